Source: an optimization exercise on an open RTL-to-GDS flow (aim: small area). Production flows keep margins and buffers that such runs may drop. Where RTL was checked, it was by simulation tests only, not by an equivalence proof against the original. Order is by start time. A run may have started before the one above it ended, and the first run may already hold edits. The series may have gaps, and a smaller design here may also do less where the tests do not look. Only the layout flow was run in runs 1 and 3; the RTL was not checked for function there. No activity file was given, so power comes from the tool's default toggle rates.

==> flow/design.v <==
module cvu_crc (
    input  wire [1:0]  poly,     
    input  wire [31:0] val,      
    input  wire [31:0] data,     
    input  wire [2:0]  nbytes,   
    output reg  [31:0] val_out
);
    function [31:0] crc32_byte(input [31:0] c_in, input [7:0] b);
        integer i;
        reg [31:0] c;
        begin
            c = c_in ^ {24'd0, b};
            for (i = 0; i < 8; i = i + 1)
                c = c[0] ? ((c >> 1) ^ 32'hEDB88320) : (c >> 1);
            crc32_byte = c;
        end
    endfunction
    function [31:0] crc32c_byte(input [31:0] c_in, input [7:0] b);
        integer i;
        reg [31:0] c;
        begin
            c = c_in ^ {24'd0, b};
            for (i = 0; i < 8; i = i + 1)
                c = c[0] ? ((c >> 1) ^ 32'h82F63B78) : (c >> 1);
            crc32c_byte = c;
        end
    endfunction
    function [15:0] crc16_byte(input [15:0] c_in, input [7:0] b);
        integer i;
        reg [15:0] c;
        begin
            c = c_in ^ {b, 8'd0};
            for (i = 0; i < 8; i = i + 1)
                c = c[15] ? ((c << 1) ^ 16'h1021) : (c << 1);
            crc16_byte = c;
        end
    endfunction
    function [7:0] crc8_byte(input [7:0] c_in, input [7:0] b);
        integer i;
        reg [7:0] c;
        begin
            c = c_in ^ b;
            for (i = 0; i < 8; i = i + 1)
                c = c[7] ? ((c << 1) ^ 8'h2F) : (c << 1);
            crc8_byte = c;
        end
    endfunction
    function [31:0] fold_byte(input [1:0] p, input [31:0] c, input [7:0] b);
        case (p)
            2'd0: fold_byte = crc32_byte(c, b);
            2'd1: fold_byte = crc32c_byte(c, b);
            2'd2: fold_byte = {16'd0, crc16_byte(c[15:0], b)};
            default: fold_byte = {24'd0, crc8_byte(c[7:0], b)};
        endcase
    endfunction
    wire [31:0] v1 = fold_byte(poly, val, data[7:0]);
    wire [31:0] v2 = fold_byte(poly, v1,  data[15:8]);
    wire [31:0] v3 = fold_byte(poly, v2,  data[23:16]);
    wire [31:0] v4 = fold_byte(poly, v3,  data[31:24]);
    always @* begin
        case (nbytes)
            3'd1:    val_out = v1;
            3'd2:    val_out = v2;
            default: val_out = v4;
        endcase
    end
endmodule
module cvu (
    input  wire        clk,
    input  wire        rst,        
    input  wire        sel,        
    input  wire        we,
    input  wire [5:0]  widx,       
    input  wire [31:0] wdata,
    output reg  [31:0] rdata,
    output reg         done        
);
    localparam W_CTRL   = 6'h00;
    localparam W_CMD    = 6'h01;
    localparam W_VAL    = 6'h02;
    localparam W_RESULT = 6'h03;
    localparam W_TX     = 6'h04;
    localparam W_RX     = 6'h05;
    localparam W_LAST   = 6'h06;
    localparam W_EXPECT = 6'h07;
    localparam W_STAT   = 6'h08;
    localparam W_REJ    = 6'h09;
    localparam W_DATA1  = 6'h0C;
    localparam W_DATA2  = 6'h0D;
    localparam W_DATA4  = 6'h0E;
    reg [1:0]  poly;
    reg        alive_en;
    reg        mode;
    reg [3:0]  window;
    reg        sync;
    reg [31:0] val;
    reg [31:0] result;
    reg [15:0] alive_tx;
    reg [15:0] alive_rx;
    reg [15:0] alive_last;
    reg [31:0] expect_v;
    reg        st_pass;
    reg        st_crc_bad;
    reg        st_alive_bad;
    reg [31:0] rej;
    reg [31:0] mask;
    reg [31:0] init_v;
    reg [31:0] xorout;
    always @* begin
        case (poly)
            2'd0, 2'd1: begin mask = 32'hFFFF_FFFF; init_v = 32'hFFFF_FFFF; xorout = 32'hFFFF_FFFF; end
            2'd2:       begin mask = 32'h0000_FFFF; init_v = 32'h0000_FFFF; xorout = 32'h0000_0000; end
            default:    begin mask = 32'h0000_00FF; init_v = 32'h0000_00FF; xorout = 32'h0000_00FF; end
        endcase
    end
    wire wr = sel & we;
    wire rd = sel & ~we;
    wire do_start  = wr && widx == W_CMD && wdata[0];
    wire do_finish = wr && widx == W_CMD && wdata[1];
    wire do_clrrej = wr && widx == W_CMD && wdata[2];
    wire [31:0] val_cur = val & mask;
    reg  [2:0]  nbytes;
    always @* begin
        case (widx)
            W_DATA1: nbytes = 3'd1;
            W_DATA2: nbytes = 3'd2;
            default: nbytes = 3'd4;
        endcase
    end
    wire do_data = wr && (widx == W_DATA1 || widx == W_DATA2 || widx == W_DATA4);
    wire [31:0] val_folded;
    cvu_crc u_fold (
        .poly(poly), .val(val_cur), .data(wdata), .nbytes(nbytes), .val_out(val_folded)
    );
    wire [15:0] alive_sel = mode ? alive_rx : alive_tx;
    wire [31:0] val_alive;
    cvu_crc u_alive (
        .poly(poly), .val(init_v), .data({16'd0, alive_sel}), .nbytes(3'd2), .val_out(val_alive)
    );
    wire [31:0] val_start = alive_en ? val_alive : init_v;
    wire [31:0] res_new   = (val_cur ^ xorout) & mask;
    wire        crc_bad   = res_new != (expect_v & mask);
    wire [15:0] d         = alive_rx - alive_last;
    wire [3:0]  win       = (window == 4'd0) ? 4'd1 : window;
    wire        in_window = (d != 16'd0) && (d <= {12'd0, win});
    wire        alive_bad = alive_en && !sync && !in_window;
    wire        pass      = !crc_bad && !alive_bad;
    always @(posedge clk) begin
        if (rst) begin
            poly         <= 2'd0;
            alive_en     <= 1'b0;
            mode         <= 1'b0;
            window       <= 4'd4;
            sync         <= 1'b0;
            val          <= 32'd0;
            result       <= 32'd0;
            alive_tx     <= 16'd0;
            alive_rx     <= 16'd0;
            alive_last   <= 16'd0;
            expect_v     <= 32'd0;
            st_pass      <= 1'b0;
            st_crc_bad   <= 1'b0;
            st_alive_bad <= 1'b0;
            rej          <= 32'd0;
            done         <= 1'b0;
        end else begin
            done <= do_finish;
            if (wr) begin
                case (widx)
                    W_CTRL: begin
                        poly     <= wdata[1:0];
                        alive_en <= wdata[2];
                        mode     <= wdata[3];
                        window   <= wdata[7:4];
                        sync     <= wdata[8];
                    end
                    W_VAL:    val        <= wdata & mask;
                    W_TX:     alive_tx   <= wdata[15:0];
                    W_RX:     alive_rx   <= wdata[15:0];
                    W_LAST:   alive_last <= wdata[15:0];
                    W_EXPECT: expect_v   <= wdata & mask;
                    default: ;
                endcase
            end
            if (do_data)
                val <= val_folded;
            if (do_finish) begin
                result <= res_new;
                if (!mode) begin
                    st_pass      <= 1'b0;
                    st_crc_bad   <= 1'b0;
                    st_alive_bad <= 1'b0;
                    if (alive_en)
                        alive_tx <= alive_tx + 16'd1;
                end else begin
                    st_pass      <= pass;
                    st_crc_bad   <= crc_bad;
                    st_alive_bad <= alive_bad;
                    if (pass && alive_en) begin
                        alive_last <= alive_rx;
                        sync       <= 1'b0;
                    end
                    if (!pass && rej != 32'hFFFF_FFFF)
                        rej <= rej + 32'd1;
                end
            end
            if (do_start)
                val <= val_start;
            if (do_clrrej)
                rej <= 32'd0;
        end
    end
    always @* begin
        rdata = 32'd0;
        if (rd) begin
            case (widx)
                W_CTRL:   rdata = {23'd0, sync, window, mode, alive_en, poly};
                W_VAL:    rdata = val & mask;
                W_RESULT: rdata = result & mask;
                W_TX:     rdata = {16'd0, alive_tx};
                W_RX:     rdata = {16'd0, alive_rx};
                W_LAST:   rdata = {16'd0, alive_last};
                W_EXPECT: rdata = expect_v & mask;
                W_STAT:   rdata = {29'd0, st_alive_bad, st_crc_bad, st_pass};
                W_REJ:    rdata = rej;
                default:  rdata = 32'd0;
            endcase
        end
    end
endmodule
module cvu_pair (
    input  wire        clk,
    input  wire        rst,
    input  wire        sel,
    input  wire        we,
    input  wire [6:0]  addr,
    input  wire [31:0] wdata,
    output wire [31:0] rdata,
    output wire [1:0]  done
);
    wire [31:0] rdata2, rdata3;
    cvu u_cvu2 (
        .clk(clk), .rst(rst),
        .sel(sel & ~addr[6]), .we(we), .widx(addr[5:0]), .wdata(wdata),
        .rdata(rdata2), .done(done[0])
    );
    cvu u_cvu3 (
        .clk(clk), .rst(rst),
        .sel(sel & addr[6]), .we(we), .widx(addr[5:0]), .wdata(wdata),
        .rdata(rdata3), .done(done[1])
    );
    assign rdata = rdata2 | rdata3;
endmodule
==> flow/run.sh <==
#!/bin/bash
# synth_recipe.tcl (not shown) runs the flow's synth.tcl, then flattens the netlist and writes it again
# the make line also repeats each setting of config.mk as NAME=value (left out here)
make -C /OpenROAD-flow-scripts/flow DESIGN_CONFIG=/design/flow/config.mk WORK_HOME=/design/flow/orfs CLKGATE_MAP_FILE= SYNTH_SCRIPT=/design/flow/synth_recipe.tcl finish
==> flow/config.mk <==
export PLATFORM = sky130hd
export DESIGN_NAME = cvu_pair
export DESIGN_NICKNAME = cvu_pair
export VERILOG_FILES = /design/flow/design.v
export SDC_FILE = /design/flow/constraint.sdc
export NUM_CORES = 4
export LEC_CHECK = 0
export CAP_MARGIN = 20
export CORE_MARGIN = 2
export CORE_UTILIZATION = 40
export PLACE_DENSITY = 0.6
export SLEW_MARGIN = 20
==> flow/constraint.sdc <==
create_clock -name core_clock -period 10.0 [get_ports {clk}]
set_input_delay 2.0000 -clock core_clock [delete_from_list [all_inputs] [get_ports {clk}]]
set_output_delay 2.0000 -clock core_clock [all_outputs]
set_load 0.01 [all_outputs]
==> results of run 1 <==
-- path summary, 6_finish.rpt --
path / startpoint / to
worst max register to register: u_cvu3.val[3]$_SDFFE_PP0P_ / u_cvu3.val[1]$_SDFFE_PP0P_
worst min-delay path: u_cvu3.result[3]$_SDFFE_PP0P_ / u_cvu3.result[3]$_SDFFE_PP0P_
worst max-delay path: wdata[2] / u_cvu3.val[1]$_SDFFE_PP0P_
worst min register to register: u_cvu3.result[3]$_SDFFE_PP0P_ / u_cvu3.result[3]$_SDFFE_PP0P_
-- tightest hold or removal path: stages, from the launching register on --
cell and delay [ps]:
dfxtp_1 310, nand2_1 50, a21oi_1 50
-- registers in the layout (all words and copies together) (netlist names), 2 cells and up --
signal,cells
u_cvu2.expect_v,32
u_cvu2.rej,32
u_cvu2.result,32
u_cvu2.val,32
u_cvu3.expect_v,32
u_cvu3.rej,32
u_cvu3.result,32
u_cvu3.val,32
u_cvu2.alive_last,16
u_cvu2.alive_rx,16
u_cvu2.alive_tx,16
u_cvu3.alive_last,16
u_cvu3.alive_rx,16
u_cvu3.alive_tx,16
u_cvu2.window,4
u_cvu3.window,4
u_cvu2.poly,2
u_cvu3.poly,2
-- synthesized netlist by cell type, types with 29 or more instances --
cell type	count	area, um^2
o22ai_1	80	500
o21ai_0	270	1350
xnor3_1	193	4350
xor2_1	481	4210
a221oi_1	61	534
and2_1	33	206
nor2_1	615	2310
inv_1	95	357
mux2i_1	123	1230
and3_1	76	475
nor3_1	136	681
a31oi_1	33	206
ha_1	45	563
nand4_1	29	181
a22oi_1	102	766
a21oi_1	453	2270
clkbuf_1	384	1440
nand3_1	112	561
o211ai_1	39	293
a211oi_1	97	728
a311oi_1	31	272
o221ai_1	46	403
buf_2	35	175
a222oi_1	54	541
or3_1	34	213
dfxtp_1	378	7570
nand2_1	569	2140
buf_1	74	278
xnor2_1	1128	9880
xnor2_2	40	651
-- metal layers --
metal  wire length (um)  part of all wire [%]  GRT usage, %
met5                106                 0.044             0
met4              15300                   6.3          18.4
met3              31500                    13          9.88
met2              97300                    40          50.2
met1              96500                    40          48.0
-- through the flow --
stage | hold WS [ps] | worst slack [ps] | std cells
global placement | 439 | -64.8 | 7942
global route | 466 | 34.6 | 8029
finish | 455 | 223 | 8031
CTS | 452 | 460 | 8027
floorplan | 431 | 906 | 6380
detailed placement | 445 | -133 | 7942
-- cells by family after synthesis --
kind of cell	share of synthesized area, %
flip-flops	14.8
multiplexers	3.06
buffers and inverters	4.84
AO/OA/AOI/OAI	20.2
adder cells (fa/ha/maj)	1.18
XOR/XNOR	40.9
AND/OR/NAND/NOR	15.1
-- layout make-up --
class	instances	area, um^2	area share, %
flip-flops and latches	378	7580	13.5
multi-input cells	5383	41400	73.5
clock buffers	61	1280	2.27
diodes	3	7.51	0.0133
repair buffers	419	3360	5.96
inverters	101	380	0.675
clock inverters	24	230	0.409
well taps	1662	2080	3.69
==> qor.yml, run 1 <==
critical_path:
  path_buf_inv: 3
  slowest_stage: "xor2_1"
  crit_top_cell: "xor2_1"
  critPathRequiredTime_ps: 10470
  cp_cell_sequence: "buf_2 -> xor2_1 -> xnor3_1 -> xor3_1 -> a221oi_1 -> a21boi_1 -> nor2_8 -> buf_4 -> xor2_1 -> xnor3_1 -> o221ai_2 -> xor2_4 -> xnor3_1 -> xnor2_1 -> o21ai_0 -> o311ai_1 -> a221oi_2 -> buf_4 -> xor2_1 -> xor2_1 -> xor2_1 -> o2111ai_1 -> a31oi_1 -> a211o_1"
  worstPathMaxFanout: 9
  crit_family: "XOR/XNOR gates"
  slowest_delay_ps: 640
  cp-end-kind: "register"
  critical_path_class: "input pin to register"
  r2r.worst_path.cells: 22
  cp.depth: 24
  crit_arrival_ps: 10250
  cp-start-kind: "input pin"
  reg2reg_slack_ps: 1040
yosys:
  synth.avg_cell_area_um2: 8.04
  synth_nets: 6470
  yosys_warnings: 2
  synth_edf_count: 0
  ys_ff_latch: 378
  ys_seq_area_share_pct: 14.8
  synth.cell_area_um2: 51300
  synth_cell_types: 112
  async_flop_share_pct: 0
  synthCells: 6380
  synthFlopType: "dfxtp_1"
final_layout:
  final_common_cell: "xnor2_1"
  drive_gt1_share_pct: 10.4
  final_cell_mix: "1126 x xnor2_1, 603 x nor2_1, 564 x nand2_1"
  fin_area_um2: 56300
  fillers: 12600
  syn_to_final_growth_pct: 9.82
  finalNetCount: 6419
  utilization_pct: 44.2
route:
  ant_nets: 0
  vias_per_cell: 6.41
  drc: 0
  num_vias: 51500
  drt_pass1_iterations: 8
  drt-initial-drc-count: 8767
  routedWlPerCell_um: 30.0
  finalWirelength_mm: 241
clocking:
  cts_max_level: 2
  clockRootBuffer: "clkbuf_16"
  cts.repair.resized: 0
  cts_buffers: 46
  worst_skew_pair.late_latency_ps: 620
  ctsHoldBuffers: 0
  path_clk_slew_ps: 60
  cts_tree: "built"
  clock-sinks: 378
  cts_setup_buffers: 0
  cts_buffer_depth: 3
sta:
  setup_tns_ps: 0
  clock.fmax_mhz: 102
  rsz0062_at_grt: "no"
  clock_skew_ps: 33.4
  slew_violations: 0
  period_share_pct: 97.8
  min_period_ps: 9780
  tightestPinTransition_ps: 1240
  setup_viol: 0
  final-hold-violation-count: 0
  slew_headroom_pct: 16.8
die:
  die_area_um2: 131000
  rows: 131
  coreArea_um2: 127000
  initial_core_util_pct: 40.3
  io_pins: 77
  die_w_um: 362
  die_y_um: 362
place:
  place_hpwl_mm: 177
  detailed_place.area_um2: 54800
  io_buffers: 76
  gp_congestion: 1.05
run_status:
  outcome: "complete, no violations"
global_routing:
  grt_pass1_wl_mm: 344
  grt_max_degree: 184
  grt_pass1_vias: 47500
  overflow: 0
  grt_util_all_layers_pct: 35.3
  grt_antenna_before_repair: 13
hold_path:
  hold_path_class: "register to register"
  whs_path_depth: 2
run:
  drv_cap: 0
Power of run 1 is not shown: default switching activity piles up to over one toggle a cycle in this logic, so the estimate is an artifact.
==> run 2: changes to the inputs <==
==> flow/design.v (replaced) <==
module cvu_crc (
    input  wire [1:0]  poly,
    input  wire [31:0] val,
    input  wire [31:0] data,
    input  wire [1:0]  nb,
    output reg  [31:0] val_out
);
    function [31:0] fold_byte(input [1:0] p, input [31:0] c_in, input [7:0] b);
        integer i;
        reg [31:0] c;
        begin
            case (p)
                2'd0, 2'd1: begin
                    c = c_in ^ {24'd0, b};
                    for (i = 0; i < 8; i = i + 1)
                        c = c[0] ? ((c >> 1) ^ (p[0] ? 32'h82F63B78 : 32'hEDB88320)) : (c >> 1);
                end
                2'd2: begin
                    c = {16'd0, c_in[15:0] ^ {b, 8'd0}};
                    for (i = 0; i < 8; i = i + 1)
                        c = c[15] ? (((c << 1) ^ 32'h1021) & 32'hFFFF) : ((c << 1) & 32'hFFFF);
                end
                default: begin
                    c = {24'd0, c_in[7:0] ^ b};
                    for (i = 0; i < 8; i = i + 1)
                        c = c[7] ? (((c << 1) ^ 32'h2F) & 32'hFF) : ((c << 1) & 32'hFF);
                end
            endcase
            fold_byte = c;
        end
    endfunction
    wire [31:0] v1 = fold_byte(poly, val, data[7:0]);
    wire [31:0] v2 = fold_byte(poly, v1,  data[15:8]);
    wire [31:0] v3 = fold_byte(poly, v2,  data[23:16]);
    wire [31:0] v4 = fold_byte(poly, v3,  data[31:24]);
    always @* begin
        casez (nb)
            2'b00:   val_out = v1;
            2'b01:   val_out = v2;
            default: val_out = v4;
        endcase
    end
endmodule
module cvu (
    input  wire        clk,
    input  wire        rst,
    input  wire        me,
    input  wire        e_ctrl, e_val, e_res, e_tx, e_rx, e_last, e_sync, e_exp, e_rej, e_stat,
    input  wire [31:0] wd,           
    input  wire [31:0] val_new,
    input  wire [31:0] res_new,
    input  wire [15:0] tx_new,
    input  wire [15:0] last_new,
    input  wire [31:0] exp_new,
    input  wire [31:0] rej_new,
    input  wire [2:0]  stat_new,
    output reg  [1:0]  poly,
    output reg         aen,
    output reg         mode,
    output reg  [3:0]  win,
    output reg         sync,
    output reg  [31:0] val,
    output reg  [31:0] res,
    output reg  [15:0] tx,
    output reg  [15:0] rx,
    output reg  [15:0] last,
    output reg  [31:0] expv,
    output reg  [2:0]  stat,
    output reg  [31:0] rej,
    output reg         done
);
    always @(posedge clk) begin
        if (rst | (me & e_ctrl)) begin
            poly <= wd[1:0];
            aen  <= wd[2];
            mode <= wd[3];
            win  <= {wd[7], wd[6] | rst, wd[5:4]};
        end
        if (rst | (me & e_ctrl))
            sync <= wd[8];
        else if (me & e_sync)
            sync <= 1'b0;
        if (rst | (me & e_val))  val  <= val_new;
        if (rst | (me & e_res))  res  <= res_new;
        if (rst | (me & e_stat)) stat <= stat_new;
        if (rst | (me & e_tx))   tx   <= tx_new;
        if (rst | (me & e_rx))   rx   <= wd[15:0];
        if (rst | (me & e_last)) last <= last_new;
        if (rst | (me & e_exp))  expv <= exp_new;
        if (rst | (me & e_rej))  rej  <= rej_new;
        done <= ~rst & me & e_res;
    end
endmodule
module cvu_pair (
    input  wire        clk,
    input  wire        rst,
    input  wire        sel,
    input  wire        we,
    input  wire [6:0]  addr,
    input  wire [31:0] wdata,
    output reg  [31:0] rdata,
    output wire [1:0]  done
);
    localparam W_CTRL   = 6'h00;
    localparam W_CMD    = 6'h01;
    localparam W_VAL    = 6'h02;
    localparam W_RESULT = 6'h03;
    localparam W_TX     = 6'h04;
    localparam W_RX     = 6'h05;
    localparam W_LAST   = 6'h06;
    localparam W_EXPECT = 6'h07;
    localparam W_STAT   = 6'h08;
    localparam W_REJ    = 6'h09;
    localparam W_DATA1  = 6'h0C;
    localparam W_DATA2  = 6'h0D;
    localparam W_DATA4  = 6'h0E;
    wire [5:0] widx = addr[5:0];
    wire       u    = addr[6];
    wire       wr   = sel & we;
    wire [1:0]  poly0, poly1;
    wire        aen0, aen1, mode0, mode1, sync0, sync1;
    wire [3:0]  win0, win1;
    wire [31:0] val0, val1, res0, res1, exp0, exp1, rej0, rej1;
    wire [15:0] tx0, tx1, rx0, rx1, last0, last1;
    wire [2:0]  stat0, stat1;
    wire [1:0]  poly_s = u ? poly1 : poly0;
    wire        aen_s  = u ? aen1  : aen0;
    wire        mode_s = u ? mode1 : mode0;
    wire        sync_s = u ? sync1 : sync0;
    wire [3:0]  win_s  = u ? win1  : win0;
    wire [31:0] val_s  = u ? val1  : val0;
    wire [31:0] res_s  = u ? res1  : res0;
    wire [31:0] exp_s  = u ? exp1  : exp0;
    wire [31:0] rej_s  = u ? rej1  : rej0;
    wire [15:0] tx_s   = u ? tx1   : tx0;
    wire [15:0] rx_s   = u ? rx1   : rx0;
    wire [15:0] last_s = u ? last1 : last0;
    wire [2:0]  stat_s = u ? stat1 : stat0;
    wire w16 = ~poly_s[1] | ~poly_s[0];    
    wire w32 = ~poly_s[1];                 
    wire [31:0] mask = {{16{w32}}, {8{w16}}, 8'hFF};
    wire i_ctrl = widx == W_CTRL;
    wire i_cmd  = widx == W_CMD;
    wire i_val  = widx == W_VAL;
    wire i_tx   = widx == W_TX;
    wire i_rx   = widx == W_RX;
    wire i_last = widx == W_LAST;
    wire i_exp  = widx == W_EXPECT;
    wire i_d1   = widx == W_DATA1;
    wire i_d2   = widx == W_DATA2;
    wire i_d4   = widx == W_DATA4;
    wire i_data = i_d1 | i_d2 | i_d4;
    wire start  = i_cmd & wdata[0];
    wire finish = i_cmd & wdata[1];
    wire clrrej = i_cmd & wdata[2];
    wire [15:0] alive_s = mode_s ? rx_s : tx_s;
    wire [31:0] fold_in = i_data ? val_s : 32'hFFFF_FFFF;
    wire [31:0] fold_d  = i_data ? wdata : {16'd0, alive_s};
    wire [1:0]  fold_n  = i_data ? {i_d4, i_d2} : 2'b01;
    wire [31:0] folded;
    cvu_crc u_crc (.poly(poly_s), .val(fold_in), .data(fold_d), .nb(fold_n), .val_out(folded));
    wire [31:0] val_new = rst ? 32'd0 :
                          i_val ? (wdata & mask) :
                          (i_cmd & ~aen_s) ? mask : folded;
    wire [31:0] xorout  = {{16{w32}}, {8{w32}}, {8{w32 | poly_s[0]}}};
    wire [31:0] res_new = rst ? 32'd0 : (val_s ^ xorout) & mask;
    wire [31:0] diff    = res_new ^ exp_s;
    wire        crc_bad = (|diff[7:0]) | (w16 & |diff[15:8]) | (w32 & |diff[31:16]);
    wire [15:0] d       = rx_s - last_s;
    wire [3:0]  win     = (win_s == 4'd0) ? 4'd1 : win_s;
    wire        in_win  = (d[15:4] == 12'd0) && (d[3:0] != 4'd0) && (d[3:0] <= win);
    wire        alive_bad = aen_s & ~sync_s & ~in_win;
    wire        pass    = ~crc_bad & ~alive_bad;
    wire [2:0]  stat_new = (rst | ~mode_s) ? 3'd0 : {alive_bad, crc_bad, pass};
    wire [15:0] tx_new   = rst ? 16'd0 : i_tx ? wdata[15:0] : tx_s + 16'd1;
    wire [15:0] last_new = rst ? 16'd0 : i_last ? wdata[15:0] : rx_s;
    wire [31:0] rej_new  = (rst | clrrej) ? 32'd0 : rej_s + 32'd1;
    wire        rej_max  = &rej_s;
    wire [31:0] wd_g     = rst ? 32'd0 : wdata;
    wire [31:0] exp_new  = wd_g & mask;
    wire e_ctrl = wr & i_ctrl;
    wire e_val  = wr & (i_val | i_data | start);
    wire e_res  = wr & finish;
    wire e_tx   = wr & (i_tx | (finish & ~mode_s & aen_s));
    wire e_rx   = wr & i_rx;
    wire e_last = wr & (i_last | (finish & mode_s & pass & aen_s));
    wire e_sync = wr & finish & mode_s & pass & aen_s;
    wire e_exp  = wr & i_exp;
    wire e_rej  = wr & (clrrej | (finish & mode_s & ~pass & ~rej_max));
    cvu u_cvu2 (
        .clk(clk), .rst(rst), .me(~u),
        .e_ctrl(e_ctrl), .e_val(e_val), .e_res(e_res), .e_tx(e_tx), .e_rx(e_rx),
        .e_last(e_last), .e_sync(e_sync), .e_exp(e_exp), .e_rej(e_rej), .e_stat(e_res),
        .wd(wd_g), .val_new(val_new), .res_new(res_new), .tx_new(tx_new),
        .last_new(last_new), .exp_new(exp_new), .rej_new(rej_new), .stat_new(stat_new),
        .poly(poly0), .aen(aen0), .mode(mode0), .win(win0), .sync(sync0),
        .val(val0), .res(res0), .tx(tx0), .rx(rx0), .last(last0), .expv(exp0),
        .stat(stat0), .rej(rej0), .done(done[0])
    );
    cvu u_cvu3 (
        .clk(clk), .rst(rst), .me(u),
        .e_ctrl(e_ctrl), .e_val(e_val), .e_res(e_res), .e_tx(e_tx), .e_rx(e_rx),
        .e_last(e_last), .e_sync(e_sync), .e_exp(e_exp), .e_rej(e_rej), .e_stat(e_res),
        .wd(wd_g), .val_new(val_new), .res_new(res_new), .tx_new(tx_new),
        .last_new(last_new), .exp_new(exp_new), .rej_new(rej_new), .stat_new(stat_new),
        .poly(poly1), .aen(aen1), .mode(mode1), .win(win1), .sync(sync1),
        .val(val1), .res(res1), .tx(tx1), .rx(rx1), .last(last1), .expv(exp1),
        .stat(stat1), .rej(rej1), .done(done[1])
    );
    reg [31:0] rd_raw;
    always @* begin
        case (widx)
            W_CTRL:   rd_raw = {23'd0, sync_s, win_s, mode_s, aen_s, poly_s};
            W_VAL:    rd_raw = val_s;
            W_RESULT: rd_raw = res_s;
            W_TX:     rd_raw = {16'd0, tx_s};
            W_RX:     rd_raw = {16'd0, rx_s};
            W_LAST:   rd_raw = {16'd0, last_s};
            W_EXPECT: rd_raw = exp_s;
            W_STAT:   rd_raw = {29'd0, stat_s};
            W_REJ:    rd_raw = rej_s;
            default:  rd_raw = 32'd0;
        endcase
        rdata = rd_raw & (mask | ~{32{i_val | (widx == W_RESULT) | i_exp}});
    end
endmodule
==> qor.yml, run 2 <==
sta:
  fin_ws_ps: 160  # -63.9 ps
  period_share_pct: 98.4  # +0.64 points
  hold_ws_ps: 757  # +302 ps
  setup_viol: 0  # unchanged
  min_period_ps: 9840  # +63.9 ps
  tightestPinTransition_ps: 1150  # -95.4 ps
  final-hold-violation-count: 0  # unchanged
  slew_headroom_pct: 23.3  # +6.5 points
  slew_violations: 0  # unchanged
  clock.fmax_mhz: 102  # -0.65%
  clock_skew_ps: 12.1  # -21.3 ps
clocking:
  cts_buffer_depth: 3  # unchanged
  path_clk_slew_ps: 60  # about the same
  cts_buffers: 36  # -22%
  cts_max_level: 2  # unchanged
  cts_tree: "built"
  worst_skew_pair.late_latency_ps: 550  # -70 ps
  clockRootBuffer: "clkbuf_16"
  clock-sinks: 378  # unchanged
global_routing:
  grt.busiest_layer: "met2"
  grt_max_degree: 74  # -60%
  grt_antenna_before_repair: 7  # -6
  grt.met3_usage_pct: 3.70  # -6.2 points
  grt_pass1_vias: 26900  # -43%
  overflow: 0  # unchanged
  use_met2_pct: 47.7  # -2.5 points
  grt_pass1_wl_mm: 184  # -47%
  grt_util_all_layers_pct: 30.4  # -4.8 points
  grt_util_met1_pct: 41.4  # -6.6 points
yosys:
  synth_nets: 3210  # -50%
  yosysMostFrequentCell: "xnor2_1"
  synth.cell_area_um2: 31800  # -38%
  synth.avg_cell_area_um2: 10.1  # +26%
  synth_top_area_cell: "edfxtp_1"
  ys_seq_area_share_pct: 35.6  # +21 points
  synthTopCellsByArea: "edfxtp_1 35%, xnor2_1 13%, mux2i_1 6.7%, xor2_1 4.2%, xnor3_1 4.0%"
  ys_ff_latch: 378  # unchanged
  synth_edf_count: 376  # +376
  yosys_warnings: 3  # +1
  synth_common_cells: "478 x xnor2_1, 376 x edfxtp_1, 319 x nor2_1"
  async_flop_share_pct: 0  # unchanged
  synthCells: 3145  # -51%
  synthFlopType: "edfxtp_1"
  yosys.area.top_type_share_pct: 35.5  # +16 points
  synth_cell_types: 113  # +0.89%
place:
  pre_cts_slack_ps: -969  # -836 ps
  gp_congestion: 0.998  # -4.6%
  place_hpwl_mm: 99.8  # -44%
  io_buffers: 76  # unchanged
route:
  finalWirelength_mm: 129  # -47%
  ant_nets: 0  # unchanged
  routedWlPerCell_um: 26.6  # -11%
  drt-initial-drc-count: 3346  # -62%
  num_vias: 28200  # -45%
  vias_per_cell: 5.82  # -9.3%
  drc: 0  # unchanged
  drt_pass1_iterations: 7  # -1
hold_path:
  whs_path_depth: 2  # unchanged
  worstHoldEndpoint: "u_cvu3.rej[0]$_DFFE_PP_"
  hold_path_class: "register to register"
  hp-start: "u_cvu2.rej[0]$_DFFE_PP_"
critical_path:
  slowest_delay_ps: 530  # -110 ps
  worstPathMaxFanout: 18  # +9
  critical_path_class: "input pin to register"
  slowest_stage: "xnor3_2"
  r2r.worst_path.cells: 32  # +45%
  crit_arrival_ps: 10120  # -130 ps
  r2r_start: "u_cvu3.mode$_DFFE_PP_"
  crit_family: "XOR/XNOR gates"
  path_buf_inv: 9  # +6
  reg2reg_to: "u_cvu3.val[16]$_DFFE_PP_"
  cp-start-kind: "input pin"
  critPathRequiredTime_ps: 10280  # -190 ps
  reg2reg_slack_ps: 1530  # +490 ps
  crit_top_cell: "buf_4"
  cp-end-kind: "register"
die:
  die_w_um: 286  # -21%
  die_y_um: 286  # -21%
  io_pins: 77  # unchanged
  coreArea_um2: 78900  # -38%
  die_area_um2: 81900  # -38%
  rows: 103  # -21%
  initial_core_util_pct: 40.4  # +0.10 points
final_layout:
  syn_to_final_growth_pct: 27.9
  utilization_pct: 51.7  # +7.4 points
  finalNetCount: 3833  # -40%
  final_common_cell: "buf_4"
  final_cell_mix: "678 x buf_4, 450 x xnor2_1, 376 x edfxtp_1"
  drive_gt1_share_pct: 27.5  # +17 points
  antennaDiodeCount: 0  # -3
run:
  drv_cap: 0  # unchanged
run_status:
  outcome: "complete, no violations"
[run 2: cell count changes in the layout (fill, tap and decap cells not counted), sizes merged, moves of 104 or more]
cell,previous run,this run
dfxtp,378,2
o21ai,280,117
edfxtp,0,376
xnor3,200,60
xnor2,1192,500
buf,357,707
xor2,500,157
nor2,623,328
a21oi,457,147
mux2i,123,227
nand2,569,209
[run 2: layout make-up]
type / count / area, um^2
clock buffer: 40 / 916
clock inverter: 23 / 191
fill: 7211 / 38100
inverter: 34 / 128
multi-input combinational: 2536 / 20500
sequential: 378 / 11300
tap: 1050 / 1310
timing repair buffer: 782 / 6330
[run 2: per-stage QoR]
step / instance area [um^2] / setup TNS [ps] / std cells
detailed placement: 38300 / -40540 / 4728
global route: 40700 / -60.5 / 4843
floorplan: 31900 / -3.85 / 3145
global placement: 38300 / -38860 / 4728
CTS: 39500 / 0 / 4793
finish: 40700 / 0 / 4843
[run 2: kinds of logic (layout without fill, tap and decap cells)]
family	Yosys count	count (layout)	synth area share, %
xor gates and xnor gates	733	733	24.6
AOI/OAI and AO/OA	652	652	13.9
muxes	281	281	9.37
buffers and inverters	231	879	3.15
DFF	378	378	35.6
and+or+nand+nor	848	848	12.5
adders and majority gates	22	22	0.888
[run 2: routing by layer]
metal | up-vias | share of wire [%]
met5 | - | 0.018
met4 | 4 | 5.7
met3 | 305 | 8.5
met2 | 1484 | 45
met1 | 13700 | 41
li1 | 12600 | -
[run 2: worst max path at each step]
stage | depth (start not counted) | end | start | slack, ps
finish | 35 | u_cvu3.val[16]$_DFFE_PP_ | addr[0] | 160
global route | 34 | u_cvu3.val[2]$_DFFE_PP_ | addr[0] | -20
CTS | 34 | u_cvu2.val[20]$_DFFE_PP_ | addr[2] | 9
detailed placement | 34 | u_cvu2.val[20]$_DFFE_PP_ | addr[2] | -970
global placement | 35 | u_cvu2.val[20]$_DFFE_PP_ | addr[2] | -930
floorplan | 29 | u_cvu2.val[20]$_DFFE_PP_ | addr[6] | -2
[run 2: worst register-to-register path, delay by kind of cell (launching register included)]
family          cells  cell delay [ps]
flops               1              420
simple gates        3              440
compound gates      8             2080
buf+inv             6             1000
mux                 3              950
xor+xnor           12             3300
[run 2: what timing repair did]
action	CTS	global route
cloned	0	1
pin swaps	4	64
setup buffers	2	48
endpoints found under the setup margin	52	64
gates resized for setup	21	148
hold buffers	0	0
Power of run 2 is left out for the same reason.
==> run 3: changes to the inputs <==
--- a/flow/design.v
+++ b/flow/design.v
@@ -3,43 +3,144 @@
     input  wire [31:0] val,
     input  wire [31:0] data,
     input  wire [1:0]  nb,
-    output reg  [31:0] val_out
-);
-    function [31:0] fold_byte(input [1:0] p, input [31:0] c_in, input [7:0] b);
-        integer i;
-        reg [31:0] c;
-        begin
-            case (p)
-                2'd0, 2'd1: begin
-                    c = c_in ^ {24'd0, b};
-                    for (i = 0; i < 8; i = i + 1)
-                        c = c[0] ? ((c >> 1) ^ (p[0] ? 32'h82F63B78 : 32'hEDB88320)) : (c >> 1);
-                end
-                2'd2: begin
-                    c = {16'd0, c_in[15:0] ^ {b, 8'd0}};
-                    for (i = 0; i < 8; i = i + 1)
-                        c = c[15] ? (((c << 1) ^ 32'h1021) & 32'hFFFF) : ((c << 1) & 32'hFFFF);
-                end
-                default: begin
-                    c = {24'd0, c_in[7:0] ^ b};
-                    for (i = 0; i < 8; i = i + 1)
-                        c = c[7] ? (((c << 1) ^ 32'h2F) & 32'hFF) : ((c << 1) & 32'hFF);
-                end
-            endcase
-            fold_byte = c;
-        end
-    endfunction
-    wire [31:0] v1 = fold_byte(poly, val, data[7:0]);
-    wire [31:0] v2 = fold_byte(poly, v1,  data[15:8]);
-    wire [31:0] v3 = fold_byte(poly, v2,  data[23:16]);
-    wire [31:0] v4 = fold_byte(poly, v3,  data[31:24]);
-    always @* begin
-        casez (nb)
-            2'b00:   val_out = v1;
-            2'b01:   val_out = v2;
-            default: val_out = v4;
-        endcase
-    end
+    output wire [31:0] val_out
+);
+    wire n1 = ~nb[1] & ~nb[0];
+    wire n2 = ~nb[1] &  nb[0];
+    wire n4 =  nb[1];
+    wire [31:0] x = val ^ data;
+    wire [31:0] y32 = {n4 ? x[31:24] : n2 ? x[15:8] : x[7:0],
+                       n4 ? x[23:16] : {8{n2}} & x[7:0],
+                       x[15:0] & {16{n4}}};
+    wire [31:0] z32 = n1 ? {8'd0, val[31:8]} : n2 ? {16'd0, val[31:16]} : 32'd0;
+    wire [31:0] ta, tc;
+    cvu_t32a u_ta (.y(y32), .t(ta));
+    cvu_t32c u_tc (.y(y32), .t(tc));
+    wire [31:0] r32 = z32 ^ (poly[0] ? tc : ta);
+    wire [15:0] c16 = val[15:0];
+    wire [7:0]  h16 = c16[15:8] ^ data[7:0];
+    wire [31:0] y16 = {n4 ? (c16 ^ {data[7:0], data[15:8]}) : 16'd0,
+                       n4 ? data[23:16] : {8{n2}} & h16,
+                       n4 ? data[31:24] : n2 ? (c16[7:0] ^ data[15:8]) : h16};
+    wire [15:0] t16;
+    cvu_t16 u_t16 (.y(y16), .t(t16));
+    wire [15:0] r16 = t16 ^ {c16[7:0] & {8{n1}}, 8'd0};
+    wire [7:0]  h8 = val[7:0] ^ data[7:0];
+    wire [31:0] y8 = {n4 ? h8 : 8'd0,
+                      n4 ? data[15:8] : 8'd0,
+                      n4 ? data[23:16] : {8{n2}} & h8,
+                      n4 ? data[31:24] : n2 ? data[15:8] : h8};
+    wire [7:0]  t8;
+    cvu_t8 u_t8 (.y(y8), .t(t8));
+    assign val_out = poly[1] ? (poly[0] ? {24'd0, t8} : {16'd0, r16}) : r32;
+endmodule
+module cvu_t32a (
+    input  wire [31:0] y,
+    output wire [31:0] t
+);
+    assign t[0] = y[0] ^ y[1] ^ y[2] ^ y[3] ^ y[4] ^ y[6] ^ y[7] ^ y[8] ^ y[16] ^ y[20] ^ y[22] ^ y[23] ^ y[26];
+    assign t[1] = y[1] ^ y[2] ^ y[3] ^ y[4] ^ y[5] ^ y[7] ^ y[8] ^ y[9] ^ y[17] ^ y[21] ^ y[23] ^ y[24] ^ y[27];
+    assign t[2] = y[0] ^ y[2] ^ y[3] ^ y[4] ^ y[5] ^ y[6] ^ y[8] ^ y[9] ^ y[10] ^ y[18] ^ y[22] ^ y[24] ^ y[25] ^ y[28];
+    assign t[3] = y[1] ^ y[3] ^ y[4] ^ y[5] ^ y[6] ^ y[7] ^ y[9] ^ y[10] ^ y[11] ^ y[19] ^ y[23] ^ y[25] ^ y[26] ^ y[29];
+    assign t[4] = y[2] ^ y[4] ^ y[5] ^ y[6] ^ y[7] ^ y[8] ^ y[10] ^ y[11] ^ y[12] ^ y[20] ^ y[24] ^ y[26] ^ y[27] ^ y[30];
+    assign t[5] = y[0] ^ y[3] ^ y[5] ^ y[6] ^ y[7] ^ y[8] ^ y[9] ^ y[11] ^ y[12] ^ y[13] ^ y[21] ^ y[25] ^ y[27] ^ y[28] ^ y[31];
+    assign t[6] = y[0] ^ y[2] ^ y[3] ^ y[9] ^ y[10] ^ y[12] ^ y[13] ^ y[14] ^ y[16] ^ y[20] ^ y[23] ^ y[28] ^ y[29];
+    assign t[7] = y[1] ^ y[3] ^ y[4] ^ y[10] ^ y[11] ^ y[13] ^ y[14] ^ y[15] ^ y[17] ^ y[21] ^ y[24] ^ y[29] ^ y[30];
+    assign t[8] = y[0] ^ y[2] ^ y[4] ^ y[5] ^ y[11] ^ y[12] ^ y[14] ^ y[15] ^ y[16] ^ y[18] ^ y[22] ^ y[25] ^ y[30] ^ y[31];
+    assign t[9] = y[0] ^ y[2] ^ y[4] ^ y[5] ^ y[7] ^ y[8] ^ y[12] ^ y[13] ^ y[15] ^ y[17] ^ y[19] ^ y[20] ^ y[22] ^ y[31];
+    assign t[10] = y[0] ^ y[2] ^ y[4] ^ y[5] ^ y[7] ^ y[9] ^ y[13] ^ y[14] ^ y[18] ^ y[21] ^ y[22] ^ y[26];
+    assign t[11] = y[1] ^ y[3] ^ y[5] ^ y[6] ^ y[8] ^ y[10] ^ y[14] ^ y[15] ^ y[19] ^ y[22] ^ y[23] ^ y[27];
+    assign t[12] = y[2] ^ y[4] ^ y[6] ^ y[7] ^ y[9] ^ y[11] ^ y[15] ^ y[16] ^ y[20] ^ y[23] ^ y[24] ^ y[28];
+    assign t[13] = y[0] ^ y[3] ^ y[5] ^ y[7] ^ y[8] ^ y[10] ^ y[12] ^ y[16] ^ y[17] ^ y[21] ^ y[24] ^ y[25] ^ y[29];
+    assign t[14] = y[0] ^ y[1] ^ y[4] ^ y[6] ^ y[8] ^ y[9] ^ y[11] ^ y[13] ^ y[17] ^ y[18] ^ y[22] ^ y[25] ^ y[26] ^ y[30];
+    assign t[15] = y[1] ^ y[2] ^ y[5] ^ y[7] ^ y[9] ^ y[10] ^ y[12] ^ y[14] ^ y[18] ^ y[19] ^ y[23] ^ y[26] ^ y[27] ^ y[31];
+    assign t[16] = y[1] ^ y[4] ^ y[7] ^ y[10] ^ y[11] ^ y[13] ^ y[15] ^ y[16] ^ y[19] ^ y[22] ^ y[23] ^ y[24] ^ y[26] ^ y[27] ^ y[28];
+    assign t[17] = y[2] ^ y[5] ^ y[8] ^ y[11] ^ y[12] ^ y[14] ^ y[16] ^ y[17] ^ y[20] ^ y[23] ^ y[24] ^ y[25] ^ y[27] ^ y[28] ^ y[29];
+    assign t[18] = y[0] ^ y[3] ^ y[6] ^ y[9] ^ y[12] ^ y[13] ^ y[15] ^ y[17] ^ y[18] ^ y[21] ^ y[24] ^ y[25] ^ y[26] ^ y[28] ^ y[29] ^ y[30];
+    assign t[19] = y[0] ^ y[1] ^ y[4] ^ y[7] ^ y[10] ^ y[13] ^ y[14] ^ y[16] ^ y[18] ^ y[19] ^ y[22] ^ y[25] ^ y[26] ^ y[27] ^ y[29] ^ y[30] ^ y[31];
+    assign t[20] = y[0] ^ y[3] ^ y[4] ^ y[5] ^ y[6] ^ y[7] ^ y[11] ^ y[14] ^ y[15] ^ y[16] ^ y[17] ^ y[19] ^ y[22] ^ y[27] ^ y[28] ^ y[30] ^ y[31];
+    assign t[21] = y[0] ^ y[2] ^ y[3] ^ y[5] ^ y[12] ^ y[15] ^ y[17] ^ y[18] ^ y[22] ^ y[26] ^ y[28] ^ y[29] ^ y[31];
+    assign t[22] = y[2] ^ y[7] ^ y[8] ^ y[13] ^ y[18] ^ y[19] ^ y[20] ^ y[22] ^ y[26] ^ y[27] ^ y[29] ^ y[30];
+    assign t[23] = y[0] ^ y[3] ^ y[8] ^ y[9] ^ y[14] ^ y[19] ^ y[20] ^ y[21] ^ y[23] ^ y[27] ^ y[28] ^ y[30] ^ y[31];
+    assign t[24] = y[2] ^ y[3] ^ y[6] ^ y[7] ^ y[8] ^ y[9] ^ y[10] ^ y[15] ^ y[16] ^ y[21] ^ y[23] ^ y[24] ^ y[26] ^ y[28] ^ y[29] ^ y[31];
+    assign t[25] = y[1] ^ y[2] ^ y[6] ^ y[9] ^ y[10] ^ y[11] ^ y[17] ^ y[20] ^ y[23] ^ y[24] ^ y[25] ^ y[26] ^ y[27] ^ y[29] ^ y[30];
+    assign t[26] = y[2] ^ y[3] ^ y[7] ^ y[10] ^ y[11] ^ y[12] ^ y[18] ^ y[21] ^ y[24] ^ y[25] ^ y[26] ^ y[27] ^ y[28] ^ y[30] ^ y[31];
+    assign t[27] = y[0] ^ y[1] ^ y[2] ^ y[6] ^ y[7] ^ y[11] ^ y[12] ^ y[13] ^ y[16] ^ y[19] ^ y[20] ^ y[23] ^ y[25] ^ y[27] ^ y[28] ^ y[29] ^ y[31];
+    assign t[28] = y[0] ^ y[4] ^ y[6] ^ y[12] ^ y[13] ^ y[14] ^ y[16] ^ y[17] ^ y[21] ^ y[22] ^ y[23] ^ y[24] ^ y[28] ^ y[29] ^ y[30];
+    assign t[29] = y[0] ^ y[1] ^ y[5] ^ y[7] ^ y[13] ^ y[14] ^ y[15] ^ y[17] ^ y[18] ^ y[22] ^ y[23] ^ y[24] ^ y[25] ^ y[29] ^ y[30] ^ y[31];
+    assign t[30] = y[3] ^ y[4] ^ y[7] ^ y[14] ^ y[15] ^ y[18] ^ y[19] ^ y[20] ^ y[22] ^ y[24] ^ y[25] ^ y[30] ^ y[31];
+    assign t[31] = y[0] ^ y[1] ^ y[2] ^ y[3] ^ y[5] ^ y[6] ^ y[7] ^ y[15] ^ y[19] ^ y[21] ^ y[22] ^ y[25] ^ y[31];
+endmodule
+module cvu_t32c (
+    input  wire [31:0] y,
+    output wire [31:0] t
+);
+    assign t[0] = y[1] ^ y[2] ^ y[4] ^ y[5] ^ y[6] ^ y[7] ^ y[9] ^ y[11] ^ y[14] ^ y[15] ^ y[16] ^ y[20] ^ y[23] ^ y[24] ^ y[25] ^ y[26] ^ y[27] ^ y[28];
+    assign t[1] = y[2] ^ y[3] ^ y[5] ^ y[6] ^ y[7] ^ y[8] ^ y[10] ^ y[12] ^ y[15] ^ y[16] ^ y[17] ^ y[21] ^ y[24] ^ y[25] ^ y[26] ^ y[27] ^ y[28] ^ y[29];
+    assign t[2] = y[3] ^ y[4] ^ y[6] ^ y[7] ^ y[8] ^ y[9] ^ y[11] ^ y[13] ^ y[16] ^ y[17] ^ y[18] ^ y[22] ^ y[25] ^ y[26] ^ y[27] ^ y[28] ^ y[29] ^ y[30];
+    assign t[3] = y[0] ^ y[4] ^ y[5] ^ y[7] ^ y[8] ^ y[9] ^ y[10] ^ y[12] ^ y[14] ^ y[17] ^ y[18] ^ y[19] ^ y[23] ^ y[26] ^ y[27] ^ y[28] ^ y[29] ^ y[30] ^ y[31];
+    assign t[4] = y[0] ^ y[2] ^ y[4] ^ y[7] ^ y[8] ^ y[10] ^ y[13] ^ y[14] ^ y[16] ^ y[18] ^ y[19] ^ y[23] ^ y[25] ^ y[26] ^ y[29] ^ y[30] ^ y[31];
+    assign t[5] = y[0] ^ y[2] ^ y[3] ^ y[4] ^ y[6] ^ y[7] ^ y[8] ^ y[16] ^ y[17] ^ y[19] ^ y[23] ^ y[25] ^ y[28] ^ y[30] ^ y[31];
+    assign t[6] = y[2] ^ y[3] ^ y[6] ^ y[8] ^ y[11] ^ y[14] ^ y[15] ^ y[16] ^ y[17] ^ y[18] ^ y[23] ^ y[25] ^ y[27] ^ y[28] ^ y[29] ^ y[31];
+    assign t[7] = y[0] ^ y[1] ^ y[2] ^ y[3] ^ y[5] ^ y[6] ^ y[11] ^ y[12] ^ y[14] ^ y[17] ^ y[18] ^ y[19] ^ y[20] ^ y[23] ^ y[25] ^ y[27] ^ y[29] ^ y[30];
+    assign t[8] = y[1] ^ y[2] ^ y[3] ^ y[4] ^ y[6] ^ y[7] ^ y[12] ^ y[13] ^ y[15] ^ y[18] ^ y[19] ^ y[20] ^ y[21] ^ y[24] ^ y[26] ^ y[28] ^ y[30] ^ y[31];
+    assign t[9] = y[0] ^ y[1] ^ y[3] ^ y[6] ^ y[8] ^ y[9] ^ y[11] ^ y[13] ^ y[15] ^ y[19] ^ y[21] ^ y[22] ^ y[23] ^ y[24] ^ y[26] ^ y[28] ^ y[29] ^ y[31];
+    assign t[10] = y[5] ^ y[6] ^ y[10] ^ y[11] ^ y[12] ^ y[15] ^ y[22] ^ y[26] ^ y[28] ^ y[29] ^ y[30];
+    assign t[11] = y[0] ^ y[6] ^ y[7] ^ y[11] ^ y[12] ^ y[13] ^ y[16] ^ y[23] ^ y[27] ^ y[29] ^ y[30] ^ y[31];
+    assign t[12] = y[2] ^ y[4] ^ y[5] ^ y[6] ^ y[8] ^ y[9] ^ y[11] ^ y[12] ^ y[13] ^ y[15] ^ y[16] ^ y[17] ^ y[20] ^ y[23] ^ y[25] ^ y[26] ^ y[27] ^ y[30] ^ y[31];
+    assign t[13] = y[0] ^ y[1] ^ y[2] ^ y[3] ^ y[4] ^ y[10] ^ y[11] ^ y[12] ^ y[13] ^ y[15] ^ y[17] ^ y[18] ^ y[20] ^ y[21] ^ y[23] ^ y[25] ^ y[31];
+    assign t[14] = y[3] ^ y[6] ^ y[7] ^ y[9] ^ y[12] ^ y[13] ^ y[15] ^ y[18] ^ y[19] ^ y[20] ^ y[21] ^ y[22] ^ y[23] ^ y[25] ^ y[27] ^ y[28];
+    assign t[15] = y[0] ^ y[4] ^ y[7] ^ y[8] ^ y[10] ^ y[13] ^ y[14] ^ y[16] ^ y[19] ^ y[20] ^ y[21] ^ y[22] ^ y[23] ^ y[24] ^ y[26] ^ y[28] ^ y[29];
+    assign t[16] = y[0] ^ y[1] ^ y[5] ^ y[8] ^ y[9] ^ y[11] ^ y[14] ^ y[15] ^ y[17] ^ y[20] ^ y[21] ^ y[22] ^ y[23] ^ y[24] ^ y[25] ^ y[27] ^ y[29] ^ y[30];
+    assign t[17] = y[1] ^ y[2] ^ y[6] ^ y[9] ^ y[10] ^ y[12] ^ y[15] ^ y[16] ^ y[18] ^ y[21] ^ y[22] ^ y[23] ^ y[24] ^ y[25] ^ y[26] ^ y[28] ^ y[30] ^ y[31];
+    assign t[18] = y[0] ^ y[1] ^ y[3] ^ y[4] ^ y[5] ^ y[6] ^ y[9] ^ y[10] ^ y[13] ^ y[14] ^ y[15] ^ y[17] ^ y[19] ^ y[20] ^ y[22] ^ y[28] ^ y[29] ^ y[31];
+    assign t[19] = y[9] ^ y[10] ^ y[18] ^ y[21] ^ y[24] ^ y[25] ^ y[26] ^ y[27] ^ y[28] ^ y[29] ^ y[30];
+    assign t[20] = y[10] ^ y[11] ^ y[19] ^ y[22] ^ y[25] ^ y[26] ^ y[27] ^ y[28] ^ y[29] ^ y[30] ^ y[31];
+    assign t[21] = y[1] ^ y[2] ^ y[4] ^ y[5] ^ y[6] ^ y[7] ^ y[9] ^ y[12] ^ y[14] ^ y[15] ^ y[16] ^ y[24] ^ y[25] ^ y[29] ^ y[30] ^ y[31];
+    assign t[22] = y[0] ^ y[1] ^ y[3] ^ y[4] ^ y[8] ^ y[9] ^ y[10] ^ y[11] ^ y[13] ^ y[14] ^ y[17] ^ y[20] ^ y[23] ^ y[24] ^ y[27] ^ y[28] ^ y[30] ^ y[31];
+    assign t[23] = y[6] ^ y[7] ^ y[10] ^ y[12] ^ y[16] ^ y[18] ^ y[20] ^ y[21] ^ y[23] ^ y[26] ^ y[27] ^ y[29] ^ y[31];
+    assign t[24] = y[0] ^ y[1] ^ y[2] ^ y[4] ^ y[5] ^ y[6] ^ y[8] ^ y[9] ^ y[13] ^ y[14] ^ y[15] ^ y[16] ^ y[17] ^ y[19] ^ y[20] ^ y[21] ^ y[22] ^ y[23] ^ y[25] ^ y[26] ^ y[30];
+    assign t[25] = y[1] ^ y[2] ^ y[3] ^ y[5] ^ y[6] ^ y[7] ^ y[9] ^ y[10] ^ y[14] ^ y[15] ^ y[16] ^ y[17] ^ y[18] ^ y[20] ^ y[21] ^ y[22] ^ y[23] ^ y[24] ^ y[26] ^ y[27] ^ y[31];
+    assign t[26] = y[0] ^ y[1] ^ y[3] ^ y[5] ^ y[8] ^ y[9] ^ y[10] ^ y[14] ^ y[17] ^ y[18] ^ y[19] ^ y[20] ^ y[21] ^ y[22] ^ y[26];
+    assign t[27] = y[0] ^ y[1] ^ y[2] ^ y[4] ^ y[6] ^ y[9] ^ y[10] ^ y[11] ^ y[15] ^ y[18] ^ y[19] ^ y[20] ^ y[21] ^ y[22] ^ y[23] ^ y[27];
+    assign t[28] = y[0] ^ y[1] ^ y[2] ^ y[3] ^ y[5] ^ y[7] ^ y[10] ^ y[11] ^ y[12] ^ y[16] ^ y[19] ^ y[20] ^ y[21] ^ y[22] ^ y[23] ^ y[24] ^ y[28];
+    assign t[29] = y[1] ^ y[2] ^ y[3] ^ y[4] ^ y[6] ^ y[8] ^ y[11] ^ y[12] ^ y[13] ^ y[17] ^ y[20] ^ y[21] ^ y[22] ^ y[23] ^ y[24] ^ y[25] ^ y[29];
+    assign t[30] = y[0] ^ y[2] ^ y[3] ^ y[4] ^ y[5] ^ y[7] ^ y[9] ^ y[12] ^ y[13] ^ y[14] ^ y[18] ^ y[21] ^ y[22] ^ y[23] ^ y[24] ^ y[25] ^ y[26] ^ y[30];
+    assign t[31] = y[0] ^ y[1] ^ y[3] ^ y[4] ^ y[5] ^ y[6] ^ y[8] ^ y[10] ^ y[13] ^ y[14] ^ y[15] ^ y[19] ^ y[22] ^ y[23] ^ y[24] ^ y[25] ^ y[26] ^ y[27] ^ y[31];
+endmodule
+module cvu_t16 (
+    input  wire [31:0] y,
+    output wire [15:0] t
+);
+    assign t[0] = y[0] ^ y[4] ^ y[8] ^ y[11] ^ y[12] ^ y[19] ^ y[20] ^ y[22] ^ y[26] ^ y[27] ^ y[28];
+    assign t[1] = y[1] ^ y[5] ^ y[9] ^ y[12] ^ y[13] ^ y[20] ^ y[21] ^ y[23] ^ y[27] ^ y[28] ^ y[29];
+    assign t[2] = y[2] ^ y[6] ^ y[10] ^ y[13] ^ y[14] ^ y[21] ^ y[22] ^ y[24] ^ y[28] ^ y[29] ^ y[30];
+    assign t[3] = y[3] ^ y[7] ^ y[11] ^ y[14] ^ y[15] ^ y[22] ^ y[23] ^ y[25] ^ y[29] ^ y[30] ^ y[31];
+    assign t[4] = y[4] ^ y[8] ^ y[12] ^ y[15] ^ y[16] ^ y[23] ^ y[24] ^ y[26] ^ y[30] ^ y[31];
+    assign t[5] = y[0] ^ y[4] ^ y[5] ^ y[8] ^ y[9] ^ y[11] ^ y[12] ^ y[13] ^ y[16] ^ y[17] ^ y[19] ^ y[20] ^ y[22] ^ y[24] ^ y[25] ^ y[26] ^ y[28] ^ y[31];
+    assign t[6] = y[1] ^ y[5] ^ y[6] ^ y[9] ^ y[10] ^ y[12] ^ y[13] ^ y[14] ^ y[17] ^ y[18] ^ y[20] ^ y[21] ^ y[23] ^ y[25] ^ y[26] ^ y[27] ^ y[29];
+    assign t[7] = y[2] ^ y[6] ^ y[7] ^ y[10] ^ y[11] ^ y[13] ^ y[14] ^ y[15] ^ y[18] ^ y[19] ^ y[21] ^ y[22] ^ y[24] ^ y[26] ^ y[27] ^ y[28] ^ y[30];
+    assign t[8] = y[3] ^ y[7] ^ y[8] ^ y[11] ^ y[12] ^ y[14] ^ y[15] ^ y[16] ^ y[19] ^ y[20] ^ y[22] ^ y[23] ^ y[25] ^ y[27] ^ y[28] ^ y[29] ^ y[31];
+    assign t[9] = y[4] ^ y[8] ^ y[9] ^ y[12] ^ y[13] ^ y[15] ^ y[16] ^ y[17] ^ y[20] ^ y[21] ^ y[23] ^ y[24] ^ y[26] ^ y[28] ^ y[29] ^ y[30];
+    assign t[10] = y[5] ^ y[9] ^ y[10] ^ y[13] ^ y[14] ^ y[16] ^ y[17] ^ y[18] ^ y[21] ^ y[22] ^ y[24] ^ y[25] ^ y[27] ^ y[29] ^ y[30] ^ y[31];
+    assign t[11] = y[6] ^ y[10] ^ y[11] ^ y[14] ^ y[15] ^ y[17] ^ y[18] ^ y[19] ^ y[22] ^ y[23] ^ y[25] ^ y[26] ^ y[28] ^ y[30] ^ y[31];
+    assign t[12] = y[0] ^ y[4] ^ y[7] ^ y[8] ^ y[15] ^ y[16] ^ y[18] ^ y[22] ^ y[23] ^ y[24] ^ y[28] ^ y[29] ^ y[31];
+    assign t[13] = y[1] ^ y[5] ^ y[8] ^ y[9] ^ y[16] ^ y[17] ^ y[19] ^ y[23] ^ y[24] ^ y[25] ^ y[29] ^ y[30];
+    assign t[14] = y[2] ^ y[6] ^ y[9] ^ y[10] ^ y[17] ^ y[18] ^ y[20] ^ y[24] ^ y[25] ^ y[26] ^ y[30] ^ y[31];
+    assign t[15] = y[3] ^ y[7] ^ y[10] ^ y[11] ^ y[18] ^ y[19] ^ y[21] ^ y[25] ^ y[26] ^ y[27] ^ y[31];
+endmodule
+module cvu_t8 (
+    input  wire [31:0] y,
+    output wire [7:0] t
+);
+    assign t[0] = y[0] ^ y[3] ^ y[5] ^ y[7] ^ y[8] ^ y[9] ^ y[10] ^ y[11] ^ y[12] ^ y[15] ^ y[21] ^ y[22] ^ y[23] ^ y[24] ^ y[25] ^ y[27] ^ y[30] ^ y[31];
+    assign t[1] = y[0] ^ y[1] ^ y[3] ^ y[4] ^ y[5] ^ y[6] ^ y[7] ^ y[13] ^ y[15] ^ y[16] ^ y[21] ^ y[26] ^ y[27] ^ y[28] ^ y[30];
+    assign t[2] = y[0] ^ y[1] ^ y[2] ^ y[3] ^ y[4] ^ y[6] ^ y[9] ^ y[10] ^ y[11] ^ y[12] ^ y[14] ^ y[15] ^ y[16] ^ y[17] ^ y[21] ^ y[23] ^ y[24] ^ y[25] ^ y[28] ^ y[29] ^ y[30];
+    assign t[3] = y[0] ^ y[1] ^ y[2] ^ y[4] ^ y[8] ^ y[9] ^ y[13] ^ y[16] ^ y[17] ^ y[18] ^ y[21] ^ y[23] ^ y[26] ^ y[27] ^ y[29];
+    assign t[4] = y[1] ^ y[2] ^ y[3] ^ y[5] ^ y[9] ^ y[10] ^ y[14] ^ y[17] ^ y[18] ^ y[19] ^ y[22] ^ y[24] ^ y[27] ^ y[28] ^ y[30];
+    assign t[5] = y[0] ^ y[2] ^ y[4] ^ y[5] ^ y[6] ^ y[7] ^ y[8] ^ y[9] ^ y[12] ^ y[18] ^ y[19] ^ y[20] ^ y[21] ^ y[22] ^ y[24] ^ y[27] ^ y[28] ^ y[29] ^ y[30];
+    assign t[6] = y[1] ^ y[3] ^ y[5] ^ y[6] ^ y[7] ^ y[8] ^ y[9] ^ y[10] ^ y[13] ^ y[19] ^ y[20] ^ y[21] ^ y[22] ^ y[23] ^ y[25] ^ y[28] ^ y[29] ^ y[30] ^ y[31];
+    assign t[7] = y[2] ^ y[4] ^ y[6] ^ y[7] ^ y[8] ^ y[9] ^ y[10] ^ y[11] ^ y[14] ^ y[20] ^ y[21] ^ y[22] ^ y[23] ^ y[24] ^ y[26] ^ y[29] ^ y[30] ^ y[31];
 endmodule
 module cvu (
     input  wire        clk,
==> qor.yml, run 3 <==
global_routing:
  overflow: 0  # unchanged
  grt_max_degree: 70  # -5.4%
  grt_util_all_layers_pct: 31.0  # +0.63 points
  grt_antenna_before_repair: 2  # -5
  grt_pass1_vias: 23800  # -11%
  grt_pass1_wl_mm: 175  # -4.8%
sta:
  clock.fmax_mhz: 129  # +27%
  clock_skew_ps: 12.0  # -0.0445 ps
  slew_violations: 0  # unchanged
  hold_ws_ps: 766  # +8.90 ps
  rsz0062_at_grt: "no"
  setup_viol: 0  # unchanged
  slew_headroom_pct: 17.1  # -6.2 points
  tightestPinTransition_ps: 1210  # +61.2 ps
  period_share_pct: 77.6  # -21 points
  min_period_ps: 7760  # -2080 ps
  final-hold-violation-count: 0  # unchanged
  setup_tns_ps: 0  # unchanged
  fin_ws_ps: 2240  # +2080 ps
route:
  wl_met3_mm: 11.6  # +5.7%
  num_vias: 24500  # -13%
  drt_pass1_iterations: 6  # -1
  vias_per_cell: 6.13  # +5.3%
  drt-initial-drc-count: 3246  # -3.0%
  met1_length_mm: 49.6  # -6.0%
  drc: 0  # unchanged
  routed.top_layer: "met4"
  wl_met2_mm: 55.1  # -4.3%
  ant_nets: 0  # unchanged
  routedWlPerCell_um: 31.1  # +17%
  finalWirelength_mm: 124  # -3.4%
clocking:
  worst_skew_pair.late_latency_ps: 550  # about the same
  cts_max_level: 2  # unchanged
  cts.repair.resized: 0  # -100%
  cts_setup_buffers: 0  # -2
  cts_buffer_depth: 3  # unchanged
  cts_buffers: 40  # +11%
  clock-sinks: 378  # unchanged
  path_clk_slew_ps: 60  # about the same
  clockRootBuffer: "clkbuf_16"
  ctsHoldBuffers: 0  # unchanged
  cts_tree: "built"
yosys:
  synthCells: 2966  # -5.7%
  synth_top_area_cell: "edfxtp_1"
  synth_cell_types: 97  # -14%
  synth.cell_area_um2: 30400  # -4.6%
  synthFlopType: "edfxtp_1"
  synthTopCellsByArea: "edfxtp_1 37%, xnor2_1 15%, mux2i_1 6.5%, xor2_1 4.7%, nor2_1 3.8%"
  synth.avg_cell_area_um2: 10.2  # +1.2%
  yosysMostFrequentCell: "xnor2_1"
  synth_common_cells: "526 x xnor2_1, 376 x edfxtp_1, 310 x nor2_1"
  synth_edf_count: 376  # unchanged
  yosys_warnings: 2  # -1
  ys_ff_latch: 378  # unchanged
  ys_seq_area_share_pct: 37.3  # +1.7 points
  async_flop_share_pct: 0  # unchanged
  synth_nets: 3031  # -5.6%
  yosys.area.top_type_share_pct: 37.2  # +1.7 points
critical_path:
  r2r_start: "u_cvu2.mode$_DFFE_PP_"
  cp-start-kind: "input pin"
  cp-end-kind: "output pin"
  critical_path_class: "input pin to output pin"
  cp-startpoint: "addr[6]"
  critPathRequiredTime_ps: 8000  # -2280 ps
  worstPathMaxFanout: 58  # +40
  crit_arrival_ps: 5760  # -4360 ps
  r2r.worst_path.cells: 12  # -63%
die:
  coreArea_um2: 75600  # -4.2%
  die_y_um: 280  # -2.3%
  rows: 101  # -1.9%
  io_pins: 77  # unchanged
  die_w_um: 280  # -2.3%
  initial_core_util_pct: 40.2  # -0.17 points
  die_area_um2: 78200  # -4.5%
pwr:
  leakage_nw: 12.0
  power_mw: 7.93
  ir_worst_vdd_mv: 0.132
  p_per_area_nw_per_um2: 236
final_layout:
  utilization_pct: 44.4  # -7.2 points
  finalNetCount: 3064  # -20%
  final_common_cell: "xnor2_1"
  fillers: 7165  # -0.64%
  antennaDiodeCount: 0  # unchanged
  multiInputGateArea_um2: 18100  # -12%
  final-seq-area_um2: 11300  # unchanged
  final_cell_mix: "524 x xnor2_1, 376 x edfxtp_1, 306 x nor2_1"
  syn_to_final_growth_pct: 10.5
  drive_gt1_share_pct: 10.5  # -17 points
place:
  gp_congestion: 1.02  # +2.4%
  io_buffers: 76  # unchanged
  pre_cts_slack_ps: 2290  # +3260 ps
  place_hpwl_mm: 93.5  # -6.3%
run_status:
  outcome: "complete, no violations"
run:
  drv_cap: 0  # unchanged
hold_path:
  hp-start: "u_cvu3.rej[0]$_DFFE_PP_"
  whs_path_depth: 2  # unchanged
  hold_path_class: "register to register"
[run 3: cell types whose count changed after synthesis, moves of 14 or more]
cell,change
a211oi_1,-25
a21o_1,-14
a22oi_1,-29
buf_1,-17
mux2i_1,-14
nand2_1,-38
o21ai_0,-27
o221ai_1,-14
xnor2_1,+48
xnor3_1,-17
[run 3: path summary, 6_finish.rpt]
kind / slack, ps / end
worst min-delay path: 770 / u_cvu2.rej[0]$_DFFE_PP_
worst min register to register: 770 / u_cvu2.rej[0]$_DFFE_PP_
worst max-delay path: 2240 / rdata[23]
worst max register to register: 4580 / u_cvu3.val[10]$_DFFE_PP_
[run 3: cell type report]
class	instances	share of cell area [%]
tap	978	3.64
clock inverter	15	0.708
clock buffer	50	3.09
sequential	378	33.7
inverter	45	0.503
timing repair buffer	173	4.40
multi-input combinational	2361	53.9
[run 3: critical path: stages]
cell and delay (ps):
buf_8 450, buf_4 630, buf_4 690, mux2i_1 530
o22ai_1 180, a221oi_1 500, nor2_1 100, clkdlybuf4s50_1 510
[run 3: per-layer routing]
metal,vias to the layer above,track usage (%)
li1,10700,-
met1,12100,40.9
met2,1442,48.4
met3,325,5.35
met4,0,17.4
met5,-,0
[run 3: logic make-up after synthesis]
group	after synthesis	synth area share, %
xor+xnor	761	24.9
flops	378	37.3
compound gates	540	11.8
mux	285	10.2
fa+ha+maj	22	0.931
simple gates	753	11.4
buf+inv	227	3.54
[run 3: stage by stage]
| stage | cells | area (um^2) |
|---|---|---|
| CTS | 4000 | 33600 |
| floorplan | 2966 | 30400 |
| global placement | 3934 | 32300 |
| detailed placement | 3935 | 32300 |
| finish | 4000 | 33600 |
| global route | 4000 | 33600 |
[run 3: report_power, final]
| group | leakage [nW] | total, mW | switching (mW) | internal, mW |
|---|---|---|---|---|
| Combinational | 7.57 | 4.39 | 2.64 | 1.75 |
| Clock | 0.618 | 1.50 | 0.629 | 0.870 |
| Sequential | 3.84 | 2.04 | 0.0588 | 1.98 |
| Total | 12.0 | 7.93 | 3.33 | 4.60 |
==> run 4: changes to the inputs <==
==> flow/design.v (replaced) <==
module cvu_crc (
    input  wire [1:0]  poly,
    input  wire [31:0] val,
    input  wire [31:0] data,
    input  wire [1:0]  nb,
    output wire [31:0] val_out
);
    wire n1 = ~nb[1] & ~nb[0];
    wire n2 = ~nb[1] &  nb[0];
    wire n4 =  nb[1];
    wire [31:0] x = val ^ data;
    wire [31:0] y32 = {n4 ? x[31:24] : n2 ? x[15:8] : x[7:0],
                       n4 ? x[23:16] : {8{n2}} & x[7:0],
                       x[15:0] & {16{n4}}};
    wire [31:0] z32 = n1 ? {8'd0, val[31:8]} : n2 ? {16'd0, val[31:16]} : 32'd0;
    wire [31:0] ta, tc;
    cvu_t32 u_t32 (.y(y32), .ta(ta), .tc(tc));
    wire [31:0] r32 = z32 ^ (poly[0] ? tc : ta);
    wire [15:0] c16 = poly[0] ? {val[7:0], 8'd0} : val[15:0];
    wire [7:0]  h16 = c16[15:8] ^ data[7:0];
    wire [31:0] y16 = {n4 ? (c16 ^ {data[7:0], data[15:8]}) : 16'd0,
                       n4 ? data[23:16] : {8{n2}} & h16,
                       n4 ? data[31:24] : n2 ? (c16[7:0] ^ data[15:8]) : h16};
    wire [15:0] t16;
    wire [7:0]  t8;
    cvu_t16 u_t16 (.y(y16), .t16(t16), .t8(t8));
    wire [15:0] r16 = t16 ^ {c16[7:0] & {8{n1}}, 8'd0};
    assign val_out = poly[1] ? (poly[0] ? {24'd0, t8} : {16'd0, r16}) : r32;
endmodule
module cvu_t32 (
    input  wire [31:0] y,
    output wire [31:0] ta,
    output wire [31:0] tc
);
    wire g0 = y[23] ^ y[2];
    wire g1 = y[0] ^ y[22];
    wire g2 = y[3] ^ y[6];
    wire g3 = y[26] ^ y[7];
    wire g4 = y[25] ^ y[30];
    wire g5 = y[13] ^ y[4];
    wire g6 = y[21] ^ y[24];
    wire g7 = y[11] ^ y[27];
    wire g8 = y[14] ^ y[5];
    wire g9 = y[15] ^ y[31];
    wire g10 = y[28] ^ y[29];
    wire g11 = y[1] ^ y[20];
    wire g12 = y[17] ^ y[8];
    wire g13 = g0 ^ y[16];
    wire g14 = y[10] ^ y[9];
    wire g15 = g4 ^ y[18];
    wire g16 = g1 ^ y[19];
    wire g17 = g6 ^ y[12];
    wire g18 = g2 ^ y[25];
    wire g19 = g3 ^ y[10];
    wire g20 = y[0] ^ y[31];
    wire g21 = g7 ^ y[12];
    wire g22 = g8 ^ g9;
    wire g23 = g12 ^ g5;
    wire g24 = g11 ^ g13;
    wire g25 = y[4] ^ y[7];
    wire g26 = g14 ^ y[18];
    wire g27 = y[2] ^ y[5];
    wire g28 = y[19] ^ y[23];
    wire g29 = y[15] ^ y[9];
    wire g30 = y[26] ^ y[6];
    wire g31 = g2 ^ g3;
    wire g32 = y[1] ^ y[27];
    wire g33 = y[24] ^ y[28];
    wire g34 = y[13] ^ y[7];
    wire g35 = y[14] ^ y[3];
    wire g36 = g3 ^ g8;
    wire g37 = y[16] ^ y[29];
    wire g38 = g10 ^ y[26];
    wire g39 = g0 ^ g11;
    wire g40 = y[11] ^ y[1];
    wire g41 = y[20] ^ y[8];
    wire g42 = g10 ^ g13;
    wire g43 = y[12] ^ y[20];
    wire g44 = g5 ^ y[17];
    wire g45 = g1 ^ g15;
    wire g46 = y[18] ^ y[21];
    wire g47 = g17 ^ y[3];
    wire g48 = g19 ^ g5;
    wire g49 = g20 ^ y[30];
    wire g50 = g10 ^ y[16];
    wire g51 = g16 ^ y[21];
    wire g52 = y[5] ^ y[9];
    wire g53 = g18 ^ g27;
    wire g54 = g26 ^ y[4];
    wire g55 = g21 ^ y[6];
    wire g56 = y[10] ^ y[15];
    wire g57 = y[11] ^ y[12];
    wire g58 = g28 ^ y[22];
    wire g59 = g23 ^ g30;
    wire g60 = g33 ^ g7;
    wire g61 = g12 ^ g8;
    wire g62 = g2 ^ y[17];
    wire g63 = g48 ^ y[14];
    wire g64 = g16 ^ g22;
    wire g65 = g9 ^ y[18];
    wire g66 = y[19] ^ y[22];
    wire g67 = g39 ^ y[29];
    wire g68 = g4 ^ g7;
    wire g69 = g20 ^ y[19];
    wire g70 = g6 ^ y[23];
    wire g71 = g1 ^ y[8];
    wire g72 = g24 ^ g31;
    wire g73 = g0 ^ g32;
    wire g74 = g12 ^ g25;
    wire g75 = g3 ^ y[29];
    wire g76 = g41 ^ y[30];
    wire g77 = g18 ^ g34;
    wire g78 = g21 ^ g52;
    wire g79 = g77 ^ y[28];
    wire g80 = g14 ^ g35;
    wire g81 = y[0] ^ y[13];
    wire g82 = g44 ^ y[30];
    wire g83 = g22 ^ g45;
    wire g84 = g16 ^ g9;
    wire g85 = g36 ^ g5;
    wire g86 = g85 ^ y[9];
    wire g87 = g2 ^ y[8];
    wire g88 = g13 ^ y[20];
    wire g89 = g25 ^ y[6];
    wire g90 = g47 ^ y[10];
    wire g91 = g90 ^ y[5];
    wire g92 = g91 ^ y[7];
    wire g93 = y[0] ^ y[25];
    wire g94 = g40 ^ y[9];
    wire g95 = g36 ^ y[12];
    wire g96 = y[20] ^ y[24];
    wire g97 = g15 ^ g17;
    wire g98 = g15 ^ g63;
    wire g99 = g37 ^ y[31];
    wire g100 = g7 ^ y[28];
    wire g101 = g28 ^ g49;
    wire g102 = g101 ^ y[27];
    wire g103 = g14 ^ g6;
    wire g104 = g14 ^ g30;
    wire g105 = y[17] ^ y[24];
    wire g106 = g24 ^ y[25];
    wire g107 = g34 ^ g55;
    wire g108 = g17 ^ g50;
    wire g109 = y[23] ^ y[6];
    wire g110 = g9 ^ y[1];
    wire g111 = g19 ^ y[27];
    wire g112 = g23 ^ y[22];
    wire g113 = g13 ^ g69;
    wire g114 = g49 ^ y[23];
    wire g115 = g4 ^ g59;
    wire g116 = g43 ^ g46;
    wire g117 = g11 ^ g61;
    wire g118 = g71 ^ g72;
    wire g119 = g118 ^ y[4];
    wire g120 = g52 ^ g6;
    wire g121 = g120 ^ g73;
    wire g122 = g121 ^ g74;
    wire g123 = g122 ^ y[3];
    wire g124 = g33 ^ g53;
    wire g125 = g124 ^ g54;
    wire g126 = g125 ^ g71;
    wire g127 = g14 ^ g18;
    wire g128 = g127 ^ g28;
    wire g129 = g128 ^ g40;
    wire g130 = g129 ^ g75;
    wire g131 = g130 ^ y[4];
    wire g132 = g131 ^ y[5];
    wire g133 = g19 ^ g27;
    wire g134 = g133 ^ g55;
    wire g135 = g134 ^ g76;
    wire g136 = g135 ^ y[24];
    wire g137 = g136 ^ y[4];
    wire g138 = g20 ^ g78;
    wire g139 = g138 ^ g79;
    wire g140 = g139 ^ y[21];
    wire g141 = g140 ^ y[8];
    wire g142 = g42 ^ g43;
    wire g143 = g142 ^ g80;
    wire g144 = g143 ^ g81;
    wire g145 = g35 ^ g40;
    wire g146 = g145 ^ g56;
    wire g147 = g146 ^ g6;
    wire g148 = g147 ^ g82;
    wire g149 = g148 ^ y[29];
    wire g150 = g57 ^ g83;
    wire g151 = g150 ^ y[16];
    wire g152 = g151 ^ y[2];
    wire g153 = g152 ^ y[4];
    wire g154 = g23 ^ g27;
    wire g155 = g154 ^ g43;
    wire g156 = g155 ^ g84;
    wire g157 = g156 ^ y[7];
    wire g158 = g1 ^ g46;
    wire g159 = g158 ^ g86;
    wire g160 = g159 ^ y[2];
    wire g161 = g32 ^ g56;
    wire g162 = g161 ^ g58;
    wire g163 = g162 ^ g8;
    wire g164 = g163 ^ g87;
    wire g165 = g29 ^ g33;
    wire g166 = g165 ^ g88;
    wire g167 = g166 ^ g89;
    wire g168 = g167 ^ y[11];
    wire g169 = g12 ^ g37;
    wire g170 = g169 ^ g92;
    wire g171 = g170 ^ g93;
    wire g172 = g45 ^ g59;
    wire g173 = g172 ^ g94;
    wire g174 = g26 ^ g73;
    wire g175 = g174 ^ g95;
    wire g176 = g175 ^ y[19];
    wire g177 = g176 ^ y[31];
    wire g178 = g48 ^ g58;
    wire g179 = g178 ^ g60;
    wire g180 = g179 ^ y[15];
    wire g181 = g180 ^ y[16];
    wire g182 = g181 ^ y[1];
    wire g183 = g21 ^ g42;
    wire g184 = g183 ^ g61;
    wire g185 = g184 ^ g96;
    wire g186 = g185 ^ y[25];
    wire g187 = g29 ^ g38;
    wire g188 = g187 ^ g62;
    wire g189 = g188 ^ g81;
    wire g190 = g189 ^ g97;
    wire g191 = g16 ^ g32;
    wire g192 = g191 ^ g98;
    wire g193 = g192 ^ g99;
    wire g194 = g100 ^ g25;
    wire g195 = g194 ^ g62;
    wire g196 = g195 ^ g64;
    wire g197 = g196 ^ y[16];
    wire g198 = g197 ^ y[30];
    wire g199 = g1 ^ g27;
    wire g200 = g199 ^ g38;
    wire g201 = g200 ^ g65;
    wire g202 = g201 ^ y[12];
    wire g203 = g202 ^ y[17];
    wire g204 = g203 ^ y[3];
    wire g205 = g66 ^ g75;
    wire g206 = g205 ^ g76;
    wire g207 = g206 ^ y[13];
    wire g208 = g207 ^ y[18];
    wire g209 = g208 ^ y[27];
    wire g210 = g209 ^ y[2];
    wire g211 = g102 ^ g35;
    wire g212 = g211 ^ g41;
    wire g213 = g212 ^ y[21];
    wire g214 = g213 ^ y[28];
    wire g215 = g214 ^ y[9];
    wire g216 = g103 ^ g31;
    wire g217 = g216 ^ g42;
    wire g218 = g217 ^ g9;
    wire g219 = g218 ^ y[8];
    wire g220 = g104 ^ g105;
    wire g221 = g220 ^ g67;
    wire g222 = g221 ^ g68;
    wire g223 = g100 ^ g15;
    wire g224 = g19 ^ g223;
    wire g225 = g224 ^ g47;
    wire g226 = g225 ^ y[2];
    wire g227 = g226 ^ y[31];
    wire g228 = g10 ^ g106;
    wire g229 = g107 ^ g228;
    wire g230 = g229 ^ g69;
    wire g231 = g1 ^ g108;
    wire g232 = g109 ^ g231;
    wire g233 = g232 ^ g82;
    wire g234 = g233 ^ y[14];
    wire g235 = g105 ^ g34;
    wire g236 = g235 ^ g83;
    wire g237 = g236 ^ y[1];
    wire g238 = g237 ^ y[23];
    wire g239 = g238 ^ y[29];
    wire g240 = g15 ^ g25;
    wire g241 = g240 ^ g35;
    wire g242 = g241 ^ g66;
    wire g243 = g242 ^ g9;
    wire g244 = g243 ^ g96;
    wire g245 = g110 ^ g51;
    wire g246 = g245 ^ g53;
    wire g247 = g246 ^ y[7];
    wire g248 = g106 ^ g29;
    wire g249 = g248 ^ g36;
    wire g250 = g249 ^ g60;
    wire g251 = g250 ^ y[4];
    wire g252 = g251 ^ y[6];
    wire g253 = g108 ^ g111;
    wire g254 = g12 ^ g253;
    wire g255 = g254 ^ g53;
    wire g256 = g255 ^ y[15];
    wire g257 = g112 ^ g15;
    wire g258 = g257 ^ g31;
    wire g259 = g258 ^ g50;
    wire g260 = g259 ^ g7;
    wire g261 = g260 ^ y[9];
    wire g262 = g10 ^ g102;
    wire g263 = g12 ^ g262;
    wire g264 = g263 ^ g54;
    wire g265 = g264 ^ g95;
    wire g266 = g113 ^ g98;
    wire g267 = g266 ^ y[29];
    wire g268 = g267 ^ y[8];
    wire g269 = g113 ^ g2;
    wire g270 = g269 ^ g4;
    wire g271 = g270 ^ g74;
    wire g272 = g271 ^ y[28];
    wire g273 = g12 ^ g18;
    wire g274 = g273 ^ g42;
    wire g275 = g274 ^ g65;
    wire g276 = g275 ^ g7;
    wire g277 = g276 ^ y[14];
    wire g278 = g15 ^ g21;
    wire g279 = g278 ^ g62;
    wire g280 = g279 ^ g67;
    wire g281 = g280 ^ g8;
    wire g282 = g281 ^ y[0];
    wire g283 = g282 ^ y[19];
    wire g284 = g11 ^ g17;
    wire g285 = g284 ^ g31;
    wire g286 = g285 ^ g5;
    wire g287 = g286 ^ g65;
    wire g288 = g287 ^ y[19];
    wire g289 = g288 ^ y[28];
    wire g290 = g289 ^ y[2];
    wire g291 = g290 ^ y[30];
    wire g292 = g38 ^ g70;
    wire g293 = g292 ^ g84;
    wire g294 = g293 ^ g87;
    wire g295 = g294 ^ g94;
    wire g296 = g295 ^ y[13];
    wire g297 = g10 ^ g30;
    wire g298 = g297 ^ g56;
    wire g299 = g298 ^ g57;
    wire g300 = g299 ^ y[22];
    wire g301 = g300 ^ y[30];
    wire g302 = g301 ^ y[5];
    wire g303 = g107 ^ g114;
    wire g304 = g303 ^ g37;
    wire g305 = g115 ^ g78;
    wire g306 = g305 ^ g88;
    wire g307 = g306 ^ g9;
    wire g308 = g39 ^ g44;
    wire g309 = g308 ^ g46;
    wire g310 = g309 ^ g57;
    wire g311 = g310 ^ g9;
    wire g312 = g311 ^ g93;
    wire g313 = g312 ^ y[10];
    wire g314 = g313 ^ y[3];
    wire g315 = g116 ^ g29;
    wire g316 = g315 ^ g58;
    wire g317 = g316 ^ g79;
    wire g318 = g317 ^ y[27];
    wire g319 = g16 ^ g41;
    wire g320 = g319 ^ g50;
    wire g321 = g320 ^ g63;
    wire g322 = g321 ^ g70;
    wire g323 = g1 ^ g117;
    wire g324 = g29 ^ g323;
    wire g325 = g324 ^ g68;
    wire g326 = g325 ^ g70;
    wire g327 = g326 ^ y[29];
    wire g328 = g104 ^ g110;
    wire g329 = g13 ^ g328;
    wire g330 = g329 ^ g97;
    wire g331 = g330 ^ y[22];
    wire g332 = g331 ^ y[28];
    wire g333 = g10 ^ g11;
    wire g334 = g14 ^ g2;
    wire g335 = g333 ^ g334;
    wire g336 = g335 ^ g44;
    wire g337 = g336 ^ g64;
    wire g338 = g103 ^ g15;
    wire g339 = g338 ^ g38;
    wire g340 = g339 ^ y[27];
    wire g341 = g38 ^ g66;
    wire g342 = g341 ^ g68;
    wire g343 = g342 ^ y[10];
    wire g344 = g343 ^ y[31];
    wire g345 = g22 ^ g37;
    wire g346 = g345 ^ g4;
    wire g347 = g346 ^ g89;
    wire g348 = g347 ^ y[12];
    wire g349 = g348 ^ y[1];
    wire g350 = g349 ^ y[24];
    wire g351 = g350 ^ y[2];
    wire g352 = g351 ^ y[9];
    wire g353 = g11 ^ g114;
    wire g354 = g23 ^ g353;
    wire g355 = g354 ^ g60;
    wire g356 = g355 ^ g80;
    wire g357 = g109 ^ g111;
    wire g358 = g116 ^ g357;
    wire g359 = g358 ^ g99;
    wire g360 = g115 ^ g24;
    wire g361 = g29 ^ g360;
    wire g362 = g361 ^ g51;
    wire g363 = g362 ^ g8;
    wire g364 = g22 ^ g26;
    wire g365 = g364 ^ g6;
    wire g366 = g365 ^ g72;
    wire g367 = g366 ^ y[17];
    wire g368 = g367 ^ y[22];
    wire g369 = g368 ^ y[27];
    wire g370 = g117 ^ g26;
    wire g371 = g370 ^ g51;
    wire g372 = g371 ^ y[26];
    wire g373 = g372 ^ y[3];
    wire g374 = g39 ^ g51;
    wire g375 = g374 ^ g54;
    wire g376 = g375 ^ g7;
    wire g377 = g376 ^ y[15];
    wire g378 = g377 ^ y[6];
    wire g379 = g16 ^ g24;
    wire g380 = g379 ^ g92;
    wire g381 = g380 ^ y[11];
    wire g382 = g381 ^ y[28];
    wire g383 = g112 ^ g17;
    wire g384 = g18 ^ g383;
    wire g385 = g384 ^ g67;
    wire g386 = g385 ^ y[11];
    wire g387 = g0 ^ g45;
    wire g388 = g387 ^ g47;
    wire g389 = g388 ^ g86;
    wire g390 = g18 ^ g32;
    wire g391 = g390 ^ g5;
    wire g392 = g391 ^ g64;
    wire g393 = g392 ^ y[10];
    wire g394 = g393 ^ y[23];
    wire g395 = g394 ^ y[24];
    wire g396 = g395 ^ y[26];
    wire g397 = g396 ^ y[8];
    assign ta[0] = g119;
    assign ta[1] = g123;
    assign ta[2] = g126;
    assign ta[3] = g132;
    assign ta[4] = g137;
    assign ta[5] = g141;
    assign ta[6] = g144;
    assign ta[7] = g149;
    assign ta[8] = g153;
    assign ta[9] = g157;
    assign ta[10] = g160;
    assign ta[11] = g164;
    assign ta[12] = g168;
    assign ta[13] = g171;
    assign ta[14] = g173;
    assign ta[15] = g177;
    assign ta[16] = g182;
    assign ta[17] = g186;
    assign ta[18] = g190;
    assign ta[19] = g193;
    assign ta[20] = g198;
    assign ta[21] = g204;
    assign ta[22] = g210;
    assign ta[23] = g215;
    assign ta[24] = g219;
    assign ta[25] = g222;
    assign ta[26] = g227;
    assign ta[27] = g230;
    assign ta[28] = g234;
    assign ta[29] = g239;
    assign ta[30] = g244;
    assign ta[31] = g247;
    assign tc[0] = g252;
    assign tc[1] = g256;
    assign tc[2] = g261;
    assign tc[3] = g265;
    assign tc[4] = g268;
    assign tc[5] = g272;
    assign tc[6] = g277;
    assign tc[7] = g283;
    assign tc[8] = g291;
    assign tc[9] = g296;
    assign tc[10] = g302;
    assign tc[11] = g304;
    assign tc[12] = g307;
    assign tc[13] = g314;
    assign tc[14] = g318;
    assign tc[15] = g322;
    assign tc[16] = g327;
    assign tc[17] = g332;
    assign tc[18] = g337;
    assign tc[19] = g340;
    assign tc[20] = g344;
    assign tc[21] = g352;
    assign tc[22] = g356;
    assign tc[23] = g359;
    assign tc[24] = g363;
    assign tc[25] = g369;
    assign tc[26] = g373;
    assign tc[27] = g378;
    assign tc[28] = g382;
    assign tc[29] = g386;
    assign tc[30] = g389;
    assign tc[31] = g397;
endmodule
module cvu_t16 (
    input  wire [31:0] y,
    output wire [15:0] t16,
    output wire [7:0] t8
);
    wire g0 = y[24] ^ y[30];
    wire g1 = y[23] ^ y[29];
    wire g2 = y[22] ^ y[28];
    wire g3 = y[21] ^ y[9];
    wire g4 = y[25] ^ y[31];
    wire g5 = g2 ^ y[19];
    wire g6 = y[4] ^ y[8];
    wire g7 = g0 ^ y[10];
    wire g8 = y[12] ^ y[20];
    wire g9 = g1 ^ g3;
    wire g10 = y[27] ^ y[5];
    wire g11 = g6 ^ y[26];
    wire g12 = g7 ^ y[14];
    wire g13 = y[2] ^ y[6];
    wire g14 = g4 ^ y[11];
    wire g15 = y[15] ^ y[7];
    wire g16 = y[16] ^ y[17];
    wire g17 = g9 ^ y[13];
    wire g18 = y[18] ^ y[26];
    wire g19 = g5 ^ g8;
    wire g20 = g10 ^ y[1];
    wire g21 = g12 ^ g13;
    wire g22 = g14 ^ y[3];
    wire g23 = g11 ^ y[0];
    wire g24 = g17 ^ g8;
    wire g25 = y[13] ^ y[21];
    wire g26 = g1 ^ g15;
    wire g27 = g18 ^ y[10];
    wire g28 = g21 ^ y[11];
    wire g29 = g10 ^ g3;
    wire g30 = y[30] ^ y[6];
    wire g31 = g16 ^ y[1];
    wire g32 = g19 ^ g23;
    wire g33 = g20 ^ g24;
    wire g34 = g22 ^ g26;
    wire g35 = g34 ^ y[14];
    wire g36 = g0 ^ g11;
    wire g37 = g36 ^ y[15];
    wire g38 = y[12] ^ y[23];
    wire g39 = y[16] ^ y[31];
    wire g40 = g16 ^ y[13];
    wire g41 = y[5] ^ y[9];
    wire g42 = g27 ^ y[14];
    wire g43 = g42 ^ y[17];
    wire g44 = g15 ^ g25;
    wire g45 = g12 ^ y[18];
    wire g46 = g29 ^ y[22];
    wire g47 = g30 ^ g5;
    wire g48 = g6 ^ y[0];
    wire g49 = g48 ^ y[18];
    wire g50 = g31 ^ y[25];
    wire g51 = g4 ^ y[20];
    wire g52 = y[17] ^ y[9];
    wire g53 = g20 ^ y[3];
    wire g54 = y[0] ^ y[28];
    wire g55 = g54 ^ y[4];
    wire g56 = g28 ^ g9;
    wire g57 = g32 ^ y[11];
    wire g58 = g57 ^ y[27];
    wire g59 = g33 ^ y[28];
    wire g60 = g2 ^ g21;
    wire g61 = g25 ^ g60;
    wire g62 = g61 ^ y[29];
    wire g63 = g35 ^ y[22];
    wire g64 = g63 ^ y[30];
    wire g65 = g37 ^ g38;
    wire g66 = g39 ^ g65;
    wire g67 = g14 ^ g32;
    wire g68 = g40 ^ g41;
    wire g69 = g67 ^ g68;
    wire g70 = g69 ^ y[24];
    wire g71 = g33 ^ g43;
    wire g72 = g71 ^ y[25];
    wire g73 = g72 ^ y[6];
    wire g74 = g18 ^ g28;
    wire g75 = g44 ^ g5;
    wire g76 = g74 ^ g75;
    wire g77 = g76 ^ y[27];
    wire g78 = g19 ^ g35;
    wire g79 = g78 ^ y[16];
    wire g80 = g79 ^ y[27];
    wire g81 = g80 ^ y[8];
    wire g82 = g16 ^ g24;
    wire g83 = g37 ^ g82;
    wire g84 = g83 ^ y[28];
    wire g85 = g4 ^ g40;
    wire g86 = g45 ^ g46;
    wire g87 = g85 ^ g86;
    wire g88 = g87 ^ y[29];
    wire g89 = g14 ^ g43;
    wire g90 = g47 ^ g89;
    wire g91 = g90 ^ y[15];
    wire g92 = g91 ^ y[23];
    wire g93 = g2 ^ g26;
    wire g94 = g39 ^ g49;
    wire g95 = g93 ^ g94;
    wire g96 = g95 ^ y[24];
    wire g97 = g0 ^ g1;
    wire g98 = g41 ^ g50;
    wire g99 = g97 ^ g98;
    wire g100 = g99 ^ y[19];
    wire g101 = g100 ^ y[8];
    wire g102 = g13 ^ g18;
    wire g103 = g102 ^ g51;
    wire g104 = g103 ^ g52;
    wire g105 = g104 ^ g7;
    wire g106 = g22 ^ g27;
    wire g107 = g106 ^ y[19];
    wire g108 = g107 ^ y[21];
    wire g109 = g108 ^ y[27];
    wire g110 = g109 ^ y[7];
    wire g111 = g15 ^ g22;
    wire g112 = g111 ^ g38;
    wire g113 = g112 ^ g46;
    wire g114 = g113 ^ g7;
    wire g115 = g114 ^ y[0];
    wire g116 = g115 ^ y[8];
    wire g117 = g30 ^ g44;
    wire g118 = g117 ^ g53;
    wire g119 = g118 ^ g55;
    wire g120 = g119 ^ y[16];
    wire g121 = g120 ^ y[26];
    wire g122 = g50 ^ g55;
    wire g123 = g122 ^ g56;
    wire g124 = g123 ^ y[12];
    wire g125 = g124 ^ y[15];
    wire g126 = g125 ^ y[3];
    wire g127 = g17 ^ g23;
    wire g128 = g127 ^ g31;
    wire g129 = g128 ^ y[18];
    wire g130 = g129 ^ y[27];
    wire g131 = g130 ^ y[2];
    wire g132 = g45 ^ g5;
    wire g133 = g132 ^ g52;
    wire g134 = g133 ^ g53;
    wire g135 = g134 ^ y[2];
    wire g136 = g0 ^ g13;
    wire g137 = g136 ^ g19;
    wire g138 = g137 ^ g29;
    wire g139 = g138 ^ g49;
    wire g140 = g139 ^ y[29];
    wire g141 = g140 ^ y[7];
    wire g142 = g17 ^ g47;
    wire g143 = g142 ^ g51;
    wire g144 = g143 ^ y[10];
    wire g145 = g144 ^ y[1];
    wire g146 = g145 ^ y[3];
    wire g147 = g146 ^ y[5];
    wire g148 = g147 ^ y[7];
    wire g149 = g148 ^ y[8];
    wire g150 = g11 ^ g56;
    wire g151 = g150 ^ y[20];
    wire g152 = g151 ^ y[22];
    wire g153 = g152 ^ y[31];
    wire g154 = g153 ^ y[7];
    assign t16[0] = g58;
    assign t16[1] = g59;
    assign t16[2] = g62;
    assign t16[3] = g64;
    assign t16[4] = g66;
    assign t16[5] = g70;
    assign t16[6] = g73;
    assign t16[7] = g77;
    assign t16[8] = g81;
    assign t16[9] = g84;
    assign t16[10] = g88;
    assign t16[11] = g92;
    assign t16[12] = g96;
    assign t16[13] = g101;
    assign t16[14] = g105;
    assign t16[15] = g110;
    assign t8[0] = g116;
    assign t8[1] = g121;
    assign t8[2] = g126;
    assign t8[3] = g131;
    assign t8[4] = g135;
    assign t8[5] = g141;
    assign t8[6] = g149;
    assign t8[7] = g154;
endmodule
module cvu (
    input  wire        clk,
    input  wire        rst,
    input  wire        me,
    input  wire        e_ctrl, e_val, e_res, e_tx, e_rx, e_last, e_sync, e_exp, e_rej, e_stat,
    input  wire [31:0] wd,           
    input  wire [31:0] val_new,
    input  wire [31:0] res_new,
    input  wire [15:0] tx_new,
    input  wire [15:0] last_new,
    input  wire [31:0] exp_new,
    input  wire [31:0] rej_new,
    input  wire [2:0]  stat_new,
    output reg  [1:0]  poly,
    output reg         aen,
    output reg         mode,
    output reg  [3:0]  win,
    output reg         sync,
    output reg  [31:0] val,
    output reg  [31:0] res,
    output reg  [15:0] tx,
    output reg  [15:0] rx,
    output reg  [15:0] last,
    output reg  [31:0] expv,
    output reg  [2:0]  stat,
    output reg  [31:0] rej,
    output reg         done
);
    always @(posedge clk) begin
        if (rst | (me & e_ctrl)) begin
            poly <= wd[1:0];
            aen  <= wd[2];
            mode <= wd[3];
            win  <= {wd[7], wd[6] | rst, wd[5:4]};
        end
        if (rst | (me & e_ctrl))
            sync <= wd[8];
        else if (me & e_sync)
            sync <= 1'b0;
        if (rst | (me & e_val))  val  <= val_new;
        if (rst | (me & e_res))  res  <= res_new;
        if (rst | (me & e_stat)) stat <= stat_new;
        if (rst | (me & e_tx))   tx   <= tx_new;
        if (rst | (me & e_rx))   rx   <= wd[15:0];
        if (rst | (me & e_last)) last <= last_new;
        if (rst | (me & e_exp))  expv <= exp_new;
        if (rst | (me & e_rej))  rej  <= rej_new;
        done <= ~rst & me & e_res;
    end
endmodule
module cvu_pair (
    input  wire        clk,
    input  wire        rst,
    input  wire        sel,
    input  wire        we,
    input  wire [6:0]  addr,
    input  wire [31:0] wdata,
    output reg  [31:0] rdata,
    output wire [1:0]  done
);
    localparam W_CTRL   = 6'h00;
    localparam W_CMD    = 6'h01;
    localparam W_VAL    = 6'h02;
    localparam W_RESULT = 6'h03;
    localparam W_TX     = 6'h04;
    localparam W_RX     = 6'h05;
    localparam W_LAST   = 6'h06;
    localparam W_EXPECT = 6'h07;
    localparam W_STAT   = 6'h08;
    localparam W_REJ    = 6'h09;
    localparam W_DATA1  = 6'h0C;
    localparam W_DATA2  = 6'h0D;
    localparam W_DATA4  = 6'h0E;
    wire [5:0] widx = addr[5:0];
    wire       u    = addr[6];
    wire       wr   = sel & we;
    wire [1:0]  poly0, poly1;
    wire        aen0, aen1, mode0, mode1, sync0, sync1;
    wire [3:0]  win0, win1;
    wire [31:0] val0, val1, res0, res1, exp0, exp1, rej0, rej1;
    wire [15:0] tx0, tx1, rx0, rx1, last0, last1;
    wire [2:0]  stat0, stat1;
    wire [1:0]  poly_s = u ? poly1 : poly0;
    wire        aen_s  = u ? aen1  : aen0;
    wire        mode_s = u ? mode1 : mode0;
    wire        sync_s = u ? sync1 : sync0;
    wire [3:0]  win_s  = u ? win1  : win0;
    wire [31:0] val_s  = u ? val1  : val0;
    wire [31:0] res_s  = u ? res1  : res0;
    wire [31:0] exp_s  = u ? exp1  : exp0;
    wire [31:0] rej_s  = u ? rej1  : rej0;
    wire [15:0] tx_s   = u ? tx1   : tx0;
    wire [15:0] rx_s   = u ? rx1   : rx0;
    wire [15:0] last_s = u ? last1 : last0;
    wire [2:0]  stat_s = u ? stat1 : stat0;
    wire w16 = ~poly_s[1] | ~poly_s[0];    
    wire w32 = ~poly_s[1];                 
    wire [31:0] mask = {{16{w32}}, {8{w16}}, 8'hFF};
    wire i_ctrl = widx == W_CTRL;
    wire i_cmd  = widx == W_CMD;
    wire i_val  = widx == W_VAL;
    wire i_tx   = widx == W_TX;
    wire i_rx   = widx == W_RX;
    wire i_last = widx == W_LAST;
    wire i_exp  = widx == W_EXPECT;
    wire i_d1   = widx == W_DATA1;
    wire i_d2   = widx == W_DATA2;
    wire i_d4   = widx == W_DATA4;
    wire i_data = i_d1 | i_d2 | i_d4;
    wire start  = i_cmd & wdata[0];
    wire finish = i_cmd & wdata[1];
    wire clrrej = i_cmd & wdata[2];
    wire [15:0] alive_s = mode_s ? rx_s : tx_s;
    wire [31:0] fold_in = i_data ? val_s : 32'hFFFF_FFFF;
    wire [31:0] fold_d  = i_data ? wdata : {16'd0, alive_s};
    wire [1:0]  fold_n  = i_data ? {i_d4, i_d2} : 2'b01;
    wire [31:0] folded;
    cvu_crc u_crc (.poly(poly_s), .val(fold_in), .data(fold_d), .nb(fold_n), .val_out(folded));
    wire [31:0] val_new = rst ? 32'd0 :
                          i_val ? (wdata & mask) :
                          (i_cmd & ~aen_s) ? mask : folded;
    wire [31:0] xorout  = {{16{w32}}, {8{w32}}, {8{w32 | poly_s[0]}}};
    wire [31:0] res_new = rst ? 32'd0 : (val_s ^ xorout) & mask;
    wire [31:0] diff    = res_new ^ exp_s;
    wire        crc_bad = (|diff[7:0]) | (w16 & |diff[15:8]) | (w32 & |diff[31:16]);
    wire [15:0] d       = rx_s - last_s;
    wire [3:0]  win     = (win_s == 4'd0) ? 4'd1 : win_s;
    wire        in_win  = (d[15:4] == 12'd0) && (d[3:0] != 4'd0) && (d[3:0] <= win);
    wire        alive_bad = aen_s & ~sync_s & ~in_win;
    wire        pass    = ~crc_bad & ~alive_bad;
    wire [2:0]  stat_new = (rst | ~mode_s) ? 3'd0 : {alive_bad, crc_bad, pass};
    wire [15:0] tx_new   = rst ? 16'd0 : i_tx ? wdata[15:0] : tx_s + 16'd1;
    wire [15:0] last_new = rst ? 16'd0 : i_last ? wdata[15:0] : rx_s;
    wire [31:0] rej_new  = (rst | clrrej) ? 32'd0 : rej_s + 32'd1;
    wire        rej_max  = &rej_s;
    wire [31:0] wd_g     = rst ? 32'd0 : wdata;
    wire [31:0] exp_new  = wd_g & mask;
    wire e_ctrl = wr & i_ctrl;
    wire e_val  = wr & (i_val | i_data | start);
    wire e_res  = wr & finish;
    wire e_tx   = wr & (i_tx | (finish & ~mode_s & aen_s));
    wire e_rx   = wr & i_rx;
    wire e_last = wr & (i_last | (finish & mode_s & pass & aen_s));
    wire e_sync = wr & finish & mode_s & pass & aen_s;
    wire e_exp  = wr & i_exp;
    wire e_rej  = wr & (clrrej | (finish & mode_s & ~pass & ~rej_max));
    cvu u_cvu2 (
        .clk(clk), .rst(rst), .me(~u),
        .e_ctrl(e_ctrl), .e_val(e_val), .e_res(e_res), .e_tx(e_tx), .e_rx(e_rx),
        .e_last(e_last), .e_sync(e_sync), .e_exp(e_exp), .e_rej(e_rej), .e_stat(e_res),
        .wd(wd_g), .val_new(val_new), .res_new(res_new), .tx_new(tx_new),
        .last_new(last_new), .exp_new(exp_new), .rej_new(rej_new), .stat_new(stat_new),
        .poly(poly0), .aen(aen0), .mode(mode0), .win(win0), .sync(sync0),
        .val(val0), .res(res0), .tx(tx0), .rx(rx0), .last(last0), .expv(exp0),
        .stat(stat0), .rej(rej0), .done(done[0])
    );
    cvu u_cvu3 (
        .clk(clk), .rst(rst), .me(u),
        .e_ctrl(e_ctrl), .e_val(e_val), .e_res(e_res), .e_tx(e_tx), .e_rx(e_rx),
        .e_last(e_last), .e_sync(e_sync), .e_exp(e_exp), .e_rej(e_rej), .e_stat(e_res),
        .wd(wd_g), .val_new(val_new), .res_new(res_new), .tx_new(tx_new),
        .last_new(last_new), .exp_new(exp_new), .rej_new(rej_new), .stat_new(stat_new),
        .poly(poly1), .aen(aen1), .mode(mode1), .win(win1), .sync(sync1),
        .val(val1), .res(res1), .tx(tx1), .rx(rx1), .last(last1), .expv(exp1),
        .stat(stat1), .rej(rej1), .done(done[1])
    );
    reg [31:0] rd_raw;
    always @* begin
        case (widx)
            W_CTRL:   rd_raw = {23'd0, sync_s, win_s, mode_s, aen_s, poly_s};
            W_VAL:    rd_raw = val_s;
            W_RESULT: rd_raw = res_s;
            W_TX:     rd_raw = {16'd0, tx_s};
            W_RX:     rd_raw = {16'd0, rx_s};
            W_LAST:   rd_raw = {16'd0, last_s};
            W_EXPECT: rd_raw = exp_s;
            W_STAT:   rd_raw = {29'd0, stat_s};
            W_REJ:    rd_raw = rej_s;
            default:  rd_raw = 32'd0;
        endcase
        rdata = rd_raw & (mask | ~{32{i_val | (widx == W_RESULT) | i_exp}});
    end
endmodule
==> flow/flow/run.sh (new file) <==
#!/bin/bash
set -euo pipefail
W=$(pwd)

# Synthesis script: ORFS's synth.tcl with only its ABC call changed
sed 's|^  log_cmd abc {\*}\$abc_args$|  log_cmd abc {*}$lib_args {*}$lib_dont_use_args|' \
    "$FLOW_HOME/scripts/synth.tcl" > own_synth_body.tcl
grep -q '^  log_cmd abc {\*}\$lib_args {\*}\$lib_dont_use_args$' own_synth_body.tcl
sed "s|source \$::env(SCRIPTS_DIR)/synth.tcl|source $W/own_synth_body.tcl|" synth_recipe.tcl > own_synth.tcl
grep -q own_synth_body own_synth.tcl

# The standard synthesis, for its registers, in a folder of its own
sed "s|WORK_HOME=[^ ]*|WORK_HOME=$W/ref|" standard.sh > ref.sh
bash ref.sh synth > synth_ref.log 2>&1

# This flow's synthesis, where the layout continues from
sed "s|SYNTH_SCRIPT=[^ ]*|SYNTH_SCRIPT=$W/own_synth.tcl|" standard.sh > own.sh
grep -q "SYNTH_SCRIPT=$W/own_synth.tcl" own.sh
bash own.sh synth > synth_own.log 2>&1

regs() {
    grep -oE '^\s*sky130_fd_sc_hd__\S*(df|dl)\S*\s+\S+' "$1" | awk '{print $1, $2}' | sort
}
REF=ref/results/$FLOW_PLATFORM/cvu_pair/base/1_2_yosys.v
OWN=orfs/results/$FLOW_PLATFORM/cvu_pair/base/1_2_yosys.v
regs "$REF" > regs_ref.txt
regs "$OWN" > regs_own.txt
if [[ -s regs_ref.txt ]] && cmp -s regs_ref.txt regs_own.txt; then
    echo "registers match the standard synthesis ($(wc -l < regs_own.txt))" > regs_check.log
else
    echo "registers differ from the standard synthesis: using it" > regs_check.log
    rm -rf orfs
fi

bash standard.sh > layout.log 2>&1
==> flow/standard.sh (new file) <==
#!/bin/bash
# synth_recipe.tcl (not shown) runs the flow's synth.tcl, then flattens the netlist and writes it again
# the make line also repeats each setting of config.mk as NAME=value (left out here)
make -C /OpenROAD-flow-scripts/flow DESIGN_CONFIG=/design/flow/config.mk WORK_HOME=/design/flow/orfs CLKGATE_MAP_FILE= SYNTH_SCRIPT=/design/flow/synth_recipe.tcl "${@:-finish}"
removed: flow/run.sh
==> qor.yml, run 4 <==
place:
  io_buffers: 76  # unchanged
  pre_cts_slack_ps: 1330  # -955 ps
  numPlacedInstances: 3370  # -14%
  gp_congestion: 1.03  # +1.0%
  place_hpwl_mm: 74.4  # -20%
sta:
  setup_tns_ps: 0  # unchanged
  rsz0062_at_grt: "no"
  tightestPinTransition_ps: 1250  # +42.2 ps
  clock_skew_ps: 38.6  # +26.6 ps
  fin_ws_ps: 1630  # -612 ps
  slew_violations: 0  # unchanged
  setup_viol: 0  # unchanged
  period_share_pct: 83.7  # +6.1 points
  slew_headroom_pct: 15.7  # -1.4 points
  min_period_ps: 8370  # +612 ps
  clock.fmax_mhz: 119  # -7.3%
  final-hold-violation-count: 0  # unchanged
hold_path:
  hold_path_class: "register to register"
clocking:
  cts_setup_buffers: 0  # unchanged
  cts.repair.resized: 0  # unchanged
  ctsHoldBuffers: 0  # unchanged
  path_clk_slew_ps: 60  # about the same
  cts_buffers: 39  # -2.5%
  worst_skew_pair.late_latency_ps: 590  # +40 ps
  cts_buffer_depth: 3  # unchanged
  cts_max_level: 2  # unchanged
  cts_tree: "built"
  clockRootBuffer: "clkbuf_16"
  clock-sinks: 378  # unchanged
run:
  drv_cap: 0  # unchanged
pwr:
  seqPwrFrac_pct: 30.0  # +4.3 points
  leakage_nw: 10.3  # -15%
  p_per_area_nw_per_um2: 233  # -1.2%
  switching_share_pct: 39.1  # -2.9 points
  intPower_mw: 4.12  # -10%
  clkPwrFrac_pct: 22.7  # +3.8 points
  power_mw: 6.77  # -15%
  pwr-share-comb_pct: 47.3  # -8.1 points
  p_switching_mw: 2.65  # -21%
  ir_worst_vdd_mv: 0.117  # -11%
global_routing:
  grt_pass1_wl_mm: 143  # -18%
  grt_util_all_layers_pct: 30.7  # -0.38 points
  grt_max_degree: 94  # +34%
  grt_antenna_before_repair: 3  # +1
  overflow: 0  # unchanged
  grt_pass1_vias: 20100  # -16%
critical_path:
  worstPathMaxFanout: 35  # -40%
  critPathRequiredTime_ps: 10370  # +2370 ps
  critical_path_class: "input pin to register"
  cp-start-kind: "input pin"
  cp-endpoint: "u_cvu2.val[0]$_DFFE_PP_"
  r2r.worst_path.cells: 17  # +5
  cp-end-kind: "register"
  r2r_start: "u_cvu3.mode$_DFFE_PP_"
  crit_top_cell: "xnor2_1"
  reg2reg_slack_ps: 3590  # -990 ps
  reg2reg_to: "u_cvu2.val[0]$_DFFE_PP_"
  cp_cell_sequence: "clkdlybuf4s50_1 -> nand4bb_1 -> a21oi_4 -> buf_4 -> nand2_1 -> mux2i_1 -> nor2_1 -> a21oi_1 -> xnor2_1 -> xnor2_1 -> xor2_1 -> xnor2_1 -> xnor2_1 -> xnor2_1 -> xnor2_1 -> o21ai_0 -> xor2_1 -> a21oi_1 -> a22oi_1"
  slowest_delay_ps: 860  # +170 ps
  cp-startpoint: "addr[3]"
  slowest_stage: "a21oi_1"
  crit_arrival_ps: 8740  # +2980 ps
die:
  die_w_um: 254  # -9.2%
  io_pins: 77  # unchanged
  rows: 91  # -9.9%
  die_y_um: 254  # -9.2%
  coreArea_um2: 61700  # -18%
  initial_core_util_pct: 40.5  # +0.26 points
  die_area_um2: 64400  # -18%
yosys:
  synthCells: 2356  # -21%
  synth_cell_types: 55  # -43%
  yosys.area.top_type_share_pct: 45.2  # +8.1 points
  synth.cell_area_um2: 25000  # -18%
  ys_ff_latch: 378  # unchanged
  synthTopCellsByArea: "edfxtp_1 45%, xnor2_1 15%, mux2i_1 6.3%, xor2_1 5.8%, a21oi_1 3.5%"
  synth_common_cells: "428 x xnor2_1, 376 x edfxtp_1, 213 x nor2_1"
  ys_seq_area_share_pct: 45.4  # +8.1 points
  yosys_warnings: 2  # unchanged
  async_flop_share_pct: 0  # unchanged
  synthFlopType: "edfxtp_1"
  synth_top_area_cell: "edfxtp_1"
  synth.avg_cell_area_um2: 10.6  # +3.5%
  synth_edf_count: 376  # unchanged
  yosysMostFrequentCell: "xnor2_1"
  synth_nets: 2421  # -20%
route:
  finalWirelength_mm: 99.8  # -20%
  num_vias: 21000  # -14%
  drt_pass1_iterations: 6  # unchanged
  ant_nets: 0  # unchanged
  routedWlPerCell_um: 29.0  # -6.7%
  drt-initial-drc-count: 2994  # -7.8%
  drc: 0  # unchanged
  vias_per_cell: 6.12  # -0.12%
final_layout:
  final_common_cell: "xnor2_1"
  drive_gt1_share_pct: 6.80  # -3.7 points
  finalNetCount: 2639  # -14%
  final_cell_mix: "428 x xnor2_1, 376 x edfxtp_1, 211 x nor2_1"
  fin_cells: 3440  # -14%
  utilization_pct: 47.0  # +2.6 points
  syn_to_final_growth_pct: 16.2
run_status:
  outcome: "complete, no violations"
-- run 4: worst min path at each step --
stage                                   from                        to  depth (start not counted)
floorplan            u_cvu2.rej[4]$_DFFE_PP_   u_cvu2.rej[4]$_DFFE_PP_                          2
finish              u_cvu2.rej[29]$_DFFE_PP_  u_cvu2.rej[29]$_DFFE_PP_                          2
global route        u_cvu2.rej[29]$_DFFE_PP_  u_cvu3.rej[29]$_DFFE_PP_                          2
detailed placement  u_cvu2.rej[29]$_DFFE_PP_  u_cvu2.rej[29]$_DFFE_PP_                          2
global placement    u_cvu2.rej[29]$_DFFE_PP_  u_cvu2.rej[29]$_DFFE_PP_                          2
CTS                 u_cvu2.rej[29]$_DFFE_PP_  u_cvu2.rej[29]$_DFFE_PP_                          2
-- run 4: area by class of cell --
class	instances	area (um^2)
multi-input combinational	1928	13600
timing repair buffer	179	1560
sequential	378	11300
tap	837	1050
clock buffer	48	1030
inverter	48	180
fill	5852	32700
clock inverter	21	287
antenna	1	2.50
-- run 4: power groups by stage --
stage,registers (mW),clock network [mW],logic [mW]
final,2.03,1.54,3.20
after global routing,2.04,1.60,3.37
after CTS,2.03,1.55,3.13
after detailed placement,2.06,0,3.11
after global placement,2.05,0,3.12
after floorplan,2.05,0,2.16
-- run 4: cells by family (layout without fill, tap and decap cells) --
kind of cell	after synthesis	after routing	share of synthesized area, %
muxes	216	216	8.96
other	0	1	0
and+or+nand+nor	529	529	9.30
AOI/OAI and AO/OA	567	567	13.6
DFF	378	378	45.4
xor gates and xnor gates	594	594	20.8
buffers and inverters	50	296	0.782
adders and majority gates	22	22	1.13
-- run 4: layer usage --
metal	vias to the layer above	global-route usage, %	routed length, um
li1	9139	-	-
met1	10300	42.1	41300
met2	1294	47.4	44100
met3	272	5.72	9640
met4	2	13.1	4750
met5	-	0	13
-- run 4: through the flow --
step	hold slack [ps]	instance area [um^2]
after floorplan	693	25000
after global placement	752	27700
after detailed placement	778	27700
after CTS	788	29000
after global routing	851	29000
final	789	29000
-- run 4: critical path: cells and delay by family --
| family | cells | cell delay [ps] |
|---|---|---|
| AOI/OAI and AO/OA | 5 | 2040 |
| xor gates and xnor gates | 8 | 2460 |
| buffers and inverters | 2 | 1000 |
| muxes | 1 | 530 |
| and+or+nand+nor | 3 | 670 |
==> run 5: changes to the inputs <==
--- a/flow/flow/run.sh
+++ b/flow/flow/run.sh
@@ -32,4 +32,7 @@
     rm -rf orfs
 fi
 
-bash standard.sh > layout.log 2>&1
+# Ports get the smallest buffer; the repair steps size them up where needed
+sed 's|"\${@:-finish}"|BUFFER_PORTS_ARGS="-buffer_cell sky130_fd_sc_hd__buf_1" "${@:-finish}"|' standard.sh > layout.sh
+grep -q BUFFER_PORTS_ARGS layout.sh
+bash layout.sh > layout.log 2>&1
--- a/flow/config.mk
+++ b/flow/config.mk
@@ -8,5 +8,6 @@
 export CAP_MARGIN = 20
 export CORE_MARGIN = 2
 export CORE_UTILIZATION = 40
+export CTS_BUF_LIST = sky130_fd_sc_hd__clkbuf_8
 export PLACE_DENSITY = 0.6
 export SLEW_MARGIN = 20
==> qor.yml, run 5 <==
run_status:
  outcome: "complete, no violations"
yosys:
  synth.cell_area_um2: 25000  # unchanged
  synth_top_area_cell: "edfxtp_1"
  synth_cell_types: 55  # unchanged
  synth_common_cells: "428 x xnor2_1, 376 x edfxtp_1, 213 x nor2_1"
  synth_nets: 2421  # unchanged
  yosys.area.top_type_share_pct: 45.2  # unchanged
  async_flop_share_pct: 0  # unchanged
  muxShareOfSynthArea_pct: 8.96  # unchanged
  synth_adder_area_share_pct: 1.13  # unchanged
  synth_simple_gate_area_share_pct: 9.30  # unchanged
  yosysMostFrequentCell: "xnor2_1"
  synth_comb_area_leader: "XOR/XNOR gates"
  synth.avg_cell_area_um2: 10.6  # unchanged
  ys_ff_latch: 378  # unchanged
  ys_seq_area_share_pct: 45.4  # unchanged
  synthFlopType: "edfxtp_1"
  synthTopCellsByArea: "edfxtp_1 45%, xnor2_1 15%, mux2i_1 6.3%, xor2_1 5.8%, a21oi_1 3.5%"
  synth_edf_count: 376  # unchanged
  yosys_warnings: 2  # unchanged
  synthCells: 2356  # unchanged
  synthXorXnorAreaFrac_pct: 20.8  # unchanged
  synth-compound-area-share_pct: 13.6  # unchanged
critical_path:
  worstPathMaxFanout: 27  # -23%
  reg2reg_slack_ps: 3550  # -40 ps
  critPathRequiredTime_ps: 10380  # about the same
  reg2reg_to: "u_cvu2.rej[21]$_DFFE_PP_"
  r2r.worst_path.cells: 23  # +6
  critical_path_class: "input pin to register"
  cp-start-kind: "input pin"
  r2r_start: "u_cvu3.rx[1]$_DFFE_PP_"
  crit_arrival_ps: 8400  # -340 ps
  cp-end-kind: "register"
  cp-startpoint: "addr[6]"
  cp-endpoint: "u_cvu3.val[9]$_DFFE_PP_"
route:
  routedWlPerCell_um: 28.3  # -2.3%
  drc: 0  # unchanged
  drt_pass1_iterations: 9  # +3
  vias_per_cell: 6.06  # -0.98%
  ant_nets: 0  # unchanged
  drt-initial-drc-count: 2883  # -3.7%
  num_vias: 21100  # +0.20%
  finalWirelength_mm: 98.7  # -1.1%
die:
  die_w_um: 254  # unchanged
  coreArea_um2: 61700  # unchanged
  rows: 91  # unchanged
  die_y_um: 254  # unchanged
  die_area_um2: 64400  # unchanged
  io_pins: 77  # unchanged
  initial_core_util_pct: 40.5  # unchanged
final_layout:
  final-seq-area_um2: 11300  # unchanged
  fin_cells: 3481  # +1.2%
  final_cell_mix: "427 x xnor2_1, 376 x edfxtp_1, 211 x nor2_1"
  fillers: 5935  # +1.4%
  utilization_pct: 46.0  # -1.0 points
  finalNetCount: 2662  # +0.87%
  drive_gt1_share_pct: 7.79  # +0.99 points
  multiInputGateArea_um2: 13600  # +0.17%
  final_common_cell: "xnor2_1"
  syn_to_final_growth_pct: 13.6
clocking:
  ctsHoldBuffers: 0  # unchanged
  clockRootBuffer: "clkbuf_8"
  cts_max_level: 3  # +1
  cts_buffer_depth: 3  # unchanged
  cts.repair.resized: 0  # unchanged
  clock-sinks: 378  # unchanged
  cts_tree: "built"
  cts_buffers: 66  # +69%
  path_clk_slew_ps: 60  # about the same
  cts_setup_buffers: 0  # unchanged
  worst_skew_pair.late_latency_ps: 670  # +80 ps
global_routing:
  grt_max_degree: 72  # -23%
  grt_pass1_wl_mm: 142  # -0.71%
  grt_util_all_layers_pct: 30.4  # -0.29 points
  grt_pass1_vias: 20500  # +2.0%
  grt_antenna_before_repair: 5  # +2
  overflow: 0  # unchanged
sta:
  fin_ws_ps: 1980  # +346 ps
  setup_tns_ps: 0  # unchanged
  hold_ws_ps: 784  # -4.49 ps
  tightestPinTransition_ps: 1230  # -18.1 ps
  final-hold-violation-count: 0  # unchanged
  setup_viol: 0  # unchanged
  slew_violations: 0  # unchanged
  period_share_pct: 80.2  # -3.5 points
  slew_headroom_pct: 17.8  # +2.1 points
  rsz0062_at_grt: "no"
  min_period_ps: 8020  # -346 ps
  clock_skew_ps: 58.2  # +19.7 ps
  clock.fmax_mhz: 125  # +4.3%
place:
  place_hpwl_mm: 73.0  # -1.9%
  gp_congestion: 1.02  # -0.72%
  numPlacedInstances: 3366  # -0.12%
  pre_cts_slack_ps: 1270  # -62.8 ps
  io_buffers: 76  # unchanged
pwr:
  leakage_nw: 10.1  # -1.8%
  ir_worst_vdd_mv: 0.0835  # -29%
  p_per_area_nw_per_um2: 230  # -1.5%
hold_path:
  hold_path_class: "register to register"
run:
  drv_cap: 0  # unchanged
run 5: cell counts after synthesis:
No cell type changed its count.
run 5: cells by family (layout without fill, tap and decap cells):
logic type | Yosys count | count (layout)
xor+xnor | 594 | 594
flops | 378 | 378
mux | 216 | 216
simple gates | 529 | 529
compound gates | 567 | 567
other cells | 0 | 1
buf+inv | 50 | 337
fa+ha+maj | 22 | 22
run 5: worst min path at each step:
stage                              from                       end  slack [ps]  cells past startpoint
2_1_floorplan   u_cvu2.rej[4]$_DFFE_PP_   u_cvu2.rej[4]$_DFFE_PP_         690                      2
3_3_place_gp    u_cvu2.rej[4]$_DFFE_PP_   u_cvu2.rej[4]$_DFFE_PP_         750                      2
3_5_place_dp   u_cvu2.rej[29]$_DFFE_PP_  u_cvu2.rej[29]$_DFFE_PP_         760                      2
4_1_cts        u_cvu2.rej[29]$_DFFE_PP_  u_cvu3.rej[29]$_DFFE_PP_         770                      2
5_1_grt        u_cvu3.rej[29]$_DFFE_PP_  u_cvu3.rej[29]$_DFFE_PP_         810                      2
6_report        u_cvu2.rej[0]$_DFFE_PP_   u_cvu3.rej[0]$_DFFE_PP_         780                      2
run 5: report_power, final:
part           total (mW)  switching (mW)  internal [mW]
registers            2.03          0.0461           1.98
clock network        1.31           0.660          0.655
logic                3.17            1.95           1.23
total                6.52            2.65           3.86
run 5: per-layer routing:
metal | up-vias | wire (um) | track usage (%)
li1 | 9178 | - | -
met1 | 10200 | 39300 | 40.3
met2 | 1376 | 43300 | 46.4
met3 | 302 | 10700 | 6.93
met4 | 4 | 5320 | 15.6
met5 | - | 29 | 0
run 5: area by class of cell:
cell class	count	area share, %
clock buffers	71	3.44
well taps	837	3.69
inverters	48	0.635
clock inverters	43	0.679
flip-flops and latches	378	39.9
multi-input cells	1928	47.9
diodes	1	0.00882
repair buffers	175	3.69
run 5: stage by stage:
| stage | total power [mW] | instance area [um^2] |
|---|---|---|
| floorplan | 4.20 | 25000 |
| global placement | 5.13 | 27200 |
| detailed placement | 5.13 | 27200 |
| CTS | 6.45 | 28400 |
| global route | 6.77 | 28400 |
| finish | 6.52 | 28400 |
run 5: worst max-delay path, stage by stage:
cell	delay (ps)
clkbuf_4	440
buf_4	530
mux2i_1	800
nand2_1	240
mux2i_1	710
a22oi_1	260
o21ai_1	120
buf_4	260
xor2_1	860
xnor2_1	510
xor2_1	290
xnor2_1	310
xnor2_1	140
xnor2_1	140
a21oi_1	200
xnor2_1	160
nor2_1	70
o21ai_0	180
a21oi_1	110
==> run 6: changes to the inputs <==
--- a/flow/config.mk
+++ b/flow/config.mk
@@ -9,5 +9,6 @@
 export CORE_MARGIN = 2
 export CORE_UTILIZATION = 40
 export CTS_BUF_LIST = sky130_fd_sc_hd__clkbuf_8
+export GPL_TIMING_DRIVEN = 0
 export PLACE_DENSITY = 0.6
 export SLEW_MARGIN = 20
==> qor.yml, run 6 <==
final_layout:
  final-seq-area_um2: 11300  # unchanged
  multiInputGateArea_um2: 13800  # +1.2%
  drive_gt1_share_pct: 7.46  # -0.33 points
  fillers: 5808  # -2.1%
  syn_to_final_growth_pct: 15.2
  finalNetCount: 2620  # -1.6%
  final_common_cell: "xnor2_1"
  fin_cells: 3438  # -1.2%
  final_cell_mix: "425 x xnor2_1, 376 x edfxtp_1, 206 x nor2_1"
global_routing:
  overflow: 0  # unchanged
  grt_max_degree: 37  # -49%
  grt_antenna_before_repair: 2  # -3
  grt_util_all_layers_pct: 29.7  # -0.66 points
  grt_pass1_wl_mm: 138  # -2.4%
  grt_pass1_vias: 19700  # -3.8%
die:
  die_area_um2: 64400  # unchanged
  io_pins: 77  # unchanged
  initial_core_util_pct: 40.5  # unchanged
  coreArea_um2: 61700  # unchanged
  rows: 91  # unchanged
  die_w_um: 254  # unchanged
  die_y_um: 254  # unchanged
sta:
  rsz0062_at_grt: "no"
  slew_headroom_pct: 22.5  # +4.8 points
  clock_skew_ps: 36.7  # -21.5 ps
  clock.fmax_mhz: 110  # -12%
  setup_viol: 0  # unchanged
  min_period_ps: 9100  # +1080 ps
  slew_violations: 0  # unchanged
  tightestPinTransition_ps: 1160  # -75.9 ps
  final-hold-violation-count: 0  # unchanged
  period_share_pct: 91.0  # +11 points
clocking:
  ctsHoldBuffers: 0  # unchanged
  worst_skew_pair.late_latency_ps: 670  # about the same
  cts_buffer_depth: 3  # unchanged
  cts.repair.resized: 0  # unchanged
  path_clk_slew_ps: 60  # about the same
  cts_setup_buffers: 0  # unchanged
  cts_buffers: 66  # unchanged
  clock-sinks: 378  # unchanged
  cts_max_level: 3  # unchanged
  clockRootBuffer: "clkbuf_8"
  cts_tree: "built"
yosys:
  synth_comb_area_leader: "XOR/XNOR gates"
  yosys_warnings: 2  # unchanged
  ys_ff_latch: 378  # unchanged
  synth_top_area_cell: "edfxtp_1"
  synthFlopType: "edfxtp_1"
  async_flop_share_pct: 0  # unchanged
  synth_edf_count: 376  # unchanged
  synth_common_cells: "428 x xnor2_1, 376 x edfxtp_1, 213 x nor2_1"
  muxShareOfSynthArea_pct: 8.96  # unchanged
  yosys.area.top_type_share_pct: 45.2  # unchanged
  synthXorXnorAreaFrac_pct: 20.8  # unchanged
  synth-compound-area-share_pct: 13.6  # unchanged
  yosysMostFrequentCell: "xnor2_1"
  synth_nets: 2421  # unchanged
  ys_seq_area_share_pct: 45.4  # unchanged
  synth_adder_area_share_pct: 1.13  # unchanged
  synthTopCellsByArea: "edfxtp_1 45%, xnor2_1 15%, mux2i_1 6.3%, xor2_1 5.8%, a21oi_1 3.5%"
  synth_simple_gate_area_share_pct: 9.30  # unchanged
  synth.avg_cell_area_um2: 10.6  # unchanged
  synthCells: 2356  # unchanged
  synth_cell_types: 55  # unchanged
  synth.cell_area_um2: 25000  # unchanged
hold_path:
  hold_path_class: "register to register"
critical_path:
  cp_cell_sequence: "buf_2 -> buf_12 -> buf_16 -> buf_12 -> buf_12 -> mux2i_1 -> o21ai_0 -> o22ai_1 -> mux2i_1 -> nor2_1 -> xnor2_1 -> xnor2_1 -> xor2_1 -> xnor2_1 -> xnor2_1 -> xnor2_1 -> xnor2_1 -> o21ai_0 -> xor2_1 -> a21oi_1 -> a22oi_1"
  crit_arrival_ps: 9430  # +1030 ps
  critical_path_class: "input pin to register"
  cp-start-kind: "input pin"
  cp-end-kind: "register"
  slowest_stage: "nor2_1"
  critPathRequiredTime_ps: 10330  # -50 ps
  crit_family: "XOR/XNOR gates"
  slowest_delay_ps: 860  # about the same
  worstPathMaxFanout: 20  # -26%
  crit_top_cell: "xnor2_1"
  path_buf_inv: 5  # +2
route:
  routedWlPerCell_um: 28.1  # -0.98%
  vias_per_cell: 6.04  # -0.31%
  drc: 0  # unchanged
  drt_pass1_iterations: 6  # -3
  finalWirelength_mm: 96.5  # -2.2%
  drt-initial-drc-count: 3009  # +4.4%
  num_vias: 20800  # -1.5%
  ant_nets: 0  # unchanged
run:
  drv_cap: 0  # unchanged
pwr:
  ir_worst_vdd_mv: 0.0875  # +4.8%
  power_mw: 6.54  # +0.29%
  leakage_nw: 10.1  # +0.36%
  p_per_area_nw_per_um2: 227  # -1.1%
run_status:
  outcome: "complete, no violations"
place:
  io_buffers: 76  # unchanged
  place_hpwl_mm: 72.9  # -0.15%
  numPlacedInstances: 3324  # -1.2%
  gp_congestion: 0.989  # -3.4%
run 6: cell counts after synthesis:
Identical to the previous run, type by type.
run 6: path summary, 6_finish.rpt:
| check | cells past startpoint | start | endpoint | slack [ps] |
|---|---|---|---|---|
| setup / recovery | 21 | addr[6] | u_cvu3.val[0]$_DFFE_PP_ | 900 |
| hold / removal | 2 | u_cvu3.rej[29]$_DFFE_PP_ | u_cvu3.rej[29]$_DFFE_PP_ | 810 |
| setup reg to reg | 17 | u_cvu3.mode$_DFFE_PP_ | u_cvu3.val[0]$_DFFE_PP_ | 2830 |
| hold reg to reg | 2 | u_cvu3.rej[29]$_DFFE_PP_ | u_cvu3.rej[29]$_DFFE_PP_ | 810 |
run 6: cell families (layout without fill, tap and decap cells):
family          Yosys count  in the layout
flops                   378            378
fa+ha+maj                22             22
xor+xnor                594            594
buf+inv                  50            294
compound gates          567            567
other cells               0              1
simple gates            529            529
mux                     216            216
run 6: routing by layer:
metal	global-route usage (%)	wire length, um
met1	40.6	40400
met2	46.1	42900
met3	5.81	8830
met4	12.4	4360
met5	0	8
run 6: per-stage QoR:
stage	utilization, %	hold slack [ps]	instance area (um^2)	setup TNS [ps]	setup slack (ps)
floorplan	-	693	25000	0	1730
global placement	42.6	760	26300	-8468060	-19260
detailed placement	44.7	788	27600	0	449
CTS	46.6	799	28800	0	1130
global route	46.6	851	28800	0	579
finish	46.6	810	28800	0	900
run 6: where the power goes:
part           internal [mW]  switching, mW  total, mW  leakage (nW)
Combinational           1.22           1.97       3.19          5.63
Sequential              1.98         0.0438       2.03          3.84
Clock                  0.650          0.667       1.32         0.657
run 6: area by class of cell:
cell class,instances,area share (%)
Buffer,2,0.0522
Inverter,48,0.631
Timing Repair Buffer,131,4.45
Sequential cell,378,39.4
Clock inverter,46,0.809
Multi-Input combinational cell,1928,47.8
Clock buffer,67,3.21
Antenna cell,1,0.00870
Tap cell,837,3.64
run 6: worst register-to-register path, cell delays in order (launching register included):
cell,delay (ps)
edfxtp_1,420
mux2_1,610
o21ai_0,420
o21ai_0,280
mux2i_1,590
nor2_1,120
a21oi_2,620
xnor2_1,370
xnor2_1,740
xor2_1,710
xnor2_1,290
xnor2_1,200
xnor2_1,490
xnor2_1,130
o21ai_0,430
xor2_1,130
a21oi_1,180
a22oi_1,110
==> run 7: changes to the inputs <==
--- a/flow/config.mk
+++ b/flow/config.mk
@@ -8,7 +8,9 @@
 export CAP_MARGIN = 20
 export CORE_MARGIN = 2
 export CORE_UTILIZATION = 40
-export CTS_BUF_LIST = sky130_fd_sc_hd__clkbuf_8
+export CTS_BUF_LIST = sky130_fd_sc_hd__clkbuf_16
+export CTS_CLUSTER_DIAMETER = 100
+export CTS_CLUSTER_SIZE = 30
 export GPL_TIMING_DRIVEN = 0
 export PLACE_DENSITY = 0.6
 export SLEW_MARGIN = 20
==> qor.yml, run 7 <==
run_status:
  outcome: "complete, no violations"
route:
  routedWlPerCell_um: 28.5  # +1.4%
  wl_met2_mm: 42.5  # -1.0%
  drt-initial-drc-count: 2876  # -4.4%
  routed.top_layer: "met5"
  drc: 0  # unchanged
  vias_per_cell: 6.04  # about the same
  finalWirelength_mm: 95.3  # -1.3%
  num_vias: 20200  # -2.7%
  drt_pass1_iterations: 6  # unchanged
  ant_nets: 0  # unchanged
  met1_length_mm: 39.3  # -2.7%
  wl_met3_mm: 9.17  # +3.9%
final_layout:
  fillers: 5863  # +0.95%
  fin_area_um2: 28100  # -2.3%
  final_common_cell: "xnor2_1"
  finalNetCount: 2571  # -1.9%
  final_cell_mix: "425 x xnor2_1, 376 x edfxtp_1, 206 x nor2_1"
  syn_to_final_growth_pct: 12.5
  fin_cells: 3347  # -2.6%
  antennaDiodeCount: 0  # -1
  drive_gt1_share_pct: 5.30  # -2.2 points
die:
  initial_core_util_pct: 40.5  # unchanged
  rows: 91  # unchanged
  coreArea_um2: 61700  # unchanged
  die_w_um: 254  # unchanged
  io_pins: 77  # unchanged
  die_area_um2: 64400  # unchanged
  die_y_um: 254  # unchanged
clocking:
  cts_tree: "built"
  cts_buffer_depth: 3  # unchanged
  cts_max_level: 1  # -2
  clockRootBuffer: "clkbuf_16"
  ctsHoldBuffers: 0  # unchanged
  worst_skew_pair.late_latency_ps: 560  # -110 ps
  cts.repair.resized: 0  # unchanged
  clock-sinks: 378  # unchanged
  cts_buffers: 17  # -74%
  cts_setup_buffers: 0  # unchanged
  path_clk_slew_ps: 120  # +60 ps
yosys:
  synth.avg_cell_area_um2: 10.6  # unchanged
  yosys_warnings: 2  # unchanged
  synth_common_cells: "428 x xnor2_1, 376 x edfxtp_1, 213 x nor2_1"
  synth_top_area_cell: "edfxtp_1"
  synth_cell_types: 55  # unchanged
  synthCells: 2356  # unchanged
  yosysMostFrequentCell: "xnor2_1"
  synth_nets: 2421  # unchanged
  async_flop_share_pct: 0  # unchanged
  synth.cell_area_um2: 25000  # unchanged
  synthTopCellsByArea: "edfxtp_1 45%, xnor2_1 15%, mux2i_1 6.3%, xor2_1 5.8%, a21oi_1 3.5%"
  yosys.area.top_type_share_pct: 45.2  # unchanged
  synth_edf_count: 376  # unchanged
  ys_ff_latch: 378  # unchanged
  ys_seq_area_share_pct: 45.4  # unchanged
  synthFlopType: "edfxtp_1"
global_routing:
  overflow: 0  # unchanged
  grt_antenna_before_repair: 2  # unchanged
  grt_pass1_wl_mm: 136  # -1.4%
  grt_util_all_layers_pct: 29.2  # -0.53 points
  grt_pass1_vias: 19300  # -2.4%
  grt_max_degree: 37  # unchanged
critical_path:
  cp-end-kind: "register"
  critPathRequiredTime_ps: 10360  # +30 ps
  slowest_stage: "nor2_1"
  crit_arrival_ps: 9580  # +150 ps
  worstPathMaxFanout: 20  # unchanged
  critical_path_class: "input pin to register"
  cp_cell_sequence: "buf_2 -> buf_12 -> buf_16 -> buf_12 -> buf_12 -> mux2i_1 -> o21ai_0 -> o22ai_1 -> mux2i_1 -> nor2_1 -> xnor2_1 -> xnor2_1 -> xor2_1 -> xnor2_1 -> xnor2_1 -> xnor2_1 -> xnor2_1 -> o21ai_0 -> xor2_1 -> a21oi_1 -> a22oi_1"
  r2r_start: "u_cvu3.mode$_DFFE_PP_"
  slowest_delay_ps: 870  # about the same
  r2r.worst_path.cells: 17  # unchanged
  path_buf_inv: 5  # unchanged
  cp.depth: 21  # unchanged
  crit_family: "XOR/XNOR gates"
  crit_top_cell: "xnor2_1"
  cp-startpoint: "addr[6]"
  cp-start-kind: "input pin"
place:
  numPlacedInstances: 3324  # unchanged
  place_hpwl_mm: 72.9  # unchanged
  detailed_place.area_um2: 27600  # unchanged
  io_buffers: 76  # unchanged
  gp_congestion: 0.989  # unchanged
hold_path:
  hold_path_class: "register to register"
  hp-start: "u_cvu2.rej[18]$_DFFE_PP_"
  whs_path_depth: 2  # unchanged
pwr:
  leakage_nw: 9.72  # -4.0%
  ir_worst_vdd_mv: 0.106  # +21%
  p_per_area_nw_per_um2: 215  # -5.3%
sta:
  period_share_pct: 92.1  # +1.1 points
  clock.fmax_mhz: 109  # -1.2%
  min_period_ps: 9210  # +114 ps
  tightestPinTransition_ps: 1200  # +37.5 ps
  clock_skew_ps: 56.1  # +19.4 ps
  slew_violations: 0  # unchanged
  slew_headroom_pct: 20.0  # -2.5 points
  setup_viol: 0  # unchanged
  final-hold-violation-count: 0  # unchanged
  rsz0062_at_grt: "no"
run:
  drv_cap: 0  # unchanged
[run 7: cell counts after synthesis]
No cell type changed its count.
[run 7: worst paths after layout]
kind	endpoint	slack [ps]
setup reg to reg	u_cvu3.val[0]$_DFFE_PP_	2810
hold / removal	u_cvu2.rej[18]$_DFFE_PP_	820
hold reg to reg	u_cvu2.rej[18]$_DFFE_PP_	820
setup / recovery	u_cvu3.val[0]$_DFFE_PP_	790
[run 7: layout make-up]
cell class,count,area (um^2),area share [%]
Buffer,2,15.0,0.0534
Clock buffer,17,425,1.51
Clock inverter,6,61.3,0.218
Inverter,48,181,0.646
Multi-Input combinational cell,1928,13800,49.0
Sequential cell,378,11300,40.3
Tap cell,837,1050,3.73
Timing Repair Buffer,131,1280,4.55
[run 7: through the flow]
stage,utilization [%],hold WS [ps],setup TNS [ps],power (mW),setup WS [ps]
3_3_place_gp,42.6,760,-8468060,5.12,-19260
5_1_grt,45.5,860,0,6.29,456
2_1_floorplan,-,693,0,4.20,1730
6_report,45.5,824,0,6.05,785
3_5_place_dp,44.7,788,0,5.15,449
4_1_cts,45.5,817,0,5.98,1020
[run 7: worst reg2reg max path: stages (launching register included)]
cell and delay (ps):
edfxtp_1 450, mux2_1 600, o21ai_0 400, o21ai_0 260, mux2i_1 590, nor2_1 120, a21oi_2 630, xnor2_1 390
xnor2_1 780, xor2_1 690, xnor2_1 280, xnor2_1 200, xnor2_1 500, xnor2_1 130, o21ai_0 430, xor2_1 190
a21oi_1 90, a22oi_1 260
[run 7: cells by family after synthesis]
group | Yosys count | share of synthesized area, %
XOR/XNOR | 594 | 20.8
AO/OA/AOI/OAI | 567 | 13.6
AND/OR/NAND/NOR | 529 | 9.30
flip-flops | 378 | 45.4
multiplexers | 216 | 8.96
buffers and inverters | 50 | 0.782
adder cells (fa/ha/maj) | 22 | 1.13
[run 7: per-layer routing]
layer	vias up	global-route usage [%]
li1	8984	-
met1	9852	40.1
met4	4	11.5
met5	-	0
met2	1162	45.6
met3	208	5.34
[run 7: report_power, final]
part | switching, mW | internal, mW | total [mW] | leakage, nW
Sequential | 0.0441 | 1.98 | 2.02 | 3.84
Clock | 0.514 | 0.321 | 0.835 | 0.249
Combinational | 1.97 | 1.22 | 3.19 | 5.63
==> run 8: changes to the inputs <==
==> flow/config.mk (replaced) <==
export PLATFORM = sky130hd
export DESIGN_NAME = cvu_pair
export DESIGN_NICKNAME = cvu_pair
export VERILOG_FILES = /design/flow/design.v
export SDC_FILE = /design/flow/constraint.sdc
export NUM_CORES = 4
export LEC_CHECK = 0
export CAP_MARGIN = 5
export CORE_MARGIN = 2
export CORE_UTILIZATION = 40
export CTS_BUF_LIST = sky130_fd_sc_hd__clkbuf_8
export PLACE_DENSITY = 0.6
export SLEW_MARGIN = 5
==> qor.yml, run 8 <==
run_status:
  outcome: "complete, no violations"
yosys:
  synth_nets: 2421  # unchanged
  synth_common_cells: "428 x xnor2_1, 376 x edfxtp_1, 213 x nor2_1"
  yosys.area.top_type_share_pct: 45.2  # unchanged
  synth_cell_types: 55  # unchanged
  synth.cell_area_um2: 25000  # unchanged
  synthFlopType: "edfxtp_1"
  yosysMostFrequentCell: "xnor2_1"
  yosys_warnings: 2  # unchanged
  synthCells: 2356  # unchanged
  async_flop_share_pct: 0  # unchanged
  synthTopCellsByArea: "edfxtp_1 45%, xnor2_1 15%, mux2i_1 6.3%, xor2_1 5.8%, a21oi_1 3.5%"
  synth_edf_count: 376  # unchanged
  synth.avg_cell_area_um2: 10.6  # unchanged
  synth_top_area_cell: "edfxtp_1"
  ys_ff_latch: 378  # unchanged
  ys_seq_area_share_pct: 45.4  # unchanged
sta:
  setup_tns_ps: 0  # unchanged
  slew_headroom_pct: 12.8  # -7.3 points
  clock_skew_ps: 63.0  # +6.92 ps
  min_period_ps: 8400  # -818 ps
  clock.fmax_mhz: 119  # +9.7%
  hold_ws_ps: 754  # -69.6 ps
  setup_viol: 0  # unchanged
  final-hold-violation-count: 0  # unchanged
  period_share_pct: 84.0  # -8.2 points
  rsz0062_at_grt: "no"
  slew_violations: 0  # unchanged
  tightestPinTransition_ps: 1310  # +113 ps
clocking:
  cts_max_level: 3  # +2
  cts.repair.resized: 0  # unchanged
  path_clk_slew_ps: 60  # -60 ps
  cts_buffers: 66  # +49
  clock-sinks: 378  # unchanged
  clockRootBuffer: "clkbuf_8"
  cts_tree: "built"
  cts_buffer_depth: 3  # unchanged
  ctsHoldBuffers: 0  # unchanged
  cts_setup_buffers: 0  # unchanged
  worst_skew_pair.late_latency_ps: 670  # +110 ps
critical_path:
  cp-startpoint: "addr[3]"
  r2r_start: "u_cvu3.mode$_DFFE_PP_"
  reg2reg_slack_ps: 3280  # +470 ps
  crit_family: "compound AO/OA/AOI/OAI gates"
  cp_cell_sequence: "buf_1 -> nand4bb_1 -> a21oi_4 -> a21oi_1 -> o21ai_0 -> o21ai_0 -> mux2i_1 -> nor2_1 -> a21oi_1 -> xnor2_1 -> xnor2_1 -> xor2_1 -> xnor2_1 -> xnor2_1 -> xnor2_1 -> xnor2_1 -> o21ai_0 -> xor2_1 -> a21oi_1 -> a22oi_1"
  slowest_stage: "a21oi_1"
  worstPathMaxFanout: 32  # +60%
  critPathRequiredTime_ps: 10380  # +20 ps
  reg2reg_to: "u_cvu2.val[0]$_DFFE_PP_"
  cp-start-kind: "input pin"
  slowest_delay_ps: 1010  # +140 ps
  path_buf_inv: 1  # -4
  r2r.worst_path.cells: 17  # unchanged
  critical_path_class: "input pin to register"
  crit_arrival_ps: 8770  # -810 ps
  crit_top_cell: "xnor2_1"
  cp-end-kind: "register"
pwr:
  ir_worst_vdd_mv: 0.0960  # -9.6%
  p_per_area_nw_per_um2: 231  # +7.5%
  leakage_nw: 10.1  # +4.2%
global_routing:
  grt_util_all_layers_pct: 30.3  # +1.1 points
  grt_max_degree: 72  # +95%
  overflow: 0  # unchanged
  grt_pass1_wl_mm: 141  # +3.5%
  grt_antenna_before_repair: 3  # +1
  grt_pass1_vias: 20200  # +5.0%
route:
  drt-initial-drc-count: 2863  # -0.45%
  drc: 0  # unchanged
  ant_nets: 0  # unchanged
  vias_per_cell: 6.05  # +0.14%
  num_vias: 21100  # +4.2%
  routedWlPerCell_um: 28.4  # -0.22%
  drt_pass1_iterations: 8  # +2
  finalWirelength_mm: 98.9  # +3.8%
hold_path:
  hold_path_class: "register to register"
  hp-start: "u_cvu3.rej[0]$_DFFE_PP_"
  whs_path_depth: 2  # unchanged
  worstHoldEndpoint: "u_cvu2.rej[0]$_DFFE_PP_"
place:
  io_buffers: 76  # unchanged
  detailed_place.area_um2: 27200  # -1.5%
  place_hpwl_mm: 73.1  # +0.18%
  gp_congestion: 1.02  # +3.5%
final_layout:
  syn_to_final_growth_pct: 13.8
  final_common_cell: "xnor2_1"
  drive_gt1_share_pct: 7.83  # +2.5 points
  multiInputGateArea_um2: 13600  # -1.2%
  final-seq-area_um2: 11300  # unchanged
  finalNetCount: 2662  # +3.5%
  fin_area_um2: 28400  # +1.1%
  final_cell_mix: "428 x xnor2_1, 376 x edfxtp_1, 211 x nor2_1"
  fillers: 5870  # +0.12%
die:
  initial_core_util_pct: 40.5  # unchanged
  coreArea_um2: 61700  # unchanged
  rows: 91  # unchanged
  io_pins: 77  # unchanged
  die_y_um: 254  # unchanged
  die_area_um2: 64400  # unchanged
  die_w_um: 254  # unchanged
run:
  drv_cap: 0  # unchanged
[run 8: changes by cell type in the layout (fill, tap and decap cells not counted), moves of 8 or more]
cell / change
a21oi_1: +9
a21oi_2: -9
buf_12: -13
buf_16: -15
buf_4: +94
buf_6: -18
clkbuf_16: -17
clkbuf_8: +68
clkinv_1: +13
clkinv_2: +15
inv_1: +10
o21ai_2: -8
[run 8: final cells by class]
| cell class | instances | area share (%) |
|---|---|---|
| antenna | 1 | 0.00881 |
| clock buffer | 68 | 3.29 |
| clock inverter | 48 | 1.02 |
| inverter | 48 | 0.634 |
| multi-input combinational | 1928 | 47.8 |
| sequential | 378 | 39.9 |
| tap | 837 | 3.69 |
| timing repair buffer | 175 | 3.68 |
[run 8: logic make-up (layout without fill, tap and decap cells)]
logic type	Yosys count	after routing	synth area share (%)
buf+inv	50	339	0.782
fa+ha+maj	22	22	1.13
mux	216	216	8.96
simple gates	529	529	9.30
other cells	0	1	0
flops	378	378	45.4
xor+xnor	594	594	20.8
compound gates	567	567	13.6
[run 8: where the power goes]
group          leakage (nW)  switching, mW  total [mW]  internal (mW)
Clock                 0.698          0.659        1.37          0.712
Combinational          5.59           1.95        3.17           1.22
Sequential             3.84         0.0464        2.03           1.98
[run 8: per-stage QoR]
step / std cells / utilization, % / total power [mW] / setup WS [ps]
final: 3483 / 46.0 / 6.57 / 1600
after global routing: 3483 / 46.0 / 6.83 / 1320
after CTS: 3482 / 46.0 / 6.50 / 2000
after detailed placement: 3366 / 44.1 / 5.13 / 1310
after global placement: 3366 / 44.1 / 5.13 / 1370
after floorplan: 2356 / - / 4.20 / 1730
[run 8: how the worst max path moves through the flow]
stage / to / slack [ps] / cells after the start
2_1_floorplan: u_cvu2.rej[0]$_DFFE_PP_ / 1730 / 22
3_3_place_gp: u_cvu2.val[3]$_DFFE_PP_ / 1370 / 19
3_5_place_dp: u_cvu2.val[0]$_DFFE_PP_ / 1310 / 20
4_1_cts: u_cvu2.val[0]$_DFFE_PP_ / 2000 / 20
5_1_grt: u_cvu2.val[0]$_DFFE_PP_ / 1320 / 20
6_report: u_cvu2.val[0]$_DFFE_PP_ / 1600 / 20
[run 8: worst reg2reg max path, cell delays in order, from the launching register on]
cell      delay (ps)
edfxtp_1         450
mux2_1           510
o21ai_0          260
o21ai_0          220
mux2i_1          630
nor2_1           100
a21oi_1         1010
xnor2_1          420
xnor2_1          700
xor2_1           540
xnor2_1          230
xnor2_1          330
xnor2_1          180
xnor2_1           80
o21ai_0          370
xor2_1           130
a21oi_1          190
a22oi_1          110
[run 8: routing by layer]
layer  vias to the layer above  wire (um)  global-route usage, %
met2                      1410      44000                   46.6
met4                         4       4780                   14.5
met1                     10200      39700                   40.8
met3                       271      10400                   6.18
li1                       9193          -                      -
met5                         -         30                      0
==> run 9: changes to the inputs <==
==> flow/config.mk (replaced) <==
export PLATFORM = sky130hd
export DESIGN_NAME = cvu_pair
export DESIGN_NICKNAME = cvu_pair
export VERILOG_FILES = /design/flow/design.v
export SDC_FILE = /design/flow/constraint.sdc
export NUM_CORES = 4
export LEC_CHECK = 0
export CAP_MARGIN = 20
export CORE_MARGIN = 2
export CORE_UTILIZATION = 55
export CTS_BUF_LIST = sky130_fd_sc_hd__clkbuf_16
export CTS_CLUSTER_DIAMETER = 70
export CTS_CLUSTER_SIZE = 24
export PLACE_DENSITY = 0.7
export SLEW_MARGIN = 20
==> qor.yml, run 9 <==
run_status:
  outcome: "complete, no violations"
hold_path:
  hold_path_class: "register to register"
  worstHoldEndpoint: "u_cvu3.rej[29]$_DFFE_PP_"
  hp-start: "u_cvu2.rej[29]$_DFFE_PP_"
  whs_path_depth: 2  # unchanged
place:
  io_buffers: 76  # unchanged
  detailed_place.area_um2: 26900  # -0.91%
  pre_cts_slack_ps: 1400  # +90.2 ps
  gp_congestion: 1.07  # +4.3%
  place_hpwl_mm: 71.9  # -1.6%
  numPlacedInstances: 3137  # -6.8%
critical_path:
  r2r.worst_path.cells: 22  # +5
  critical_path_class: "input pin to register"
  critPathRequiredTime_ps: 10220  # -160 ps
  reg2reg_slack_ps: 3650  # +370 ps
  cp-end-kind: "register"
  cp-start-kind: "input pin"
  crit_arrival_ps: 8560  # -210 ps
  r2r_start: "u_cvu3.rx[2]$_DFFE_PP_"
  worstPathMaxFanout: 32  # unchanged
  reg2reg_to: "u_cvu2.rej[24]$_DFFE_PP_"
global_routing:
  grt_pass1_wl_mm: 137  # -3.1%
  grt_antenna_before_repair: 5  # +2
  overflow: 0  # unchanged
  grt_max_degree: 52  # -28%
  grt_pass1_vias: 19600  # -2.9%
  grt_util_all_layers_pct: 39.9  # +9.6 points
yosys:
  ys_seq_area_share_pct: 45.4  # unchanged
  synthTopCellsByArea: "edfxtp_1 45%, xnor2_1 15%, mux2i_1 6.3%, xor2_1 5.8%, a21oi_1 3.5%"
  synth_nets: 2421  # unchanged
  yosys.area.top_type_share_pct: 45.2  # unchanged
  synth.cell_area_um2: 25000  # unchanged
  yosys_warnings: 2  # unchanged
  yosysMostFrequentCell: "xnor2_1"
  async_flop_share_pct: 0  # unchanged
  synth_top_area_cell: "edfxtp_1"
  synthCells: 2356  # unchanged
  synth_edf_count: 376  # unchanged
  synth_common_cells: "428 x xnor2_1, 376 x edfxtp_1, 213 x nor2_1"
  synthFlopType: "edfxtp_1"
  ys_ff_latch: 378  # unchanged
  synth_cell_types: 55  # unchanged
  synth.avg_cell_area_um2: 10.6  # unchanged
sta:
  period_share_pct: 83.4  # -0.58 points
  setup_tns_ps: 0  # unchanged
  setup_viol: 0  # unchanged
  clock.fmax_mhz: 120  # +0.70%
  rsz0062_at_grt: "no"
  tightestPinTransition_ps: 1190  # -121 ps
  clock_skew_ps: 60.9  # -2.10 ps
  min_period_ps: 8340  # -58.1 ps
  slew_headroom_pct: 20.0  # +7.2 points
  fin_ws_ps: 1660  # +58.1 ps
  slew_violations: 0  # unchanged
  hold_ws_ps: 818  # +63.9 ps
  final-hold-violation-count: 0  # unchanged
clocking:
  path_clk_slew_ps: 90  # +30 ps
  ctsHoldBuffers: 0  # unchanged
  cts_buffer_depth: 3  # unchanged
  cts_setup_buffers: 0  # unchanged
  clockRootBuffer: "clkbuf_16"
  cts_buffers: 26  # -61%
  clock-sinks: 378  # unchanged
  cts.repair.resized: 0  # unchanged
  worst_skew_pair.late_latency_ps: 610  # -60 ps
  cts_tree: "built"
  cts_max_level: 1  # -2
final_layout:
  final_cell_mix: "428 x xnor2_1, 376 x edfxtp_1, 210 x nor2_1"
  syn_to_final_growth_pct: 11.6
  fillers: 3833  # -35%
  fin_cells: 3183  # -8.6%
  drive_gt1_share_pct: 6.55  # -1.3 points
  multiInputGateArea_um2: 13600  # -0.18%
  finalNetCount: 2630  # -1.2%
  fin_area_um2: 27900  # -1.9%
  final_common_cell: "xnor2_1"
  utilization_pct: 61.8  # +16 points
  final-seq-area_um2: 11300  # unchanged
die:
  coreArea_um2: 45100  # -27%
  io_pins: 77  # unchanged
  die_y_um: 217  # -14%
  rows: 78  # -14%
  initial_core_util_pct: 55.4  # +15 points
  die_w_um: 217  # -14%
  die_area_um2: 47100  # -27%
pwr:
  leakage_nw: 9.91  # -2.0%
  power_mw: 6.41  # -2.5%
  ir_worst_vdd_mv: 0.151  # +57%
  p_per_area_nw_per_um2: 230  # -0.67%
route:
  finalWirelength_mm: 95.4  # -3.5%
  drt-initial-drc-count: 3199  # +12%
  num_vias: 21200  # +0.49%
  drt_pass1_iterations: 17  # +9
  drc: 0  # unchanged
  ant_nets: 0  # unchanged
  vias_per_cell: 6.65  # +10%
  routedWlPerCell_um: 30.0  # +5.5%
run:
  drv_cap: 0  # unchanged
## run 9: logic make-up (layout without fill, tap and decap cells)
group	count (synthesis)	count (layout)	synth area share, %
flops	378	378	45.4
compound gates	567	567	13.6
buf+inv	50	276	0.782
other cells	0	1	0
xor+xnor	594	594	20.8
simple gates	529	529	9.30
mux	216	216	8.96
fa+ha+maj	22	22	1.13
## run 9: worst max-delay path, stage by stage
cell and delay (ps):
clkbuf_4 480, buf_4 390, mux2i_1 690, clkinv_1 200, ha_1 370, o21ai_0 130
a21boi_0 280, o21ai_0 190, a21boi_0 310, o21ai_0 170, a21oi_1 190, o21ai_0 130
a21boi_0 290, o21ai_0 140, a21boi_0 260, o21ai_0 140, a21boi_0 280, o21ai_0 150
a21o_1 200, a31oi_1 430, nand2b_1 250, a22oi_1 180, o31ai_4 210, buf_4 450
## run 9: report_power, final
| group | internal, mW | switching (mW) |
|---|---|---|
| combinational | 1.23 | 1.97 |
| clock | 0.565 | 0.618 |
| sequential | 1.98 | 0.0451 |
| total | 3.77 | 2.63 |
## run 9: routing by layer
layer	global-route usage (%)	vias to the layer above	share of wire [%]	wire length, um
li1	-	9098	-	-
met1	56.2	10200	40	37900
met2	59.5	1506	43	40800
met3	9.36	305	13	12000
met4	15.7	8	4.8	4540
met5	0	-	0.064	61
## run 9: worst max path at each step
stage / from / endpoint / slack, ps / cells after the start
after global placement: addr[6] / u_cvu2.val[14]$_DFFE_PP_ / 1430 / 19
after detailed placement: addr[6] / u_cvu2.rej[25]$_DFFE_PP_ / 1400 / 24
after global routing: addr[6] / u_cvu2.rej[24]$_DFFE_PP_ / 1410 / 24
after CTS: addr[6] / u_cvu2.rej[4]$_DFFE_PP_ / 1970 / 24
after floorplan: addr[6] / u_cvu2.rej[0]$_DFFE_PP_ / 1730 / 22
final: addr[6] / u_cvu2.rej[24]$_DFFE_PP_ / 1660 / 24
## run 9: layout make-up
type / count / share of cell area, %
Sequential cell: 378 / 40.6
Multi-Input combinational cell: 1928 / 48.6
Clock buffer: 26 / 2.33
Antenna cell: 1 / 0.00898
Clock inverter: 19 / 1.03
Tap cell: 600 / 2.69
Inverter: 48 / 0.646
Timing Repair Buffer: 183 / 4.01
==> run 10: changes to the inputs <==
--- a/flow/config.mk
+++ b/flow/config.mk
@@ -7,9 +7,9 @@
 export LEC_CHECK = 0
 export CAP_MARGIN = 20
 export CORE_MARGIN = 2
-export CORE_UTILIZATION = 55
+export CORE_UTILIZATION = 40
 export CTS_BUF_LIST = sky130_fd_sc_hd__clkbuf_16
 export CTS_CLUSTER_DIAMETER = 70
 export CTS_CLUSTER_SIZE = 24
-export PLACE_DENSITY = 0.7
+export PLACE_DENSITY = 0.6
 export SLEW_MARGIN = 20
==> qor.yml, run 10 <==
run_status:
  outcome: "complete, no violations"
yosys:
  synth_cell_types: 55  # unchanged
  yosysMostFrequentCell: "xnor2_1"
  yosys_warnings: 2  # unchanged
  synth_nets: 2421  # unchanged
  synthCells: 2356  # unchanged
  synthTopCellsByArea: "edfxtp_1 45%, xnor2_1 15%, mux2i_1 6.3%, xor2_1 5.8%, a21oi_1 3.5%"
  ys_seq_area_share_pct: 45.4  # unchanged
  synth_top_area_cell: "edfxtp_1"
  async_flop_share_pct: 0  # unchanged
  synth.cell_area_um2: 25000  # unchanged
  yosys.area.top_type_share_pct: 45.2  # unchanged
  synth_edf_count: 376  # unchanged
  synth_common_cells: "428 x xnor2_1, 376 x edfxtp_1, 213 x nor2_1"
  synth.avg_cell_area_um2: 10.6  # unchanged
  ys_ff_latch: 378  # unchanged
  synthFlopType: "edfxtp_1"
clocking:
  clockRootBuffer: "clkbuf_16"
  cts_max_level: 1  # unchanged
  cts_buffer_depth: 3  # unchanged
  worst_skew_pair.late_latency_ps: 620  # about the same
  cts_setup_buffers: 0  # unchanged
  cts_buffers: 25  # -3.8%
  cts.repair.resized: 0  # unchanged
  path_clk_slew_ps: 80  # about the same
  cts_tree: "built"
  ctsHoldBuffers: 0  # unchanged
  clock-sinks: 378  # unchanged
sta:
  setup_viol: 0  # unchanged
  setup_tns_ps: 0  # unchanged
  slew_headroom_pct: 20.3  # +0.29 points
  clock.fmax_mhz: 123  # +2.4%
  tightestPinTransition_ps: 1200  # +8.15 ps
  clock_skew_ps: 53.0  # -7.94 ps
  slew_violations: 0  # unchanged
  fin_ws_ps: 1850  # +192 ps
  rsz0062_at_grt: "no"
  period_share_pct: 81.5  # -1.9 points
  final-hold-violation-count: 0  # unchanged
  min_period_ps: 8150  # -192 ps
critical_path:
  reg2reg_to: "u_cvu3.rej[21]$_DFFE_PP_"
  slowest_stage: "mux2i_1"
  cp-startpoint: "addr[6]"
  crit_arrival_ps: 8480  # -80 ps
  crit_top_cell: "xnor2_1"
  critPathRequiredTime_ps: 10330  # +110 ps
  cp-start-kind: "input pin"
  critical_path_class: "input pin to register"
  r2r_start: "u_cvu3.rx[1]$_DFFE_PP_"
  reg2reg_slack_ps: 3470  # -180 ps
  worstPathMaxFanout: 27  # -16%
  r2r.worst_path.cells: 23  # +4.5%
  slowest_delay_ps: 860  # +170 ps
  cp_cell_sequence: "clkbuf_4 -> buf_4 -> mux2i_1 -> nand2_1 -> mux2i_1 -> a22oi_1 -> o21ai_1 -> buf_4 -> xor2_1 -> xnor2_1 -> xor2_1 -> xnor2_1 -> xnor2_1 -> xnor2_1 -> a21oi_1 -> xnor2_1 -> nor2_1 -> o21ai_0 -> a21oi_1"
  cp-end-kind: "register"
hold_path:
  whs_path_depth: 2  # unchanged
  hp-start: "u_cvu2.rej[29]$_DFFE_PP_"
  worstHoldEndpoint: "u_cvu2.rej[29]$_DFFE_PP_"
  hold_path_class: "register to register"
route:
  wl_met3_mm: 10.2  # -15%
  drt_pass1_iterations: 6  # -11
  wl_met2_mm: 43.3  # +6.0%
  met1_length_mm: 39.4  # +4.0%
  drc: 0  # unchanged
  vias_per_cell: 6.12  # -7.9%
  routedWlPerCell_um: 28.7  # -4.3%
  finalWirelength_mm: 97.8  # +2.5%
  num_vias: 20900  # -1.4%
  ant_nets: 0  # unchanged
  routed.top_layer: "met5"
  drt-initial-drc-count: 2906  # -9.2%
die:
  die_y_um: 254  # +17%
  die_area_um2: 64400  # +37%
  initial_core_util_pct: 40.5  # -15 points
  rows: 91  # +17%
  coreArea_um2: 61700  # +37%
  die_w_um: 254  # +17%
  io_pins: 77  # unchanged
pwr:
  ir_worst_vdd_mv: 0.143  # -5.3%
  p_per_area_nw_per_um2: 226  # -1.8%
  leakage_nw: 9.84  # -0.72%
  power_mw: 6.33  # -1.2%
final_layout:
  fin_area_um2: 28100  # +0.65%
  fillers: 5920  # +54%
  antennaDiodeCount: 0  # -1
  final_common_cell: "xnor2_1"
  syn_to_final_growth_pct: 12.4
  drive_gt1_share_pct: 6.26  # -0.28 points
  finalNetCount: 2621  # -0.34%
  fin_cells: 3408  # +7.1%
  final_cell_mix: "427 x xnor2_1, 376 x edfxtp_1, 211 x nor2_1"
global_routing:
  grt_max_degree: 72  # +38%
  grt_pass1_vias: 20100  # +2.2%
  overflow: 0  # unchanged
  grt_util_all_layers_pct: 29.8  # -10 points
  grt_antenna_before_repair: 3  # -2
  grt_pass1_wl_mm: 140  # +2.5%
place:
  io_buffers: 76  # unchanged
  detailed_place.area_um2: 27200  # +0.95%
  pre_cts_slack_ps: 1270  # -133 ps
  gp_congestion: 1.02  # -4.2%
  place_hpwl_mm: 73.0  # +1.6%
  numPlacedInstances: 3366  # +7.3%
run:
  drv_cap: 0  # unchanged
run 10: cell types whose count changed in the layout (fill, tap and decap cells not counted), moves of 2 or more:
cell / delta
inv_6: +2
buf_4: -7
mux2i_4: +2
clkinv_2: -3
run 10: how the worst max path moves through the flow:
stage                                     to  slack, ps  cells past startpoint
finish               u_cvu3.val[9]$_DFFE_PP_       1850                     19
global route        u_cvu2.rej[29]$_DFFE_PP_       1360                     24
CTS                  u_cvu2.val[0]$_DFFE_PP_       1860                     20
detailed placement   u_cvu2.val[0]$_DFFE_PP_       1270                     20
global placement     u_cvu2.val[3]$_DFFE_PP_       1370                     19
floorplan            u_cvu2.rej[0]$_DFFE_PP_       1730                     22
run 10: cell families after synthesis:
logic type	count (synthesis)	share of synthesized area (%)
muxes	216	8.96
DFF	378	45.4
adders and majority gates	22	1.13
buffers and inverters	50	0.782
and+or+nand+nor	529	9.30
xor gates and xnor gates	594	20.8
AOI/OAI and AO/OA	567	13.6
run 10: area by class of cell:
class / count / area [um^2] / share of cell area [%]
Multi-Input combinational cell: 1928 / 13600 / 48.4
Sequential cell: 378 / 11300 / 40.4
Tap cell: 837 / 1050 / 3.73
Timing Repair Buffer: 175 / 1050 / 3.73
Clock buffer: 25 / 626 / 2.23
Clock inverter: 17 / 238 / 0.847
Inverter: 48 / 180 / 0.642
run 10: worst max-delay path, delay by kind of cell:
family	cells	cell delay [ps]
buf+inv	3	1240
simple gates	2	330
mux	2	1570
xor+xnor	7	2460
compound gates	5	790
run 10: per-layer routing:
metal	vias up	global-route usage, %
met4	6	12.9
met3	273	5.75
met1	10300	40.4
met5	-	0
met2	1268	46.5
li1	9068	-
run 10: power by group:
part	leakage (nW)	switching [mW]	internal, mW
registers	3.84	0.0461	1.98
clock network	0.414	0.618	0.518
logic	5.59	1.94	1.23
run 10: through the flow:
step	util [%]	hold WS (ps)
after floorplan	-	693
after global placement	44.1	745
after detailed placement	44.1	760
after CTS	45.5	773
after global routing	45.5	817
final	45.5	777
==> run 11: changes to the inputs <==
--- a/flow/config.mk
+++ b/flow/config.mk
@@ -9,7 +9,7 @@
 export CORE_MARGIN = 2
 export CORE_UTILIZATION = 40
 export CTS_BUF_LIST = sky130_fd_sc_hd__clkbuf_16
-export CTS_CLUSTER_DIAMETER = 70
-export CTS_CLUSTER_SIZE = 24
+export CTS_CLUSTER_DIAMETER = 80
+export CTS_CLUSTER_SIZE = 28
 export PLACE_DENSITY = 0.6
 export SLEW_MARGIN = 20
==> qor.yml, run 11 <==
route:
  routedWlPerCell_um: 28.6  # -0.16%
  vias_per_cell: 6.08  # -0.69%
  drt_pass1_iterations: 6  # unchanged
  drc: 0  # unchanged
  drt-initial-drc-count: 2715  # -6.6%
  num_vias: 20700  # -0.90%
  finalWirelength_mm: 97.4  # -0.36%
  ant_nets: 0  # unchanged
run:
  drv_cap: 0  # unchanged
yosys:
  synthTopCellsByArea: "edfxtp_1 45%, xnor2_1 15%, mux2i_1 6.3%, xor2_1 5.8%, a21oi_1 3.5%"
  synthXorXnorAreaFrac_pct: 20.8  # unchanged
  synth-compound-area-share_pct: 13.6  # unchanged
  ys_ff_latch: 378  # unchanged
  synth.cell_area_um2: 25000  # unchanged
  synth_nets: 2421  # unchanged
  synth_adder_area_share_pct: 1.13  # unchanged
  synth_simple_gate_area_share_pct: 9.30  # unchanged
  yosys_warnings: 2  # unchanged
  yosysMostFrequentCell: "xnor2_1"
  muxShareOfSynthArea_pct: 8.96  # unchanged
  synth_common_cells: "428 x xnor2_1, 376 x edfxtp_1, 213 x nor2_1"
  synth_cell_types: 55  # unchanged
  synth.avg_cell_area_um2: 10.6  # unchanged
  synth_edf_count: 376  # unchanged
  synth_top_area_cell: "edfxtp_1"
  synth_comb_area_leader: "XOR/XNOR gates"
  ys_seq_area_share_pct: 45.4  # unchanged
  async_flop_share_pct: 0  # unchanged
  synthCells: 2356  # unchanged
  yosys.area.top_type_share_pct: 45.2  # unchanged
  synthFlopType: "edfxtp_1"
final_layout:
  antennaDiodeCount: 0  # unchanged
  final-seq-area_um2: 11300  # unchanged
  utilization_pct: 45.2  # -0.24 points
  multiInputGateArea_um2: 13600  # unchanged
  syn_to_final_growth_pct: 11.8
  fin_cells: 3401  # -0.21%
  final_common_cell: "xnor2_1"
  fillers: 5917  # -0.051%
  finalNetCount: 2617  # -0.15%
  final_cell_mix: "427 x xnor2_1, 376 x edfxtp_1, 211 x nor2_1"
  drive_gt1_share_pct: 6.01  # -0.26 points
place:
  gp_congestion: 1.02  # unchanged
  pre_cts_slack_ps: 1270  # unchanged
  io_buffers: 76  # unchanged
  numPlacedInstances: 3366  # unchanged
  place_hpwl_mm: 73.0  # unchanged
clocking:
  cts_tree: "built"
  clock-sinks: 378  # unchanged
  cts_buffer_depth: 3  # unchanged
  cts_buffers: 21  # -16%
  cts_setup_buffers: 0  # unchanged
  worst_skew_pair.late_latency_ps: 580  # -40 ps
  ctsHoldBuffers: 0  # unchanged
  path_clk_slew_ps: 100  # +20 ps
  cts.repair.resized: 0  # unchanged
  clockRootBuffer: "clkbuf_16"
  cts_max_level: 1  # unchanged
critical_path:
  crit_family: "XOR/XNOR gates"
  crit_arrival_ps: 8410  # -70 ps
  worstPathMaxFanout: 27  # unchanged
  cp-end-kind: "register"
  slowest_stage: "xor2_1"
  slowest_delay_ps: 860  # about the same
  crit_top_cell: "xnor2_1"
  cp-start-kind: "input pin"
  critPathRequiredTime_ps: 10310  # -20 ps
  critical_path_class: "input pin to register"
  path_buf_inv: 3  # unchanged
  cp_cell_sequence: "clkbuf_4 -> buf_4 -> mux2i_1 -> nand2_1 -> mux2i_1 -> a22oi_1 -> o21ai_1 -> buf_4 -> xor2_1 -> xnor2_1 -> xor2_1 -> xnor2_1 -> xnor2_1 -> xnor2_1 -> a21oi_1 -> xnor2_1 -> nor2_1 -> o21ai_0 -> a21oi_1"
sta:
  fin_ws_ps: 1900  # +45.1 ps
  min_period_ps: 8100  # -45.1 ps
  final-hold-violation-count: 0  # unchanged
  tightestPinTransition_ps: 1170  # -23.1 ps
  slew_headroom_pct: 21.8  # +1.5 points
  setup_viol: 0  # unchanged
  setup_tns_ps: 0  # unchanged
  period_share_pct: 81.0  # -0.45 points
  slew_violations: 0  # unchanged
  clock.fmax_mhz: 123  # +0.56%
  clock_skew_ps: 42.5  # -10.5 ps
  rsz0062_at_grt: "no"
global_routing:
  grt_util_all_layers_pct: 29.9  # about the same
  grt_antenna_before_repair: 2  # -1
  grt_max_degree: 72  # unchanged
  grt_pass1_vias: 20000  # -0.24%
  grt_pass1_wl_mm: 140  # about the same
  overflow: 0  # unchanged
die:
  io_pins: 77  # unchanged
  rows: 91  # unchanged
  coreArea_um2: 61700  # unchanged
  die_w_um: 254  # unchanged
  initial_core_util_pct: 40.5  # unchanged
  die_area_um2: 64400  # unchanged
  die_y_um: 254  # unchanged
pwr:
  leakage_nw: 9.78  # -0.68%
  p_per_area_nw_per_um2: 222  # -1.4%
  ir_worst_vdd_mv: 0.107  # -25%
run_status:
  outcome: "complete, no violations"
hold_path:
  hold_path_class: "register to register"
==> run 11: worst min-delay path, cell delays in order (launching register included) <==
cell      delay, ps
edfxtp_1        320
mux2_1          200
a21oi_1         100
==> run 11: path summary, 6_finish.rpt <==
| check | startpoint | endpoint | slack [ps] | depth (start not counted) |
|---|---|---|---|---|
| setup / recovery | addr[6] | u_cvu3.val[9]$_DFFE_PP_ | 1900 | 19 |
| hold / removal | u_cvu2.rej[29]$_DFFE_PP_ | u_cvu2.rej[29]$_DFFE_PP_ | 780 | 2 |
| setup reg to reg | u_cvu3.rx[1]$_DFFE_PP_ | u_cvu3.rej[26]$_DFFE_PP_ | 3570 | 23 |
| hold reg to reg | u_cvu2.rej[29]$_DFFE_PP_ | u_cvu2.rej[29]$_DFFE_PP_ | 780 | 2 |
==> run 11: cell families after synthesis <==
family,after synthesis
adder cells (fa/ha/maj),22
AND/OR/NAND/NOR,529
buffers and inverters,50
multiplexers,216
AO/OA/AOI/OAI,567
XOR/XNOR,594
flip-flops,378
==> run 11: layer usage <==
metal  vias to the layer above  wire length (um)  share of wire [%]  global-route usage (%)
li1                       9062                 -                  -                       -
met1                     10100             39800                 41                    40.4
met2                      1252             43400                 45                    46.4
met3                       255              9750                 10                    6.04
met4                         4              4450                4.6                    12.7
met5                         -                60              0.062                       0
==> run 11: final cells by class <==
type	count	area share, %
Timing Repair Buffer	175	3.75
Inverter	48	0.645
Tap cell	837	3.75
Clock inverter	14	0.672
Sequential cell	378	40.6
Multi-Input combinational cell	1928	48.7
Clock buffer	21	1.88
==> run 11: stage by stage <==
step	area, um^2	power [mW]	hold WS (ps)
floorplan	25000	4.20	693
global placement	27200	5.13	745
detailed placement	27200	5.13	760
CTS	27900	6.14	774
global route	27900	6.45	818
finish	27900	6.21	784
==> run 11: report_power, final <==
part           switching [mW]  internal (mW)  total [mW]
registers              0.0461           1.98        2.03
clock network           0.578          0.440        1.02
logic                    1.94           1.23        3.17
==> run 12: changes to the inputs <==
--- a/flow/config.mk
+++ b/flow/config.mk
@@ -9,7 +9,7 @@
 export CORE_MARGIN = 2
 export CORE_UTILIZATION = 40
 export CTS_BUF_LIST = sky130_fd_sc_hd__clkbuf_16
-export CTS_CLUSTER_DIAMETER = 80
-export CTS_CLUSTER_SIZE = 28
-export PLACE_DENSITY = 0.6
+export CTS_CLUSTER_DIAMETER = 70
+export CTS_CLUSTER_SIZE = 24
+export PLACE_DENSITY = 0.75
 export SLEW_MARGIN = 20
==> qor.yml, run 12 <==
run_status:
  outcome: "complete, no violations"
hold_path:
  hold_path_class: "register to register"
  whs_path_depth: 2  # unchanged
  worstHoldEndpoint: "u_cvu3.rej[18]$_DFFE_PP_"
  hp-start: "u_cvu2.rej[18]$_DFFE_PP_"
global_routing:
  grt_pass1_vias: 19500  # -2.8%
  grt.met3_usage_pct: 7.01  # +0.96 points
  grt_util_met1_pct: 37.1  # -3.3 points
  grt_antenna_before_repair: 4  # +2
  use_met2_pct: 42.6  # -3.8 points
  grt.busiest_layer: "met2"
  grt_pass1_wl_mm: 133  # -5.1%
  overflow: 0  # unchanged
  grt_util_all_layers_pct: 28.1  # -1.8 points
  grt_max_degree: 99  # +38%
place:
  io_buffers: 76  # unchanged
  place_hpwl_mm: 68.2  # -6.6%
  gp_congestion: 1.04  # +1.7%
critical_path:
  cp-startpoint: "addr[6]"
  critical_path_class: "input pin to register"
  critPathRequiredTime_ps: 10220  # -90 ps
  reg2reg_slack_ps: 3770  # +200 ps
  r2r.worst_path.cells: 19  # -17%
  crit_arrival_ps: 8110  # -300 ps
  r2r_start: "u_cvu3.mode$_DFFE_PP_"
  cp-start-kind: "input pin"
  worstPathMaxFanout: 98  # +260%
  cp-end-kind: "register"
  reg2reg_to: "u_cvu3.val[11]$_DFFE_PP_"
yosys:
  synth_edf_count: 376  # unchanged
  synth_top_area_cell: "edfxtp_1"
  synth_cell_types: 55  # unchanged
  ys_ff_latch: 378  # unchanged
  synthFlopType: "edfxtp_1"
  synth_nets: 2421  # unchanged
  synth.cell_area_um2: 25000  # unchanged
  synthTopCellsByArea: "edfxtp_1 45%, xnor2_1 15%, mux2i_1 6.3%, xor2_1 5.8%, a21oi_1 3.5%"
  yosys.area.top_type_share_pct: 45.2  # unchanged
  synth_common_cells: "428 x xnor2_1, 376 x edfxtp_1, 213 x nor2_1"
  synth.avg_cell_area_um2: 10.6  # unchanged
  ys_seq_area_share_pct: 45.4  # unchanged
  synthCells: 2356  # unchanged
  async_flop_share_pct: 0  # unchanged
  yosysMostFrequentCell: "xnor2_1"
  yosys_warnings: 2  # unchanged
clocking:
  cts_setup_buffers: 0  # unchanged
  cts_buffer_depth: 3  # unchanged
  ctsHoldBuffers: 0  # unchanged
  cts_buffers: 22  # +4.8%
  worst_skew_pair.late_latency_ps: 600  # +20 ps
  cts.repair.resized: 0  # unchanged
  path_clk_slew_ps: 90  # about the same
  cts_tree: "built"
  clock-sinks: 378  # unchanged
  clockRootBuffer: "clkbuf_16"
  cts_max_level: 1  # unchanged
die:
  initial_core_util_pct: 40.5  # unchanged
  die_y_um: 254  # unchanged
  rows: 91  # unchanged
  die_w_um: 254  # unchanged
  coreArea_um2: 61700  # unchanged
  die_area_um2: 64400  # unchanged
  io_pins: 77  # unchanged
route:
  ant_nets: 0  # unchanged
  finalWirelength_mm: 92.6  # -5.0%
  drt-initial-drc-count: 3493  # +29%
  drc: 0  # unchanged
  num_vias: 21000  # +1.6%
  vias_per_cell: 6.17  # +1.5%
  drt_pass1_iterations: 10  # +4
  routedWlPerCell_um: 27.2  # -5.0%
final_layout:
  syn_to_final_growth_pct: 11.6
  final_common_cell: "xnor2_1"
  finalNetCount: 2615  # -0.076%
  final_cell_mix: "428 x xnor2_1, 376 x edfxtp_1, 209 x nor2_1"
  drive_gt1_share_pct: 5.61  # -0.39 points
sta:
  setup_tns_ps: 0  # unchanged
  setup_viol: 0  # unchanged
  slew_violations: 0  # unchanged
  min_period_ps: 7890  # -209 ps
  tightestPinTransition_ps: 1160  # -12.3 ps
  period_share_pct: 78.9  # -2.1 points
  clock.fmax_mhz: 127  # +2.6%
  final-hold-violation-count: 0  # unchanged
  clock_skew_ps: 51.5  # +9.02 ps
  slew_headroom_pct: 22.6  # +0.82 points
  rsz0062_at_grt: "no"
pwr:
  power_mw: 6.17  # -0.62%
  leakage_nw: 9.78  # about the same
  p_per_area_nw_per_um2: 221  # -0.43%
  ir_worst_vdd_mv: 0.112  # +4.9%
run:
  drv_cap: 0  # unchanged
==> run 12: cell counts after synthesis <==
Identical to the previous run, type by type.
==> run 12: worst max-delay path, cell delays in order <==
cell and delay (ps):
clkbuf_4 210, buf_12 510, mux2i_1 530, clkinv_1 150, ha_1 360, o21ai_0 130, a21boi_0 290, o21ai_0 150
a21boi_0 240, o21ai_0 160, a21oi_1 200, o21ai_0 120, a21boi_0 250, o21ai_0 130, a21boi_0 250, o21ai_0 130
a21boi_0 250, o21ai_0 150, a21o_1 200, a31oi_1 400, nand2b_1 280, a22oi_1 190, o31ai_4 220, buf_4 440
==> run 12: how the worst max path moves through the flow <==
stage                     slack (ps)                        to
final                           2110  u_cvu2.rej[20]$_DFFE_PP_
after global routing            1520  u_cvu2.rej[25]$_DFFE_PP_
after CTS                       2290  u_cvu2.rej[17]$_DFFE_PP_
after detailed placement        1720  u_cvu2.rej[20]$_DFFE_PP_
after global placement          1780   u_cvu2.val[0]$_DFFE_PP_
after floorplan                 1730   u_cvu2.rej[0]$_DFFE_PP_
==> run 12: power breakdown <==
group	leakage, nW	internal (mW)	switching [mW]	total (mW)
combinational	5.57	1.22	1.93	3.16
clock	0.370	0.423	0.566	0.989
sequential	3.84	1.98	0.0458	2.03
total	9.78	3.63	2.54	6.17
==> run 12: cell families (layout without fill, tap and decap cells) <==
family / count (synthesis) / in the layout / synth area share [%]
compound gates: 567 / 567 / 13.6
flops: 378 / 378 / 45.4
simple gates: 529 / 529 / 9.30
mux: 216 / 216 / 8.96
xor+xnor: 594 / 594 / 20.8
buf+inv: 50 / 260 / 0.782
other cells: 0 / 1 / 0
fa+ha+maj: 22 / 22 / 1.13
==> run 12: through the flow <==
step / setup WS (ps) / utilization, % / cells / hold slack (ps) / area [um^2]
2_1_floorplan: 1730 / - / 2356 / 693 / 25000
3_3_place_gp: 1780 / 44.0 / 3363 / 758 / 27200
3_5_place_dp: 1720 / 44.0 / 3363 / 802 / 27200
4_1_cts: 2290 / 45.1 / 3403 / 815 / 27900
5_1_grt: 1520 / 45.1 / 3403 / 860 / 27900
6_report: 2110 / 45.1 / 3404 / 818 / 27900
==> run 12: cell type report <==
| type | count | area [um^2] |
|---|---|---|
| Sequential cell | 378 | 11300 |
| Timing Repair Buffer | 172 | 1040 |
| Clock buffer | 22 | 551 |
| Multi-Input combinational cell | 1928 | 13600 |
| Antenna cell | 1 | 2.50 |
| Clock inverter | 18 | 144 |
| Fill cell | 5843 | 33900 |
| Tap cell | 837 | 1050 |
| Inverter | 48 | 180 |
==> run 12: routing by layer <==
metal,up-vias,part of all wire (%)
met1,9934,38
met4,4,6.2
li1,9070,-
met3,348,13
met2,1658,43
met5,-,0.029
==> run 13: changes to the inputs <==
--- a/flow/config.mk
+++ b/flow/config.mk
@@ -11,5 +11,5 @@
 export CTS_BUF_LIST = sky130_fd_sc_hd__clkbuf_16
 export CTS_CLUSTER_DIAMETER = 70
 export CTS_CLUSTER_SIZE = 24
-export PLACE_DENSITY = 0.75
+export PLACE_DENSITY = 0.85
 export SLEW_MARGIN = 20
==> qor.yml, run 13 <==
run_status:
  outcome: "complete, no violations"
clocking:
  cts_max_level: 1  # unchanged
  cts_buffer_depth: 3  # unchanged
  cts.repair.resized: 0  # unchanged
  cts_setup_buffers: 0  # unchanged
  ctsHoldBuffers: 0  # unchanged
  cts_buffers: 23  # +4.5%
  path_clk_slew_ps: 100  # about the same
  worst_skew_pair.late_latency_ps: 570  # -30 ps
  clock-sinks: 378  # unchanged
  clockRootBuffer: "clkbuf_16"
  cts_tree: "built"
sta:
  slew_headroom_pct: 20.8  # -1.8 points
  setup_tns_ps: 0  # unchanged
  final-hold-violation-count: 0  # unchanged
  slew_violations: 0  # unchanged
  rsz0062_at_grt: "no"
  hold_ws_ps: 811  # -7.02 ps
  clock.fmax_mhz: 122  # -3.4%
  clock_skew_ps: 24.9  # -26.6 ps
  tightestPinTransition_ps: 1190  # +27.7 ps
  period_share_pct: 81.7  # +2.7 points
  setup_viol: 0  # unchanged
  min_period_ps: 8170  # +274 ps
critical_path:
  cp-end-kind: "register"
  r2r.worst_path.cells: 17  # -2
  slowest_stage: "a22oi_1"
  critical_path_class: "input pin to register"
  worstPathMaxFanout: 23  # -77%
  cp-endpoint: "u_cvu2.val[9]$_DFFE_PP_"
  reg2reg_slack_ps: 3330  # -440 ps
  cp-start-kind: "input pin"
  slowest_delay_ps: 940  # +410 ps
  critPathRequiredTime_ps: 10310  # +90 ps
  crit_top_cell: "xnor2_1"
  cp-startpoint: "addr[6]"
  reg2reg_to: "u_cvu2.val[9]$_DFFE_PP_"
  cp_cell_sequence: "clkbuf_4 -> buf_4 -> mux2_1 -> nor2_1 -> a211oi_1 -> a21oi_1 -> mux2_1 -> a22oi_1 -> xnor2_1 -> xor2_1 -> xnor2_1 -> xnor2_1 -> xnor2_1 -> xnor2_1 -> a21oi_1 -> xnor2_1 -> nor2_1 -> o21ai_0 -> a21oi_1"
  crit_arrival_ps: 8470  # +360 ps
  r2r_start: "u_cvu3.mode$_DFFE_PP_"
yosys:
  synth_common_cells: "428 x xnor2_1, 376 x edfxtp_1, 213 x nor2_1"
  ys_ff_latch: 378  # unchanged
  synth_nets: 2421  # unchanged
  synth_top_area_cell: "edfxtp_1"
  ys_seq_area_share_pct: 45.4  # unchanged
  synth_cell_types: 55  # unchanged
  synthTopCellsByArea: "edfxtp_1 45%, xnor2_1 15%, mux2i_1 6.3%, xor2_1 5.8%, a21oi_1 3.5%"
  yosys.area.top_type_share_pct: 45.2  # unchanged
  yosys_warnings: 2  # unchanged
  synthFlopType: "edfxtp_1"
  yosysMostFrequentCell: "xnor2_1"
  synth.avg_cell_area_um2: 10.6  # unchanged
  synth_edf_count: 376  # unchanged
  synth.cell_area_um2: 25000  # unchanged
  synthCells: 2356  # unchanged
  async_flop_share_pct: 0  # unchanged
place:
  io_buffers: 76  # unchanged
  gp_congestion: 1.05  # +0.90%
  place_hpwl_mm: 67.5  # -0.94%
route:
  drt-initial-drc-count: 3742  # +7.1%
  ant_nets: 0  # unchanged
  drc: 0  # unchanged
  num_vias: 21300  # +1.2%
  routedWlPerCell_um: 26.9  # -1.1%
  vias_per_cell: 6.25  # +1.2%
  drt_pass1_iterations: 8  # -2
  finalWirelength_mm: 91.6  # -1.1%
global_routing:
  grt_max_degree: 91  # -8.1%
  overflow: 0  # unchanged
  grt_pass1_wl_mm: 132  # -0.74%
  grt_util_all_layers_pct: 27.8  # -0.30 points
  grt_util_met1_pct: 37.2  # +0.17 points
  grt.met3_usage_pct: 7.12  # +0.11 points
  grt_pass1_vias: 19900  # +2.2%
  grt.busiest_layer: "met2"
  use_met2_pct: 41.1  # -1.5 points
  grt_antenna_before_repair: 4  # unchanged
die:
  io_pins: 77  # unchanged
  initial_core_util_pct: 40.5  # unchanged
  coreArea_um2: 61700  # unchanged
  die_y_um: 254  # unchanged
  rows: 91  # unchanged
  die_area_um2: 64400  # unchanged
  die_w_um: 254  # unchanged
run:
  drv_cap: 0  # unchanged
final_layout:
  drive_gt1_share_pct: 5.66  # +0.048 points
  final_cell_mix: "428 x xnor2_1, 376 x edfxtp_1, 210 x nor2_1"
  syn_to_final_growth_pct: 11.7
  finalNetCount: 2611  # -0.15%
  final_common_cell: "xnor2_1"
pwr:
  p_per_area_nw_per_um2: 223  # +0.84%
  ir_worst_vdd_mv: 0.120  # +7.2%
  leakage_nw: 9.77  # about the same
  power_mw: 6.23  # +0.99%
hold_path:
  hp-start: "u_cvu2.rej[18]$_DFFE_PP_"
  hold_path_class: "register to register"
## run 13: cell count changes in the layout (fill, tap and decap cells not counted), moves of 2 or more
cell / change
inv_1: -3
diode_2: +5
o21ai_1: -2
buf_4: -4
clkinvlp_4: +2
bufinv_16: +2
o21ai_0: +2
## run 13: cell type report
type,count,area [um^2]
fill,5702,33800
multi-input combinational,1928,13600
sequential,378,11300
tap,837,1050
timing repair buffer,167,986
clock buffer,23,576
clock inverter,18,203
inverter,48,180
antenna,6,15.0
## run 13: worst min-delay path by stage
stage / to / slack [ps] / cells past startpoint
CTS: u_cvu3.rej[29]$_DFFE_PP_ / 800 / 2
floorplan: u_cvu2.rej[4]$_DFFE_PP_ / 690 / 2
detailed placement: u_cvu3.rej[29]$_DFFE_PP_ / 790 / 2
finish: u_cvu3.rej[18]$_DFFE_PP_ / 810 / 2
global placement: u_cvu2.rej[18]$_DFFE_PP_ / 770 / 2
global route: u_cvu2.rej[0]$_DFFE_PP_ / 850 / 2
## run 13: kinds of logic after synthesis
family                     after synthesis  share of synthesized area [%]
xor gates and xnor gates               594                           20.8
DFF                                    378                           45.4
and+or+nand+nor                        529                           9.30
AOI/OAI and AO/OA                      567                           13.6
buffers and inverters                   50                          0.782
adders and majority gates               22                           1.13
muxes                                  216                           8.96
## run 13: report_power, final
part / leakage, nW / total, mW / internal, mW / switching (mW)
clock: 0.392 / 1.05 / 0.493 / 0.562
combinational: 5.54 / 3.15 / 1.22 / 1.93
sequential: 3.84 / 2.03 / 1.98 / 0.0468
total: 9.77 / 6.23 / 3.69 / 2.54
## run 13: per-stage QoR
stage / cell area, um^2 / util (%) / cells / setup WS [ps]
6_report: 27900 / 45.2 / 3405 / 1830
3_5_place_dp: 27100 / 43.9 / 3358 / 1760
4_1_cts: 27900 / 45.2 / 3399 / 2310
2_1_floorplan: 25000 / - / 2356 / 1730
5_1_grt: 27900 / 45.2 / 3399 / 1530
3_3_place_gp: 27100 / 43.9 / 3358 / 1840
## run 13: worst max-delay path: cells and delay by family
kind / cells / cell delay [ps]
AO/OA/AOI/OAI: 6 / 2350
XOR/XNOR: 7 / 2350
buffers and inverters: 2 / 740
multiplexers: 2 / 850
AND/OR/NAND/NOR: 2 / 140
## run 13: per-layer routing
layer / vias up / wire, um
met5: - / 41
met3: 388 / 12600
li1: 9058 / -
met4: 6 / 6070
met1: 10000 / 34200
met2: 1780 / 38700
==> run 14: changes to the inputs <==
--- a/flow/config.mk
+++ b/flow/config.mk
@@ -9,7 +9,7 @@
 export CORE_MARGIN = 2
 export CORE_UTILIZATION = 40
 export CTS_BUF_LIST = sky130_fd_sc_hd__clkbuf_16
-export CTS_CLUSTER_DIAMETER = 70
-export CTS_CLUSTER_SIZE = 24
-export PLACE_DENSITY = 0.85
+export CTS_CLUSTER_DIAMETER = 76
+export CTS_CLUSTER_SIZE = 26
+export PLACE_DENSITY = 0.75
 export SLEW_MARGIN = 20
==> qor.yml, run 14 <==
run_status:
  outcome: "complete, no violations"
route:
  finalWirelength_mm: 92.3  # +0.82%
  num_vias: 21100  # -0.95%
  drt-initial-drc-count: 3737  # -0.13%
  drc: 0  # unchanged
  vias_per_cell: 6.19  # -0.87%
  drt_pass1_iterations: 6  # -2
  ant_nets: 0  # unchanged
  routedWlPerCell_um: 27.1  # +0.91%
final_layout:
  utilization_pct: 45.1  # -0.10 points
  fillers: 5836  # +2.4%
  multiInputGateArea_um2: 13600  # about the same
  final_cell_mix: "428 x xnor2_1, 376 x edfxtp_1, 209 x nor2_1"
  drive_gt1_share_pct: 5.58  # -0.082 points
  final-seq-area_um2: 11300  # unchanged
  final_common_cell: "xnor2_1"
  finalNetCount: 2614  # +0.11%
  syn_to_final_growth_pct: 11.5
  fin_cells: 3402  # -0.088%
clocking:
  ctsHoldBuffers: 0  # unchanged
  cts_tree: "built"
  path_clk_slew_ps: 90  # about the same
  clockRootBuffer: "clkbuf_16"
  worst_skew_pair.late_latency_ps: 580  # about the same
  clock-sinks: 378  # unchanged
  cts.repair.resized: 0  # unchanged
  cts_buffer_depth: 3  # unchanged
  cts_buffers: 21  # -8.7%
  cts_setup_buffers: 0  # unchanged
  cts_max_level: 1  # unchanged
sta:
  tightestPinTransition_ps: 1180  # -11.1 ps
  setup_viol: 0  # unchanged
  slew_headroom_pct: 21.5  # +0.74 points
  clock.fmax_mhz: 127  # +3.5%
  min_period_ps: 7890  # -275 ps
  setup_tns_ps: 0  # unchanged
  clock_skew_ps: 52.4  # +27.5 ps
  period_share_pct: 78.9  # -2.7 points
  fin_ws_ps: 2110  # +275 ps
  slew_violations: 0  # unchanged
  final-hold-violation-count: 0  # unchanged
  rsz0062_at_grt: "no"
yosys:
  synth_edf_count: 376  # unchanged
  synth.avg_cell_area_um2: 10.6  # unchanged
  synth_nets: 2421  # unchanged
  ys_seq_area_share_pct: 45.4  # unchanged
  synth_cell_types: 55  # unchanged
  ys_ff_latch: 378  # unchanged
  synth.cell_area_um2: 25000  # unchanged
  synth_top_area_cell: "edfxtp_1"
  synthCells: 2356  # unchanged
  async_flop_share_pct: 0  # unchanged
  synthFlopType: "edfxtp_1"
  yosys.area.top_type_share_pct: 45.2  # unchanged
  yosysMostFrequentCell: "xnor2_1"
  yosys_warnings: 2  # unchanged
  synthTopCellsByArea: "edfxtp_1 45%, xnor2_1 15%, mux2i_1 6.3%, xor2_1 5.8%, a21oi_1 3.5%"
  synth_common_cells: "428 x xnor2_1, 376 x edfxtp_1, 213 x nor2_1"
pwr:
  leakage_nw: 9.75  # -0.28%
  ir_worst_vdd_mv: 0.109  # -9.0%
  p_per_area_nw_per_um2: 220  # -1.3%
hold_path:
  hold_path_class: "register to register"
  hp-start: "u_cvu2.rej[18]$_DFFE_PP_"
critical_path:
  cp-startpoint: "addr[6]"
  r2r_start: "u_cvu3.mode$_DFFE_PP_"
  critical_path_class: "input pin to register"
  cp-end-kind: "register"
  worstPathMaxFanout: 98  # +330%
  crit_arrival_ps: 8100  # -370 ps
  reg2reg_slack_ps: 3660  # +330 ps
  cp-start-kind: "input pin"
  critPathRequiredTime_ps: 10210  # -100 ps
global_routing:
  grt_max_degree: 99  # +8.8%
  grt_pass1_wl_mm: 133  # +0.87%
  grt_pass1_vias: 19400  # -2.5%
  overflow: 0  # unchanged
  grt_util_all_layers_pct: 28.1  # +0.34 points
  grt_antenna_before_repair: 6  # +2
die:
  initial_core_util_pct: 40.5  # unchanged
  rows: 91  # unchanged
  die_area_um2: 64400  # unchanged
  die_y_um: 254  # unchanged
  coreArea_um2: 61700  # unchanged
  io_pins: 77  # unchanged
  die_w_um: 254  # unchanged
place:
  numPlacedInstances: 3363  # +0.15%
  pre_cts_slack_ps: 1720  # -40.1 ps
  place_hpwl_mm: 68.2  # +0.95%
  io_buffers: 76  # unchanged
  gp_congestion: 1.04  # -0.89%
run:
  drv_cap: 0  # unchanged
[run 14: cell counts after synthesis]
Identical to the previous run, type by type.
[run 14: cells by family after synthesis]
group	Yosys count	synth area share, %
adders and majority gates	22	1.13
and+or+nand+nor	529	9.30
buffers and inverters	50	0.782
xor gates and xnor gates	594	20.8
DFF	378	45.4
muxes	216	8.96
AOI/OAI and AO/OA	567	13.6
[run 14: per-layer routing]
metal	up-vias	track usage, %	routed length, um
met2	1673	42.9	39900
met5	-	0	39
met4	6	13.9	5570
li1	9077	-	-
met1	9983	37.7	34800
met3	331	6.25	12000
[run 14: per-stage QoR]
stage	area (um^2)	hold slack (ps)	total power, mW
2_1_floorplan	25000	693	4.20
3_3_place_gp	27200	758	5.09
3_5_place_dp	27200	802	5.09
4_1_cts	27800	815	6.03
5_1_grt	27800	861	6.36
6_report	27800	810	6.14
[run 14: critical path, stage by stage]
cell      delay, ps
clkbuf_4        210
buf_12          500
mux2i_1         510
clkinv_1        150
ha_1            350
o21ai_0         130
a21boi_0        280
o21ai_0         150
a21boi_0        250
o21ai_0         160
a21oi_1         200
o21ai_0         120
a21boi_0        250
o21ai_0         130
a21boi_0        250
o21ai_0         140
a21boi_0        240
o21ai_0         150
a21o_1          200
a31oi_1         400
nand2b_1        290
a22oi_1         190
o31ai_4         220
buf_4           440
[run 14: worst paths after layout]
path | endpoint | depth (start not counted)
worst max-delay path | u_cvu2.rej[19]$_DFFE_PP_ | 24
worst min-delay path | u_cvu3.rej[18]$_DFFE_PP_ | 2
worst max register to register | u_cvu2.val[11]$_DFFE_PP_ | 19
worst min register to register | u_cvu3.rej[18]$_DFFE_PP_ | 2
[run 14: report_power, final]
group | switching, mW | internal [mW] | total, mW
sequential | 0.0462 | 1.98 | 2.03
clock | 0.557 | 0.407 | 0.964
combinational | 1.93 | 1.22 | 3.15
total | 2.53 | 3.61 | 6.14
[run 14: area by class of cell]
cell class | instances | area share, %
Antenna cell | 1 | 0.00899
Sequential cell | 378 | 40.7
Tap cell | 837 | 3.76
Clock inverter | 17 | 0.530
Multi-Input combinational cell | 1928 | 48.7
Timing Repair Buffer | 172 | 3.72
Inverter | 48 | 0.647
Clock buffer | 21 | 1.89

[afterwards: timing with drivers on the ports]
The flow's constraints put no driver on any port. The routed layouts listed below were extracted and timed again, unchanged, in two steps. Step 1 (the two cells are an assumption about what drives the block):
set clk [get_ports {clk}]
set_driving_cell -lib_cell sky130_fd_sc_hd__clkbuf_16 $clk
set_driving_cell -lib_cell sky130_fd_sc_hd__buf_2 [delete_from_list [all_inputs] $clk]
Step 2 adds t to the input delays and takes it off the output delays; t is the mean of the earliest and latest rising clock arrival at the registers after step 1. Input paths then give back, and output paths get back, about the clock's delay inside the block. a / b / c = ideal ports / drivers / drivers and shift; a / b = the first two.
| run | shift t [ns] | setup WS [ns] | latest minus earliest clock arrival (ns) |
|---|---|---|---|
| run 1 | 0.663 | 0.223 / 0.260 / -0.403 | 0.034 / 0.034 |
| run 2 | 0.593 | 0.160 / 0.187 / -0.406 | 0.015 / 0.015 |
| run 3 | 0.605 | 2.242 / 2.177 / 2.032 | 0.014 / 0.013 |
| run 4 | 0.627 | 1.630 / 1.660 / 1.033 | 0.039 / 0.038 |
| run 5 | 0.699 | 1.976 / 2.003 / 1.304 | 0.059 / 0.058 |
| run 6 | 0.708 | 0.900 / 0.926 / 0.218 | 0.037 / 0.037 |
| run 7 | 0.589 | 0.785 / 0.815 / 0.226 | 0.056 / 0.056 |
| run 8 | 0.692 | 1.604 / 1.631 / 0.939 | 0.063 / 0.063 |
| run 9 | 0.641 | 1.662 / 1.694 / 1.052 | 0.061 / 0.061 |
| run 10 | 0.643 | 1.854 / 1.877 / 1.235 | 0.053 / 0.053 |
| run 11 | 0.620 | 1.899 / 1.928 / 1.308 | 0.042 / 0.042 |
| run 12 | 0.627 | 2.108 / 2.137 / 1.510 | 0.052 / 0.052 |
| run 13 | 0.611 | 1.834 / 1.860 / 1.249 | 0.027 / 0.026 |
| run 14 | 0.614 | 2.109 / 2.138 / 1.524 | 0.052 / 0.052 |
With both steps, setup timing fails in run 1 and run 2, where it was met with ideal ports. For run 6, which loses most, drivers alone change the setup slack by +0.026 ns; drivers and shift together by -0.682 ns.
